What follows belongs to an exercise in optimizing a design on an open flow for small area, a short achievable clock period and few clock cycles; a production flow would make more cautious choices.
Only simulation tests tie the RTL to the original design; equivalence was not proved.
Runs are listed by start time; runs that overlapped did not see each other's results, and the first one shown may already differ from the original design.
Some runs may be left out. An edit can pass the tests and still lose a function that they never use.
Power is estimated from default activity; no workload was simulated.

<file path="run.sh">
#!/bin/bash
# synth_recipe.tcl (not shown) runs the flow's synth.tcl, then flattens the netlist and writes it again
# the make line also repeats each setting of config.mk as NAME=value (left out here)
make -C /OpenROAD-flow-scripts/flow DESIGN_CONFIG=/design/flow/config.mk WORK_HOME=/design/flow/orfs CLKGATE_MAP_FILE= SYNTH_SCRIPT=/design/flow/synth_recipe.tcl finish
</file>
<file path="config.mk">
export PLATFORM = sky130hd
export DESIGN_NAME = bs16_hop
export DESIGN_NICKNAME = bs16_hop
export VERILOG_FILES = /design/flow/design.v
export SDC_FILE = /design/flow/constraint.sdc
export NUM_CORES = 4
export LEC_CHECK = 0
export CAP_MARGIN = 20
export CORE_MARGIN = 2
export CORE_UTILIZATION = 40
export SETUP_SLACK_MARGIN = 2.0
export SLEW_MARGIN = 20
</file>
<file path="constraint.sdc">
create_clock -name core_clock -period 40.0 [get_ports {clk}]
set_input_delay 8.0000 -clock core_clock [delete_from_list [all_inputs] [get_ports {clk}]]
set_output_delay 8.0000 -clock core_clock [all_outputs]
set_load 0.01 [all_outputs]
</file>
<file path="design.v">
module bs16_fadd (
    input  wire [31:0] a,
    input  wire [31:0] b,
    output reg  [31:0] y
);
    wire        sa = a[31], sb = b[31];
    wire [7:0]  ea = a[30:23], eb = b[30:23];
    wire [22:0] fa = a[22:0], fb = b[22:0];
    wire a_nan = (ea == 8'hFF) && (fa != 23'd0);
    wire b_nan = (eb == 8'hFF) && (fb != 23'd0);
    wire a_inf = (ea == 8'hFF) && (fa == 23'd0);
    wire b_inf = (eb == 8'hFF) && (fb == 23'd0);
    wire        swap = {eb, fb} > {ea, fa};
    wire        sx = swap ? sb : sa;
    wire        sy = swap ? sa : sb;
    wire [7:0]  ex = swap ? eb : ea;
    wire [7:0]  ey = swap ? ea : eb;
    wire [22:0] fx = swap ? fb : fa;
    wire [22:0] fy = swap ? fa : fb;
    wire [7:0]  ex_e = (ex == 8'd0) ? 8'd1 : ex;             
    wire [7:0]  ey_e = (ey == 8'd0) ? 8'd1 : ey;
    wire [23:0] mx = {ex != 8'd0, fx};
    wire [23:0] my = {ey != 8'd0, fy};
    wire [7:0]  d  = ex_e - ey_e;
    wire        sub = sx ^ sy;
    wire [26:0] my_g   = {my, 3'b000};
    wire [26:0] my_sh  = (d > 8'd26) ? 27'd0 : (my_g >> d);
    wire [26:0] lost   = (d > 8'd26) ? my_g : (my_g & ~({27{1'b1}} << d));
    wire        stk    = |lost;
    wire [26:0] my_al  = {my_sh[26:1], my_sh[0] | stk};
    wire [27:0] mx_g   = {1'b0, mx, 3'b000};
    wire [27:0] sum    = sub ? (mx_g - {1'b0, my_al}) : (mx_g + {1'b0, my_al});
    reg  [4:0]  lz;
    integer i;
    always @(*) begin
        lz = 5'd27;
        for (i = 0; i < 27; i = i + 1)
            if (sum[i]) lz = 5'd26 - i[4:0];
    end
    reg  [26:0] nm;        
    reg  [9:0]  ne;        
    reg  [4:0]  lsh;
    always @(*) begin
        if (sum[27]) begin
            nm  = {sum[27:2], sum[1] | sum[0]};
            ne  = {2'b00, ex_e} + 10'd1;
            lsh = 5'd0;
        end else begin
            lsh = ({3'b000, lz} <= ex_e - 8'd1) ? lz : (ex_e[4:0] - 5'd1);
            nm  = sum[26:0] << lsh;
            ne  = {2'b00, ex_e} - {5'd0, lsh};
        end
    end
    wire        rnd_up = nm[2] & (nm[1] | nm[0] | nm[3]);
    wire [24:0] rm     = {1'b0, nm[26:3]} + {24'd0, rnd_up};
    wire [9:0]  re     = rm[24] ? ne + 10'd1 : ne;
    wire [23:0] rmn    = rm[24] ? rm[24:1] : rm[23:0];
    wire [7:0]  rfield = rmn[23] ? re[7:0] : 8'd0;
    always @(*) begin
        if (a_nan || b_nan || (a_inf && b_inf && (sa != sb)))
            y = 32'h7FC00000;
        else if (a_inf)
            y = {sa, 8'hFF, 23'd0};
        else if (b_inf)
            y = {sb, 8'hFF, 23'd0};
        else if (sum == 28'd0)
            y = {sa & sb, 31'd0};
        else if (re >= 10'd255)
            y = {sx, 8'hFF, 23'd0};
        else
            y = {sx, rfield, rmn[22:0]};
    end
endmodule
module bs16_hop (
    input  wire        clk,
    input  wire        rst,
    input  wire        in_valid,
    output wire        in_ready,
    input  wire        in_esc,
    input  wire [7:0]  in_e,
    input  wire [15:0] in_m,
    input  wire [31:0] in_f,
    input  wire [31:0] in_c,
    output wire        out_valid,
    input  wire        out_ready,
    output wire        out_esc,
    output wire [7:0]  out_e,
    output wire [31:0] out_data,
    output wire        out_last
);
    wire        m_neg = in_m[15];
    wire [15:0] m_mag = m_neg ? (16'd0 - in_m) : in_m;
    reg  [3:0]  m_lz;
    integer i;
    always @(*) begin
        m_lz = 4'd0;
        for (i = 0; i < 16; i = i + 1)
            if (m_mag[i]) m_lz = 4'd15 - i[3:0];
    end
    wire [15:0] m_norm  = m_mag << m_lz;
    wire [9:0]  m_bexp  = {2'b00, in_e} + 10'd1 - {6'd0, m_lz};    
    wire [22:0] m_subf  = {7'd0, m_mag} << (in_e + 8'd8);           
    reg  [31:0] dec;
    always @(*) begin
        if (m_mag == 16'd0)
            dec = 32'd0;
        else if (!m_bexp[9] && m_bexp != 10'd0)
            dec = {m_neg, m_bexp[7:0], m_norm[14:0], 8'd0};
        else
            dec = {m_neg, 8'd0, m_subf};
    end
    wire [31:0] part = in_esc ? in_f : dec;
    wire [31:0] sum;
    bs16_fadd u_add (.a(part), .b(in_c), .y(sum));
    wire        s_neg  = sum[31];
    wire [7:0]  s_ef   = sum[30:23];
    wire        s_fin  = (s_ef != 8'hFF);
    wire        s_zero = (sum[30:0] == 31'd0);
    wire [23:0] s_m    = {s_ef != 8'd0, sum[22:0]};
    reg  [4:0]  s_lz;
    always @(*) begin
        s_lz = 5'd0;
        for (i = 0; i < 24; i = i + 1)
            if (s_m[i]) s_lz = 5'd23 - i[4:0];
    end
    wire [23:0] s_mn = s_m << s_lz;
    wire signed [10:0] s_e = ((s_ef == 8'd0) ? 11'sd1 : $signed({3'b000, s_ef})) - $signed({6'd0, s_lz});
    wire [15:0] r9   = {1'b0, s_mn[23:9]} + {15'd0, s_mn[8] & ((|s_mn[7:0]) | s_mn[9])};
    wire        k8   = s_neg && (s_mn[23:8] == 16'h8000) && (s_mn[7:0] <= 8'h80);
    wire        k9   = (r9 != 16'h8000) || s_neg;
    wire signed [10:0] e_need = s_e - 11'sd9 + (k8 ? 11'sd8 : k9 ? 11'sd9 : 11'sd10);
    wire [8:0]  e_i  = s_zero ? 9'd0 : (e_need < 11'sd0) ? 9'd0 : e_need[8:0];
    reg  [31:0] buf_q [0:31];
    reg  [4:0]  cnt;           
    reg  [4:0]  idx;           
    reg         sending;
    reg  [8:0]  emax;
    reg         esc;
    assign in_ready = !sending;
    wire take = in_valid && in_ready;
    wire give = out_valid && out_ready;
    always @(posedge clk) begin
        if (rst) begin
            cnt     <= 5'd0;
            idx     <= 5'd0;
            sending <= 1'b0;
            emax    <= 9'd0;
            esc     <= 1'b0;
        end else begin
            if (take) begin
                buf_q[cnt] <= sum;
                cnt <= cnt + 5'd1;
                if (cnt == 5'd0) begin
                    emax <= e_i;
                    esc  <= in_esc || !s_fin;
                end else begin
                    if (e_i > emax) emax <= e_i;
                    if (in_esc || !s_fin) esc <= 1'b1;
                end
                if (cnt == 5'd31) sending <= 1'b1;
            end
            if (give) begin
                idx <= idx + 5'd1;
                if (idx == 5'd31) sending <= 1'b0;
            end
        end
    end
    wire        blk_esc = esc || (emax >= 9'd255);
    wire [31:0] v      = buf_q[idx];
    wire        v_neg  = v[31];
    wire [7:0]  v_ef   = v[30:23];
    wire [23:0] v_m    = {v_ef != 8'd0, v[22:0]};
    reg  [4:0]  v_lz;
    always @(*) begin
        v_lz = 5'd0;
        for (i = 0; i < 24; i = i + 1)
            if (v_m[i]) v_lz = 5'd23 - i[4:0];
    end
    wire [23:0] v_mn = v_m << v_lz;
    wire signed [10:0] v_e = ((v_ef == 8'd0) ? 11'sd1 : $signed({3'b000, v_ef})) - $signed({6'd0, v_lz});
    wire signed [11:0] v_k = $signed({3'b000, emax}) - 12'sd118 - ($signed({v_e[10], v_e}) - 12'sd127);
    wire [5:0]  k_c  = (v_k > 12'sd40) ? 6'd40 : v_k[5:0];
    wire [63:0] w    = {v_mn, 40'd0} >> k_c;
    wire [23:0] q    = w[63:40];
    wire        g    = w[39];
    wire        st   = |w[38:0];
    wire [23:0] qr   = q + {23'd0, g & (st | q[0])};
    wire [15:0] mant = (v[30:0] == 31'd0) ? 16'd0 : (v_neg ? (16'd0 - qr[15:0]) : qr[15:0]);
    assign out_valid = sending;
    assign out_esc   = blk_esc;
    assign out_e     = blk_esc ? 8'd0 : emax[7:0];
    assign out_data  = blk_esc ? v : {16'd0, mant};
    assign out_last  = (idx == 5'd31);
endmodule
</file>
==> results by group, run 1 <==
Clock network
  – Post-cts hold buffer count: 0
  – Longest Clk Path Bufs: 3
  – CTS Root Cell: clkbuf_16
  – Clk slew on worst S/H paths: around 0.060 ns
  – Sinks on the clock net: about 1,100
  – CTS Buf Count: 97
  – CTS tree: built
  – CTS H-Tree Depth: 3
  – Clk latency of the worst-skew pair: ~0.71 ns

Timing
  – Slew HR: a little over a fifth
  – # setup viols final: 0
  – Min cycle time layout: 36.15 ns
  – Final Skew: about 0.047 ns
  – Tcrit/Tclk final: 90.4%
  – RSZ-0062 raised after global routing: no
  – Final hold vios: 0
  – Worst Tran Pin Value: 1.14 ns
  – WHS: between 0.4 and 0.5 ns
  – Maximum clock frequency: between 20 and 30 MHz
  – Fin. max-slew vios: 0

Synth
  – Largest cells by area after synthesis: edfxtp_1 48%, mux4_2 12%, ha_1 3.3%
  – Top_reg_cell synth: edfxtp_1
  – Syn nets: 5,723
  – Top cells by count, synth: 1,024 x edfxtp_1, 465 x nor2_1, 400 x nand2_1
  – Post-synth cell types: 125
  – Sequential share of the synthesized area: 48.6%
  – Yosys warning count: 2
  – Syn Area/Cell: roughly 12 sq um
  – Synth area leader: edfxtp_1
  – Async set or reset register ratio after synthesis: 0%
  – Number of synthesized flops with an enable pin: 1,024
  – Synth top area share: a little under half
  – Most common cell in the netlist: edfxtp_1
  – Yosys reg bits: 1,050
  – Synthesized cell area: 0.0643 sq mm
  – Cells after Synth: around 5,500

Floorplanning
  – Rows: between 100 and 150
  – Full die area: about 0.16 sq mm
  – Starting Density: 40.2%
  – Die X: around 400 um
  – Core area: around 0.16 sq mm
  – Io pins: roughly 140
  – Height of the die: between 400 and 500 um

Run status
  – Outcome: timing/DRC/antenna clean

GRT
  – Total track usage: about 27%
  – Layer with the highest usage: met2
  – Vias in the first global route: slightly below 50,000
  – Grt met3 use: under 10%
  – Antenna violations before repair: 0
  – GRT overflow: 0
  – Met2 usage: roughly 45%
  – First-pass GRT wire length: 328,000 um
  – Pin count of the biggest net entering global routing: roughly 110
  – Global Route met1 Usage: between 30% and 40%

Min path
  – HP Class: reg -> reg

Critical path
  – Critical path arrival: between 30 and 40 ns
  – CP Max Fanout: 35
  – Crit path max-delay cell type: or4_1
  – Element type at the critical path start: input port
  – Critical Path Most Common Cell: a21oi_1
  – CP required: 40.55 ns
  – Critical Path Sink Type: flip-flop
  – Setup Crit Path Kind: in -> reg
  – Buf/Inv on CP: 16
  – Crit-path leading delay family: compound AO/OA/AOI/OAI gates
  – Max incr delay on CP: between 0.6 and 0.7 ns

Cells and area
  – FILL cells: 14,500
  – Multi-input logic area: about 0.032 sq mm
  – Syn-to-layout area delta: 13.8%
  – Layout Nets: just under 6,000
  – Register area: between 0.03 and 0.04 sq mm
  – Share of cells above drive strength 1: 18.7%

Placed design
  – Gp weighted congestion: roughly 0.99
  – Placed wire-length estimate: 152,000 um
  – # port buffers: between 100 and 150

Routing
  – Residual DRC count: 0
  – DR vias: ~50,000
  – First-iteration detailed-routing DRC count: 5,948
  – TritonRoute pass-1 iters: 7
  – Vias/cell: ~6.4
  – ANT nets after route: 0
  – Total wire length: between 200,000 and 250,000 um
  – WL per Instance: 28.7 um

Job
  – Max-cap violations: 0
layout by cell type, fill, tap and decap left out, types with 34 or more instances in the layout:
master           count
clkbuf_16           98
a21oi_1            289
o21ai_0            244
and2_1              60
mux4_2             331
xnor2_1             83
or3_1               35
a21o_1              54
mux2i_1            193
nor2_1             422
edfxtp_1          1024
nor3_1             118
buf_4              258
mux2_2              54
xor2_1              49
a22oi_1             34
clkdlybuf4s50_1    128
a31oi_1             47
nor4_1              46
o211ai_1            69
nand2b_1            45
and3_1              65
nor2b_1             37
nor2_4              37
inv_1              173
ha_1               170
o22ai_1             55
nand2_1            390
nand3_1            133
nand4_1             59
a211oi_1            42
path summary, 6_finish.rpt:
| kind | slack (ns) | to | from | depth (start not counted) |
|---|---|---|---|---|
| worst max-delay path | 3.85 | emax[5]$_SDFFE_PP0P_ | in_m[2] | 144 |
| worst min-delay path | 0.50 | flip-flop | idx[1]$_SDFFE_PP0P_ | 2 |
| worst max register to register | 36.99 | buf_q[19][14]$_DFFE_PP_ | sending$_SDFF_PP0_ | 6 |
| worst min register to register | 0.50 | flip-flop | idx[1]$_SDFFE_PP0P_ | 2 |
tightest hold or removal path, cell delays in order, from the launching register on:
cell and delay (ns):
dfxtp_1 0.33, nand2_1 0.06, a21oi_1 0.07
cells by family (layout without fill, tap and decap cells):
kind of cell / Yosys count / after routing / share of synthesized area [%]
muxes: 585 / 585 / 15.7
other: 2 / 6 / 0.0117
xor gates and xnor gates: 141 / 141 / 1.92
buffers and inverters: 512 / 776 / 3.19
AOI/OAI and AO/OA: 1350 / 1350 / 14.5
and+or+nand+nor: 1631 / 1632 / 12.4
DFF: 1050 / 1050 / 48.6
adders and majority gates: 180 / 180 / 3.58
timing repair:
| action | CTS | global route |
|---|---|---|
| cloned | 1 | 1 |
| pin swaps | 3 | 23 |
| gates resized for setup | 30 | 124 |
| setup endpoints to repair | 9 | 9 |
| setup buffers | 6 | 27 |
final cells by class:
| type | instances | share of cell area (%) |
|---|---|---|
| clock buffers | 124 | 3.50 |
| repair inverters | 1 | 0.00684 |
| diodes | 4 | 0.0137 |
| flip-flops and latches | 1050 | 42.8 |
| repair buffers | 404 | 4.73 |
| clock inverters | 55 | 0.761 |
| well taps | 2086 | 3.57 |
| multi-input cells | 3890 | 43.7 |
| inverters | 192 | 1.00 |
layer usage:
| layer | wire [um] | vias up |
|---|---|---|
| met5 | 0 | - |
| met4 | 8890 | 0 |
| met3 | 16700 | 461 |
| met2 | 107000 | 2377 |
| met1 | 91700 | 25500 |
| li1 | - | 21900 |
state kept, by name, summed over array words and instances, names as in the netlist, named ones only:
| register | cells |
|---|---|
| buf_q | 1024 |
| idx | 5 |
| sending | 1 |
| esc | 1 |
| emax | 9 |
| cnt | 5 |
metrics by stage:
stage	setup WS [ns]	cell area [sq um]	util, %	TNS (ns)	cells
2_1_floorplan	2.38	64300	-	0	5451
3_3_place_gp	0.264	69100	43.2	0	7587
3_5_place_dp	-0.412	69100	43.2	-2.81	7587
4_1_cts	2.01	72400	45.2	0	7773
5_1_grt	1.95	73100	45.7	0	7802
6_report	3.85	73200	45.7	0	7806
Testbench counts, summed over its fixed seeds: cycles 32,776.
Power of run 1 is not shown: the default activity estimate is doubtful for this run.
==> inputs of run 2 (changes only) <==
==> design.v (replaced) <==
module bs16_fadd_a (
    input  wire [31:0] a,
    input  wire [31:0] b,
    output wire [27:0] sum,
    output wire [7:0]  ex_e,
    output wire        sx,
    output wire        zs,       
    output wire        nan,      
    output wire        inf,      
    output wire        infs      
);
    wire        sa = a[31], sb = b[31];
    wire [7:0]  ea = a[30:23], eb = b[30:23];
    wire [22:0] fa = a[22:0], fb = b[22:0];
    wire a_nan = (ea == 8'hFF) && (fa != 23'd0);
    wire b_nan = (eb == 8'hFF) && (fb != 23'd0);
    wire a_inf = (ea == 8'hFF) && (fa == 23'd0);
    wire b_inf = (eb == 8'hFF) && (fb == 23'd0);
    assign nan  = a_nan || b_nan || (a_inf && b_inf && (sa != sb));
    assign inf  = a_inf || b_inf;
    assign infs = a_inf ? sa : sb;
    assign zs   = sa & sb;
    wire        swap = {eb, fb} > {ea, fa};
    assign      sx = swap ? sb : sa;
    wire        sy = swap ? sa : sb;
    wire [7:0]  ex = swap ? eb : ea;
    wire [7:0]  ey = swap ? ea : eb;
    wire [22:0] fx = swap ? fb : fa;
    wire [22:0] fy = swap ? fa : fb;
    assign      ex_e = (ex == 8'd0) ? 8'd1 : ex;
    wire [7:0]  ey_e = (ey == 8'd0) ? 8'd1 : ey;
    wire [23:0] mx = {ex != 8'd0, fx};
    wire [23:0] my = {ey != 8'd0, fy};
    wire [7:0]  d  = ex_e - ey_e;
    wire        sub = sx ^ sy;
    wire [26:0] my_g   = {my, 3'b000};
    wire [26:0] my_sh  = (d > 8'd26) ? 27'd0 : (my_g >> d);
    wire [26:0] lost   = (d > 8'd26) ? my_g : (my_g & ~({27{1'b1}} << d));
    wire        stk    = |lost;
    wire [26:0] my_al  = {my_sh[26:1], my_sh[0] | stk};
    wire [27:0] mx_g   = {1'b0, mx, 3'b000};
    assign      sum    = sub ? (mx_g - {1'b0, my_al}) : (mx_g + {1'b0, my_al});
endmodule
module bs16_fadd_b (
    input  wire [27:0] sum,
    input  wire [7:0]  ex_e,
    input  wire        sx,
    input  wire        zs,
    input  wire        nan,
    input  wire        inf,
    input  wire        infs,
    output reg  [31:0] y
);
    reg  [4:0]  lz;
    integer i;
    always @(*) begin
        lz = 5'd27;
        for (i = 0; i < 27; i = i + 1)
            if (sum[i]) lz = 5'd26 - i[4:0];
    end
    reg  [26:0] nm;        
    reg  [9:0]  ne;        
    reg  [4:0]  lsh;
    always @(*) begin
        if (sum[27]) begin
            nm  = {sum[27:2], sum[1] | sum[0]};
            ne  = {2'b00, ex_e} + 10'd1;
            lsh = 5'd0;
        end else begin
            lsh = ({3'b000, lz} <= ex_e - 8'd1) ? lz : (ex_e[4:0] - 5'd1);
            nm  = sum[26:0] << lsh;
            ne  = {2'b00, ex_e} - {5'd0, lsh};
        end
    end
    wire        rnd_up = nm[2] & (nm[1] | nm[0] | nm[3]);
    wire [24:0] rm     = {1'b0, nm[26:3]} + {24'd0, rnd_up};
    wire [9:0]  re     = rm[24] ? ne + 10'd1 : ne;
    wire [23:0] rmn    = rm[24] ? rm[24:1] : rm[23:0];
    wire [7:0]  rfield = rmn[23] ? re[7:0] : 8'd0;
    always @(*) begin
        if (nan)
            y = 32'h7FC00000;
        else if (inf)
            y = {infs, 8'hFF, 23'd0};
        else if (sum == 28'd0)
            y = {zs, 31'd0};
        else if (re >= 10'd255)
            y = {sx, 8'hFF, 23'd0};
        else
            y = {sx, rfield, rmn[22:0]};
    end
endmodule
module bs16_hop (
    input  wire        clk,
    input  wire        rst,
    input  wire        in_valid,
    output wire        in_ready,
    input  wire        in_esc,
    input  wire [7:0]  in_e,
    input  wire [15:0] in_m,
    input  wire [31:0] in_f,
    input  wire [31:0] in_c,
    output wire        out_valid,
    input  wire        out_ready,
    output wire        out_esc,
    output wire [7:0]  out_e,
    output wire [31:0] out_data,
    output wire        out_last
);
    reg         rdy;               
    reg         v0;
    reg         s0_esc;
    reg  [31:0] s0_p;              
    reg  [31:0] s0_c;
    wire [15:0] in0_m  = s0_p[15:0];
    wire [7:0]  in0_e  = s0_p[23:16];
    wire        m_neg = in0_m[15];
    wire [15:0] m_mag = m_neg ? (16'd0 - in0_m) : in0_m;
    reg  [3:0]  m_lz;
    integer i;
    always @(*) begin
        m_lz = 4'd0;
        for (i = 0; i < 16; i = i + 1)
            if (m_mag[i]) m_lz = 4'd15 - i[3:0];
    end
    wire [15:0] m_norm  = m_mag << m_lz;
    wire [9:0]  m_bexp  = {2'b00, in0_e} + 10'd1 - {6'd0, m_lz};    
    wire [22:0] m_subf  = {7'd0, m_mag} << (in0_e + 8'd8);           
    reg  [31:0] dec;
    always @(*) begin
        if (m_mag == 16'd0)
            dec = 32'd0;
        else if (!m_bexp[9] && m_bexp != 10'd0)
            dec = {m_neg, m_bexp[7:0], m_norm[14:0], 8'd0};
        else
            dec = {m_neg, 8'd0, m_subf};
    end
    wire [31:0] part = s0_esc ? s0_p : dec;
    wire [27:0] a_sum;
    wire [7:0]  a_ex;
    wire        a_sx, a_zs, a_nan, a_inf, a_infs;
    bs16_fadd_a u_fa (.a(part), .b(s0_c), .sum(a_sum), .ex_e(a_ex), .sx(a_sx),
                      .zs(a_zs), .nan(a_nan), .inf(a_inf), .infs(a_infs));
    reg         v1;
    reg  [27:0] s1_sum;
    reg  [7:0]  s1_ex;
    reg         s1_sx, s1_zs, s1_nan, s1_inf, s1_infs, s1_esc;
    wire [31:0] sum;
    bs16_fadd_b u_fb (.sum(s1_sum), .ex_e(s1_ex), .sx(s1_sx), .zs(s1_zs),
                      .nan(s1_nan), .inf(s1_inf), .infs(s1_infs), .y(sum));
    wire        y_neg = sum[31];
    wire [7:0]  y_ef  = sum[30:23];
    wire [22:0] y_f   = sum[22:0];
    wire        y_up  = !y_neg && (&y_f[22:8]);                       
    wire        y_dn  = y_neg && (y_f[22:8] == 15'd0) && (y_f[7:0] <= 8'h80);    
    wire [7:0]  e_i   = (y_ef == 8'd0) ? {7'd0, !y_neg && (&y_f[22:7])}
                                       : (y_ef + {7'd0, y_up} - {7'd0, y_dn});
    wire        esc_i = s1_esc || (y_ef == 8'hFF);
    reg  [31:0] buf_q [0:31];
    reg  [4:0]  wcnt;          
    reg  [4:0]  rd;            
    reg         pend;          
    reg  [7:0]  emax;
    reg         besc;
    reg  [7:0]  p_e;           
    reg         p_esc;
    wire        stall1 = pend && (wcnt == rd);        
    wire        wr     = v1 && !stall1;
    wire        r1     = !v1 || !stall1;
    wire        last_w = wr && (wcnt == 5'd31);
    wire [7:0]  f_e    = (wcnt == 5'd0) ? e_i : ((e_i > emax) ? e_i : emax);
    wire        f_esc  = ((wcnt == 5'd0) ? esc_i : (besc || esc_i));
    wire        f_besc = f_esc || (f_e == 8'hFF);
    reg         va;
    reg  [31:0] ra_v;
    reg  [7:0]  ra_e;
    reg         ra_esc;
    reg         ra_last;
    reg         ov;
    wire        ra_adv  = !ov || out_ready;
    wire        rd_go   = (pend || last_w) && (!va || ra_adv);
    wire        v0_n    = rdy ? in_valid : v0;
    wire        v1_n    = r1 ? v0 : v1;
    wire [4:0]  wcnt_n  = wcnt + {4'd0, wr};
    wire [4:0]  rd_n    = rd + {4'd0, rd_go};
    wire        pend_n  = last_w || (pend && !(rd_go && rd == 5'd31));
    wire        rdy_n   = !v0_n || !v1_n || !(pend_n && (wcnt_n == rd_n));
    always @(posedge clk) begin
        if (rdy) begin
            s0_esc <= in_esc;
            s0_p   <= in_esc ? in_f : {8'd0, in_e, in_m};
            s0_c   <= in_c;
        end
        if (r1) begin
            s1_sum  <= a_sum;
            s1_ex   <= a_ex;
            s1_sx   <= a_sx;
            s1_zs   <= a_zs;
            s1_nan  <= a_nan;
            s1_inf  <= a_inf;
            s1_infs <= a_infs;
            s1_esc  <= s0_esc;
        end
        if (wr) begin
            buf_q[wcnt] <= sum;
            emax <= f_e;
            besc <= f_esc;
        end
        if (last_w) begin
            p_e   <= f_e;
            p_esc <= f_besc;
        end
        if (rd_go) begin
            ra_v    <= buf_q[rd];
            ra_e    <= last_w ? f_e : p_e;
            ra_esc  <= last_w ? f_besc : p_esc;
            ra_last <= (rd == 5'd31);
        end
        if (rst) begin
            rdy  <= 1'b1;
            v0   <= 1'b0;
            v1   <= 1'b0;
            wcnt <= 5'd0;
            rd   <= 5'd0;
            pend <= 1'b0;
            va   <= 1'b0;
        end else begin
            rdy  <= rdy_n;
            v0   <= v0_n;
            v1   <= v1_n;
            wcnt <= wcnt_n;
            rd   <= rd_n;
            pend <= pend_n;
            if (rd_go) va <= 1'b1;
            else if (ra_adv) va <= 1'b0;
        end
    end
    wire [7:0]  v_ef  = ra_v[30:23];
    wire [23:0] v_m   = {v_ef != 8'd0, ra_v[22:0]};
    wire [7:0]  v_efe = (v_ef == 8'd0) ? 8'd1 : v_ef;
    wire signed [9:0] v_t = $signed({2'b00, ra_e}) + 10'sd1 - $signed({2'b00, v_efe});
    wire [4:0]  t_c   = v_t[9] ? 5'd0 : (v_t > 10'sd18) ? 5'd18 : v_t[4:0];
    wire [41:0] w     = {v_m, 18'd0} >> t_c;
    wire [15:0] q     = w[41:26];
    wire        rup   = w[25] & ((|w[24:0]) | q[0]);
    wire        v_neg = ra_v[31];
    wire [15:0] mant  = (v_neg ? ~q : q) + {15'd0, v_neg ^ rup};
    reg         o_esc, o_last;
    reg  [7:0]  o_e;
    reg  [31:0] o_data;
    always @(posedge clk) begin
        if (rst)
            ov <= 1'b0;
        else if (ra_adv)
            ov <= va;
        if (ra_adv) begin
            o_esc  <= ra_esc;
            o_e    <= ra_esc ? 8'd0 : ra_e;
            o_data <= ra_esc ? ra_v : {16'd0, mant};
            o_last <= ra_last;
        end
    end
    assign in_ready  = rdy;
    assign out_valid = ov;
    assign out_esc   = o_esc;
    assign out_e     = o_e;
    assign out_data  = o_data;
    assign out_last  = o_last;
endmodule
==> results by group, run 2 <==
Timing
  – Worst Tran Pin Value: 1.13 ns (-0.00944 ns)
  – WHS: 0.454 ns (-0.0420 ns)
  – RSZ-0062 raised after global routing: no
  – Fin. max-slew vios: 0 (unchanged)
  – Tcrit/Tclk final: 46.3% (-44 points)
  – Maximum clock frequency: 54.0 MHz (+95%)
  – # setup viols final: 0 (unchanged)
  – Final hold vios: 0 (unchanged)
  – Final Skew: 0.0526 ns (+0.00600 ns)
  – Setup TNS after final layout: 0 ns (unchanged)
  – Min cycle time layout: 18.50 ns (-17.65 ns)
  – Setup WS post-layout: 21.50 ns (+17.65 ns)
  – Slew HR: 22.8% (+0.85 points)

Synth
  – Yosys reg bits: 1,249 (+19%)
  – Most common cell in the netlist: edfxtp_1
  – Top cells by count, synth: 1,224 x edfxtp_1, 394 x nor2_1, 356 x nand2_1
  – Post-synth cell types: 121 (-3.2%)
  – Yosys warning count: 2 (unchanged)
  – Cells after Synth: 5,237 (-3.9%)
  – Synth top area share: 55.5% (+7.7 points)
  – Syn nets: 5,500 (-3.9%)
  – Top_reg_cell synth: edfxtp_1
  – Async set or reset register ratio after synthesis: 0% (unchanged)
  – Synth area leader: edfxtp_1
  – Syn Area/Cell: 12.6 sq um (+7.2%)
  – Number of synthesized flops with an enable pin: 1,224 (+20%)
  – Sequential share of the synthesized area: 56.3% (+7.6 points)
  – Synthesized cell area: 0.0662 sq mm (+3.0%)
  – Largest cells by area after synthesis: edfxtp_1 56%, mux4_2 7.2%, mux2i_1 3.6%

Run status
  – Outcome: timing/DRC/antenna clean

Power
  – Power per Cell Area: 78.6 mW/mm^2
  – Worst vdd ir: 101 uV
  – Total power: slightly below 6 mW
  – Leak pwr: ~25 nW

Clock network
  – CTS H-Tree Depth: 4 (+1)
  – Clk latency of the worst-skew pair: 0.79 ns (+0.08 ns)
  – Sinks on the clock net: 1,249 (+19%)
  – PostCTS Resize Cnt: 0 (-100%)
  – Longest Clk Path Bufs: 3 (unchanged)
  – Post-cts hold buffer count: 0 (unchanged)
  – CTS Root Cell: clkbuf_16
  – CTS tree: built
  – CTS Buf Count: 136 (+40%)
  – Post-CTS setup buffer count: 0 (-6)
  – Clk slew on worst S/H paths: 0.06 ns (about the same)

Min path
  – Worst Hold Path Cells: 0 (-2)
  – HP Class: reg -> reg

Routing
  – First-iteration detailed-routing DRC count: 5,620 (-5.5%)
  – Total wire length: 216,000 um (-3.7%)
  – TritonRoute pass-1 iters: 6 (-1)
  – Vias/cell: 6.23 (-3.1%)
  – Residual DRC count: 0 (unchanged)
  – Met3 wire len: 17,300 um (+3.9%)
  – ANT nets after route: 0 (unchanged)
  – Wl on met1: 87,900 um (-4.1%)
  – Max layer used: met5
  – DR vias: 47,500 (-5.4%)
  – WL per Instance: 28.4 um (-1.3%)
  – DR WL met2: 103,000 um (-4.0%)

Floorplanning
  – Io pins: 137 (unchanged)
  – Starting Density: 40.2% (+0.050 points)
  – Rows: 149 (+1.4%)
  – Height of the die: 411 um (+1.5%)
  – Core area: 0.165 sq mm (+2.9%)
  – Full die area: 0.169 sq mm (+3.0%)
  – Die X: 411 um (+1.5%)

Cells and area
  – Most frequent cells in the layout: 1,224 x edfxtp_1, 355 x nand2_1, 352 x nor2_1
  – Max reg flops: 1,024 (unchanged)
  – Fin area: 0.0750 sq mm (+2.5%)
  – Layout Nets: 5,586 (-5.5%)
  – Syn-to-layout area delta: 13.3%
  – Largest reg by FF count: buf_q
  – FILL cells: 14,800 (+1.6%)
  – Multi-input logic area: 0.0275 sq mm (-14%)
  – Register area: 0.0373 sq mm (+19%)
  – Fin util: 45.6% (-0.15 points)
  – Share of cells above drive strength 1: 14.3% (-4.4 points)
  – Commonest non-fill, non-tap cell in the layout: edfxtp_1
  – Final Non-Filler Cells: 7,620 (-2.4%)

Critical path
  – Critical path arrival: 18.99 ns (-17.71 ns)
  – Crit path max-delay cell type: o211a_4
  – Worst-case reg-to-reg path depth: 66 (+60)
  – Setup Crit Path Kind: reg -> reg
  – Critical Path Sink Type: flip-flop
  – CP Max Fanout: 71 (+100%)
  – Element type at the critical path start: flip-flop
  – CP required: 40.48 ns (-0.07 ns)
  – Max incr delay on CP: 0.68 ns (+0.02 ns)

Placed design
  – # port buffers: 136 (unchanged)
  – Placed cells: 7,374 (-2.8%)
  – Dpl cell area: 0.0706 sq mm (+2.1%)
  – Gp weighted congestion: 0.975 (-1.3%)
  – Dpl ws: 21.92 ns (+22.33 ns)
  – Placed wire-length estimate: 141,000 um (-7.2%)

Job
  – Max-cap violations: 0 (unchanged)

GRT
  – GRT overflow: 0 (unchanged)
  – Total track usage: 25.1% (-1.7 points)
  – First-pass GRT wire length: 314,000 um (-4.3%)
  – Vias in the first global route: 45,500 (-6.2%)
  – Antenna violations before repair: 4 (+4)
  – Pin count of the biggest net entering global routing: 121 (+14%)
## run 2: critical path: cells and delay by family, from the launching register on
family | cells | cell delay [ns]
DFF | 1 | 0.57
AOI/OAI and AO/OA | 36 | 9.79
buffers and inverters | 4 | 0.75
adders and majority gates | 8 | 2.97
xor gates and xnor gates | 2 | 0.38
and+or+nand+nor | 16 | 3.73
## run 2: path summary, 6_finish.rpt
| path | end | slack, ns | startpoint |
|---|---|---|---|
| max reg2reg | s1_sum[25]$_DFFE_PN_ | 21.50 | s0_p[0]$_DFFE_PP_ |
| min | o_last$_DFFE_PP_ | 0.45 | ra_last$_DFFE_PP_ |
| min reg2reg | o_last$_DFFE_PP_ | 0.45 | ra_last$_DFFE_PP_ |
| max | s1_sum[25]$_DFFE_PN_ | 21.50 | s0_p[0]$_DFFE_PP_ |
## run 2: cell type report
| type | count | area share (%) |
|---|---|---|
| antenna | 1 | 0.00334 |
| clock buffer | 165 | 4.71 |
| clock inverter | 80 | 1.23 |
| inverter | 182 | 0.911 |
| multi-input combinational | 3489 | 36.7 |
| sequential | 1249 | 49.7 |
| tap | 2189 | 3.65 |
| timing repair buffer | 265 | 3.14 |
## run 2: power breakdown
group,leakage [nW],switching (mW),internal (mW),total [mW]
clock network,2.13,0.532,0.705,1.24
registers,11.6,0.0763,2.00,2.08
logic,10.9,1.82,0.765,2.59
## run 2: routing by layer
metal	vias to the layer above	GRT usage, %
li1	20800	-
met1	23800	33.9
met2	2378	41.0
met3	444	4.06
met4	2	9.12
met5	-	0
## run 2: cells by family (layout without fill, tap and decap cells)
kind of cell | count (synthesis) | after routing | synth area share (%)
muxes | 511 | 511 | 11.9
DFF | 1249 | 1249 | 56.3
buffers and inverters | 499 | 692 | 2.92
and+or+nand+nor | 1389 | 1389 | 10.4
other | 0 | 1 | 0
adders and majority gates | 170 | 170 | 3.29
xor gates and xnor gates | 130 | 130 | 1.73
AOI/OAI and AO/OA | 1289 | 1289 | 13.5
Testbench counts for the RTL of run 2, summed over its fixed seeds: cycles 16,672.
==> inputs of run 3 (changes only) <==
==> design.v (replaced) <==
module bs16_lzc #(parameter LW = 5) (
    input  wire [(1<<LW)-1:0] x,
    output wire [LW:0]        n
);
    generate
        if (LW == 0) begin : g_leaf
            assign n = !x[0];
        end else begin : g_node
            localparam H = 1 << (LW - 1);
            wire [LW-1:0] nh, nl;
            bs16_lzc #(.LW(LW - 1)) u_h (.x(x[2*H-1:H]), .n(nh));
            bs16_lzc #(.LW(LW - 1)) u_l (.x(x[H-1:0]),   .n(nl));
            if (LW == 1) begin : g_two
                assign n = nh[0] ? {nl[0], !nl[0]} : 2'b00;
            end else begin : g_many
                assign n = nh[LW-1] ? {nl[LW-1], !nl[LW-1], nl[LW-2:0]} : {1'b0, nh};
            end
        end
    endgenerate
endmodule
module bs16_add #(parameter W = 8) (
    input  wire [W-1:0] a,
    input  wire [W-1:0] b,
    input  wire         ci,
    output wire [W-1:0] s,
    output wire         co
);
    reg [W-1:0] g, p, gg, pp;
    reg [W:0]   c;
    integer i, k;
    always @(*) begin
        g = a & b;
        p = a ^ b;
        gg = g;
        pp = p;
        gg[0] = g[0] | (p[0] & ci);
        for (k = 1; k < W; k = k * 2)
            for (i = 0; i < W; i = i + 1)
                if ((i / k) % 2 == 1) begin
                    gg[i] = gg[i] | (pp[i] & gg[(i / k) * k - 1]);
                    pp[i] = pp[i] & pp[(i / k) * k - 1];
                end
        c[0] = ci;
        for (i = 0; i < W; i = i + 1)
            c[i + 1] = gg[i];
    end
    assign s  = p ^ c[W-1:0];
    assign co = c[W];
endmodule
module bs16_hop (
    input  wire        clk,
    input  wire        rst,
    input  wire        in_valid,
    output wire        in_ready,
    input  wire        in_esc,
    input  wire [7:0]  in_e,
    input  wire [15:0] in_m,
    input  wire [31:0] in_f,
    input  wire [31:0] in_c,
    output wire        out_valid,
    input  wire        out_ready,
    output wire        out_esc,
    output wire [7:0]  out_e,
    output wire [31:0] out_data,
    output wire        out_last
);
    reg         rdy;               
    reg         v0;
    reg         s0_esc;
    reg  [31:0] s0_p;              
    reg  [31:0] s0_c;
    wire [15:0] in_mag;
    bs16_add #(16) u_neg (.a(in_m[15] ? ~in_m : in_m), .b(16'd0), .ci(in_m[15]), .s(in_mag), .co());
    wire [15:0] d_mag = s0_p[15:0];
    wire [7:0]  d_e   = s0_p[23:16];
    wire        d_neg = s0_p[24];
    wire [4:0]  d_lz;
    bs16_lzc #(4) u_dlz (.x(d_mag), .n(d_lz));
    wire [3:0]  d_sh  = ({3'd0, d_lz} <= d_e) ? d_lz[3:0] : d_e[3:0];
    wire [15:0] d_ms  = d_mag << d_sh;
    wire [7:0]  d_x   = d_ms[15] ? (d_e + 8'd1 - {4'd0, d_sh}) : 8'd0;
    wire [31:0] dec   = {d_neg, d_x, d_ms[14:0], 8'd0};
    wire [31:0] a     = s0_esc ? s0_p : dec;
    wire [31:0] b     = s0_c;
    wire        sa = a[31], sb = b[31];
    wire [7:0]  ea = a[30:23], eb = b[30:23];
    wire [22:0] fa = a[22:0], fb = b[22:0];
    wire a_nan = (ea == 8'hFF) && (fa != 23'd0);
    wire b_nan = (eb == 8'hFF) && (fb != 23'd0);
    wire a_inf = (ea == 8'hFF) && (fa == 23'd0);
    wire b_inf = (eb == 8'hFF) && (fb == 23'd0);
    wire        no_swap;
    bs16_add #(31) u_cmp (.a(a[30:0]), .b(~b[30:0]), .ci(1'b1), .s(), .co(no_swap));
    wire        swap = !no_swap;
    wire [7:0]  ea_e = (ea == 8'd0) ? 8'd1 : ea;
    wire [7:0]  eb_e = (eb == 8'd0) ? 8'd1 : eb;
    wire [7:0]  dab, dba;
    wire        a_ge;              
    bs16_add #(8) u_dab (.a(ea_e), .b(~eb_e), .ci(1'b1), .s(dab), .co(a_ge));
    bs16_add #(8) u_dba (.a(eb_e), .b(~ea_e), .ci(1'b1), .s(dba), .co());
    wire [7:0]  dd   = a_ge ? dab : dba;
    wire [4:0]  d5   = (dd > 8'd26) ? 5'd27 : dd[4:0];
    reg         v1, s1_esc;
    reg         s1_sx, s1_sub;
    reg  [7:0]  s1_ex;             
    reg  [23:0] s1_mx, s1_my;
    reg  [4:0]  s1_d;              
    reg         s1_nan, s1_inf, s1_infs, s1_zs;
    wire [26:0] my_g  = {s1_my, 3'b000};
    wire [26:0] my_sh = my_g >> s1_d;
    wire        stk   = |(my_g & ~({27{1'b1}} << s1_d));
    wire [27:0] my_al = {1'b0, my_sh[26:1], my_sh[0] | stk};
    wire [27:0] mx_g  = {1'b0, s1_mx, 3'b000};
    wire [27:0] sum;
    bs16_add #(28) u_sum (.a(mx_g), .b(s1_sub ? ~my_al : my_al), .ci(s1_sub), .s(sum), .co());
    wire [5:0]  lz32;
    bs16_lzc #(5) u_lz (.x({sum[26:0], 5'b11111}), .n(lz32));
    wire [4:0]  lz    = lz32[4:0];                       
    wire [7:0]  exm1  = s1_ex - 8'd1;
    wire [4:0]  lsh   = ({3'd0, lz} <= exm1) ? lz : exm1[4:0];
    reg         v2, s2_esc;
    reg  [27:0] s2_sum;
    reg  [4:0]  s2_lsh;
    reg  [7:0]  s2_ex;
    reg         s2_sx, s2_zs, s2_nan, s2_inf, s2_infs;
    wire [26:0] nm    = s2_sum[27] ? {s2_sum[27:2], s2_sum[1] | s2_sum[0]} : (s2_sum[26:0] << s2_lsh);
    wire [7:0]  ne    = s2_sum[27] ? (s2_ex + 8'd1) : (s2_ex - {3'd0, s2_lsh});
    wire        rup   = nm[2] & (nm[1] | nm[0] | nm[3]);
    wire [23:0] rm;
    wire        rco;
    bs16_add #(24) u_rnd (.a(nm[26:3]), .b(24'd0), .ci(rup), .s(rm), .co(rco));
    wire [8:0]  re    = {1'b0, ne} + {8'd0, rco};
    wire [23:0] rmn   = rco ? {1'b1, rm[23:1]} : rm;
    wire [7:0]  rfld  = rmn[23] ? re[7:0] : 8'd0;
    reg  [31:0] y;
    always @(*) begin
        if (s2_nan)
            y = 32'h7FC00000;
        else if (s2_inf)
            y = {s2_infs, 8'hFF, 23'd0};
        else if (s2_sum == 28'd0)
            y = {s2_zs, 31'd0};
        else if (re >= 9'd255)
            y = {s2_sx, 8'hFF, 23'd0};
        else
            y = {s2_sx, rfld, rmn[22:0]};
    end
    reg         v3, s3_esc;
    reg  [31:0] s3_y;
    wire        y_neg = s3_y[31];
    wire [7:0]  y_ef  = s3_y[30:23];
    wire [22:0] y_f   = s3_y[22:0];
    wire        y_up  = !y_neg && (&y_f[22:8]);                                   
    wire        y_dn  = y_neg && (y_f[22:8] == 15'd0) && (y_f[7:0] <= 8'h80);     
    wire [7:0]  e_i   = (y_ef == 8'd0) ? {7'd0, !y_neg && (&y_f[22:7])}
                                       : (y_ef + {7'd0, y_up} - {7'd0, y_dn});
    wire        esc_i = s3_esc || (y_ef == 8'hFF);
    reg  [31:0] buf_q [0:31];
    reg  [4:0]  wcnt;          
    reg  [4:0]  rd;            
    reg         pend;          
    reg         eq;            
    reg  [7:0]  emax;
    reg         besc;
    reg  [7:0]  p_e;           
    reg         p_esc;
    wire        stall3 = pend && eq;                  
    wire        wr     = v3 && !stall3;
    wire        r3     = !v3 || !stall3;
    wire        r2     = !v2 || r3;
    wire        r1     = !v1 || r2;
    wire        last_w = wr && (wcnt == 5'd31);
    wire [7:0]  f_e    = (wcnt == 5'd0) ? e_i : ((e_i > emax) ? e_i : emax);
    wire        f_esc  = (wcnt == 5'd0) ? esc_i : (besc || esc_i);
    wire        f_besc = f_esc || (f_e == 8'hFF);
    reg         va;
    reg  [31:0] ra_v;
    reg  [7:0]  ra_e;
    reg         ra_esc;
    reg         ra_last;
    reg         ov;
    wire        ra_adv  = !ov || out_ready;
    wire        rd_c    = pend || last_w;             
    wire        rd_go   = rd_c && (!va || ra_adv);
    wire [4:0]  gap     = rd - wcnt;
    wire        v0_m    = rdy || v0;                  
    wire        v1_n    = r1 ? v0 : v1;
    wire        v2_n    = r2 ? v1 : v2;
    wire        v3_n    = r3 ? v2 : v3;
    wire        full_n  = v0_m && v1_n && v2_n && v3_n;
    wire        eq_g    = wr ? eq : (gap == 5'd31);   
    wire        eq_s    = wr ? (gap == 5'd1) : eq;    
    wire        pend_g  = last_w || (pend && rd != 5'd31);
    wire        pend_s  = last_w || pend;
    wire        rdy_g   = !(full_n && pend_g && eq_g);
    wire        rdy_s   = !(full_n && pend_s && eq_s);
    always @(posedge clk) begin
        if (rdy) begin
            s0_esc <= in_esc;
            s0_p   <= in_esc ? in_f : {7'd0, in_m[15], in_e, in_mag};
            s0_c   <= in_c;
        end
        if (r1) begin
            s1_esc  <= s0_esc;
            s1_sx   <= swap ? sb : sa;
            s1_sub  <= sa ^ sb;
            s1_ex   <= a_ge ? ea_e : eb_e;
            s1_mx   <= swap ? {eb != 8'd0, fb} : {ea != 8'd0, fa};
            s1_my   <= swap ? {ea != 8'd0, fa} : {eb != 8'd0, fb};
            s1_d    <= d5;
            s1_nan  <= a_nan || b_nan || (a_inf && b_inf && (sa != sb));
            s1_inf  <= a_inf || b_inf;
            s1_infs <= a_inf ? sa : sb;
            s1_zs   <= sa & sb;
        end
        if (r2) begin
            s2_esc  <= s1_esc;
            s2_sum  <= sum;
            s2_lsh  <= lsh;
            s2_ex   <= s1_ex;
            s2_sx   <= s1_sx;
            s2_zs   <= s1_zs;
            s2_nan  <= s1_nan;
            s2_inf  <= s1_inf;
            s2_infs <= s1_infs;
        end
        if (r3) begin
            s3_esc  <= s2_esc;
            s3_y    <= y;
        end
        if (wr) begin
            buf_q[wcnt] <= s3_y;
            emax <= f_e;
            besc <= f_esc;
        end
        if (last_w) begin
            p_e   <= f_e;
            p_esc <= f_besc;
        end
        if (rd_go) begin
            ra_v    <= buf_q[rd];
            ra_e    <= last_w ? f_e : p_e;
            ra_esc  <= last_w ? f_besc : p_esc;
            ra_last <= (rd == 5'd31);
        end
        if (rst) begin
            rdy  <= 1'b1;
            v0   <= 1'b0;
            v1   <= 1'b0;
            v2   <= 1'b0;
            v3   <= 1'b0;
            wcnt <= 5'd0;
            rd   <= 5'd0;
            pend <= 1'b0;
            eq   <= 1'b1;
            va   <= 1'b0;
        end else begin
            rdy  <= rd_go ? rdy_g : rdy_s;
            if (rdy) v0 <= in_valid;
            v1   <= v1_n;
            v2   <= v2_n;
            v3   <= v3_n;
            wcnt <= wcnt + {4'd0, wr};
            if (rd_go) rd <= rd + 5'd1;
            pend <= rd_go ? pend_g : pend_s;
            eq   <= rd_go ? eq_g : eq_s;
            if (rd_go) va <= 1'b1;
            else if (ra_adv) va <= 1'b0;
        end
    end
    wire [7:0]  v_ef  = ra_v[30:23];
    wire [23:0] v_m   = {v_ef != 8'd0, ra_v[22:0]};
    wire [7:0]  v_efe = (v_ef == 8'd0) ? 8'd1 : v_ef;
    wire signed [9:0] v_t = $signed({2'b00, ra_e}) + 10'sd1 - $signed({2'b00, v_efe});
    wire [4:0]  t_c   = v_t[9] ? 5'd0 : (v_t > 10'sd18) ? 5'd18 : v_t[4:0];
    wire [41:0] w     = {v_m, 18'd0} >> t_c;
    wire [15:0] q     = w[41:26];
    wire        rnd   = w[25] & ((|w[24:0]) | q[0]);
    wire        v_neg = ra_v[31];
    wire [15:0] mant;
    bs16_add #(16) u_enc (.a(v_neg ? ~q : q), .b(16'd0), .ci(v_neg ^ rnd), .s(mant), .co());
    reg         o_esc, o_last;
    reg  [7:0]  o_e;
    reg  [31:0] o_data;
    always @(posedge clk) begin
        if (rst)
            ov <= 1'b0;
        else if (ra_adv)
            ov <= va;
        if (ra_adv) begin
            o_esc  <= ra_esc;
            o_e    <= ra_esc ? 8'd0 : ra_e;
            o_data <= ra_esc ? ra_v : {16'd0, mant};
            o_last <= ra_last;
        end
    end
    assign in_ready  = rdy;
    assign out_valid = ov;
    assign out_esc   = o_esc;
    assign out_e     = o_e;
    assign out_data  = o_data;
    assign out_last  = o_last;
endmodule
==> results by group, run 3 <==
Run status
  – Outcome: timing/DRC/antenna clean

Synth
  – Syn nets: 4,431 (-19%)
  – Synthesized cell area: 0.0644 sq mm (-2.8%)
  – Syn Area/Cell: 15.5 sq um (+22%)
  – Most common cell in the netlist: edfxtp_1
  – Sequential share of the synthesized area: 62.9% (+6.6 points)
  – Top_reg_cell synth: edfxtp_1
  – Compound-cell area share of the yosys netlist: 6.42% (-7.1 points)
  – Largest cells by area after synthesis: edfxtp_1 62%, mux4_2 12%, ha_1 3.1%
  – Post-synthesis xor/xnor area fraction: 2.07% (+0.34 points)
  – Top cells by count, synth: 1,330 x edfxtp_1, 355 x mux4_2, 275 x nor2_1
  – Cells after Synth: 4,163 (-21%)
  – Number of synthesized flops with an enable pin: 1,330 (+8.7%)
  – Synth top area share: 62.0% (+6.5 points)
  – Post-synth cell types: 104 (-14%)
  – Post-synthesis simple-gate area fraction: 6.54% (-3.9 points)
  – Async set or reset register ratio after synthesis: 0% (unchanged)
  – Adder-cell share of the synthesized area: 3.58% (+0.28 points)
  – Combinational family with the most area after synthesis: multiplexers
  – Yosys reg bits: 1,358 (+8.7%)
  – Yosys warning count: 6 (+4)
  – Post-synthesis mux area share: 16.1% (+4.2 points)
  – Synth area leader: edfxtp_1

Cells and area
  – Syn-to-layout area delta: 13.8%
  – Multi-input logic area: 0.0226 sq mm (-18%)
  – Fin area: 0.0732 sq mm (-2.4%)
  – Largest reg by FF count: buf_q
  – Register area: 0.0405 sq mm (+8.7%)
  – Commonest non-fill, non-tap cell in the layout: edfxtp_1
  – N_diodes: 0 (-1)
  – Max reg flops: 1,024 (unchanged)
  – FILL cells: 13,800 (-6.3%)
  – Most frequent cells in the layout: 1,330 x edfxtp_1, 355 x mux4_2, 243 x nor2_1
  – Share of cells above drive strength 1: 18.8% (+4.5 points)
  – Layout Nets: 4,593 (-18%)

Critical path
  – Worst path cell trace: clkdlybuf4s50_1, ha_1, ha_1, nand2_1, or3b_2, nor2_1, and3_1, nand2b_1, a21oi_1, nor2_1, xor2_1, mux2_2
  – RR Endpoint: s1_d[0]$_SDFFCE_PN1N_
  – CP required: 40.50 ns (+0.02 ns)
  – Setup Crit Path Kind: in -> reg
  – Crit-path leading delay family: simple AND/OR/NAND/NOR gates
  – Critical Path Sink Type: flip-flop
  – FF-to-FF Start: s0_p[0]$_DFFE_PP_
  – Critical path arrival: 11.52 ns (-7.47 ns)
  – CP Max Fanout: 27 (-62%)
  – Worst-case reg-to-reg path depth: 34 (-48%)
  – R2R setup slack: 30.20 ns (+8.70 ns)
  – Element type at the critical path start: input port
  – Buf/Inv on CP: 1 (-3)
  – Crit path max-delay cell type: clkdlybuf4s50_1
  – Max incr delay on CP: 1.19 ns (+0.51 ns)

Clock network
  – CTS Buf Count: 143 (+5.1%)
  – Post-CTS setup buffer count: 0 (unchanged)
  – CTS H-Tree Depth: 4 (unchanged)
  – Longest Clk Path Bufs: 3 (unchanged)
  – CTS tree: built
  – Sinks on the clock net: 1,358 (+8.7%)
  – Clk slew on worst S/H paths: 0.06 ns (about the same)
  – Clk latency of the worst-skew pair: 0.78 ns (about the same)
  – Post-cts hold buffer count: 0 (unchanged)
  – CTS Root Cell: clkbuf_16
  – PostCTS Resize Cnt: 0 (unchanged)

Floorplanning
  – Full die area: 0.164 sq mm (-2.8%)
  – Height of the die: 405 um (-1.4%)
  – Starting Density: 40.2% (about the same)
  – Io pins: 137 (unchanged)
  – Core area: 0.160 sq mm (-2.7%)
  – Rows: 147 (-1.3%)
  – Die X: 405 um (-1.4%)

Routing
  – ANT nets after route: 0 (unchanged)
  – Total wire length: 163,000 um (-25%)
  – DR vias: 37,300 (-21%)
  – TritonRoute pass-1 iters: 6 (unchanged)
  – Vias/cell: 5.66 (-9.1%)
  – First-iteration detailed-routing DRC count: 3,608 (-36%)
  – WL per Instance: 24.8 um (-13%)
  – Residual DRC count: 0 (unchanged)

Placed design
  – Placed wire-length estimate: 99,500 um (-30%)
  – Gp weighted congestion: 0.875 (-10%)
  – # port buffers: 136 (unchanged)
  – Dpl ws: 28.22 ns (+6.31 ns)
  – Dpl cell area: 0.0685 sq mm (-2.9%)

Min path
  – Worst hold endpoint: s3_esc$_DFFE_PN_
  – Worst Hold Path Cells: 0 (unchanged)
  – Hold Path Origin: s2_esc$_DFFE_PN_
  – HP Class: reg -> reg

Timing
  – Tcrit/Tclk final: 27.6% (-19 points)
  – Maximum clock frequency: 90.7 MHz (+68%)
  – Final Skew: 0.0554 ns (+0.00280 ns)
  – Final hold vios: 0 (unchanged)
  – Slew HR: 23.7% (+0.85 points)
  – Setup WS post-layout: 28.97 ns (+7.48 ns)
  – Worst Tran Pin Value: 1.14 ns (+0.0165 ns)
  – Fin. max-slew vios: 0 (unchanged)
  – Min cycle time layout: 11.03 ns (-7.48 ns)
  – # setup viols final: 0 (unchanged)
  – RSZ-0062 raised after global routing: no
  – Setup TNS after final layout: 0 ns (unchanged)

Power
  – Leak pwr: 24.3 nW (-1.2%)
  – Combinational Power Share: 22.0% (-22 points)
  – Worst vdd ir: 40.3 uV (-60%)
  – Switching part of the total: 30.0% (-11 points)
  – Pint: 2.88 mW (-17%)
  – Sequential power share: 46.9% (+12 points)
  – Sw Pwr: 1.23 mW (-49%)
  – Power per Cell Area: 56.2 mW/mm^2 (-29%)
  – Clock share of power: 31.1% (+10 points)

GRT
  – First-pass GRT wire length: 243,000 um (-23%)
  – Pin count of the biggest net entering global routing: 101 (-17%)
  – Total track usage: 19.9% (-5.3 points)
  – Vias in the first global route: 37,100 (-18%)
  – Antenna violations before repair: 1 (-3)
  – GRT overflow: 0 (unchanged)

Job
  – Max-cap violations: 0 (unchanged)
-- run 3: cell types whose count changed after synthesis, moves of 52 or more --
cell,before,now
nor2_1,394,275
clkbuf_1,234,153
mux2_2,57,110
nand2_1,356,231
a21oi_1,233,174
mux4_2,212,355
nor3_1,105,53
o21ai_0,248,139
mux2i_1,241,113
edfxtp_1,1224,1330
-- run 3: metrics by stage --
stage / power, mW / instances / hold WS [ns] / utilization [%]
floorplan: 2.55 / 4163 / 0.400 / -
global placement: 2.82 / 6325 / 0.404 / 42.8
detailed placement: 2.84 / 6325 / 0.405 / 42.8
CTS: 4.12 / 6575 / 0.417 / 45.6
global route: 4.32 / 6590 / 0.437 / 45.7
finish: 4.11 / 6590 / 0.408 / 45.7
-- run 3: worst max path at each step --
| stage | startpoint | endpoint | slack, ns | cells after the start |
|---|---|---|---|---|
| final | in_m[15] | s0_p[13]$_DFFE_PP_ | 28.97 | 12 |
| after global routing | in_m[15] | s0_p[13]$_DFFE_PP_ | 28.73 | 12 |
| after CTS | in_m[15] | s0_p[13]$_DFFE_PP_ | 29.06 | 12 |
| after detailed placement | in_m[15] | s0_p[13]$_DFFE_PP_ | 28.22 | 12 |
| after global placement | in_m[15] | s0_p[13]$_DFFE_PP_ | 28.22 | 12 |
| after floorplan | out_ready | rdy$_SDFF_PP1_ | 28.55 | 6 |
-- run 3: metal layers --
metal | part of all wire [%] | GRT usage [%] | wire, um | vias up
met2 | 51 | 33.8 | 82400 | 1106
met5 | 0.0080 | 0 | 13 | -
met1 | 42 | 26.4 | 68100 | 19200
li1 | - | - | - | 16700
met4 | 2.4 | 5.75 | 3930 | 2
met3 | 5.3 | 2.97 | 8680 | 223
-- run 3: cell type report --
cell class                      count  share of cell area [%]
Clock inverter                     69                    1.04
Timing Repair Buffer              236                    3.05
Sequential cell                  1358                    55.3
Multi-Input combinational cell   2409                    30.9
Inverter                          177                   0.907
Tap cell                         2160                    3.69
Clock buffer                      181                    5.12
-- run 3: cells by family after synthesis --
family | after synthesis
AO/OA/AOI/OAI | 630
XOR/XNOR | 152
adder cells (fa/ha/maj) | 175
buffers and inverters | 396
flip-flops | 1358
multiplexers | 578
AND/OR/NAND/NOR | 874
-- run 3: power by group through the flow --
stage	Clock, mW	Combinational, mW	Sequential, mW
finish	1.28	0.905	1.93
global route	1.36	1.02	1.94
CTS	1.31	0.835	1.98
detailed placement	0	0.830	2.01
global placement	0	0.823	2.00
floorplan	0	0.604	1.94
Testbench counts for the RTL of run 3, summed over its fixed seeds: cycles 16,688.
==> inputs of run 4 (changes only) <==
--- a/config.mk
+++ b/config.mk
@@ -9,3 +9,3 @@
 export CORE_MARGIN = 2
-export CORE_UTILIZATION = 40
+export CORE_UTILIZATION = 60
 export SETUP_SLACK_MARGIN = 2.0
==> results by group, run 4 <==
Critical path
  – Element type at the critical path start: input port
  – Worst-case reg-to-reg path depth: 34 (unchanged)
  – Critical Path Sink Type: flip-flop
  – CP required: 40.51 ns (about the same)
  – Critical path arrival: 10.71 ns (-0.81 ns)
  – RR Endpoint: s1_d[4]$_SDFFCE_PN1N_
  – Setup Crit Path Kind: in -> reg
  – CP Max Fanout: 27 (unchanged)
  – R2R setup slack: 30.10 ns (-0.10 ns)
  – FF-to-FF Start: s0_p[0]$_DFFE_PP_

Power
  – Worst vdd ir: 49.5 uV (+23%)
  – Switching part of the total: 29.4% (-0.57 points)
  – Clock share of power: 30.7% (-0.4 points)
  – Leak pwr: 24.2 nW (-0.40%)
  – Total power: 4.06 mW (-1.3%)
  – Sw Pwr: 1.19 mW (-3.2%)
  – Pint: 2.87 mW (-0.52%)
  – Combinational Power Share: 21.1% (-0.9 points)
  – Sequential power share: 48.2% (+1.3 points)
  – Power per Cell Area: 56.3 mW/mm^2 (+0.25%)

Timing
  – RSZ-0062 raised after global routing: no
  – Maximum clock frequency: 98.0 MHz (+8.1%)
  – Final hold vios: 0 (unchanged)
  – Final Skew: 0.0476 ns (-0.00780 ns)
  – Setup WS post-layout: 29.80 ns (+0.826 ns)
  – Tcrit/Tclk final: 25.5% (-2.1 points)
  – WHS: 0.419 ns (+0.0109 ns)
  – Setup TNS after final layout: 0 ns (unchanged)
  – Worst Tran Pin Value: 1.14 ns (-0.00797 ns)
  – Min cycle time layout: 10.20 ns (-0.826 ns)
  – Slew HR: 24.2% (+0.53 points)
  – Fin. max-slew vios: 0 (unchanged)
  – # setup viols final: 0 (unchanged)

Floorplanning
  – Io pins: 137 (unchanged)
  – Core area: 0.107 sq mm (-33%)
  – Full die area: 0.110 sq mm (-33%)
  – Rows: 120 (-18%)
  – Height of the die: 332 um (-18%)
  – Starting Density: 60.3% (+20 points)
  – Die X: 332 um (-18%)

Synth
  – Synthesized cell area: 0.0644 sq mm (unchanged)
  – Yosys warning count: 6 (unchanged)
  – Synth top area share: 62.0% (unchanged)
  – Top_reg_cell synth: edfxtp_1
  – Most common cell in the netlist: edfxtp_1
  – Yosys reg bits: 1,358 (unchanged)
  – Post-synth cell types: 104 (unchanged)
  – Syn Area/Cell: 15.5 sq um (unchanged)
  – Async set or reset register ratio after synthesis: 0% (unchanged)
  – Largest cells by area after synthesis: edfxtp_1 62%, mux4_2 12%, ha_1 3.1%
  – Cells after Synth: 4,163 (unchanged)
  – Syn nets: 4,431 (unchanged)
  – Top cells by count, synth: 1,330 x edfxtp_1, 355 x mux4_2, 275 x nor2_1
  – Sequential share of the synthesized area: 62.9% (unchanged)
  – Synth area leader: edfxtp_1
  – Number of synthesized flops with an enable pin: 1,330 (unchanged)

Clock network
  – Clk slew on worst S/H paths: 0.06 ns (about the same)
  – Clk latency of the worst-skew pair: 0.76 ns (-0.02 ns)
  – CTS H-Tree Depth: 4 (unchanged)
  – Sinks on the clock net: 1,358 (unchanged)
  – Post-cts hold buffer count: 0 (unchanged)
  – Longest Clk Path Bufs: 3 (unchanged)
  – CTS Buf Count: 141 (-1.4%)
  – Post-CTS setup buffer count: 0 (unchanged)
  – CTS Root Cell: clkbuf_16
  – PostCTS Resize Cnt: 0 (unchanged)
  – CTS tree: built

Routing
  – First-iteration detailed-routing DRC count: 4,598 (+27%)
  – Total wire length: 160,000 um (-1.6%)
  – TritonRoute pass-1 iters: 6 (unchanged)
  – WL per Instance: 27.6 um (+11%)
  – ANT nets after route: 0 (unchanged)
  – Vias/cell: 6.45 (+14%)
  – DR vias: 37,600 (+0.74%)
  – Residual DRC count: 0 (unchanged)

GRT
  – Total track usage: 29.5% (+9.6 points)
  – Pin count of the biggest net entering global routing: 132 (+31%)
  – First-pass GRT wire length: 239,000 um (-1.6%)
  – Vias in the first global route: 36,900 (-0.68%)
  – GRT overflow: 0 (unchanged)
  – Antenna violations before repair: 2 (+1)

Min path
  – Hold Path Origin: s1_sx$_DFFE_PN_
  – HP Class: reg -> reg
  – Worst Hold Path Cells: 0 (unchanged)
  – Worst hold endpoint: s2_sx$_DFFE_PN_

Run status
  – Outcome: timing/DRC/antenna clean

Cells and area
  – Layout Nets: 4,583 (-0.22%)
  – Share of cells above drive strength 1: 18.5% (-0.32 points)
  – Fin area: 0.0721 sq mm (-1.6%)
  – FILL cells: 7,346 (-47%)
  – Largest reg by FF count: buf_q
  – Most frequent cells in the layout: 1,330 x edfxtp_1, 355 x mux4_2, 243 x nor2_1
  – Max reg flops: 1,024 (unchanged)
  – Commonest non-fill, non-tap cell in the layout: edfxtp_1
  – Syn-to-layout area delta: 12.0%

Job
  – Max-cap violations: 0 (unchanged)

Placed design
  – Dpl cell area: 0.0676 sq mm (-1.4%)
  – Gp weighted congestion: 0.908 (+3.7%)
  – # port buffers: 136 (unchanged)
  – Dpl ws: 28.24 ns (+0.0112 ns)
  – Placed wire-length estimate: 98,600 um (-0.88%)
run 4: critical path: stages:
cell	delay, ns
buf_2	0.44
ha_1	0.25
ha_1	0.17
nand2_1	0.08
or3b_2	0.54
nor2_1	0.22
and3_1	0.32
nand2b_1	0.08
a21oi_1	0.16
nor2_1	0.07
xor2_1	0.13
mux2_2	0.25
run 4: per-stage QoR:
| step | instances | util [%] |
|---|---|---|
| after floorplan | 4163 | - |
| after global placement | 5564 | 63.3 |
| after detailed placement | 5565 | 63.3 |
| after CTS | 5813 | 67.4 |
| after global routing | 5825 | 67.5 |
| final | 5825 | 67.5 |
run 4: power groups by stage:
stage               Sequential, mW  Clock (mW)  Combinational [mW]
floorplan                     1.94           0               0.604
global placement              2.00           0               0.808
detailed placement            2.01           0               0.816
CTS                           1.98        1.27               0.821
global route                  1.97        1.32               0.957
finish                        1.96        1.25               0.859
run 4: final cells by class:
cell class,instances,area (sq um),area share [%]
Clock buffer,182,3840,5.33
Antenna cell,2,5.00,0.00694
Multi-Input combinational cell,2409,22600,31.4
Timing Repair Buffer,228,2180,3.02
Tap cell,1403,1760,2.43
Sequential cell,1358,40500,56.2
Inverter,177,664,0.921
Clock inverter,66,532,0.737
run 4: how the worst max path moves through the flow:
| stage | to | depth (start not counted) | slack (ns) | start |
|---|---|---|---|---|
| finish | s0_p[13]$_DFFE_PP_ | 12 | 29.80 | in_m[15] |
| detailed placement | s0_p[13]$_DFFE_PP_ | 12 | 28.24 | in_m[15] |
| floorplan | rdy$_SDFF_PP1_ | 6 | 28.55 | out_ready |
| global placement | s0_p[13]$_DFFE_PP_ | 12 | 28.25 | in_m[15] |
| CTS | s0_p[13]$_DFFE_PP_ | 12 | 29.04 | in_m[15] |
| global route | s1_d[4]$_SDFFCE_PN1N_ | 34 | 29.24 | s0_p[0]$_DFFE_PP_ |
run 4: kinds of logic after synthesis:
kind of cell / Yosys count / synth area share [%]
buffers and inverters: 396 / 2.39
DFF: 1358 / 62.9
adders and majority gates: 175 / 3.58
muxes: 578 / 16.1
and+or+nand+nor: 874 / 6.54
AOI/OAI and AO/OA: 630 / 6.42
xor gates and xnor gates: 152 / 2.07
run 4: layer usage:
layer | global-route usage, % | vias to the layer above | part of all wire [%]
li1 | - | 16700 | -
met4 | 8.45 | 0 | 2.7
met3 | 3.98 | 258 | 7.4
met1 | 42.4 | 19000 | 41
met5 | 0 | - | 0
met2 | 47.9 | 1624 | 49
==> inputs of run 5 (changes only) <==
--- a/design.v
+++ b/design.v
@@ -69,37 +69,49 @@
     reg         s0_esc;
-    reg  [31:0] s0_p;              
+    reg  [7:0]  s0_e;
+    reg  [15:0] s0_m;
+    reg  [31:0] s0_f;
     reg  [31:0] s0_c;
-    wire [15:0] in_mag;
-    bs16_add #(16) u_neg (.a(in_m[15] ? ~in_m : in_m), .b(16'd0), .ci(in_m[15]), .s(in_mag), .co());
-    wire [15:0] d_mag = s0_p[15:0];
-    wire [7:0]  d_e   = s0_p[23:16];
-    wire        d_neg = s0_p[24];
-    wire [4:0]  d_lz;
-    bs16_lzc #(4) u_dlz (.x(d_mag), .n(d_lz));
-    wire [3:0]  d_sh  = ({3'd0, d_lz} <= d_e) ? d_lz[3:0] : d_e[3:0];
+    wire [7:0]  d_e   = s0_e;
+    wire        d_neg = s0_m[15];
+    wire [15:0] d_n   = d_neg ? ~s0_m : s0_m;
+    wire [15:0] d_mag;
+    bs16_add #(16) u_neg (.a(d_n), .b(16'd0), .ci(d_neg), .s(d_mag), .co());
+    wire [4:0]  d_lzn;
+    bs16_lzc #(4) u_dlz (.x(d_n), .n(d_lzn));
+    wire [15:0] d_s1  = d_n  | (d_n  >> 1);
+    wire [15:0] d_s2  = d_s1 | (d_s1 >> 2);
+    wire [15:0] d_s4  = d_s2 | (d_s2 >> 4);
+    wire [15:0] d_sm  = d_s4 | (d_s4 >> 8);           
+    wire [4:0]  d_lz  = d_lzn - {4'd0, d_neg && (d_sm == d_n)};
+    wire        d_nrm = (d_mag != 16'd0) && ({3'd0, d_lz} <= d_e);    
+    wire [3:0]  d_sh  = d_nrm ? d_lz[3:0] : d_e[3:0];
     wire [15:0] d_ms  = d_mag << d_sh;
-    wire [7:0]  d_x   = d_ms[15] ? (d_e + 8'd1 - {4'd0, d_sh}) : 8'd0;
-    wire [31:0] dec   = {d_neg, d_x, d_ms[14:0], 8'd0};
-    wire [31:0] a     = s0_esc ? s0_p : dec;
-    wire [31:0] b     = s0_c;
-    wire        sa = a[31], sb = b[31];
-    wire [7:0]  ea = a[30:23], eb = b[30:23];
-    wire [22:0] fa = a[22:0], fb = b[22:0];
-    wire a_nan = (ea == 8'hFF) && (fa != 23'd0);
+    wire [7:0]  d_x   = d_e + 8'd1 - {3'd0, d_lz};
+    wire [7:0]  d_xe  = d_nrm ? d_x : 8'd1;             
+    wire        sa   = s0_esc ? s0_f[31] : d_neg;
+    wire [7:0]  ea   = s0_esc ? s0_f[30:23] : (d_nrm ? d_x : 8'd0);
+    wire [22:0] fa   = s0_esc ? s0_f[22:0] : {d_ms[14:0], 8'd0};
+    wire        ha   = s0_esc ? (s0_f[30:23] != 8'd0) : d_nrm;
+    wire [7:0]  ea_e_f = (s0_f[30:23] == 8'd0) ? 8'd1 : s0_f[30:23];
+    wire [7:0]  ea_e = s0_esc ? ea_e_f : d_xe;
+    wire        sb   = s0_c[31];
+    wire [7:0]  eb   = s0_c[30:23];
+    wire [22:0] fb   = s0_c[22:0];
+    wire [7:0]  eb_e = (eb == 8'd0) ? 8'd1 : eb;
+    wire a_nan = s0_esc && (s0_f[30:23] == 8'hFF) && (s0_f[22:0] != 23'd0);
     wire b_nan = (eb == 8'hFF) && (fb != 23'd0);
-    wire a_inf = (ea == 8'hFF) && (fa == 23'd0);
+    wire a_inf = s0_esc ? ((s0_f[30:23] == 8'hFF) && (s0_f[22:0] == 23'd0))
+                        : ((s0_m == 16'h8000) && (d_e == 8'd254));
     wire b_inf = (eb == 8'hFF) && (fb == 23'd0);
-    wire        no_swap;
-    bs16_add #(31) u_cmp (.a(a[30:0]), .b(~b[30:0]), .ci(1'b1), .s(), .co(no_swap));
-    wire        swap = !no_swap;
-    wire [7:0]  ea_e = (ea == 8'd0) ? 8'd1 : ea;
-    wire [7:0]  eb_e = (eb == 8'd0) ? 8'd1 : eb;
-    wire [7:0]  dab, dba;
-    wire        a_ge;              
-    bs16_add #(8) u_dab (.a(ea_e), .b(~eb_e), .ci(1'b1), .s(dab), .co(a_ge));
-    bs16_add #(8) u_dba (.a(eb_e), .b(~ea_e), .ci(1'b1), .s(dba), .co());
-    wire [7:0]  dd   = a_ge ? dab : dba;
-    wire [4:0]  d5   = (dd > 8'd26) ? 5'd27 : dd[4:0];
+    wire [8:0]  k_ab = {1'b0, d_e} + 9'd1 - {1'b0, eb_e};
+    wire [8:0]  k_ba = {1'b0, eb_e} - {1'b0, d_e} - 9'd1;
+    wire [8:0]  fab  = {1'b0, ea_e_f} - {1'b0, eb_e};
+    wire [8:0]  fba  = {1'b0, eb_e} - {1'b0, ea_e_f};
+    wire [8:0]  dab  = s0_esc ? fab : d_nrm ? (k_ab - {4'd0, d_lz}) : (9'd1 - {1'b0, eb_e});
+    wire [8:0]  dba  = s0_esc ? fba : d_nrm ? (k_ba + {4'd0, d_lz}) : ({1'b0, eb_e} - 9'd1);
+    wire        a_ge = !dab[8];    
+    wire [8:0]  dd   = a_ge ? dab : dba;
+    wire [4:0]  d5   = (dd > 9'd26) ? 5'd27 : dd[4:0];
     reg         v1, s1_esc;
-    reg         s1_sx, s1_sub;
+    reg         s1_sx, s1_sy;
     reg  [7:0]  s1_ex;             
@@ -113,4 +125,11 @@
     wire [27:0] mx_g  = {1'b0, s1_mx, 3'b000};
-    wire [27:0] sum;
-    bs16_add #(28) u_sum (.a(mx_g), .b(s1_sub ? ~my_al : my_al), .ci(s1_sub), .s(sum), .co());
+    wire        s1_sub = s1_sx ^ s1_sy;
+    wire [27:0] sum_a;
+    wire        co_a;
+    bs16_add #(28) u_sum (.a(mx_g), .b(s1_sub ? ~my_al : my_al), .ci(s1_sub), .s(sum_a), .co(co_a));
+    wire [24:0] sum_b;
+    bs16_add #(25) u_sub (.a({1'b0, s1_my}), .b(~{1'b0, s1_mx}), .ci(1'b1), .s(sum_b), .co());
+    wire        flip  = s1_sub && !co_a;
+    wire [27:0] sum   = flip ? {sum_b, 3'b000} : sum_a;
+    wire        s_sx  = flip ? s1_sy : s1_sx;
     wire [5:0]  lz32;
@@ -181,5 +200,8 @@
     reg         ov;
-    wire        ra_adv  = !ov || out_ready;
+    wire        ra_adv  = !ov || out_ready;           
     wire        rd_c    = pend || last_w;             
     wire        rd_go   = rd_c && (!va || ra_adv);
+    wire [7:0]  e_mx    = (e_i > emax) ? e_i : emax;
+    wire [7:0]  rv_e    = pend ? p_e : e_mx;
+    wire        rv_x    = pend ? p_esc : (besc || esc_i || (e_mx == 8'hFF));
     wire [4:0]  gap     = rd - wcnt;
@@ -199,3 +221,5 @@
             s0_esc <= in_esc;
-            s0_p   <= in_esc ? in_f : {7'd0, in_m[15], in_e, in_mag};
+            s0_e   <= in_e;
+            s0_m   <= in_m;
+            s0_f   <= in_f;
             s0_c   <= in_c;
@@ -204,7 +228,7 @@
             s1_esc  <= s0_esc;
-            s1_sx   <= swap ? sb : sa;
-            s1_sub  <= sa ^ sb;
+            s1_sx   <= a_ge ? sa : sb;
+            s1_sy   <= a_ge ? sb : sa;
             s1_ex   <= a_ge ? ea_e : eb_e;
-            s1_mx   <= swap ? {eb != 8'd0, fb} : {ea != 8'd0, fa};
-            s1_my   <= swap ? {ea != 8'd0, fa} : {eb != 8'd0, fb};
+            s1_mx   <= a_ge ? {ha, fa} : {eb != 8'd0, fb};
+            s1_my   <= a_ge ? {eb != 8'd0, fb} : {ha, fa};
             s1_d    <= d5;
@@ -220,3 +244,3 @@
             s2_ex   <= s1_ex;
-            s2_sx   <= s1_sx;
+            s2_sx   <= s_sx;
             s2_zs   <= s1_zs;
@@ -241,4 +265,4 @@
             ra_v    <= buf_q[rd];
-            ra_e    <= last_w ? f_e : p_e;
-            ra_esc  <= last_w ? f_besc : p_esc;
+            ra_e    <= rv_e;
+            ra_esc  <= rv_x;
             ra_last <= (rd == 5'd31);
@@ -246,2 +270,3 @@
         if (rst) begin
+            va   <= 1'b0;
             rdy  <= 1'b1;
@@ -255,3 +280,2 @@
             eq   <= 1'b1;
-            va   <= 1'b0;
         end else begin
==> results by group, run 5 <==
Routing
  – TritonRoute pass-1 iters: 5 (-1)
  – WL per Instance: 28.3 um (+2.8%)
  – ANT nets after route: 0 (unchanged)
  – Total wire length: 178,000 um (+11%)
  – First-iteration detailed-routing DRC count: 4,318 (-6.1%)
  – Residual DRC count: 0 (unchanged)
  – DR vias: 41,100 (+9.2%)
  – Vias/cell: 6.54 (+1.4%)

GRT
  – Vias in the first global route: 39,900 (+8.3%)
  – First-pass GRT wire length: 263,000 um (+9.9%)
  – Pin count of the biggest net entering global routing: 146 (+11%)
  – GRT overflow: 0 (unchanged)
  – Antenna violations before repair: 3 (+1)
  – Total track usage: 31.0% (+1.5 points)

Timing
  – Tcrit/Tclk final: 24.9% (-0.55 points)
  – Final Skew: 0.0221 ns (-0.0255 ns)
  – Setup TNS after final layout: 0 ns (unchanged)
  – Setup WS post-layout: 30.02 ns (+0.222 ns)
  – Final hold vios: 0 (unchanged)
  – RSZ-0062 raised after global routing: no
  – Maximum clock frequency: 100 MHz (+2.2%)
  – Fin. max-slew vios: 0 (unchanged)
  – WHS: 0.425 ns (+0.00624 ns)
  – Slew HR: 26.9% (+2.7 points)
  – Min cycle time layout: 9.98 ns (-0.222 ns)
  – # setup viols final: 0 (unchanged)
  – Worst Tran Pin Value: 1.10 ns (-0.0403 ns)

Critical path
  – RR Endpoint: s2_lsh[0]$_DFFE_PN_
  – Max incr delay on CP: 0.62 ns (+0.08 ns)
  – Crit path max-delay cell type: clkdlybuf4s50_1
  – Element type at the critical path start: flip-flop
  – Critical Path End: in_ready
  – CP Max Fanout: 22 (-19%)
  – Crit-path leading delay family: buffers and inverters
  – Worst-case reg-to-reg path depth: 33 (-2.9%)
  – Worst path cell trace: clkdlybuf4s50_1
  – Critical Path Sink Type: output pin
  – CP required: 32.00 ns (-8.51 ns)
  – CP Depth: 1 (-11)
  – Critical path origin: rdy$_SDFF_PP1_
  – R2R setup slack: 31.64 ns (+1.54 ns)
  – Critical path arrival: 1.98 ns (-8.73 ns)
  – FF-to-FF Start: s1_d[1]$_SDFFCE_PN1N_
  – Setup Crit Path Kind: reg -> out
  – Buf/Inv on CP: 1 (unchanged)

Placed design
  – Placed wire-length estimate: 110,000 um (+12%)
  – # port buffers: 136 (unchanged)
  – Gp weighted congestion: 0.944 (+3.9%)
  – Placed cells: 6,010 (+8.0%)
  – Dpl ws: 29.70 ns (+1.47 ns)

Synth
  – Most common cell in the netlist: edfxtp_1
  – Synthesized cell area: 0.0677 sq mm (+5.2%)
  – Compound-cell area share of the yosys netlist: 8.08% (+1.7 points)
  – Syn nets: 4,851 (+9.5%)
  – Yosys warning count: 5 (-1)
  – Largest cells by area after synthesis: edfxtp_1 60%, mux4_2 12%, ha_1 3.6%
  – Yosys reg bits: 1,382 (+1.8%)
  – Top cells by count, synth: 1,363 x edfxtp_1, 357 x mux4_2, 284 x nor2_1
  – Combinational family with the most area after synthesis: multiplexers
  – Async set or reset register ratio after synthesis: 0% (unchanged)
  – Synth top area share: 60.4% (-1.6 points)
  – Post-synthesis xor/xnor area fraction: 2.32% (+0.25 points)
  – Synth area leader: edfxtp_1
  – Top_reg_cell synth: edfxtp_1
  – Sequential share of the synthesized area: 61.0% (-1.9 points)
  – Post-synthesis simple-gate area fraction: 6.91% (+0.37 points)
  – Syn Area/Cell: 14.9 sq um (-3.5%)
  – Post-synth cell types: 109 (+4.8%)
  – Post-synthesis mux area share: 14.7% (-1.4 points)
  – Cells after Synth: 4,536 (+9.0%)
  – Adder-cell share of the synthesized area: 4.39% (+0.82 points)
  – Number of synthesized flops with an enable pin: 1,363 (+2.5%)

Clock network
  – CTS Buf Count: 142 (+0.71%)
  – Longest Clk Path Bufs: 3 (unchanged)
  – CTS tree: built
  – Post-cts hold buffer count: 0 (unchanged)
  – Clk slew on worst S/H paths: 0.06 ns (about the same)
  – Clk latency of the worst-skew pair: 0.75 ns (about the same)
  – CTS H-Tree Depth: 4 (unchanged)
  – CTS Root Cell: clkbuf_16
  – PostCTS Resize Cnt: 0 (unchanged)
  – Sinks on the clock net: 1,382 (+1.8%)
  – Post-CTS setup buffer count: 0 (unchanged)

Power
  – Sequential power share: 44.0% (-4.2 points)
  – Pint: 3.05 mW (+6.6%)
  – Clock share of power: 28.2% (-2.5 points)
  – Leak pwr: 25.8 nW (+6.4%)
  – Combinational Power Share: 27.7% (+6.6 points)
  – Switching part of the total: 32.5% (+3.1 points)
  – Sw Pwr: 1.47 mW (+23%)
  – Power per Cell Area: 59.8 mW/mm^2 (+6.2%)
  – Worst vdd ir: 47.3 uV (-4.4%)

Cells and area
  – Commonest non-fill, non-tap cell in the layout: edfxtp_1
  – Multi-input logic area: 0.0249 sq mm (+10%)
  – Share of cells above drive strength 1: 17.4% (-1.1 points)
  – Largest reg by FF count: buf_q
  – Fin util: 67.4% (-0.13 points)
  – Most frequent cells in the layout: 1,363 x edfxtp_1, 357 x mux4_2, 251 x nor2_1
  – Register area: 0.0413 sq mm (+2.0%)
  – Final Non-Filler Cells: 6,275 (+7.7%)
  – FILL cells: 7,724 (+5.1%)
  – Syn-to-layout area delta: 11.7%
  – Layout Nets: 4,985 (+8.8%)
  – Max reg flops: 1,024 (unchanged)

Floorplanning
  – Height of the die: 340 um (+2.5%)
  – Starting Density: 60.4% (about the same)
  – Full die area: 0.116 sq mm (+5.1%)
  – Core area: 0.112 sq mm (+5.1%)
  – Die X: 340 um (+2.5%)
  – Rows: 123 (+2.5%)
  – Io pins: 137 (unchanged)

Min path
  – HP Class: reg -> reg

Run status
  – Outcome: timing/DRC/antenna clean

Job
  – Max-cap violations: 0 (unchanged)
## run 5: power by group through the flow
stage	Clock [mW]	Sequential, mW	Combinational (mW)
floorplan	0	1.99	0.837
global placement	0	2.07	1.14
detailed placement	0	2.07	1.15
CTS	1.30	2.04	1.16
global route	1.35	2.00	1.38
finish	1.28	1.99	1.26
## run 5: worst min-delay path by stage
stage                       endpoint         startpoint  slack (ns)  cells past startpoint
floorplan           o_last$_DFFE_PP_  ra_last$_DFFE_PP_        0.40                      0
global placement    s2_inf$_DFFE_PN_   s1_inf$_DFFE_PN_        0.40                      0
detailed placement   s2_zs$_DFFE_PN_    s1_zs$_DFFE_PN_        0.41                      0
CTS                  s2_zs$_DFFE_PN_    s1_zs$_DFFE_PN_        0.43                      0
global route         s2_zs$_DFFE_PN_    s1_zs$_DFFE_PN_        0.43                      0
finish              s2_nan$_DFFE_PN_   s1_nan$_DFFE_PN_        0.43                      0
## run 5: kinds of logic (layout without fill, tap and decap cells)
kind of cell / count (synthesis) / in the layout
adder cells (fa/ha/maj): 223 / 223
flip-flops: 1382 / 1382
buffers and inverters: 451 / 689
other: 0 / 1
XOR/XNOR: 179 / 179
AO/OA/AOI/OAI: 803 / 803
multiplexers: 535 / 535
AND/OR/NAND/NOR: 963 / 963
## run 5: cell type report
type,count,area share [%]
well taps,1500,2.48
clock buffers,162,4.84
multi-input cells,2703,32.9
clock inverters,86,1.10
diodes,1,0.00331
flip-flops and latches,1382,54.6
repair buffers,237,2.99
inverters,204,1.01
## run 5: metal layers
| layer | global-route usage [%] | up-vias | wire [um] | part of all wire, % |
|---|---|---|---|---|
| met3 | 4.57 | 339 | 12400 | 7.0 |
| met4 | 12.0 | 4 | 6820 | 3.8 |
| met1 | 40.7 | 20700 | 68300 | 38 |
| met2 | 52.5 | 1813 | 90200 | 51 |
| li1 | - | 18200 | - | - |
| met5 | 0 | - | 27 | 0.015 |
## run 5: stage by stage
stage	cell area, sq um	total power [mW]
CTS	75400	4.50
detailed placement	70900	3.23
global placement	70900	3.21
global route	75600	4.73
finish	75600	4.52
floorplan	67700	2.83
Testbench counts for the RTL of run 5, summed over its fixed seeds: cycles 16,688.
==> inputs of run 6 (changes only) <==
--- a/config.mk
+++ b/config.mk
@@ -9,3 +9,3 @@
 export CORE_MARGIN = 2
-export CORE_UTILIZATION = 60
+export CORE_UTILIZATION = 72
 export SETUP_SLACK_MARGIN = 2.0
==> results by group, run 6 <==
Synth
  – Async set or reset register ratio after synthesis: 0% (unchanged)
  – Sequential share of the synthesized area: 61.0% (unchanged)
  – Cells after Synth: 4,536 (unchanged)
  – Largest cells by area after synthesis: edfxtp_1 60%, mux4_2 12%, ha_1 3.6%
  – Post-synth cell types: 109 (unchanged)
  – Top cells by count, synth: 1,363 x edfxtp_1, 357 x mux4_2, 284 x nor2_1
  – Number of synthesized flops with an enable pin: 1,363 (unchanged)
  – Most common cell in the netlist: edfxtp_1
  – Top_reg_cell synth: edfxtp_1
  – Synth area leader: edfxtp_1
  – Yosys reg bits: 1,382 (unchanged)
  – Yosys warning count: 5 (unchanged)
  – Syn nets: 4,851 (unchanged)
  – Synthesized cell area: 0.0677 sq mm (unchanged)
  – Syn Area/Cell: 14.9 sq um (unchanged)
  – Synth top area share: 60.4% (unchanged)

Clock network
  – Post-cts hold buffer count: 0 (unchanged)
  – Post-CTS setup buffer count: 0 (unchanged)
  – CTS Buf Count: 138 (-2.8%)
  – CTS H-Tree Depth: 4 (unchanged)
  – PostCTS Resize Cnt: 0 (unchanged)
  – CTS Root Cell: clkbuf_16
  – Sinks on the clock net: 1,382 (unchanged)
  – Longest Clk Path Bufs: 3 (unchanged)

Floorplanning
  – Starting Density: 72.6% (+12 points)
  – Die X: 311 um (-8.6%)
  – Rows: 112 (-8.9%)
  – Io pins: 137 (unchanged)
  – Height of the die: 311 um (-8.6%)

GRT
  – GRT overflow: 35
  – Pin count of the biggest net entering global routing: ~160
  – Total track usage: between 50% and 60%

Run status
  – First Err: [ERROR GRT-0232] Routing congestion too high. Check the congestion heatmap in the GUI.
  – Exit stage: global routing (5_1_grt)
  – Outcome: did not finish

Placed design
  – Placed cells: 5,761 (-4.1%)
  – Gp weighted congestion: 0.964 (+2.2%)
  – Placed wire-length estimate: 129,000 um (+18%)
  – # port buffers: 136 (unchanged)
-- run 6: cell counts after synthesis --
No cell type changed its count.
-- run 6: layer usage --
layer | global-route usage [%] | overflow
met1 | 60.5 | 1
met2 | 80.4 | 18
met3 | 35.1 | 1
met4 | 46.0 | 15
met5 | 15.6 | 0
-- run 6: cell families after synthesis --
| group | Yosys count | share of synthesized area [%] |
|---|---|---|
| AOI/OAI and AO/OA | 803 | 8.08 |
| xor gates and xnor gates | 179 | 2.32 |
| adders and majority gates | 223 | 4.39 |
| buffers and inverters | 451 | 2.62 |
| DFF | 1382 | 61.0 |
| muxes | 535 | 14.7 |
| and+or+nand+nor | 963 | 6.91 |
-- run 6: how the worst max path moves through the flow --
stage,from,end,cells past startpoint
floorplan,out_ready,rdy$_SDFF_PP1_,6
global placement,out_ready,rdy$_SDFF_PP1_,8
detailed placement,out_ready,rdy$_SDFF_PP1_,8
CTS,rdy$_SDFF_PP1_,in_ready,1
-- run 6: stage by stage --
step / cell area [sq um] / setup WS, ns
floorplan: 67700 / 28.38
global placement: 70600 / 29.75
detailed placement: 70600 / 29.69
CTS: 75100 / 30.13
==> inputs of run 7 (changes only) <==
==> flow/run.sh (new file) <==
#!/bin/bash
# The standard layout, with every port buffered by a buf_4 instead of the
# default port buffer, so the ports' own buffers do not slow the I/O paths.
set -euo pipefail
bash standard.sh 'BUFFER_PORTS_ARGS=-buffer_cell sky130_fd_sc_hd__buf_4' finish > standard_flow.log 2>&1
==> standard.sh (new file) <==
#!/bin/bash
# synth_recipe.tcl (not shown) runs the flow's synth.tcl, then flattens the netlist and writes it again
# the make line also repeats each setting of config.mk as NAME=value (left out here)
make -C /OpenROAD-flow-scripts/flow DESIGN_CONFIG=/design/flow/config.mk WORK_HOME=/design/flow/orfs CLKGATE_MAP_FILE= SYNTH_SCRIPT=/design/flow/synth_recipe.tcl "${@:-finish}"
--- a/config.mk
+++ b/config.mk
@@ -9,3 +9,3 @@
 export CORE_MARGIN = 2
-export CORE_UTILIZATION = 72
+export CORE_UTILIZATION = 60
 export SETUP_SLACK_MARGIN = 2.0
removed: run.sh
==> results by group, run 7 <==
Run status
  – Outcome: timing/DRC/antenna clean

Routing
  – ANT nets after route: 0
  – Vias/cell: between 6 and 7
  – TritonRoute pass-1 iters: 6
  – WL per Instance: about 28 um
  – Total wire length: approximately 170,000 um
  – First-iteration detailed-routing DRC count: approximately 4,000
  – DR vias: 40,800
  – Residual DRC count: 0

Timing
  – # setup viols final: 0
  – RSZ-0062 raised after global routing: no
  – Setup WS post-layout: between 30 and 40 ns
  – Final hold vios: 0
  – Setup TNS after final layout: 0 ns
  – Maximum clock frequency: ~110 MHz
  – Tcrit/Tclk final: 23.7%
  – Final Skew: 0.0381 ns
  – Min cycle time layout: ~9.5 ns
  – Worst Tran Pin Value: 1.09 ns
  – Slew HR: 27.3%
  – Fin. max-slew vios: 0

Synth
  – Largest cells by area after synthesis: edfxtp_1 60%, mux4_2 12%, ha_1 3.6%
  – Synth top area share: 60.4% (unchanged)
  – Async set or reset register ratio after synthesis: 0% (unchanged)
  – Post-synth cell types: 109 (unchanged)
  – Yosys reg bits: 1,382 (unchanged)
  – Number of synthesized flops with an enable pin: 1,363 (unchanged)
  – Synthesized cell area: 0.0677 sq mm (unchanged)
  – Yosys warning count: 5 (unchanged)
  – Synth area leader: edfxtp_1
  – Sequential share of the synthesized area: 61.0% (unchanged)
  – Syn nets: 4,851 (unchanged)
  – Top_reg_cell synth: edfxtp_1
  – Cells after Synth: 4,536 (unchanged)
  – Syn Area/Cell: 14.9 sq um (unchanged)
  – Most common cell in the netlist: edfxtp_1
  – Top cells by count, synth: 1,363 x edfxtp_1, 357 x mux4_2, 284 x nor2_1

Critical path
  – CP required: ~32 ns
  – Crit path max-delay cell type: dfxtp_4
  – Crit-path leading delay family: flip-flops
  – Worst path cell trace: buf_4
  – Buf/Inv on CP: 1
  – Setup Crit Path Kind: reg -> out
  – Max incr delay on CP: around 0.52 ns
  – Critical path origin: rdy$_SDFF_PP1_
  – CP Max Fanout: 14
  – Critical path arrival: roughly 1.5 ns
  – FF-to-FF Start: s1_d[0]$_SDFFCE_PN1N_
  – Critical Path Sink Type: output pin
  – Element type at the critical path start: flip-flop

Clock network
  – Longest Clk Path Bufs: 3 (unchanged)
  – Clk slew on worst S/H paths: 0.06 ns
  – CTS Root Cell: clkbuf_16
  – Post-CTS setup buffer count: 0 (unchanged)
  – CTS Buf Count: 142 (+2.9%)
  – CTS H-Tree Depth: 4 (unchanged)
  – PostCTS Resize Cnt: 0 (unchanged)
  – CTS tree: built
  – Sinks on the clock net: 1,382 (unchanged)
  – Post-cts hold buffer count: 0 (unchanged)
  – Clk latency of the worst-skew pair: between 0.7 and 0.8 ns

Power
  – Sw Pwr: between 1 and 1.5 mW
  – Pint: approximately 3.0 mW
  – Combinational Power Share: 28.0%
  – Clock share of power: between 20% and 30%
  – Sequential power share: 44.0%
  – Power per Cell Area: between 50 and 60 mW/mm^2
  – Switching part of the total: 32.5%
  – Leak pwr: about 26 nW
  – Worst vdd ir: 42.7 uV

Cells and area
  – Commonest non-fill, non-tap cell in the layout: edfxtp_1
  – Max reg flops: 1,024
  – Register area: 0.0413 sq mm
  – Most frequent cells in the layout: 1,363 x edfxtp_1, 357 x mux4_2, 251 x nor2_1
  – Syn-to-layout area delta: 11.1%
  – Largest reg by FF count: buf_q
  – FILL cells: 7,811
  – Share of cells above drive strength 1: around 20%
  – Multi-input logic area: around 0.025 sq mm
  – Layout Nets: approximately 5,000

GRT
  – First-pass GRT wire length: roughly 260,000 um
  – Vias in the first global route: between 40,000 and 50,000
  – GRT overflow: 0
  – Global Route met1 Usage: 39.2%
  – Met2 usage: 52.3%
  – Layer with the highest usage: met2
  – Total track usage: between 30 and 40%
  – Pin count of the biggest net entering global routing: around 130
  – Antenna violations before repair: 3
  – Grt met3 use: 4.26%

Min path
  – Hold Path Origin: s1_zs$_DFFE_PN_
  – HP Class: reg -> reg

Floorplanning
  – Io pins: 137 (unchanged)
  – Core area: 0.112 sq mm
  – Starting Density: 60.4% (-12 points)
  – Die X: 340 um (+9.4%)
  – Height of the die: 340 um (+9.4%)
  – Rows: 123 (+9.8%)
  – Full die area: 0.116 sq mm

Placed design
  – Gp weighted congestion: 0.929 (-3.7%)
  – # port buffers: 136 (unchanged)
  – Placed wire-length estimate: 109,000 um (-16%)
  – Dpl ws: 30.09 ns (+0.400 ns)

Job
  – Max-cap violations: 0
## run 7: through the flow
| stage | instance area [sq um] | power (mW) | hold WS (ns) | util [%] | instances |
|---|---|---|---|---|---|
| 6_report | 75300 | 4.51 | 0.419 | 67.1 | 6281 |
| 5_1_grt | 75300 | 4.72 | 0.430 | 67.1 | 6279 |
| 4_1_cts | 75000 | 4.50 | 0.421 | 66.9 | 6264 |
| 3_5_place_dp | 70600 | 3.23 | 0.405 | 62.9 | 6013 |
| 3_3_place_gp | 70600 | 3.22 | 0.404 | 62.9 | 6011 |
| 2_1_floorplan | 67700 | 2.83 | 0.400 | - | 4536 |
## run 7: logic make-up (layout without fill, tap and decap cells)
logic type,count (synthesis),count (layout),share of synthesized area [%]
AOI/OAI and AO/OA,803,803,8.08
xor gates and xnor gates,179,179,2.32
adders and majority gates,223,223,4.39
buffers and inverters,451,694,2.62
DFF,1382,1382,61.0
muxes,535,535,14.7
other,0,2,0
and+or+nand+nor,963,963,6.91
## run 7: final timing paths
| kind | slack, ns | end | depth (start not counted) |
|---|---|---|---|
| hold / removal | 0.42 | s2_zs$_DFFE_PN_ | 0 |
| setup / recovery | 30.53 | in_ready | 1 |
| hold reg to reg | 0.42 | s2_zs$_DFFE_PN_ | 0 |
| setup reg to reg | 31.19 | s2_lsh[0]$_DFFE_PN_ | 32 |
## run 7: power by group through the flow
stage	logic, mW	clock network (mW)	registers (mW)
after global placement	1.16	0	2.06
after global routing	1.39	1.34	1.99
final	1.26	1.26	1.99
after floorplan	0.837	0	1.99
after CTS	1.18	1.28	2.03
after detailed placement	1.17	0	2.06
## run 7: per-layer routing
layer | share of wire, % | wire, um
met1 | 38 | 66900
met2 | 51 | 89500
met4 | 4.5 | 7930
met3 | 6.0 | 10400
met5 | 0.023 | 41
## run 7: area by class of cell
cell class                      count  share of cell area (%)
Clock inverter                     66                   0.891
Multi-Input combinational cell   2703                    33.1
Antenna cell                        2                 0.00665
Sequential cell                  1382                    54.9
Timing Repair Buffer              239                    2.60
Clock buffer                      185                    4.99
Tap cell                         1500                    2.49
Inverter                          204                    1.02
==> inputs of run 8 (changes only) <==
--- a/design.v
+++ b/design.v
@@ -69,6 +69,7 @@
     reg         s0_esc;
-    reg  [7:0]  s0_e;
-    reg  [15:0] s0_m;
-    reg  [31:0] s0_f;
+    reg  [31:0] s0_p;              
     reg  [31:0] s0_c;
+    wire [7:0]  s0_e = s0_p[23:16];
+    wire [15:0] s0_m = s0_p[15:0];
+    wire [31:0] s0_f = s0_p;
     wire [7:0]  d_e   = s0_e;
@@ -194,2 +195,10 @@
     wire        f_besc = f_esc || (f_e == 8'hFF);
+    wire [31:0] rsel = 32'd1 << rd;
+    reg  [31:0] rv;
+    integer k;
+    always @(*) begin
+        rv = 32'd0;
+        for (k = 0; k < 32; k = k + 1)
+            rv = rv | (buf_q[k] & {32{rsel[k]}});
+    end
     reg         va;
@@ -219,7 +228,5 @@
     always @(posedge clk) begin
-        if (rdy) begin
+        if (rdy || !v0) begin
             s0_esc <= in_esc;
-            s0_e   <= in_e;
-            s0_m   <= in_m;
-            s0_f   <= in_f;
+            s0_p   <= in_esc ? in_f : {8'd0, in_e, in_m};
             s0_c   <= in_c;
@@ -264,3 +271,3 @@
         if (rd_go) begin
-            ra_v    <= buf_q[rd];
+            ra_v    <= rv;
             ra_e    <= rv_e;
--- a/config.mk
+++ b/config.mk
@@ -10,2 +10,4 @@
 export CORE_UTILIZATION = 60
+export CTS_CLUSTER_DIAMETER = 100
+export CTS_CLUSTER_SIZE = 24
 export SETUP_SLACK_MARGIN = 2.0
==> results by group, run 8 <==
Synth
  – Synthesized cell area: 0.0652 sq mm (-3.7%)
  – Top cells by count, synth: 1,339 x edfxtp_1, 327 x a22oi_1, 294 x nor2_1
  – Sequential share of the synthesized area: 62.3% (+1.3 points)
  – Adder-cell share of the synthesized area: 4.66% (+0.27 points)
  – Post-synth cell types: 101 (-7.3%)
  – Most common cell in the netlist: edfxtp_1
  – Post-synthesis mux area share: 4.40% (-10 points)
  – Top_reg_cell synth: edfxtp_1
  – Number of synthesized flops with an enable pin: 1,339 (-1.8%)
  – Cells after Synth: 4,951 (+9.1%)
  – Syn nets: 5,272 (+8.7%)
  – Largest cells by area after synthesis: edfxtp_1 62%, ha_1 3.9%, a22oi_1 3.8%
  – Post-synthesis simple-gate area fraction: 9.15% (+2.2 points)
  – Yosys warning count: 5 (unchanged)
  – Yosys reg bits: 1,358 (-1.7%)
  – Synth area leader: edfxtp_1
  – Post-synthesis xor/xnor area fraction: 2.34% (+0.022 points)
  – Synth top area share: 61.7% (+1.2 points)
  – Async set or reset register ratio after synthesis: 0% (unchanged)
  – Combinational family with the most area after synthesis: compound AO/OA/AOI/OAI gates
  – Compound-cell area share of the yosys netlist: 14.4% (+6.3 points)
  – Syn Area/Cell: 13.2 sq um (-12%)

Timing
  – Maximum clock frequency: 108 MHz (+2.2%)
  – Tcrit/Tclk final: 23.2% (-0.52 points)
  – Fin. max-slew vios: 0 (unchanged)
  – Slew HR: 22.7% (-4.7 points)
  – # setup viols final: 0 (unchanged)
  – WHS: 0.405 ns (-0.0145 ns)
  – RSZ-0062 raised after global routing: no
  – Min cycle time layout: 9.27 ns (-0.207 ns)
  – Final Skew: 0.0486 ns (+0.0105 ns)
  – Worst Tran Pin Value: 1.16 ns (+0.0699 ns)
  – Setup TNS after final layout: 0 ns (unchanged)
  – Final hold vios: 0 (unchanged)

Cells and area
  – Layout Nets: 5,349 (+7.3%)
  – Fin area: 0.0706 sq mm (-6.2%)
  – Register area: 0.0406 sq mm (-1.8%)
  – Syn-to-layout area delta: 8.25%
  – Multi-input logic area: 0.0233 sq mm (-6.3%)
  – Commonest non-fill, non-tap cell in the layout: edfxtp_1
  – Most frequent cells in the layout: 1,339 x edfxtp_1, 327 x a22oi_1, 270 x nand2_1
  – Largest reg by FF count: buf_q
  – FILL cells: 7,947 (+1.7%)
  – Fin util: 65.7% (-1.3 points)
  – Max reg flops: 1,024 (unchanged)
  – Final Non-Filler Cells: 6,453 (+2.7%)
  – Share of cells above drive strength 1: 11.4% (-8.6 points)

Floorplanning
  – Height of the die: 334 um (-1.9%)
  – Io pins: 137 (unchanged)
  – Starting Density: 60.7% (+0.37 points)
  – Full die area: 0.111 sq mm (-3.7%)
  – Rows: 120 (-2.4%)
  – Core area: 0.107 sq mm (-4.3%)
  – Die X: 334 um (-1.9%)

Routing
  – TritonRoute pass-1 iters: 9 (+3)
  – Vias/cell: 6.98 (+7.5%)
  – First-iteration detailed-routing DRC count: 6,329 (+60%)
  – Total wire length: 205,000 um (+18%)
  – WL per Instance: 31.8 um (+14%)
  – DR vias: 45,000 (+10%)
  – Residual DRC count: 0 (unchanged)
  – ANT nets after route: 0 (unchanged)

GRT
  – GRT overflow: 0 (unchanged)
  – Antenna violations before repair: 2 (-1)
  – First-pass GRT wire length: 293,000 um (+13%)
  – Total track usage: 36.5% (+5.9 points)
  – Pin count of the biggest net entering global routing: 69 (-49%)
  – Vias in the first global route: 42,500 (+5.5%)

Critical path
  – Max incr delay on CP: 0.42 ns (-0.10 ns)
  – Element type at the critical path start: flip-flop
  – Crit path max-delay cell type: dfxtp_1
  – Buf/Inv on CP: 1 (unchanged)
  – CP Max Fanout: 4 (-10)
  – Worst-case reg-to-reg path depth: 27 (-16%)
  – Critical path arrival: 1.26 ns (-0.21 ns)
  – Crit-path leading delay family: flip-flops
  – Critical Path Sink Type: output pin
  – CP Depth: 1 (unchanged)
  – Setup Crit Path Kind: reg -> out
  – CP required: 32.00 ns (about the same)
  – Worst path cell trace: buf_4

Power
  – Leak pwr: 24.6 nW (-5.0%)
  – Power per Cell Area: 59.9 mW/mm^2 (-0.18%)
  – Worst vdd ir: 43.6 uV (+2.2%)

Placed design
  – # port buffers: 136 (unchanged)
  – Placed wire-length estimate: 127,000 um (+16%)
  – Placed cells: 6,343 (+5.5%)
  – Dpl cell area: 0.0683 sq mm (-3.2%)
  – Gp weighted congestion: 0.965 (+3.9%)

Run status
  – Outcome: timing/DRC/antenna clean

Clock network
  – Post-CTS setup buffer count: 0 (unchanged)
  – Clk slew on worst S/H paths: 0.10 ns (+0.04 ns)
  – Sinks on the clock net: 1,358 (-1.7%)
  – Post-cts hold buffer count: 0 (unchanged)
  – CTS Buf Count: 68 (-52%)
  – Clk latency of the worst-skew pair: 0.70 ns (-0.06 ns)
  – Longest Clk Path Bufs: 3 (unchanged)
  – CTS H-Tree Depth: 3 (-1)
  – CTS Root Cell: clkbuf_16
  – CTS tree: built
  – PostCTS Resize Cnt: 0 (unchanged)

Min path
  – Worst Hold Path Cells: 0 (unchanged)
  – HP Class: reg -> reg

Job
  – Max-cap violations: 0 (unchanged)
## run 8: cell count changes in the layout (fill, tap and decap cells not counted), moves of 24 or more
cell / previous run / this run
clkinv_1: 34 / 6
a22o_1: 26 / 121
and2_1: 31 / 59
edfxtp_1: 1363 / 1339
mux4_2: 357 / 40
clkbuf_16: 144 / 68
nor2_4: 32 / 65
clkbuf_1: 41 / 11
a221oi_1: 15 / 111
nand4_1: 35 / 74
a22oi_1: 18 / 327
buf_4: 219 / 251
nand3_1: 68 / 180
## run 8: layer usage
| metal | vias up | global-route usage (%) | routed length, um |
|---|---|---|---|
| met5 | - | 0 | 22 |
| met2 | 2813 | 60.5 | 98200 |
| li1 | 19500 | - | - |
| met4 | 4 | 19.8 | 13600 |
| met1 | 22100 | 46.8 | 73700 |
| met3 | 581 | 5.15 | 20000 |
## run 8: cells by family (layout without fill, tap and decap cells)
group	count (synthesis)	count (layout)
flip-flops	1358	1358
AO/OA/AOI/OAI	1292	1292
AND/OR/NAND/NOR	1208	1208
buffers and inverters	463	561
adder cells (fa/ha/maj)	228	228
multiplexers	228	228
XOR/XNOR	174	174
other	0	1
## run 8: metrics by stage
stage / power, mW / setup slack, ns
finish: 4.22 / 30.74
global placement: 3.40 / 30.10
CTS: 4.18 / 30.70
global route: 4.42 / 30.66
detailed placement: 3.43 / 30.08
floorplan: 2.98 / 28.34
## run 8: where the power goes
part / internal [mW] / total, mW / switching, mW
Combinational: 0.584 / 1.48 / 0.900
Clock: 0.322 / 0.774 / 0.452
Sequential: 1.83 / 1.97 / 0.137
Total: 2.74 / 4.22 / 1.49
## run 8: cell type report
| cell class | count | area share (%) |
|---|---|---|
| diodes | 1 | 0.00355 |
| clock buffers | 79 | 2.47 |
| clock inverters | 12 | 0.319 |
| inverters | 199 | 1.06 |
| multi-input cells | 3130 | 33.1 |
| flip-flops and latches | 1358 | 57.5 |
| well taps | 1403 | 2.49 |
| repair buffers | 271 | 3.09 |
## run 8: final timing paths
kind | start | endpoint | slack, ns
setup / recovery | rdy$_SDFF_PP1_ | in_ready | 30.74
hold reg to reg | s1_infs$_DFFE_PN_ | s2_infs$_DFFE_PN_ | 0.40
hold / removal | s1_infs$_DFFE_PN_ | s2_infs$_DFFE_PN_ | 0.40
setup reg to reg | s0_p[15]$_DFFE_PP_ | s1_d[0]$_SDFFCE_PN1N_ | 31.63
Testbench counts for the RTL of run 8, summed over its fixed seeds: cycles 16,688.
==> inputs of run 9 (changes only) <==
--- a/config.mk
+++ b/config.mk
@@ -11,3 +11,3 @@
 export CTS_CLUSTER_DIAMETER = 100
-export CTS_CLUSTER_SIZE = 24
+export CTS_CLUSTER_SIZE = 30
 export SETUP_SLACK_MARGIN = 2.0
==> results by group, run 9 <==
Run status
  – Outcome: timing/DRC/antenna clean

Cells and area
  – Fin area: 0.0702 sq mm (-0.51%)
  – Syn-to-layout area delta: 7.69%
  – Largest reg by FF count: buf_q
  – Commonest non-fill, non-tap cell in the layout: edfxtp_1
  – Most frequent cells in the layout: 1,339 x edfxtp_1, 327 x a22oi_1, 270 x nand2_1
  – Fin util: 65.4% (-0.34 points)
  – Max reg flops: 1,024 (unchanged)
  – Layout Nets: 5,334 (-0.28%)
  – Share of cells above drive strength 1: 11.1% (-0.29 points)

Critical path
  – Buf/Inv on CP: 1 (unchanged)
  – CP Max Fanout: 4 (unchanged)
  – Critical Path Sink Type: output pin
  – Critical path arrival: 1.32 ns (+0.06 ns)
  – Worst path cell trace: buf_4
  – Element type at the critical path start: flip-flop
  – Crit path max-delay cell type: dfxtp_1
  – Crit-path leading delay family: flip-flops
  – Max incr delay on CP: 0.43 ns (about the same)
  – Setup Crit Path Kind: reg -> out
  – Worst-case reg-to-reg path depth: 34 (+26%)
  – CP Depth: 1 (unchanged)
  – CP required: 32.00 ns (about the same)

Clock network
  – Post-cts hold buffer count: 0 (unchanged)
  – CTS H-Tree Depth: 2 (-1)
  – CTS Buf Count: 53 (-22%)
  – Sinks on the clock net: 1,358 (unchanged)
  – CTS Root Cell: clkbuf_16
  – PostCTS Resize Cnt: 0 (unchanged)
  – Clk slew on worst S/H paths: 0.12 ns (+0.02 ns)
  – Longest Clk Path Bufs: 3 (unchanged)
  – Post-CTS setup buffer count: 0 (unchanged)
  – Clk latency of the worst-skew pair: 0.73 ns (+0.03 ns)
  – CTS tree: built

Timing
  – Tcrit/Tclk final: 23.3% (+0.14 points)
  – Slew HR: 20.7% (-1.9 points)
  – Maximum clock frequency: 107 MHz (-0.58%)
  – Setup TNS after final layout: 0 ns (unchanged)
  – RSZ-0062 raised after global routing: no
  – Fin. max-slew vios: 0 (unchanged)
  – Min cycle time layout: 9.32 ns (+0.0544 ns)
  – # setup viols final: 0 (unchanged)
  – Worst Tran Pin Value: 1.19 ns (+0.0292 ns)
  – Final hold vios: 0 (unchanged)
  – Final Skew: 0.0557 ns (+0.00704 ns)

GRT
  – Pin count of the biggest net entering global routing: 69 (unchanged)
  – First-pass GRT wire length: 292,000 um (-0.24%)
  – Antenna violations before repair: 4 (+2)
  – GRT overflow: 0 (unchanged)
  – Total track usage: 36.3% (-0.14 points)
  – Vias in the first global route: 42,300 (-0.29%)

Min path
  – HP Class: reg -> reg
  – Worst Hold Path Cells: 0 (unchanged)

Floorplanning
  – Full die area: 0.111 sq mm (unchanged)
  – Height of the die: 334 um (unchanged)
  – Io pins: 137 (unchanged)
  – Die X: 334 um (unchanged)
  – Rows: 120 (unchanged)
  – Core area: 0.107 sq mm (unchanged)
  – Starting Density: 60.7% (unchanged)

Placed design
  – Placed wire-length estimate: 127,000 um (unchanged)
  – # port buffers: 136 (unchanged)
  – Gp weighted congestion: 0.965 (unchanged)
  – Dpl cell area: 0.0683 sq mm (unchanged)

Routing
  – WL per Instance: 31.8 um (about the same)
  – ANT nets after route: 0 (unchanged)
  – First-iteration detailed-routing DRC count: 6,233 (-1.5%)
  – Vias/cell: 6.99 (+0.21%)
  – Total wire length: 205,000 um (-0.19%)
  – TritonRoute pass-1 iters: 9 (unchanged)
  – Residual DRC count: 0 (unchanged)
  – DR vias: 45,000 (+0.053%)

Synth
  – Yosys warning count: 5 (unchanged)
  – Syn nets: 5,272 (unchanged)
  – Most common cell in the netlist: edfxtp_1
  – Yosys reg bits: 1,358 (unchanged)
  – Synth area leader: edfxtp_1
  – Synth top area share: 61.7% (unchanged)
  – Syn Area/Cell: 13.2 sq um (unchanged)
  – Synthesized cell area: 0.0652 sq mm (unchanged)
  – Sequential share of the synthesized area: 62.3% (unchanged)
  – Post-synth cell types: 101 (unchanged)
  – Top cells by count, synth: 1,339 x edfxtp_1, 327 x a22oi_1, 294 x nor2_1
  – Number of synthesized flops with an enable pin: 1,339 (unchanged)
  – Largest cells by area after synthesis: edfxtp_1 62%, ha_1 3.9%, a22oi_1 3.8%
  – Cells after Synth: 4,951 (unchanged)
  – Top_reg_cell synth: edfxtp_1
  – Async set or reset register ratio after synthesis: 0% (unchanged)

Job
  – Max-cap violations: 0 (unchanged)

Power
  – Power per Cell Area: 59.0 mW/mm^2 (-1.4%)
  – Leak pwr: 24.4 nW (-0.75%)
  – Worst vdd ir: 48.7 uV (+12%)
  – Total power: 4.14 mW (-1.9%)
run 9: cell counts after synthesis:
Identical to the previous run, type by type.
run 9: path summary, 6_finish.rpt:
| check | from | end | slack [ns] |
|---|---|---|---|
| min reg2reg | s1_infs$_DFFE_PN_ | s2_infs$_DFFE_PN_ | 0.43 |
| max | rdy$_SDFF_PP1_ | in_ready | 30.68 |
| max reg2reg | s1_d[0]$_SDFFCE_PN1N_ | s2_lsh[2]$_DFFE_PN_ | 31.72 |
| min | s1_infs$_DFFE_PN_ | s2_infs$_DFFE_PN_ | 0.43 |
run 9: area by class of cell:
class,count,area (sq um)
timing repair buffer,271,2190
tap,1403,1760
antenna,2,5.00
sequential,1358,40600
inverter,199,747
fill,8000,37100
multi-input combinational,3130,23300
clock buffer,70,1400
clock inverter,10,193
run 9: logic make-up (layout without fill, tap and decap cells):
group | Yosys count | after routing | synth area share (%)
buffers and inverters | 463 | 550 | 2.77
XOR/XNOR | 174 | 174 | 2.34
other | 0 | 2 | 0
AO/OA/AOI/OAI | 1292 | 1292 | 14.4
adder cells (fa/ha/maj) | 228 | 228 | 4.66
flip-flops | 1358 | 1358 | 62.3
multiplexers | 228 | 228 | 4.40
AND/OR/NAND/NOR | 1208 | 1208 | 9.15
run 9: routing by layer:
layer,wire length [um],global-route usage [%],part of all wire [%],vias up
met5,44,0,0.021,-
met4,13400,19.2,6.5,6
met3,20200,5.41,9.9,570
met2,97700,60.3,48,2767
met1,73600,46.6,36,22200
li1,-,-,-,19500
run 9: report_power, final:
part	switching (mW)	leakage [nW]	internal, mW
registers	0.138	12.7	1.83
clock network	0.430	0.759	0.262
logic	0.900	11.0	0.585
total	1.47	24.4	2.68
run 9: through the flow:
step / setup slack (ns) / cells / hold WS [ns]
5_1_grt: 30.62 / 6441 / 0.459
3_5_place_dp: 30.08 / 6343 / 0.408
4_1_cts: 30.67 / 6423 / 0.438
3_3_place_gp: 30.10 / 6341 / 0.401
6_report: 30.68 / 6443 / 0.432
2_1_floorplan: 28.34 / 4951 / 0.400
==> inputs of run 10 (changes only) <==
--- a/config.mk
+++ b/config.mk
@@ -9,5 +9,5 @@
 export CORE_MARGIN = 2
-export CORE_UTILIZATION = 60
+export CORE_UTILIZATION = 66
 export CTS_CLUSTER_DIAMETER = 100
-export CTS_CLUSTER_SIZE = 30
+export CTS_CLUSTER_SIZE = 24
 export SETUP_SLACK_MARGIN = 2.0
==> results by group, run 10 <==
Routing
  – ANT nets after route: 0 (unchanged)
  – Residual DRC count: 0 (unchanged)
  – Total wire length: 201,000 um (-2.0%)
  – DR vias: 45,600 (+1.1%)
  – TritonRoute pass-1 iters: 6 (-3)
  – WL per Instance: 31.7 um (-0.36%)
  – Vias/cell: 7.19 (+2.8%)
  – First-iteration detailed-routing DRC count: 7,508 (+20%)

GRT
  – Antenna violations before repair: 4 (unchanged)
  – Met2 usage: 64.3% (+4.0 points)
  – Total track usage: 39.3% (+3.0 points)
  – Vias in the first global route: 43,400 (+2.5%)
  – First-pass GRT wire length: 290,000 um (-0.70%)
  – Grt met3 use: 7.20% (+1.8 points)
  – GRT overflow: 0 (unchanged)
  – Global Route met1 Usage: 49.5% (+2.9 points)
  – Pin count of the biggest net entering global routing: 69 (unchanged)
  – Layer with the highest usage: met2

Clock network
  – Clk slew on worst S/H paths: 0.09 ns (-0.03 ns)
  – CTS tree: built
  – Clk latency of the worst-skew pair: 0.68 ns (-0.05 ns)
  – CTS Root Cell: clkbuf_16
  – CTS Buf Count: 68 (+28%)
  – PostCTS Resize Cnt: 0 (unchanged)
  – Post-CTS setup buffer count: 0 (unchanged)
  – Sinks on the clock net: 1,358 (unchanged)
  – Post-cts hold buffer count: 0 (unchanged)
  – CTS H-Tree Depth: 3 (+1)
  – Longest Clk Path Bufs: 3 (unchanged)

Timing
  – Slew HR: 19.3% (-1.4 points)
  – Worst Tran Pin Value: 1.21 ns (+0.0208 ns)
  – RSZ-0062 raised after global routing: no
  – Maximum clock frequency: 108 MHz (+1.1%)
  – Final Skew: 0.0247 ns (-0.0310 ns)
  – Tcrit/Tclk final: 23.0% (-0.25 points)
  – # setup viols final: 0 (unchanged)
  – Min cycle time layout: 9.22 ns (-0.101 ns)
  – Setup TNS after final layout: 0 ns (unchanged)
  – Final hold vios: 0 (unchanged)
  – Fin. max-slew vios: 0 (unchanged)

Floorplanning
  – Io pins: 137 (unchanged)
  – Starting Density: 66.4% (+5.7 points)
  – Full die area: 0.101 sq mm (-9.0%)
  – Height of the die: 318 um (-4.6%)
  – Rows: 115 (-4.2%)
  – Die X: 318 um (-4.6%)
  – Core area: 0.0981 sq mm (-8.6%)

Synth
  – Top_reg_cell synth: edfxtp_1
  – Sequential share of the synthesized area: 62.3% (unchanged)
  – Synth area leader: edfxtp_1
  – Syn Area/Cell: 13.2 sq um (unchanged)
  – Synthesized cell area: 0.0652 sq mm (unchanged)
  – Syn nets: 5,272 (unchanged)
  – Top cells by count, synth: 1,339 x edfxtp_1, 327 x a22oi_1, 294 x nor2_1
  – Most common cell in the netlist: edfxtp_1
  – Synth top area share: 61.7% (unchanged)
  – Yosys warning count: 5 (unchanged)
  – Cells after Synth: 4,951 (unchanged)
  – Async set or reset register ratio after synthesis: 0% (unchanged)
  – Number of synthesized flops with an enable pin: 1,339 (unchanged)
  – Largest cells by area after synthesis: edfxtp_1 62%, ha_1 3.9%, a22oi_1 3.8%
  – Yosys reg bits: 1,358 (unchanged)
  – Post-synth cell types: 101 (unchanged)

Critical path
  – Critical Path Sink Type: output pin
  – Critical path arrival: 1.22 ns (-0.10 ns)
  – Element type at the critical path start: flip-flop
  – Crit path max-delay cell type: edfxtp_1
  – Setup Crit Path Kind: reg -> out
  – CP required: 32.00 ns (about the same)
  – Buf/Inv on CP: 1 (unchanged)
  – Crit-path leading delay family: flip-flops
  – Max incr delay on CP: 0.39 ns (-0.04 ns)
  – Worst path cell trace: buf_4
  – CP Max Fanout: 1 (-3)

Cells and area
  – Most frequent cells in the layout: 1,339 x edfxtp_1, 327 x a22oi_1, 270 x nand2_1
  – Largest reg by FF count: buf_q
  – Commonest non-fill, non-tap cell in the layout: edfxtp_1
  – Layout Nets: 5,347 (+0.24%)
  – Share of cells above drive strength 1: 11.4% (+0.26 points)
  – Max reg flops: 1,024 (unchanged)
  – Syn-to-layout area delta: 8.01%

Power
  – Power per Cell Area: 60.2 mW/mm^2 (+1.9%)
  – Leak pwr: 24.6 nW (+0.74%)
  – Worst vdd ir: 64.8 uV (+33%)
  – Total power: 4.24 mW (+2.2%)

Placed design
  – Gp weighted congestion: 0.967 (+0.23%)
  – # port buffers: 136 (unchanged)
  – Placed wire-length estimate: 125,000 um (-1.3%)

Min path
  – HP Class: reg -> reg

Run status
  – Outcome: timing/DRC/antenna clean

Job
  – Max-cap violations: 0 (unchanged)
==> run 10: area by class of cell <==
type,count,area (sq um)
multi-input combinational,3130,23300
inverter,199,747
sequential,1358,40600
fill,6642,27700
antenna,2,5.00
clock inverter,9,116
timing repair buffer,269,2180
clock buffer,83,1840
tap,1287,1610
==> run 10: cell families after synthesis <==
| logic type | count (synthesis) | synth area share (%) |
|---|---|---|
| XOR/XNOR | 174 | 2.34 |
| AND/OR/NAND/NOR | 1208 | 9.15 |
| multiplexers | 228 | 4.40 |
| AO/OA/AOI/OAI | 1292 | 14.4 |
| flip-flops | 1358 | 62.3 |
| buffers and inverters | 463 | 2.77 |
| adder cells (fa/ha/maj) | 228 | 4.66 |
==> run 10: routing by layer <==
layer  share of wire, %  wire [um]  vias to the layer above
li1                   -          -                    19500
met1                 34      67500                    22000
met2                 47      94500                     3328
met3                 12      24300                      708
met4                7.2      14500                        4
met5              0.027         55                        -
==> run 10: final timing paths <==
path / from / end / slack, ns / cells past startpoint
worst min register to register: ra_last$_DFFE_PP_ / o_last$_DFFE_PP_ / 0.43 / 0
worst max register to register: s1_d[0]$_SDFFCE_PN1N_ / s2_lsh[2]$_DFFE_PN_ / 31.46 / 31
worst max-delay path: o_e[2]$_SDFFCE_PP0P_ / out_e[2] / 30.78 / 1
worst min-delay path: ra_last$_DFFE_PP_ / o_last$_DFFE_PP_ / 0.43 / 0
==> run 10: through the flow <==
stage / instance area, sq um / setup slack, ns / hold WS [ns] / instances / util (%)
5_1_grt: 70400 / 30.74 / 0.447 / 6335 / 71.7
6_report: 70400 / 30.78 / 0.430 / 6337 / 71.8
3_5_place_dp: 68100 / 30.22 / 0.410 / 6223 / 69.4
2_1_floorplan: 65200 / 28.34 / 0.400 / 4951 / -
4_1_cts: 70100 / 30.75 / 0.429 / 6315 / 71.4
3_3_place_gp: 68100 / 30.22 / 0.404 / 6223 / 69.4
==> run 10: where the power goes <==
group / total (mW) / leakage, nW / internal [mW] / switching, mW
clock network: 0.767 / 0.950 / 0.332 / 0.434
registers: 1.98 / 12.7 / 1.83 / 0.146
logic: 1.49 / 10.9 / 0.585 / 0.908
==> inputs of run 11 (changes only) <==
--- a/config.mk
+++ b/config.mk
@@ -9,5 +9,5 @@
 export CORE_MARGIN = 2
-export CORE_UTILIZATION = 66
+export CORE_UTILIZATION = 60
 export CTS_CLUSTER_DIAMETER = 100
-export CTS_CLUSTER_SIZE = 24
+export CTS_CLUSTER_SIZE = 27
 export SETUP_SLACK_MARGIN = 2.0
==> results by group, run 11 <==
Run status
  – Outcome: timing/DRC/antenna clean

Critical path
  – FF-to-FF Start: s1_d[0]$_SDFFCE_PN1N_
  – RR Endpoint: s2_lsh[2]$_DFFE_PN_
  – Worst-case reg-to-reg path depth: 34 (+9.7%)
  – Crit-path leading delay family: flip-flops
  – Crit path max-delay cell type: dfxtp_1
  – Max incr delay on CP: 0.43 ns (+0.04 ns)
  – Element type at the critical path start: flip-flop
  – Setup Crit Path Kind: reg -> out
  – CP Depth: 1 (unchanged)
  – Worst path cell trace: buf_4
  – CP Max Fanout: 4 (+3)
  – Critical path arrival: 1.33 ns (+0.11 ns)
  – Buf/Inv on CP: 1 (unchanged)
  – Critical Path Sink Type: output pin
  – R2R setup slack: 31.69 ns (+0.23 ns)
  – CP required: 32.00 ns (about the same)

Floorplanning
  – Full die area: 0.111 sq mm (+9.9%)
  – Die X: 334 um (+4.8%)
  – Rows: 120 (+4.3%)
  – Starting Density: 60.7% (-5.7 points)
  – Height of the die: 334 um (+4.8%)
  – Core area: 0.107 sq mm (+9.4%)
  – Io pins: 137 (unchanged)

Power
  – Power per Cell Area: 59.3 mW/mm^2 (-1.5%)
  – Worst vdd ir: 41.6 uV (-36%)
  – Total power: 4.17 mW (-1.7%)
  – Leak pwr: 24.5 nW (-0.52%)

Placed design
  – Dpl cell area: 0.0683 sq mm (+0.27%)
  – Placed wire-length estimate: 127,000 um (+1.4%)
  – Gp weighted congestion: 0.965 (-0.23%)
  – Placed cells: 6,343 (+1.9%)
  – # port buffers: 136 (unchanged)
  – Dpl ws: 30.08 ns (-0.133 ns)

Synth
  – Largest cells by area after synthesis: edfxtp_1 62%, ha_1 3.9%, a22oi_1 3.8%
  – Synthesized cell area: 0.0652 sq mm (unchanged)
  – Yosys reg bits: 1,358 (unchanged)
  – Syn nets: 5,272 (unchanged)
  – Number of synthesized flops with an enable pin: 1,339 (unchanged)
  – Sequential share of the synthesized area: 62.3% (unchanged)
  – Most common cell in the netlist: edfxtp_1
  – Synth area leader: edfxtp_1
  – Synth top area share: 61.7% (unchanged)
  – Yosys warning count: 5 (unchanged)
  – Top_reg_cell synth: edfxtp_1
  – Post-synth cell types: 101 (unchanged)
  – Syn Area/Cell: 13.2 sq um (unchanged)
  – Async set or reset register ratio after synthesis: 0% (unchanged)
  – Cells after Synth: 4,951 (unchanged)
  – Top cells by count, synth: 1,339 x edfxtp_1, 327 x a22oi_1, 294 x nor2_1

Min path
  – Worst Hold Path Cells: 0 (unchanged)
  – HP Class: reg -> reg
  – Hold Path Origin: s1_infs$_DFFE_PN_
  – Worst hold endpoint: s2_infs$_DFFE_PN_

Timing
  – Min cycle time layout: 9.33 ns (+0.116 ns)
  – Slew HR: 21.5% (+2.2 points)
  – Tcrit/Tclk final: 23.3% (+0.29 points)
  – WHS: 0.425 ns (-0.00479 ns)
  – Final hold vios: 0 (unchanged)
  – Setup TNS after final layout: 0 ns (unchanged)
  – RSZ-0062 raised after global routing: no
  – Setup WS post-layout: 30.67 ns (-0.116 ns)
  – Worst Tran Pin Value: 1.18 ns (-0.0330 ns)
  – Maximum clock frequency: 107 MHz (-1.2%)
  – Fin. max-slew vios: 0 (unchanged)
  – # setup viols final: 0 (unchanged)
  – Final Skew: 0.0570 ns (+0.0323 ns)

Clock network
  – PostCTS Resize Cnt: 0 (unchanged)
  – CTS H-Tree Depth: 2 (-1)
  – Longest Clk Path Bufs: 3 (unchanged)
  – Post-CTS setup buffer count: 0 (unchanged)
  – Sinks on the clock net: 1,358 (unchanged)
  – Post-cts hold buffer count: 0 (unchanged)
  – Clk latency of the worst-skew pair: 0.74 ns (+0.06 ns)
  – CTS tree: built
  – CTS Buf Count: 58 (-15%)
  – CTS Root Cell: clkbuf_16
  – Clk slew on worst S/H paths: 0.11 ns (+0.02 ns)

Cells and area
  – Syn-to-layout area delta: 7.83%
  – Max reg flops: 1,024 (unchanged)
  – Commonest non-fill, non-tap cell in the layout: edfxtp_1
  – Largest reg by FF count: buf_q
  – Fin util: 65.5% (-6.3 points)
  – Fin area: 0.0703 sq mm (-0.17%)
  – Most frequent cells in the layout: 1,339 x edfxtp_1, 327 x a22oi_1, 270 x nand2_1
  – Final Non-Filler Cells: 6,451 (+1.8%)
  – Share of cells above drive strength 1: 11.2% (-0.17 points)
  – Layout Nets: 5,339 (-0.15%)

Routing
  – Total wire length: 205,000 um (+1.9%)
  – ANT nets after route: 0 (unchanged)
  – First-iteration detailed-routing DRC count: 6,057 (-19%)
  – Residual DRC count: 0 (unchanged)
  – Vias/cell: 6.98 (-2.9%)
  – DR vias: 45,000 (-1.1%)
  – WL per Instance: 31.7 um (+0.12%)
  – TritonRoute pass-1 iters: 5 (-1)

GRT
  – First-pass GRT wire length: 293,000 um (+0.74%)
  – Pin count of the biggest net entering global routing: 69 (unchanged)
  – Antenna violations before repair: 3 (-1)
  – Total track usage: 36.4% (-2.9 points)
  – GRT overflow: 0 (unchanged)
  – Vias in the first global route: 42,400 (-2.4%)

Job
  – Max-cap violations: 0 (unchanged)
[run 11: cell counts after synthesis]
Identical to the previous run, type by type.
[run 11: cell families after synthesis]
| kind of cell | Yosys count | share of synthesized area, % |
|---|---|---|
| AOI/OAI and AO/OA | 1292 | 14.4 |
| xor gates and xnor gates | 174 | 2.34 |
| adders and majority gates | 228 | 4.66 |
| buffers and inverters | 463 | 2.77 |
| DFF | 1358 | 62.3 |
| muxes | 228 | 4.40 |
| and+or+nand+nor | 1208 | 9.15 |
[run 11: how the worst max path moves through the flow]
stage                        start             end
global placement         out_ready  rdy$_SDFF_PP1_
global route        rdy$_SDFF_PP1_        in_ready
finish              rdy$_SDFF_PP1_        in_ready
detailed placement       out_ready  rdy$_SDFF_PP1_
CTS                 rdy$_SDFF_PP1_        in_ready
floorplan                out_ready  rdy$_SDFF_PP1_
[run 11: power by group]
group / switching (mW) / internal (mW) / leakage (nW) / total (mW)
Clock: 0.437 / 0.277 / 0.817 / 0.714
Combinational: 0.901 / 0.584 / 11.0 / 1.49
Sequential: 0.137 / 1.83 / 12.7 / 1.97
Total: 1.47 / 2.69 / 24.5 / 4.17
[run 11: area by class of cell]
type,count,area [sq um]
flip-flops and latches,1358,40600
fillers,7981,37100
inverters,199,747
multi-input cells,3130,23300
repair buffers,271,2180
well taps,1403,1760
clock buffers,76,1530
diodes,4,10.0
clock inverters,10,160
[run 11: layer usage]
layer / track usage (%) / up-vias / share of wire (%)
li1: - / 19500 / -
met1: 46.8 / 22100 / 36
met2: 60.5 / 2839 / 48
met3: 4.89 / 569 / 9.9
met4: 19.1 / 4 / 6.6
met5: 0 / - / 0.011
==> inputs of run 12 (changes only) <==
==> flow/run.sh (replaced) <==
#!/bin/bash
# The standard layout, with every port buffered by a buf_4 instead of the
# default port buffer, and a clock tree built with fewer wire buffers.
set -euo pipefail
bash standard.sh 'BUFFER_PORTS_ARGS=-buffer_cell sky130_fd_sc_hd__buf_4' 'CTS_ARGS=-sink_clustering_enable -repair_clock_nets -sink_clustering_size 24 -sink_clustering_max_diameter 100 -distance_between_buffers 2000 -branching_point_buffers_distance 2000' finish > standard_flow.log 2>&1
--- a/config.mk
+++ b/config.mk
@@ -9,5 +9,5 @@
 export CORE_MARGIN = 2
-export CORE_UTILIZATION = 60
+export CORE_UTILIZATION = 66
 export CTS_CLUSTER_DIAMETER = 100
-export CTS_CLUSTER_SIZE = 27
+export CTS_CLUSTER_SIZE = 24
 export SETUP_SLACK_MARGIN = 2.0
==> results by group, run 12 <==
Cells and area
  – Max reg flops: 1,024 (unchanged)
  – Most frequent cells in the layout: 1,339 x edfxtp_1, 327 x a22oi_1, 270 x nand2_1
  – Final Non-Filler Cells: 6,337 (-1.8%)
  – Layout Nets: 5,347 (+0.15%)
  – Largest reg by FF count: buf_q
  – Syn-to-layout area delta: 8.01%
  – Share of cells above drive strength 1: 11.4% (+0.17 points)
  – Commonest non-fill, non-tap cell in the layout: edfxtp_1

Floorplanning
  – Height of the die: 318 um (-4.6%)
  – Core area: 0.0981 sq mm (-8.6%)
  – Starting Density: 66.4% (+5.7 points)
  – Die X: 318 um (-4.6%)
  – Full die area: 0.101 sq mm (-9.0%)
  – Io pins: 137 (unchanged)
  – Rows: 115 (-4.2%)

Synth
  – Largest cells by area after synthesis: edfxtp_1 62%, ha_1 3.9%, a22oi_1 3.8%
  – Most common cell in the netlist: edfxtp_1
  – Top_reg_cell synth: edfxtp_1
  – Yosys warning count: 5 (unchanged)
  – Synthesized cell area: 0.0652 sq mm (unchanged)
  – Top cells by count, synth: 1,339 x edfxtp_1, 327 x a22oi_1, 294 x nor2_1
  – Async set or reset register ratio after synthesis: 0% (unchanged)
  – Number of synthesized flops with an enable pin: 1,339 (unchanged)
  – Sequential share of the synthesized area: 62.3% (unchanged)
  – Synth area leader: edfxtp_1
  – Cells after Synth: 4,951 (unchanged)
  – Syn nets: 5,272 (unchanged)
  – Post-synth cell types: 101 (unchanged)
  – Yosys reg bits: 1,358 (unchanged)
  – Synth top area share: 61.7% (unchanged)
  – Syn Area/Cell: 13.2 sq um (unchanged)

Clock network
  – CTS Buf Count: 68 (+17%)
  – PostCTS Resize Cnt: 0 (unchanged)
  – Sinks on the clock net: 1,358 (unchanged)
  – CTS tree: built
  – CTS Root Cell: clkbuf_16
  – Clk slew on worst S/H paths: 0.09 ns (-0.02 ns)
  – Post-CTS setup buffer count: 0 (unchanged)
  – Clk latency of the worst-skew pair: 0.68 ns (-0.06 ns)
  – CTS H-Tree Depth: 3 (+1)
  – Longest Clk Path Bufs: 3 (unchanged)
  – Post-cts hold buffer count: 0 (unchanged)

Power
  – Power per Cell Area: 60.2 mW/mm^2 (+1.5%)
  – Total power: 4.24 mW (+1.7%)
  – Leak pwr: 24.6 nW (+0.52%)
  – Worst vdd ir: 64.8 uV (+56%)

GRT
  – Vias in the first global route: 43,400 (+2.4%)
  – Total track usage: 39.3% (+2.9 points)
  – GRT overflow: 0 (unchanged)
  – First-pass GRT wire length: 290,000 um (-0.74%)
  – Pin count of the biggest net entering global routing: 69 (unchanged)
  – Antenna violations before repair: 4 (+1)

Placed design
  – Dpl ws: 30.22 ns (+0.133 ns)
  – Placed wire-length estimate: 125,000 um (-1.3%)
  – Placed cells: 6,223 (-1.9%)
  – Gp weighted congestion: 0.967 (+0.23%)
  – # port buffers: 136 (unchanged)

Critical path
  – Max incr delay on CP: 0.39 ns (-0.04 ns)
  – CP Max Fanout: 1 (-3)
  – Element type at the critical path start: flip-flop
  – Buf/Inv on CP: 1 (unchanged)
  – Setup Crit Path Kind: reg -> out
  – Crit-path leading delay family: flip-flops
  – Crit path max-delay cell type: edfxtp_1
  – CP required: 32.00 ns (about the same)
  – Worst path cell trace: buf_4
  – Critical path arrival: 1.22 ns (-0.11 ns)
  – Critical Path Sink Type: output pin

Routing
  – DR vias: 45,600 (+1.1%)
  – Vias/cell: 7.19 (+2.9%)
  – Max layer used: met5
  – DR WL met2: 94,500 um (-3.6%)
  – Total wire length: 201,000 um (-1.9%)
  – First-iteration detailed-routing DRC count: 7,508 (+24%)
  – ANT nets after route: 0 (unchanged)
  – Met3 wire len: 24,300 um (+20%)
  – Residual DRC count: 0 (unchanged)
  – Wl on met1: 67,500 um (-7.4%)
  – WL per Instance: 31.7 um (-0.12%)
  – TritonRoute pass-1 iters: 6 (+1)

Timing
  – Setup TNS after final layout: 0 ns (unchanged)
  – Tcrit/Tclk final: 23.0% (-0.29 points)
  – Final hold vios: 0 (unchanged)
  – Min cycle time layout: 9.22 ns (-0.116 ns)
  – Worst Tran Pin Value: 1.21 ns (+0.0330 ns)
  – Fin. max-slew vios: 0 (unchanged)
  – Slew HR: 19.3% (-2.2 points)
  – Setup WS post-layout: 30.78 ns (+0.116 ns)
  – WHS: 0.430 ns (+0.00479 ns)
  – # setup viols final: 0 (unchanged)
  – Final Skew: 0.0247 ns (-0.0323 ns)
  – Maximum clock frequency: 108 MHz (+1.3%)
  – RSZ-0062 raised after global routing: no

Job
  – Max-cap violations: 0 (unchanged)

Min path
  – HP Class: reg -> reg

Run status
  – Outcome: timing/DRC/antenna clean
run 12: through the flow:
stage,area [sq um],util [%]
CTS,70100,71.4
detailed placement,68100,69.4
finish,70400,71.8
floorplan,65200,-
global placement,68100,69.4
global route,70400,71.7
run 12: layout make-up:
class                   count  area, sq um
clock buffers              83         1840
multi-input cells        3130        23300
inverters                 199          747
flip-flops and latches   1358        40600
well taps                1287         1610
clock inverters             9          116
repair buffers            269         2180
diodes                      2         5.00
fillers                  6642        27700
run 12: layer usage:
| layer | global-route usage (%) | vias to the layer above |
|---|---|---|
| li1 | - | 19500 |
| met1 | 49.5 | 22000 |
| met2 | 64.3 | 3328 |
| met3 | 7.20 | 708 |
| met4 | 23.2 | 4 |
| met5 | 0 | - |
run 12: cell families after synthesis:
kind of cell	count (synthesis)	synth area share, %
buf+inv	463	2.77
flops	1358	62.3
fa+ha+maj	228	4.66
xor+xnor	174	2.34
simple gates	1208	9.15
compound gates	1292	14.4
mux	228	4.40
run 12: worst paths after layout:
kind	from	end	slack, ns	cells past startpoint
min reg2reg	ra_last$_DFFE_PP_	o_last$_DFFE_PP_	0.43	0
max	o_e[2]$_SDFFCE_PP0P_	out_e[2]	30.78	1
min	ra_last$_DFFE_PP_	o_last$_DFFE_PP_	0.43	0
max reg2reg	s1_d[0]$_SDFFCE_PN1N_	s2_lsh[2]$_DFFE_PN_	31.46	31
run 12: where the power goes:
part	internal (mW)	leakage [nW]	switching (mW)
combinational	0.585	10.9	0.908
sequential	1.83	12.7	0.146
clock	0.332	0.950	0.434
total	2.75	24.6	1.49
==> inputs of run 13 (changes only) <==
==> flow/run.sh (replaced) <==
#!/bin/bash
# The standard layout, with every port buffered by a buf_4 instead of the
# default port buffer, and a clock tree built with one level of sink clustering.
set -euo pipefail
bash standard.sh 'BUFFER_PORTS_ARGS=-buffer_cell sky130_fd_sc_hd__buf_4' 'CTS_ARGS=-sink_clustering_enable -repair_clock_nets -sink_clustering_size 24 -sink_clustering_max_diameter 100 -sink_clustering_levels 1' finish > standard_flow.log 2>&1
==> results by group, run 13 <==
Power
  – Sw Pwr: 1.49 mW (unchanged)
  – Leak pwr: 24.6 nW (unchanged)
  – Sequential power share: 46.7% (about the same)
  – Combinational Power Share: 35.2% (about the same)
  – Worst vdd ir: 64.8 uV (unchanged)
  – Clock share of power: 18.1% (about the same)
  – Pint: 2.75 mW (unchanged)
  – Switching part of the total: 35.2% (unchanged)
  – Power per Cell Area: 60.2 mW/mm^2 (unchanged)

Synth
  – Synth area leader: edfxtp_1
  – Most common cell in the netlist: edfxtp_1
  – Yosys reg bits: 1,358 (unchanged)
  – Synthesized cell area: 0.0652 sq mm (unchanged)
  – Syn nets: 5,272 (unchanged)
  – Post-synth cell types: 101 (unchanged)
  – Largest cells by area after synthesis: edfxtp_1 62%, ha_1 3.9%, a22oi_1 3.8%
  – Syn Area/Cell: 13.2 sq um (unchanged)
  – Top cells by count, synth: 1,339 x edfxtp_1, 327 x a22oi_1, 294 x nor2_1
  – Yosys warning count: 5 (unchanged)
  – Top_reg_cell synth: edfxtp_1
  – Cells after Synth: 4,951 (unchanged)
  – Number of synthesized flops with an enable pin: 1,339 (unchanged)
  – Sequential share of the synthesized area: 62.3% (unchanged)
  – Async set or reset register ratio after synthesis: 0% (unchanged)
  – Synth top area share: 61.7% (unchanged)

Cells and area
  – Syn-to-layout area delta: 8.01% (unchanged)
  – Max reg flops: 1,024 (unchanged)
  – Share of cells above drive strength 1: 11.4% (unchanged)
  – Fin util: 71.8% (unchanged)
  – Most frequent cells in the layout: 1,339 x edfxtp_1, 327 x a22oi_1, 270 x nand2_1
  – Layout Nets: 5,347 (unchanged)
  – Largest reg by FF count: buf_q
  – Commonest non-fill, non-tap cell in the layout: edfxtp_1
  – Fin area: 0.0704 sq mm (unchanged)

Placed design
  – Placed wire-length estimate: 125,000 um (unchanged)
  – Gp weighted congestion: 0.967 (unchanged)
  – Dpl cell area: 0.0681 sq mm (unchanged)
  – # port buffers: 136 (unchanged)

Clock network
  – CTS tree: built
  – PostCTS Resize Cnt: 0 (unchanged)
  – Clk latency of the worst-skew pair: 0.68 ns (about the same)
  – Post-CTS setup buffer count: 0 (unchanged)
  – CTS H-Tree Depth: 3 (unchanged)
  – Longest Clk Path Bufs: 3 (unchanged)
  – CTS Buf Count: 68 (unchanged)
  – CTS Root Cell: clkbuf_16
  – Sinks on the clock net: 1,358 (unchanged)
  – Clk slew on worst S/H paths: 0.09 ns (about the same)
  – Post-cts hold buffer count: 0 (unchanged)

GRT
  – Grt met3 use: 7.20% (unchanged)
  – Global Route met1 Usage: 49.5% (unchanged)
  – Met2 usage: 64.3% (unchanged)
  – GRT overflow: 0 (unchanged)
  – First-pass GRT wire length: 290,000 um (unchanged)
  – Total track usage: 39.3% (unchanged)
  – Antenna violations before repair: 4 (unchanged)
  – Vias in the first global route: 43,400 (unchanged)
  – Pin count of the biggest net entering global routing: 69 (unchanged)
  – Layer with the highest usage: met2

Critical path
  – Critical path arrival: 1.22 ns (about the same)
  – Element type at the critical path start: flip-flop
  – RR Endpoint: s2_lsh[2]$_DFFE_PN_
  – Max incr delay on CP: 0.39 ns (about the same)
  – Worst path cell trace: buf_4
  – CP Max Fanout: 1 (unchanged)
  – Critical path origin: o_e[2]$_SDFFCE_PP0P_
  – Crit path max-delay cell type: edfxtp_1
  – Worst-case reg-to-reg path depth: 31 (unchanged)
  – FF-to-FF Start: s1_d[0]$_SDFFCE_PN1N_
  – Buf/Inv on CP: 1 (unchanged)
  – Setup Crit Path Kind: reg -> out
  – R2R setup slack: 31.46 ns (about the same)
  – Crit-path leading delay family: flip-flops
  – Critical Path End: out_e[2]
  – CP required: 32.00 ns (about the same)
  – CP Depth: 1 (unchanged)
  – Critical Path Sink Type: output pin

Routing
  – First-iteration detailed-routing DRC count: 7,508 (unchanged)
  – TritonRoute pass-1 iters: 6 (unchanged)
  – ANT nets after route: 0 (unchanged)
  – Total wire length: 201,000 um (unchanged)
  – Residual DRC count: 0 (unchanged)
  – DR vias: 45,600 (unchanged)
  – WL per Instance: 31.7 um (unchanged)
  – Vias/cell: 7.19 (unchanged)

Floorplanning
  – Io pins: 137 (unchanged)
  – Height of the die: 318 um (unchanged)
  – Rows: 115 (unchanged)
  – Starting Density: 66.4% (unchanged)
  – Core area: 0.0981 sq mm (unchanged)
  – Die X: 318 um (unchanged)
  – Full die area: 0.101 sq mm (unchanged)

Timing
  – Maximum clock frequency: 108 MHz (unchanged)
  – Final hold vios: 0 (unchanged)
  – Fin. max-slew vios: 0 (unchanged)
  – Final Skew: 0.0247 ns (unchanged)
  – Min cycle time layout: 9.22 ns (unchanged)
  – Worst Tran Pin Value: 1.21 ns (unchanged)
  – Setup TNS after final layout: 0 ns (unchanged)
  – # setup viols final: 0 (unchanged)
  – Tcrit/Tclk final: 23.0% (unchanged)
  – Slew HR: 19.3% (unchanged)
  – WHS: 0.430 ns (unchanged)
  – RSZ-0062 raised after global routing: no

Job
  – Max-cap violations: 0 (unchanged)

Run status
  – Outcome: timing/DRC/antenna clean

Min path
  – HP Class: reg -> reg
run 13: cell counts after synthesis:
No cell type changed its count.
run 13: worst min path at each step:
| stage | cells after the start | end | from |
|---|---|---|---|
| after global placement | 0 | s2_zs$_DFFE_PN_ | s1_zs$_DFFE_PN_ |
| after floorplan | 0 | o_last$_DFFE_PP_ | ra_last$_DFFE_PP_ |
| after CTS | 0 | o_last$_DFFE_PP_ | ra_last$_DFFE_PP_ |
| final | 0 | o_last$_DFFE_PP_ | ra_last$_DFFE_PP_ |
| after global routing | 0 | s3_esc$_DFFE_PN_ | s2_esc$_DFFE_PN_ |
| after detailed placement | 0 | o_last$_DFFE_PP_ | ra_last$_DFFE_PP_ |
run 13: power groups by stage:
stage               clock, mW  combinational [mW]  sequential (mW)
finish                  0.767                1.49             1.98
global route            0.811                1.63             1.98
CTS                     0.764                1.37             2.04
detailed placement          0                1.36             2.07
global placement            0                1.33             2.06
floorplan                   0                1.00             1.98
run 13: layout make-up:
| type | instances | area [sq um] |
|---|---|---|
| repair buffers | 269 | 2180 |
| clock buffers | 83 | 1840 |
| fillers | 6642 | 27700 |
| inverters | 199 | 747 |
| multi-input cells | 3130 | 23300 |
| clock inverters | 9 | 116 |
| flip-flops and latches | 1358 | 40600 |
| diodes | 2 | 5.00 |
| well taps | 1287 | 1610 |
run 13: cells by family after synthesis:
kind of cell	synth area share (%)
AND/OR/NAND/NOR	9.15
buffers and inverters	2.77
adder cells (fa/ha/maj)	4.66
XOR/XNOR	2.34
flip-flops	62.3
multiplexers	4.40
AO/OA/AOI/OAI	14.4
run 13: stage by stage:
step,total power [mW],worst slack [ns],instances
after global routing,4.42,30.74,6335
after global placement,3.39,30.22,6223
after detailed placement,3.43,30.22,6223
final,4.24,30.78,6337
after CTS,4.17,30.75,6315
after floorplan,2.98,28.34,4951
run 13: per-layer routing:
metal | part of all wire (%) | vias to the layer above
met5 | 0.027 | -
li1 | - | 19500
met2 | 47 | 3328
met3 | 12 | 708
met1 | 34 | 22000
met4 | 7.2 | 4

[static timing again, ports no longer ideal]
The results above use ideal ports. As a check the final layouts listed here were re-extracted and re-timed, cells and wires unchanged. Step 1 sets driving cells, clkbuf_16 on the clock port and buf_2 on the other inputs (assumed; they add their load-dependent delay and slew). Step 2 times the ports against the registers' clock, not the clock port: input delays grow and output delays shrink by t, the midpoint of the rising clock arrivals with the driver on. Slacks: ideal / step 1 / step 2; pairs: ideal / step 1.
run | t (ns) | setup WS [ns] | worst register clock-pin slew, ns
run 1 | 0.759 | 3.853 / 3.902 / 3.143 | 0.07 / 0.07
run 2 | 0.842 | 21.498 / 21.498 / 21.498 | 0.06 / 0.06
run 3 | 0.841 | 28.973 / 29.032 / 28.191 | 0.06 / 0.06
run 4 | 0.812 | 29.799 / 29.842 / 29.030 | 0.06 / 0.06
run 5 | 0.810 | 30.021 / 29.947 / 29.675 | 0.06 / 0.06
run 7 | 0.814 | 30.528 / 30.452 / 30.056 | 0.06 / 0.06
run 8 | 0.760 | 30.735 / 30.655 / 30.086 | 0.10 / 0.10
run 9 | 0.781 | 30.681 / 30.602 / 30.092 | 0.12 / 0.12
run 10 | 0.747 | 30.781 / 30.699 / 30.207 | 0.10 / 0.10
run 11 | 0.798 | 30.665 / 30.588 / 30.113 | 0.11 / 0.11
run 12 | 0.747 | 30.781 / 30.699 / 30.207 | 0.10 / 0.10
run 13 | 0.747 | 30.781 / 30.699 / 30.207 | 0.10 / 0.10
After both steps every run listed still meets setup and hold. The setup slack of run 3, which loses most, moves by +0.059 ns with the drivers and by -0.782 ns with both steps.
